From an optimization exercise on the open Yosys and OpenROAD flow, aimed at small area, a short achievable clock period and few clock cycles; shortcuts taken in it are not production practice. In this exercise RTL edits were held to simulation tests only and were not proved equivalent to the original. The runs stand in the order in which they began. Some may have run side by side, so a run need not build on the results above it, and the first need not be the original design. Not every run is shown, and edits may drop behaviour that the tests do not exercise.

$ cat flow/config.mk
export PLATFORM = sky130hd
export DESIGN_NAME = nlm_sorter
export DESIGN_NICKNAME = nlm_sorter
export VERILOG_FILES = /design/flow/design.v
export SDC_FILE = /design/flow/constraint.sdc
export NUM_CORES = 4
export LEC_CHECK = 0
export CAP_MARGIN = 40
export CORE_MARGIN = 2
export CORE_UTILIZATION = 25
export PLACE_DENSITY = 0.35
export SLEW_MARGIN = 40
$ cat flow/constraint.sdc
create_clock -name core_clock -period 12.0 [get_ports {clk}]
set_input_delay 2.4000 -clock core_clock [delete_from_list [all_inputs] [get_ports {clk}]]
set_output_delay 2.4000 -clock core_clock [all_outputs]
set_load 0.01 [all_outputs]
$ cat flow/run.sh
#!/bin/bash
# synth_recipe.tcl (not shown) runs the flow's synth.tcl, then flattens the netlist and writes it again
# the make line also repeats each setting of config.mk as NAME=value (left out here)
make -C /OpenROAD-flow-scripts/flow DESIGN_CONFIG=/design/flow/config.mk WORK_HOME=/design/flow/orfs CLKGATE_MAP_FILE= SYNTH_SCRIPT=/design/flow/synth_recipe.tcl finish
$ cat flow/design.v
module nlm_sorter (
    input  wire               clk,
    input  wire               rst,
    output wire               ready,
    input  wire               wr_en,
    input  wire [4:0]         wr_idx,
    input  wire [15:0]        wr_vcap,
    input  wire               wr_svc,
    input  wire               start,
    input  wire signed [23:0] v_arm,
    input  wire signed [15:0] i_p,
    input  wire [14:0]        i_dead,
    input  wire [15:0]        band,
    input  wire               full_bridge,
    output reg                done,
    output reg  [31:0]        mask,      
    output reg  [5:0]         n_out,
    output reg                neg,
    output reg                dir
);
    localparam N = 32;
    localparam S_IDLE = 2'd0;
    localparam S_RANK = 2'd1;
    localparam S_DIV  = 2'd2;
    localparam S_FIN  = 2'd3;
    reg  [1:0]  state;
    reg  [15:0] vcap [0:N-1];
    reg  [N-1:0] svc;
    reg          pdir;       
    reg  [23:0] abs_v;
    reg         req_neg;     
    reg         req_zero;    
    reg         req_dir;     
    reg  [15:0] req_band;
    wire        charge = req_dir ^ req_neg;
    reg  [4:0]  j;
    reg  [4:0]  rank [0:N-1];
    reg  [20:0] sum_v;
    reg  [5:0]  cnt_m;
    reg  [5:0]  div_step;
    reg  [31:0] div_num;
    reg  [31:0] div_q;
    reg  [32:0] div_rem;
    reg  [21:0] div_den;
    assign ready = (state == S_IDLE);
    wire wr_fire    = ready && wr_en;
    wire start_fire = ready && start && !wr_en;
    wire signed [16:0] ip_ext   = {i_p[15], i_p};
    wire signed [16:0] dead_pos = {2'b00, i_dead};
    wire signed [16:0] dead_neg = -{2'b00, i_dead};
    wire new_dir = (ip_ext > dead_pos) ? 1'b1 :
                   (ip_ext < dead_neg) ? 1'b0 : pdir;
    reg signed [17:0] key [0:N-1];
    integer k;
    always @(*) begin
        for (k = 0; k < N; k = k + 1) begin
            if (!mask[k])
                key[k] = {2'b00, vcap[k]};
            else if (charge)
                key[k] = {2'b00, vcap[k]} - {2'b00, req_band};
            else
                key[k] = {2'b00, vcap[k]} + {2'b00, req_band};
        end
    end
    wire signed [17:0] key_j = key[j];
    wire               svc_j = svc[j];
    reg [N-1:0] beats;
    integer b;
    always @(*) begin
        for (b = 0; b < N; b = b + 1) begin
            if (!svc_j)
                beats[b] = 1'b0;
            else if (key_j == key[b])
                beats[b] = (j < b);
            else if (charge)
                beats[b] = (key_j < key[b]);
            else
                beats[b] = (key_j > key[b]);
        end
    end
    wire [29:0] prod_vm      = {6'd0, abs_v} * {24'd0, cnt_m};
    wire [31:0] div_num_init = {1'b0, prod_vm, 1'b0} + {11'd0, sum_v};
    wire [32:0] div_trial    = {div_rem[31:0], div_num[31]} - {11'd0, div_den};
    wire [5:0]  n_sel = (req_zero || sum_v == 21'd0) ? 6'd0 :
                        (div_q > {26'd0, cnt_m}) ? cnt_m : div_q[5:0];
    integer r;
    always @(posedge clk) begin
        if (rst) begin
            state <= S_IDLE;
            svc   <= {N{1'b0}};
                        pdir  <= 1'b1;
            done  <= 1'b0;
            mask  <= {N{1'b0}};
            n_out <= 6'd0;
            neg   <= 1'b0;
            dir   <= 1'b1;
        end else begin
            done <= 1'b0;
            case (state)
            S_IDLE: begin
                if (wr_fire) begin
                    vcap[wr_idx] <= wr_vcap;
                    svc[wr_idx]  <= wr_svc;
                end
                if (start_fire) begin
                    abs_v    <= v_arm[23] ? -v_arm : v_arm;
                    req_neg  <= full_bridge && v_arm[23];
                    req_zero <= !full_bridge && v_arm[23];
                    req_dir  <= new_dir;
                    req_band <= band;
                    j        <= 5'd0;
                    sum_v    <= 21'd0;
                    cnt_m    <= 6'd0;
                    for (r = 0; r < N; r = r + 1)
                        rank[r] <= 5'd0;
                    state    <= S_RANK;
                end
            end
            S_RANK: begin
                for (r = 0; r < N; r = r + 1)
                    if (beats[r])
                        rank[r] <= rank[r] + 5'd1;
                if (svc_j) begin
                    sum_v <= sum_v + {5'd0, vcap[j]};
                    cnt_m <= cnt_m + 6'd1;
                end
                j <= j + 5'd1;
                if (j == 5'd31) begin
                    div_step <= 6'd0;
                    state    <= S_DIV;
                end
            end
            S_DIV: begin
                if (div_step == 6'd0) begin
                    div_num  <= div_num_init;
                    div_den  <= {sum_v, 1'b0};
                    div_rem  <= 33'd0;
                    div_q    <= 32'd0;
                    div_step <= 6'd1;
                end else begin
                    if (!div_trial[32]) begin
                        div_rem <= div_trial;
                        div_q   <= {div_q[30:0], 1'b1};
                    end else begin
                        div_rem <= {div_rem[31:0], div_num[31]};
                        div_q   <= {div_q[30:0], 1'b0};
                    end
                    div_num  <= {div_num[30:0], 1'b0};
                    div_step <= div_step + 6'd1;
                    if (div_step == 6'd32)
                        state <= S_FIN;
                end
            end
            S_FIN: begin
                for (r = 0; r < N; r = r + 1)
                    mask[r]  <= svc[r] && ({1'b0, rank[r]} < n_sel);
                n_out <= n_sel;
                neg   <= req_neg;
                dir   <= (cnt_m == 6'd0) ? pdir : req_dir;
                pdir  <= (cnt_m == 6'd0) ? pdir : req_dir;
                done  <= 1'b1;
                state <= S_IDLE;
            end
            endcase
        end
    end
endmodule
==> results of run 1 <==
worst max-delay path, stage by stage (launching register included):
cell and delay [ps]:
edfxtp_1 470, inv_8 410, buf_4 660, fa_1 360
a21oi_1 110, o21a_1 220, o21ai_0 530, a21oi_1 180
xnor2_1 160, mux2i_1 530, nor2_1 250, a211oi_1 620
or4b_1 540, nor4_1 850, a32oi_4 470, buf_4 380
ha_1 360, and3_1 290, o21ai_0 130, a21boi_0 570
o21ai_0 240, a21oi_1 380, xnor2_1 220, and3_1 230
nor3_2 280, buf_4 260
state kept, by name, indices dropped and copies added (netlist names), 2 cells and up, named ones only:
register / count
vcap: 512
rank: 160
div_num: 32
div_q: 32
div_rem: 32
mask: 32
svc: 32
abs_v: 24
div_den: 21
sum_v: 21
req_band: 16
cnt_m: 6
div_step: 6
n_out: 6
j: 5
state: 2
metrics by stage:
step                setup WS [ps]  std cells  cell area, um2  utilization [%]
floorplan                    1750      13579          119000                -
global placement              883      20104          132000             27.8
detailed placement           2120      20118          133000             28.1
CTS                          2040      20389          139000             29.2
global route                 1810      20491          139000             29.2
finish                       1690      20584          139000             29.3
routing by layer:
metal	global-route usage [%]	up-vias	wire length, um
met1	48.4	61932	391000
met5	0	-	655
met4	19.5	98	58500
li1	-	51958	-
met3	7.10	1397	68800
met2	51.9	5774	366000
cells by family (layout without fill, tap and decap cells):
logic type / count (synthesis) / in the layout / share of synthesized area (%)
AO/OA/AOI/OAI: 3995 / 3995 / 21.8
XOR/XNOR: 707 / 707 / 5.19
adder cells (fa/ha/maj): 2068 / 2068 / 22.7
flip-flops: 950 / 950 / 23.2
AND/OR/NAND/NOR: 3964 / 3964 / 16.1
multiplexers: 576 / 576 / 6.61
other: 0 / 192 / 0
buffers and inverters: 1319 / 1757 / 4.36
cell usage after synthesis, drive strengths merged (83+ instances only):
cell type	instances	share of area [%]
mux4	167	3.2
fa	156	2.6
xnor2	512	3.8
a211oi	205	1.3
o211ai	108	0.68
a21oi	1090	4.6
nand3	268	1.1
ha	1911	20
and2	141	0.74
o31ai	112	0.70
nor3	371	1.6
mux2i	387	3.2
nor4	157	0.82
nor2b	180	0.94
clkbuf	363	1.1
nand4	201	1.1
a21o	351	2.2
nand2b	154	0.81
xor2	195	1.4
inv	702	2.2
o21a	147	0.93
o21ai	829	3.5
buf	246	0.98
or3	106	0.56
edfxtp	870	22
o21bai	128	0.81
a31oi	106	0.56
nor2	1174	3.7
a221oi	83	0.63
nand2	894	2.8
o22ai	123	0.65
layout make-up:
class | count | area (um2)
clock inverter | 84 | 1040
inverter | 710 | 2680
fill | 50618 | 336000
tap | 6375 | 7980
clock buffer | 187 | 4070
multi-input combinational | 11310 | 88500
sequential | 950 | 27800
timing repair buffer | 776 | 6660
antenna | 192 | 480
path summary, 6_finish.rpt:
path         slack [ps]           to  cells past startpoint
max                1690  rank[31][4]                     25
min                 460      mask[0]                      2
max reg2reg        1690  rank[31][4]                     25
min reg2reg         460      mask[0]                      2
==> summary.md, run 1 <==
| Metric | Value |
|---|---|
| Clk Latency, worst-skew pair | `940 ps` |
| HPWL after DPL | `725 mm` |
| I/O Buffers | `139` |
| Routed via count | `121159` |
| Antenna viol nets, final | `0` |
| RD Place Congestion | `1.11` |
| Post-CTS Resized | `0` |
| Share of post-route cells with drive strength above 1 | `11.2%` |
| CTS root buffer | `clkbuf_16` |
| Total of max-cap violations | `0` |
| CP Capture Type | `flop` |
| CP Data Arrival Time | `10910 ps` |
| Chip Width | `695 um` |
| Die height | `695 um` |
| CP required | `12600 ps` |
| First-pass GRT wire length | `1140 mm` |
| Grt ovf | `0` |
| Post-synthesis register bit count | `950` |
| Synth Instances | `13579` |
| Post-synth net total | `15744` |
| Number of flops mapped to enable cells by yosys | `870` |
| Setup TNS | `0 ps` |
| Post-Syn Area | `0.119 mm2` |
| Post-CTS Setup Inserts | `0` |
| HP Start | `mask[0]` |
| Crit path launch | `req_band[1]` |
| Die footprint | `0.483 mm2` |
| P&R area growth vs syn | `16.7%` |
| Final Critical Period | `10310 ps` |
| Fmax | `97.0 MHz` |
| Most used flip-flop cell after synthesis | `edfxtp_1` |
| Avg Synthesized Cell Area | `8.79 um2` |
| Core area | `0.475 mm2` |
| Period utilisation layout | `86.0%` |
| Most common cell after layout, fill and taps aside | `ha_1` |
| Post-CTS Hold Fix Bufs | `0` |
| Worst Hold Class | `reg2reg` |
| CTS max path bufs | `4` |
| Initial DRC count | `14686` |
| CTS tree | `done` |
| TritonCTS Sinks | `950` |
| Status | `timing/DRC/antenna clean` |
| Crit Path Class | `reg2reg` |
| First-pass DRT Iterations | `6` |
| Largest net degree at the start of global routing | `102` |
| Final hold vios | `0` |
| Starting density of the core | `25.1%` |
| Post-Route WL | `884 mm` |
| R2R Path Start | `req_band[1]` |
| RSZ-0062 raised after global routing | `no` |
| Wire per inst | `43.0 um` |
| # IOs | `140` |
| Clock-pin slew of the registers on the worst-case setup and hold paths | `60 ps` |
| Most frequent cells in the layout | `ha_1, nor2_1, a21oi_1` |
| Slew margin rel. | `23.3%` |
| Initial antenna violation count | `238` |
| Sequential area share after synthesis | `23.2%` |
| CP startpoint kind | `flop` |
| Final net count | `16064` |
| Yosys cell types | `104` |
| Htree depth | `4` |
| CP Max Fanout | `36` |
| Clk_skew | `74.4 ps` |
| Yosys warns | `3` |
| Worst slew pin tran | `1140 ps` |
| Asr flop ratio synth | `0%` |
| Core Rows | `253` |
| Total CTS buffers | `151` |
| Routed vias/inst | `5.89` |
| Final Max Tran Viols | `0` |
| Hold slack | `463 ps` |
| Vias in the first global route | `112575` |
| DRC viols | `0` |
| All-layer global routing usage | `35.4%` |
| Setup-failing EPs final | `0` |
Testbench counts, summed over its fixed seeds: cycles 38,016.
Power of run 1 is not shown: the default activity estimate is doubtful for this run.
==> run 2, diff against run 1 <==
==> flow/design.v (replaced) <==
module nlm_sorter (
    input  wire               clk,
    input  wire               rst,
    output wire               ready,
    input  wire               wr_en,
    input  wire [4:0]         wr_idx,
    input  wire [15:0]        wr_vcap,
    input  wire               wr_svc,
    input  wire               start,
    input  wire signed [23:0] v_arm,
    input  wire signed [15:0] i_p,
    input  wire [14:0]        i_dead,
    input  wire [15:0]        band,
    input  wire               full_bridge,
    output reg                done,
    output reg  [31:0]        mask,      
    output reg  [5:0]         n_out,
    output reg                neg,
    output reg                dir
);
    localparam N = 32;
    reg         pend;            
    reg  [23:0] is_varm;
    reg  [15:0] is_ip;
    reg  [14:0] is_dead;
    reg  [15:0] is_band;
    reg         is_fb;
    reg         busy;            
    reg  [4:0]  cc;              
    wire go = pend && !busy;     
    assign ready = !pend || !busy;
    wire wr_fire    = ready && wr_en;
    wire start_fire = ready && start && !wr_en;
    reg  [15:0] tv [0:N-1];
    reg  [N-1:0] tsvc;
    reg         ir_wr;
    reg  [4:0]  ir_idx;
    reg  [15:0] ir_v;
    reg         ir_s;
    reg         u_wr;
    reg  [15:0] u_old, u_new;
    reg         u_so, u_sn;
    reg  [20:0] s_sum;
    reg  [5:0]  m_cnt;
    wire [15:0] t_old  = tv[ir_idx];
    wire        ts_old = tsvc[ir_idx];
    always @(posedge clk) begin
        ir_idx <= wr_idx;
        ir_v   <= wr_vcap;
        ir_s   <= wr_svc;
        u_old  <= ts_old ? t_old : 16'd0;
        u_new  <= ir_s ? ir_v : 16'd0;
        u_so   <= ts_old;
        u_sn   <= ir_s;
        if (ir_wr)
            tv[ir_idx] <= ir_v;
        if (rst) begin
            ir_wr <= 1'b0;
            u_wr  <= 1'b0;
            tsvc  <= {N{1'b0}};
            s_sum <= 21'd0;
            m_cnt <= 6'd0;
        end else begin
            ir_wr <= wr_fire;
            u_wr  <= ir_wr;
            if (ir_wr)
                tsvc[ir_idx] <= ir_s;
            if (u_wr) begin
                s_sum <= s_sum - {5'd0, u_old} + {5'd0, u_new};
                m_cnt <= m_cnt - {5'd0, u_so} + {5'd0, u_sn};
            end
        end
    end
    reg  [15:0] rv [0:N-1];
    reg  [N-1:0] rsvc;
    integer t;
    always @(posedge clk) begin
        if (go) begin
            for (t = 0; t < N; t = t + 1)
                rv[t] <= tv[t];
            rsvc <= tsvc;
        end
    end
    reg         pdir;
    reg  [23:0] a_abs;
    reg         r_neg, r_zero, r_d, chg;
    reg  [15:0] r_band;
    reg         r_dir;
    wire signed [16:0] ip_ext   = {is_ip[15], is_ip};
    wire signed [16:0] dead_pos = {2'b00, is_dead};
    wire signed [16:0] dead_neg = -{2'b00, is_dead};
    wire new_d = (ip_ext > dead_pos) ? 1'b1 :
                 (ip_ext < dead_neg) ? 1'b0 : pdir;
    wire new_neg = is_fb && is_varm[23];
    reg  [5:0]  mreg;
    reg  [20:0] sreg;
    reg  [28:0] prod;
    reg  [29:0] rem;
    reg  [27:0] dd;
    reg  [5:0]  q;
    reg         ovf;
    reg  [5:0]  n_r;
    wire [29:0] rem_trial = rem - {2'b00, dd};
    reg  [17:0] P, Q;
    reg  [16:0] kb;              
    reg  [15:0] cA, cB;
    reg         ftA, ffA, ftB, ffB;
    function [37:0] thr;
        input [17:0] qin;
        input [15:0] bnd;
        input        ch;
        reg signed [19:0] da, db;
        reg [15:0] ca, cb;
        begin
            da = {2'b00, qin};
            db = {2'b00, qin} - {4'b0000, bnd};
            ca = ch ? da[15:0] : (16'd0 - da[15:0]);
            cb = ch ? db[15:0] : (16'd0 - db[15:0]);
            thr = {ca, (da >= 20'sd65536), (da <= 20'sd0),
                   cb, (db >= 20'sd65536), (db <= 20'sd0)};
        end
    endfunction
    reg [N-1:0] ltv;
    integer c;
    always @(*) begin
        for (c = 0; c < N; c = c + 1) begin
            if (mask[c])
                ltv[c] = rsvc[c] & (ftA | (!ffA & ((rv[c] < cA) ^ !chg)));
            else
                ltv[c] = rsvc[c] & (ftB | (!ffB & ((rv[c] < cB) ^ !chg)));
        end
    end
    reg [5:0] cnt;
    integer pc;
    always @(*) begin
        cnt = 6'd0;
        for (pc = 0; pc < N; pc = pc + 1)
            cnt = cnt + {5'd0, ltv[pc]};
    end
    wire ge = (cnt >= n_r);
    wire [16:0] half = kb >> 1;
    wire [17:0] c0_in = (cc == 5'd10) ? 18'd65536 :
                        (cc == 5'd28) ? P + 18'd1 : (P | {1'b0, half});
    wire [17:0] c1_in = Q | {1'b0, half};
    wire [37:0] thr0 = thr(c0_in, r_band, chg);
    wire [37:0] thr1 = thr(c1_in, r_band, chg);
    wire        pick0 = (cc == 5'd10) || (cc == 5'd28) || ge;
    wire [37:0] thr_n = pick0 ? thr0 : thr1;
    reg  [N-1:0] Lv;
    reg  [5:0]   cntL;
    reg  [N-1:0] E;
    reg  [5:0]   rr;
    reg  [1:0]   tch;
    reg          tact;
    reg  [7:0] tsel;
    reg  [3:0] tpc;
    integer tj;
    always @(*) begin
        tpc = 4'd0;
        for (tj = 0; tj < 8; tj = tj + 1) begin
            tsel[tj] = E[tj] && ({2'b00, tpc} < rr);
            tpc = tpc + {3'd0, E[tj]};
        end
    end
    always @(posedge clk) begin
        if (rst) begin
            pend  <= 1'b0;
            busy  <= 1'b0;
            cc    <= 5'd0;
            pdir  <= 1'b1;
            tact  <= 1'b0;
            done  <= 1'b0;
            mask  <= {N{1'b0}};
            n_out <= 6'd0;
            neg   <= 1'b0;
            dir   <= 1'b1;
        end else begin
            done <= 1'b0;
            if (start_fire) begin
                pend    <= 1'b1;
                is_varm <= v_arm;
                is_ip   <= i_p;
                is_dead <= i_dead;
                is_band <= band;
                is_fb   <= full_bridge;
            end else if (go) begin
                pend <= 1'b0;
            end
            if (go) begin
                busy   <= 1'b1;
                cc     <= 5'd1;
                a_abs  <= is_varm[23] ? (24'd0 - is_varm) : is_varm;
                r_neg  <= new_neg;
                r_zero <= !is_fb && is_varm[23];
                r_d    <= new_d;
                chg    <= new_d ^ new_neg;
                r_band <= is_band;
            end else if (busy) begin
                cc <= cc + 5'd1;
                case (cc)
                5'd1: begin
                    mreg <= m_cnt;
                    sreg <= s_sum;
                    prod <= a_abs * {18'd0, m_cnt};
                end
                5'd2: begin
                    rem   <= {prod, 1'b0} + {9'd0, sreg};
                    dd    <= {1'b0, sreg, 6'd0};
                    r_dir <= (mreg == 6'd0) ? pdir : r_d;
                    pdir  <= (mreg == 6'd0) ? pdir : r_d;
                end
                5'd3: begin
                    ovf <= (rem >= {1'b0, dd, 1'b0});
                    q   <= 6'd0;
                end
                5'd10: begin
                    n_r <= (r_zero || sreg == 21'd0 || mreg == 6'd0) ? 6'd0 :
                           (ovf || q > mreg) ? mreg : q;
                    P   <= 18'd0;
                    Q   <= 18'd65536;
                    kb  <= 17'h10000;
                    {cA, ftA, ffA, cB, ftB, ffB} <= thr_n;
                end
                5'd28: begin
                    Lv   <= ltv;
                    cntL <= cnt;
                    Q    <= P + 18'd1;
                    {cA, ftA, ffA, cB, ftB, ffB} <= thr_n;
                end
                5'd29: begin
                    busy  <= 1'b0;
                    cc    <= 5'd0;
                    E     <= ltv & ~Lv;
                    rr    <= n_r - cntL;
                    tch   <= 2'd0;
                    tact  <= 1'b1;
                    mask  <= Lv;
                    n_out <= n_r;
                    neg   <= r_neg;
                    dir   <= r_dir;
                end
                default: begin
                    if (cc >= 5'd4 && cc <= 5'd9) begin
                        if (!rem_trial[29]) begin
                            rem <= rem_trial;
                            q   <= {q[4:0], 1'b1};
                        end else begin
                            q   <= {q[4:0], 1'b0};
                        end
                        dd <= dd >> 1;
                    end else begin
                        P  <= ge ? P : Q;
                        Q  <= ge ? c0_in : c1_in;
                        kb <= half;
                        {cA, ftA, ffA, cB, ftB, ffB} <= thr_n;
                    end
                end
                endcase
            end
            if (tact) begin
                mask[8*tch +: 8] <= mask[8*tch +: 8] | tsel;
                rr   <= (rr > {2'b00, tpc}) ? rr - {2'b00, tpc} : 6'd0;
                E    <= E >> 8;
                tch  <= tch + 2'd1;
                if (tch == 2'd3) begin
                    tact <= 1'b0;
                    done <= 1'b1;
                end
            end
        end
    end
endmodule
==> summary.md, run 2 <==
| Metric | Value |
|---|---|
| Most used flip-flop cell after synthesis | `edfxtp_1` |
| Status | `timing/DRC/antenna clean` |
| HP Start | `is_band[12]` |
| Min-Delay Endpoint | `r_band[12]` |
| Number of flops mapped to enable cells by yosys | `1465 (+68%)` |
| RD Place Congestion | `0.872 (-21%)` |
| Final Max Tran Viols | `0 (unchanged)` |
| Commonest cells in the netlist | `edfxtp_1, ha_1, nand2_1, a21oi_1, inv_1` |
| All-layer global routing usage | `18.8% (-17 points)` |
| CTS max path bufs | `4 (unchanged)` |
| Share of post-route cells with drive strength above 1 | `10.7% (-0.43 points)` |
| Hold depth | `0 (-2)` |
| CTS tree | `done` |
| Crit Path Class | `reg2reg` |
| Die height | `620 um (-11%)` |
| Setup slack, reg-to-reg | `840 ps (-850 ps)` |
| Final hold vios | `0 (unchanged)` |
| FF-to-FF End | `cB[3]` |
| RSZ-0062 raised after global routing | `no` |
| Worst slew pin tran | `1030 ps (-112 ps)` |
| R2R Path Start | `cA[2]` |
| Avg Synthesized Cell Area | `12.2 um2 (+39%)` |
| First-pass DRT Iterations | `7 (+1)` |
| Fmax | `89.6 MHz (-7.6%)` |
| Initial antenna violation count | `22 (-91%)` |
| DP Area | `0.104 mm2 (-22%)` |
| Vias in the first global route | `65215 (-42%)` |
| CP startpoint kind | `flop` |
| Sequential area share after synthesis | `50.0% (+27 points)` |
| Starting density of the core | `25.1% (-0.050 points)` |
| Asr flop ratio synth | `0% (unchanged)` |
| CP Data Arrival Time | `11700 ps (+790 ps)` |
| P&R area growth vs syn | `17.6%` |
| Most common cell after layout, fill and taps aside | `edfxtp_1` |
| Die footprint | `0.384 mm2 (-20%)` |
| Top delay family on crit path | `adder cells` |
| Htree depth | `4 (unchanged)` |
| Setup TNS | `0 ps (unchanged)` |
| HPWL after DPL | `282 mm (-61%)` |
| DRC viols | `0 (unchanged)` |
| Most frequent cells in the layout | `edfxtp_1, ha_1, nand2_1` |
| Clk Latency, worst-skew pair | `930 ps (about the same)` |
| Post-Syn Area | `0.0947 mm2 (-21%)` |
| Final net count | `9570 (-40%)` |
| Chip Width | `620 um (-11%)` |
| Setup-failing EPs final | `0 (unchanged)` |
| Clk_skew | `63.2 ps (-11.2 ps)` |
| Grt ovf | `0 (unchanged)` |
| Largest net degree at the start of global routing | `125 (+23%)` |
| CP bufs+invs | `9 (+5)` |
| Routed via count | `64714 (-47%)` |
| CP Max Fanout | `63 (+75%)` |
| Largest stage delay, worst path | `810 ps (-40 ps)` |
| Slew margin rel. | `30.6% (+7.3 points)` |
| # IOs | `140 (unchanged)` |
| Synth area leader | `edfxtp_1` |
| Post-CTS Setup Inserts | `0 (unchanged)` |
| Yosys warns | `2 (-1)` |
| Post-CTS Hold Fix Bufs | `0 (unchanged)` |
| Post-CTS Resized | `0 (unchanged)` |
| Top Registers | `rv x512, tv x512` |
| Filler cell count | `38102 (-25%)` |
| Wire per inst | `27.7 um (-36%)` |
| I/O Buffers | `139 (unchanged)` |
| Yosys cell types | `99 (-4.8%)` |
| Initial DRC count | `5222 (-64%)` |
| CP Capture Type | `flop` |
| Synth Instances | `7734 (-43%)` |
| Post-Route WL | `368 mm (-58%)` |
| Core Rows | `226 (-11%)` |
| Most common cell in the netlist | `edfxtp_1` |
| Synth top area share | `46.4% (+25 points)` |
| TritonCTS Sinks | `1632 (+72%)` |
| Post-synthesis register bit count | `1632 (+72%)` |
| Routed vias/inst | `4.87 (-17%)` |
| First-pass GRT wire length | `516 mm (-55%)` |
| CTS root buffer | `clkbuf_16` |
| CP required | `12530 ps (-70 ps)` |
| Worst reg2reg path depth | `34 (+36%)` |
| Period utilisation layout | `93.0% (+7.1 points)` |
| Core area | `0.378 mm2 (-20%)` |
| Worst path slowest cell | `o211ai_1` |
| Worst Hold Class | `reg2reg` |
| Total of max-cap violations | `0 (unchanged)` |
| Total CTS buffers | `209 (+38%)` |
| Crit-path most repeated cell | `fa_1` |
| Clock-pin slew of the registers on the worst-case setup and hold paths | `60 ps (about the same)` |
| Area contributors post-synth | `edfxtp_1, ha_1, dfxtp_1` |
| Antenna viol nets, final | `0 (unchanged)` |
| Post-synth net total | `9204 (-42%)` |
| Final Critical Period | `11160 ps (+849 ps)` |
| Design Area, Final | `0.111 mm2 (-20%)` |
-- run 2: cell types whose count changed after synthesis, sizes merged, moves of 198 or more --
cell and change:
nor3 -244, ha -676, clkbuf -201, mux2i -322, o21ai -499, inv -276, buf -198, a21oi -587
edfxtp +595, xnor2 -347, nand2 -313, nor2 -769
-- run 2: through the flow --
stage / hold WS (ps) / std cells / setup WS, ps / utilization, %
CTS: 418 / 13287 / 861 / 29.4
finish: 417 / 13297 / 836 / 29.5
global route: 425 / 13292 / 439 / 29.5
floorplan: 329 / 7734 / 2610 / -
detailed placement: 405 / 12902 / 949 / 27.6
global placement: 403 / 12877 / 322 / 27.4
-- run 2: worst max-delay path by stage --
stage               startpoint  endpoint  slack (ps)  cells past startpoint
global route             cA[2]     cA[8]         440                     36
CTS                      cA[2]     cB[4]         860                     34
floorplan                cB[8]      P[0]        2610                     30
finish                   cA[2]     cB[3]         840                     34
detailed placement       cA[2]     cB[4]         950                     34
global placement         cA[2]     cA[6]         320                     34
-- run 2: layout make-up --
class	instances	area, um2	share of cell area (%)
Tap cell	5016	6280	5.64
Antenna cell	7	17.5	0.0157
Clock buffer	266	5640	5.06
Inverter	427	1610	1.45
Clock inverter	119	1360	1.22
Timing Repair Buffer	365	3600	3.24
Sequential cell	1632	47400	42.6
Multi-Input combinational cell	5465	45500	40.8
-- run 2: cell families (layout without fill, tap and decap cells) --
group,count (synthesis),count (layout),share of synthesized area (%)
AO/OA/AOI/OAI,1777,1777,12.2
XOR/XNOR,217,217,2.01
adder cells (fa/ha/maj),1372,1372,19.2
buffers and inverters,637,1177,2.55
flip-flops,1632,1632,50.0
multiplexers,229,229,4.37
other,0,7,0
AND/OR/NAND/NOR,1870,1870,9.70
-- run 2: per-layer routing --
metal	global-route usage, %	wire [um]	up-vias
met5	0	9	-
li1	-	-	30239
met3	2.73	17500	381
met1	26.0	171000	32572
met2	30.6	169000	1520
met4	5.11	10500	2
Testbench counts for the RTL of run 2, summed over its fixed seeds: cycles 12,944.
Power of run 2 is not shown: the default activity estimate is doubtful for this run.
==> run 3, diff against run 2 <==
--- a/flow/design.v
+++ b/flow/design.v
@@ -19,6 +19,34 @@
     output reg                dir
 );
     localparam N = 32;
+    function [31:0] addp;
+        input [31:0] a, b;
+        input        cin;
+        reg   [31:0] g, p, gg, pp, cy;
+        integer d, i;
+        begin
+            g = a & b;
+            p = a ^ b;
+            gg = g; pp = p;
+            for (d = 1; d < 32; d = d * 2)
+                for (i = 31; i >= d; i = i - 1) begin
+                    gg[i] = gg[i] | (pp[i] & gg[i-d]);
+                    pp[i] = pp[i] & pp[i-d];
+                end
+            cy[0] = cin;
+            for (i = 1; i < 32; i = i + 1)
+                cy[i] = gg[i-1] | (pp[i-1] & cin);
+            addp = p ^ cy;
+        end
+    endfunction
+    function lt16;
+        input [15:0] a, b;
+        reg   [31:0] s;
+        begin
+            s = addp({16'd0, a}, {16'd0, ~b}, 1'b1);
+            lt16 = !s[16];
+        end
+    endfunction
     reg         pend;            
     reg  [23:0] is_varm;
     reg  [15:0] is_ip;
@@ -43,6 +71,11 @@
     reg  [20:0] s_sum;
     reg  [5:0]  m_cnt;
     wire [15:0] t_old  = tv[ir_idx];
+    wire [20:0] s_x  = s_sum ^ {5'd0, u_new} ^ {5'h1f, ~u_old};
+    wire [20:0] s_c  = (s_sum & {5'd0, u_new}) | (s_sum & {5'h1f, ~u_old}) |
+                       ({5'd0, u_new} & {5'h1f, ~u_old});
+    wire [31:0] s_upd = addp({11'd0, s_x}, {10'd0, s_c, 1'b0}, 1'b1);
+    wire [31:0] m_upd = addp({26'd0, m_cnt}, {26'd0, {5{u_so & !u_sn}}, u_so ^ u_sn}, 1'b0);
     wire        ts_old = tsvc[ir_idx];
     always @(posedge clk) begin
         ir_idx <= wr_idx;
@@ -66,8 +99,8 @@
             if (ir_wr)
                 tsvc[ir_idx] <= ir_s;
             if (u_wr) begin
-                s_sum <= s_sum - {5'd0, u_old} + {5'd0, u_new};
-                m_cnt <= m_cnt - {5'd0, u_so} + {5'd0, u_sn};
+                s_sum <= s_upd[20:0];
+                m_cnt <= m_upd[5:0];
             end
         end
     end
@@ -94,13 +127,31 @@
     wire new_neg = is_fb && is_varm[23];
     reg  [5:0]  mreg;
     reg  [20:0] sreg;
-    reg  [28:0] prod;
     reg  [29:0] rem;
     reg  [27:0] dd;
     reg  [5:0]  q;
     reg         ovf;
     reg  [5:0]  n_r;
-    wire [29:0] rem_trial = rem - {2'b00, dd};
+    localparam [4:0] C_INIT = 5'd11, C_EV0 = 5'd29, C_EV1 = 5'd30;
+    wire [5:0] nsel = (r_zero || sreg == 21'd0 || mreg == 6'd0) ? 6'd0 :
+                      (ovf || q > mreg) ? mreg : q;
+    wire [31:0] rem_t32 = addp({2'd0, rem}, {4'hf, ~dd}, 1'b1);
+    wire [29:0] rem_trial = rem_t32[29:0];
+    wire [31:0] ovf_t32 = addp({2'd0, rem}, {3'h7, ~dd, 1'b1}, 1'b1);
+    wire [31:0] pp0 = addp({8'd0, mreg[0] ? a_abs : 24'd0}, {7'd0, mreg[1] ? a_abs : 24'd0, 1'b0}, 1'b0);
+    wire [31:0] pp1 = addp({8'd0, mreg[2] ? a_abs : 24'd0}, {7'd0, mreg[3] ? a_abs : 24'd0, 1'b0}, 1'b0);
+    wire [31:0] pp2 = addp({8'd0, mreg[4] ? a_abs : 24'd0}, {7'd0, mreg[5] ? a_abs : 24'd0, 1'b0}, 1'b0);
+    reg  [25:0] t0, t1, t2;
+    wire [31:0] o0 = {5'd0, t0, 1'b0};
+    wire [31:0] o1 = {3'd0, t1, 3'b0};
+    wire [31:0] o2 = {1'd0, t2, 5'b0};
+    wire [31:0] o3 = {11'd0, sreg};
+    wire [31:0] x1s = o0 ^ o1 ^ o2;
+    wire [31:0] x1c = {((o0 & o1) | (o0 & o2) | (o1 & o2)), 1'b0};
+    wire [31:0] x2s = x1s ^ x1c ^ o3;
+    wire [31:0] x2c = {((x1s & x1c) | (x1s & o3) | (x1c & o3)), 1'b0};
+    wire [31:0] num32 = addp(x2s, x2c, 1'b0);
+    wire [31:0] neg_v = addp({8'd0, ~is_varm}, 32'd0, 1'b1);
     reg  [17:0] P, Q;
     reg  [16:0] kb;              
     reg  [15:0] cA, cB;
@@ -109,15 +160,18 @@
         input [17:0] qin;
         input [15:0] bnd;
         input        ch;
-        reg signed [19:0] da, db;
+        reg [31:0] db, na, nb;
         reg [15:0] ca, cb;
+        reg        dbneg;
         begin
-            da = {2'b00, qin};
-            db = {2'b00, qin} - {4'b0000, bnd};
-            ca = ch ? da[15:0] : (16'd0 - da[15:0]);
-            cb = ch ? db[15:0] : (16'd0 - db[15:0]);
-            thr = {ca, (da >= 20'sd65536), (da <= 20'sd0),
-                   cb, (db >= 20'sd65536), (db <= 20'sd0)};
+            db = addp({14'd0, qin}, {16'hffff, ~bnd}, 1'b1);     
+            na = addp({16'd0, ~qin[15:0]}, 32'd0, 1'b1);         
+            nb = addp({16'd0, ~qin[15:0]}, {16'd0, bnd}, 1'b1);  
+            dbneg = db[31];
+            ca = ch ? qin[15:0] : na[15:0];
+            cb = ch ? db[15:0] : nb[15:0];
+            thr = {ca, (qin[17] | qin[16]), (qin == 18'd0),
+                   cb, (!dbneg && (db[18:16] != 3'd0)), (dbneg || (db[18:0] == 19'd0))};
         end
     endfunction
     reg [N-1:0] ltv;
@@ -125,43 +179,39 @@
     always @(*) begin
         for (c = 0; c < N; c = c + 1) begin
             if (mask[c])
-                ltv[c] = rsvc[c] & (ftA | (!ffA & ((rv[c] < cA) ^ !chg)));
+                ltv[c] = rsvc[c] & (ftA | (!ffA & (lt16(rv[c], cA) ^ !chg)));
             else
-                ltv[c] = rsvc[c] & (ftB | (!ffB & ((rv[c] < cB) ^ !chg)));
+                ltv[c] = rsvc[c] & (ftB | (!ffB & (lt16(rv[c], cB) ^ !chg)));
         end
     end
-    reg [5:0] cnt;
-    integer pc;
-    always @(*) begin
-        cnt = 6'd0;
-        for (pc = 0; pc < N; pc = pc + 1)
-            cnt = cnt + {5'd0, ltv[pc]};
-    end
-    wire ge = (cnt >= n_r);
+    reg  [7:0] kreg;
+    reg  [5:0] scL;
+    wire [7:0] s_cnt;
+    nls_pop32k u_pop (.x(ltv), .k(kreg), .s(s_cnt));
+    wire ge = s_cnt[7];
     wire [16:0] half = kb >> 1;
-    wire [17:0] c0_in = (cc == 5'd10) ? 18'd65536 :
-                        (cc == 5'd28) ? P + 18'd1 : (P | {1'b0, half});
+    wire [31:0] p_inc = addp({14'd0, P}, 32'd0, 1'b1);
+    wire [17:0] c0_in = (cc == C_INIT) ? 18'd65536 :
+                        (cc == C_EV0) ? p_inc[17:0] : (P | {1'b0, half});
     wire [17:0] c1_in = Q | {1'b0, half};
     wire [37:0] thr0 = thr(c0_in, r_band, chg);
     wire [37:0] thr1 = thr(c1_in, r_band, chg);
-    wire        pick0 = (cc == 5'd10) || (cc == 5'd28) || ge;
+    wire        pick0 = (cc == C_INIT) || (cc == C_EV0) || ge;
     wire [37:0] thr_n = pick0 ? thr0 : thr1;
     reg  [N-1:0] Lv;
-    reg  [5:0]   cntL;
     reg  [N-1:0] E;
     reg  [5:0]   rr;
-    reg  [1:0]   tch;
+    reg  [2:0]   tch;
     reg          tact;
-    reg  [7:0] tsel;
-    reg  [3:0] tpc;
-    integer tj;
-    always @(*) begin
-        tpc = 4'd0;
-        for (tj = 0; tj < 8; tj = tj + 1) begin
-            tsel[tj] = E[tj] && ({2'b00, tpc} < rr);
-            tpc = tpc + {3'd0, E[tj]};
-        end
-    end
+    wire [3:0] tsel;
+    wire [2:0] tp1  = {2'd0, E[0]};
+    wire [2:0] tp2  = tp1 + {2'd0, E[1]};
+    wire [2:0] tp3  = tp2 + {2'd0, E[2]};
+    wire [2:0] tpc4 = tp3 + {2'd0, E[3]};
+    assign tsel[0] = E[0] && (rr != 6'd0);
+    assign tsel[1] = E[1] && ({3'd0, tp1} < rr);
+    assign tsel[2] = E[2] && ({3'd0, tp2} < rr);
+    assign tsel[3] = E[3] && ({3'd0, tp3} < rr);
     always @(posedge clk) begin
         if (rst) begin
             pend  <= 1'b0;
@@ -189,7 +239,7 @@
             if (go) begin
                 busy   <= 1'b1;
                 cc     <= 5'd1;
-                a_abs  <= is_varm[23] ? (24'd0 - is_varm) : is_varm;
+                a_abs  <= is_varm[23] ? neg_v[23:0] : is_varm;
                 r_neg  <= new_neg;
                 r_zero <= !is_fb && is_varm[23];
                 r_d    <= new_d;
@@ -201,38 +251,42 @@
                 5'd1: begin
                     mreg <= m_cnt;
                     sreg <= s_sum;
-                    prod <= a_abs * {18'd0, m_cnt};
                 end
                 5'd2: begin
-                    rem   <= {prod, 1'b0} + {9'd0, sreg};
-                    dd    <= {1'b0, sreg, 6'd0};
+                    t0 <= pp0[25:0];
+                    t1 <= pp1[25:0];
+                    t2 <= pp2[25:0];
                     r_dir <= (mreg == 6'd0) ? pdir : r_d;
                     pdir  <= (mreg == 6'd0) ? pdir : r_d;
                 end
                 5'd3: begin
-                    ovf <= (rem >= {1'b0, dd, 1'b0});
+                    rem <= num32[29:0];
+                    dd  <= {1'b0, sreg, 6'd0};
+                end
+                5'd4: begin
+                    ovf <= !ovf_t32[31];
                     q   <= 6'd0;
                 end
-                5'd10: begin
-                    n_r <= (r_zero || sreg == 21'd0 || mreg == 6'd0) ? 6'd0 :
-                           (ovf || q > mreg) ? mreg : q;
-                    P   <= 18'd0;
-                    Q   <= 18'd65536;
-                    kb  <= 17'h10000;
+                C_INIT: begin
+                    n_r  <= nsel;
+                    kreg <= 8'd128 - {2'b00, nsel};
+                    P    <= 18'd0;
+                    Q    <= 18'd65536;
+                    kb   <= 17'h10000;
                     {cA, ftA, ffA, cB, ftB, ffB} <= thr_n;
                 end
-                5'd28: begin
+                C_EV0: begin
                     Lv   <= ltv;
-                    cntL <= cnt;
-                    Q    <= P + 18'd1;
+                    scL  <= s_cnt[5:0];
+                    Q    <= p_inc[17:0];
                     {cA, ftA, ffA, cB, ftB, ffB} <= thr_n;
                 end
-                5'd29: begin
+                C_EV1: begin
                     busy  <= 1'b0;
                     cc    <= 5'd0;
                     E     <= ltv & ~Lv;
-                    rr    <= n_r - cntL;
-                    tch   <= 2'd0;
+                    rr    <= 6'd0 - scL;    
+                    tch   <= 3'd0;
                     tact  <= 1'b1;
                     mask  <= Lv;
                     n_out <= n_r;
@@ -240,8 +294,8 @@
                     dir   <= r_dir;
                 end
                 default: begin
-                    if (cc >= 5'd4 && cc <= 5'd9) begin
-                        if (!rem_trial[29]) begin
+                    if (cc >= 5'd5 && cc <= 5'd10) begin
+                        if (!rem_t32[31]) begin
                             rem <= rem_trial;
                             q   <= {q[4:0], 1'b1};
                         end else begin
@@ -258,11 +312,11 @@
                 endcase
             end
             if (tact) begin
-                mask[8*tch +: 8] <= mask[8*tch +: 8] | tsel;
-                rr   <= (rr > {2'b00, tpc}) ? rr - {2'b00, tpc} : 6'd0;
-                E    <= E >> 8;
-                tch  <= tch + 2'd1;
-                if (tch == 2'd3) begin
+                mask[4*tch +: 4] <= mask[4*tch +: 4] | tsel;
+                rr   <= (rr > {3'd0, tpc4}) ? rr - {3'd0, tpc4} : 6'd0;
+                E    <= E >> 4;
+                tch  <= tch + 3'd1;
+                if (tch == 3'd7) begin
                     tact <= 1'b0;
                     done <= 1'b1;
                 end
@@ -270,3 +324,78 @@
         end
     end
 endmodule
+module nls_pop32k (input wire [31:0] x, input wire [7:0] k, output wire [7:0] s);
+    wire w1 = x[0] ^ x[1] ^ x[2];
+    wire w2 = (x[0] & x[1]) | (x[0] & x[2]) | (x[1] & x[2]);
+    wire w3 = x[3] ^ x[4] ^ x[5];
+    wire w4 = (x[3] & x[4]) | (x[3] & x[5]) | (x[4] & x[5]);
+    wire w5 = x[6] ^ x[7] ^ x[8];
+    wire w6 = (x[6] & x[7]) | (x[6] & x[8]) | (x[7] & x[8]);
+    wire w7 = x[9] ^ x[10] ^ x[11];
+    wire w8 = (x[9] & x[10]) | (x[9] & x[11]) | (x[10] & x[11]);
+    wire w9 = x[12] ^ x[13] ^ x[14];
+    wire w10 = (x[12] & x[13]) | (x[12] & x[14]) | (x[13] & x[14]);
+    wire w11 = x[15] ^ x[16] ^ x[17];
+    wire w12 = (x[15] & x[16]) | (x[15] & x[17]) | (x[16] & x[17]);
+    wire w13 = x[18] ^ x[19] ^ x[20];
+    wire w14 = (x[18] & x[19]) | (x[18] & x[20]) | (x[19] & x[20]);
+    wire w15 = x[21] ^ x[22] ^ x[23];
+    wire w16 = (x[21] & x[22]) | (x[21] & x[23]) | (x[22] & x[23]);
+    wire w17 = x[24] ^ x[25] ^ x[26];
+    wire w18 = (x[24] & x[25]) | (x[24] & x[26]) | (x[25] & x[26]);
+    wire w19 = x[27] ^ x[28] ^ x[29];
+    wire w20 = (x[27] & x[28]) | (x[27] & x[29]) | (x[28] & x[29]);
+    wire w21 = x[30] ^ x[31] ^ k[0];
+    wire w22 = (x[30] & x[31]) | (x[30] & k[0]) | (x[31] & k[0]);
+    wire w23 = w1 ^ w3 ^ w5;
+    wire w24 = (w1 & w3) | (w1 & w5) | (w3 & w5);
+    wire w25 = w7 ^ w9 ^ w11;
+    wire w26 = (w7 & w9) | (w7 & w11) | (w9 & w11);
+    wire w27 = w13 ^ w15 ^ w17;
+    wire w28 = (w13 & w15) | (w13 & w17) | (w15 & w17);
+    wire w29 = w19 ^ w21;
+    wire w30 = w19 & w21;
+    wire w31 = w2 ^ w4 ^ w6;
+    wire w32 = (w2 & w4) | (w2 & w6) | (w4 & w6);
+    wire w33 = w8 ^ w10 ^ w12;
+    wire w34 = (w8 & w10) | (w8 & w12) | (w10 & w12);
+    wire w35 = w14 ^ w16 ^ w18;
+    wire w36 = (w14 & w16) | (w14 & w18) | (w16 & w18);
+    wire w37 = w20 ^ w22 ^ k[1];
+    wire w38 = (w20 & w22) | (w20 & k[1]) | (w22 & k[1]);
+    wire w39 = w23 ^ w25 ^ w27;
+    wire w40 = (w23 & w25) | (w23 & w27) | (w25 & w27);
+    wire w41 = w24 ^ w26 ^ w28;
+    wire w42 = (w24 & w26) | (w24 & w28) | (w26 & w28);
+    wire w43 = w30 ^ w31 ^ w33;
+    wire w44 = (w30 & w31) | (w30 & w33) | (w31 & w33);
+    wire w45 = w35 ^ w37;
+    wire w46 = w35 & w37;
+    wire w47 = w32 ^ w34 ^ w36;
+    wire w48 = (w32 & w34) | (w32 & w36) | (w34 & w36);
+    wire w49 = w38 ^ k[2];
+    wire w50 = w38 & k[2];
+    wire w51 = w40 ^ w41 ^ w43;
+    wire w52 = (w40 & w41) | (w40 & w43) | (w41 & w43);
+    wire w53 = w42 ^ w44 ^ w46;
+    wire w54 = (w42 & w44) | (w42 & w46) | (w44 & w46);
+    wire w55 = w47 ^ w49;
+    wire w56 = w47 & w49;
+    wire w57 = w48 ^ w50 ^ k[3];
+    wire w58 = (w48 & w50) | (w48 & k[3]) | (w50 & k[3]);
+    wire w59 = w52 ^ w53 ^ w55;
+    wire w60 = (w52 & w53) | (w52 & w55) | (w53 & w55);
+    wire w61 = w54 ^ w56 ^ w57;
+    wire w62 = (w54 & w56) | (w54 & w57) | (w56 & w57);
+    wire w63 = w62 ^ w58 ^ k[4];
+    wire w64 = (w62 & w58) | (w62 & k[4]) | (w58 & k[4]);
+    wire [7:0] ra = {k[7], k[6], w64, w63, w60, w59, w51, w39};
+    wire [7:0] rb = {1'b0, 1'b0, k[5], 1'b0, w61, 1'b0, w45, w29};
+    wire [7:0] g0 = ra & rb, p0 = ra ^ rb;
+    wire [7:0] g1 = g0 | ((p0 & {g0[6:0], 1'b0}));
+    wire [7:0] p1 = p0 & {p0[6:0], 1'b0};
+    wire [7:0] g2 = g1 | ((p1 & {g1[5:0], 2'b0}));
+    wire [7:0] p2 = p1 & {p1[5:0], 2'b0};
+    wire [7:0] g3 = g2 | ((p2 & {g2[3:0], 4'b0}));
+    assign s = p0 ^ {g3[6:0], 1'b0};
+endmodule
==> summary.md, run 3 <==
| Metric | Value |
|---|---|
| Htree depth | `4 (unchanged)` |
| Worst slew pin tran | `951 ps (-80.2 ps)` |
| FF-to-FF End | `cB[7]` |
| All-layer global routing usage | `19.0% (+0.15 points)` |
| Grt ovf | `0 (unchanged)` |
| Final net count | `9855 (+3.0%)` |
| Final hold vios | `0 (unchanged)` |
| Post-CTS Setup Inserts | `0 (unchanged)` |
| CP Max Fanout | `36 (-43%)` |
| Most used flip-flop cell after synthesis | `edfxtp_1` |
| Hold slack | `377 ps (-39.9 ps)` |
| I/O Buffers | `139 (unchanged)` |
| Pre-CTS setup slack | `1590 ps (+643 ps)` |
| Clk Latency, worst-skew pair | `960 ps (+30 ps)` |
| Post-Route WL | `386 mm (+5.0%)` |
| CP startpoint kind | `flop` |
| TritonCTS Sinks | `1688 (+3.4%)` |
| RD Place Congestion | `0.869 (-0.34%)` |
| Initial DRC count | `4810 (-7.9%)` |
| Die footprint | `0.398 mm2 (+3.7%)` |
| Setup-failing EPs final | `0 (unchanged)` |
| Most common cell after layout, fill and taps aside | `edfxtp_1` |
| Period utilisation layout | `86.6% (-6.5 points)` |
| Antenna viol nets, final | `0 (unchanged)` |
| CTS max path bufs | `4 (unchanged)` |
| Sequential area share after synthesis | `49.9% (-0.064 points)` |
| DRC viols | `0 (unchanged)` |
| Final Critical Period | `10390 ps (-776 ps)` |
| Most frequent cells in the layout | `edfxtp_1, ha_1, a21oi_1` |
| Number of flops mapped to enable cells by yosys | `1521 (+3.8%)` |
| Area contributors post-synth | `edfxtp_1, ha_1, mux4_2` |
| Commonest cells in the netlist | `edfxtp_1, ha_1, a21oi_1, nor2_1, nand2_1` |
| CP Data Arrival Time | `11040 ps (-660 ps)` |
| Min-Delay Endpoint | `rv[3][6]` |
| CTS tree | `done` |
| DP Area | `0.108 mm2 (+3.6%)` |
| Worst Hold Class | `reg2reg` |
| First-pass DRT Iterations | `7 (unchanged)` |
| Design Area, Final | `0.115 mm2 (+3.3%)` |
| Clk_skew | `91.3 ps (+28.0 ps)` |
| Routed via count | `67669 (+4.6%)` |
| P&R area growth vs syn | `17.2%` |
| Post-synth net total | `9467 (+2.9%)` |
| CTS root buffer | `clkbuf_16` |
| Total of max-cap violations | `0 (unchanged)` |
| Final setup margin | `1610 ps (+776 ps)` |
| # IOs | `140 (unchanged)` |
| Largest net degree at the start of global routing | `120 (-4.0%)` |
| Chip Width | `631 um (+1.8%)` |
| Total CTS buffers | `216 (+3.3%)` |
| RSZ-0062 raised after global routing | `no` |
| Core area | `0.392 mm2 (+3.6%)` |
| Slew margin rel. | `36.3% (+5.8 points)` |
| Asr flop ratio synth | `0% (unchanged)` |
| Initial antenna violation count | `25 (+14%)` |
| Crit Path Class | `reg2reg` |
| Crit-path most repeated cell | `fa_1` |
| R2R Path Start | `cB[9]` |
| HPWL after DPL | `298 mm (+5.7%)` |
| Status | `timing/DRC/antenna clean` |
| Wire per inst | `28.2 um (+1.8%)` |
| First-pass GRT wire length | `540 mm (+4.6%)` |
| Die height | `631 um (+1.8%)` |
| Post-CTS Resized | `0 (unchanged)` |
| Vias in the first global route | `70267 (+7.7%)` |
| Worst reg2reg path depth | `28 (-18%)` |
| Worst path slowest cell | `o311ai_1` |
| Fmax | `96.3 MHz (+7.5%)` |
| Largest stage delay, worst path | `660 ps (-150 ps)` |
| Clock-pin slew of the registers on the worst-case setup and hold paths | `60 ps (about the same)` |
| Avg Synthesized Cell Area | `12.4 um2 (+1.3%)` |
| CP Capture Type | `flop` |
| Fin util | `29.4% (-0.073 points)` |
| Setup slack, reg-to-reg | `1610 ps (+780 ps)` |
| Synth Instances | `7917 (+2.4%)` |
| CP required | `12650 ps (+120 ps)` |
| Core Rows | `230 (+1.8%)` |
| Share of post-route cells with drive strength above 1 | `10.6% (-0.097 points)` |
| Post-synthesis register bit count | `1688 (+3.4%)` |
| Starting density of the core | `25.1% (about the same)` |
| Yosys cell types | `95 (-4.0%)` |
| Synth top area share | `46.5% (+0.062 points)` |
| Post-Syn Area | `0.0982 mm2 (+3.7%)` |
| Synth area leader | `edfxtp_1` |
| Hold depth | `0 (unchanged)` |
| Yosys warns | `2 (unchanged)` |
| Post-CTS Hold Fix Bufs | `0 (unchanged)` |
| HP Start | `tv[3][6]` |
| Top Registers | `rv x512, tv x512` |
| Final Max Tran Viols | `0 (unchanged)` |
| Routed vias/inst | `4.94 (+1.4%)` |
| Most common cell in the netlist | `edfxtp_1` |
run 3: cell count changes after synthesis, sizes merged, moves of 60 or more:
| cell | change |
|---|---|
| o21a | +84 |
| nand2 | -161 |
| and2 | +91 |
| ha | +129 |
| nand2b | -60 |
| a21o | -71 |
run 3: logic make-up (layout without fill, tap and decap cells):
kind of cell / after synthesis / count (layout) / share of synthesized area (%)
adders and majority gates: 1454 / 1454 / 19.2
buffers and inverters: 576 / 1140 / 2.32
xor gates and xnor gates: 261 / 261 / 2.33
AOI/OAI and AO/OA: 1924 / 1924 / 13.0
and+or+nand+nor: 1787 / 1787 / 9.07
DFF: 1688 / 1688 / 49.9
muxes: 227 / 227 / 4.24
other: 0 / 10 / 0
run 3: final cells by class:
type | instances | area, um2
inverters | 376 | 1430
clock buffers | 282 | 5860
clock inverters | 112 | 1090
multi-input cells | 5653 | 47500
fillers | 39513 | 277000
flip-flops and latches | 1688 | 49000
repair buffers | 370 | 3630
well taps | 5220 | 6530
diodes | 10 | 25.0
run 3: metal layers:
metal	up-vias	share of wire [%]	track usage, %
met1	34578	44	24.3
met2	1316	50	33.8
met3	444	3.3	1.89
met5	-	0	0
met4	0	3.2	5.47
li1	31331	-	-
run 3: how the worst max path moves through the flow:
stage | slack, ps | startpoint | to | cells past startpoint
after global placement | -40 | cB[9] | cA[4] | 27
after detailed placement | 1590 | cB[9] | cB[7] | 28
after CTS | 1490 | cB[9] | cA[4] | 29
final | 1610 | cB[9] | cB[7] | 28
after global routing | 1310 | cB[9] | cA[4] | 29
after floorplan | 10 | busy | cc[2] | 5
run 3: through the flow:
stage | std cells | TNS [ps]
3_5_place_dp | 13303 | 0
3_3_place_gp | 13270 | -40.6
6_report | 13711 | 0
5_1_grt | 13703 | 0
2_1_floorplan | 7917 | 0
4_1_cts | 13697 | 0
run 3: worst max-delay path, delay by kind of cell (launching register included):
kind / cells / cell delay, ps
and+or+nand+nor: 5 / 850
DFF: 1 / 370
xor gates and xnor gates: 2 / 560
buffers and inverters: 4 / 1330
muxes: 1 / 660
adders and majority gates: 8 / 3120
AOI/OAI and AO/OA: 8 / 3110
Testbench counts for the RTL of run 3, summed over its fixed seeds: cycles 12,984.
Power of run 3 is not shown: the default activity estimate is doubtful for this run.
==> run 4, diff against run 3 <==
--- a/flow/design.v
+++ b/flow/design.v
@@ -55,49 +55,54 @@
     reg         is_fb;
     reg         busy;            
     reg  [4:0]  cc;              
-    wire go = pend && !busy;     
-    assign ready = !pend || !busy;
+    reg  [15:0] tv [0:32];
+    reg  [32:0] tsvc;
+    reg  [5:0]  hd;              
+    reg         wb_v;            
+    reg  [4:0]  wb_idx;
+    reg  [15:0] wb_val;
+    reg         wb_s;
+    wire wmatch = wb_v && (hd == {1'b0, wb_idx});
+    wire go = pend && !busy && (hd == 6'd32);
+    assign ready = (!wb_v || wmatch) && (!pend || go);
     wire wr_fire    = ready && wr_en;
     wire start_fire = ready && start && !wr_en;
-    reg  [15:0] tv [0:N-1];
-    reg  [N-1:0] tsvc;
-    reg         ir_wr;
-    reg  [4:0]  ir_idx;
-    reg  [15:0] ir_v;
-    reg         ir_s;
     reg         u_wr;
     reg  [15:0] u_old, u_new;
     reg         u_so, u_sn;
     reg  [20:0] s_sum;
     reg  [5:0]  m_cnt;
-    wire [15:0] t_old  = tv[ir_idx];
     wire [20:0] s_x  = s_sum ^ {5'd0, u_new} ^ {5'h1f, ~u_old};
     wire [20:0] s_c  = (s_sum & {5'd0, u_new}) | (s_sum & {5'h1f, ~u_old}) |
                        ({5'd0, u_new} & {5'h1f, ~u_old});
     wire [31:0] s_upd = addp({11'd0, s_x}, {10'd0, s_c, 1'b0}, 1'b1);
     wire [31:0] m_upd = addp({26'd0, m_cnt}, {26'd0, {5{u_so & !u_sn}}, u_so ^ u_sn}, 1'b0);
-    wire        ts_old = tsvc[ir_idx];
+    integer t;
     always @(posedge clk) begin
-        ir_idx <= wr_idx;
-        ir_v   <= wr_vcap;
-        ir_s   <= wr_svc;
-        u_old  <= ts_old ? t_old : 16'd0;
-        u_new  <= ir_s ? ir_v : 16'd0;
-        u_so   <= ts_old;
-        u_sn   <= ir_s;
-        if (ir_wr)
-            tv[ir_idx] <= ir_v;
+        for (t = 0; t < 32; t = t + 1)
+            tv[t] <= tv[t+1];
+        tv[32] <= wmatch ? wb_val : tv[0];
+        if (wr_fire) begin
+            wb_idx <= wr_idx;
+            wb_val <= wr_vcap;
+            wb_s   <= wr_svc;
+        end
+        u_old  <= tsvc[0] ? tv[0] : 16'd0;
+        u_new  <= wb_s ? wb_val : 16'd0;
+        u_so   <= tsvc[0];
+        u_sn   <= wb_s;
         if (rst) begin
-            ir_wr <= 1'b0;
+            hd    <= 6'd32;
+            wb_v  <= 1'b0;
             u_wr  <= 1'b0;
-            tsvc  <= {N{1'b0}};
+            tsvc  <= 33'd0;
             s_sum <= 21'd0;
             m_cnt <= 6'd0;
         end else begin
-            ir_wr <= wr_fire;
-            u_wr  <= ir_wr;
-            if (ir_wr)
-                tsvc[ir_idx] <= ir_s;
+            hd    <= (hd == 6'd32) ? 6'd0 : hd + 6'd1;
+            wb_v  <= wr_fire || (wb_v && !wmatch);
+            u_wr  <= wmatch;
+            tsvc  <= {wmatch ? wb_s : tsvc[0], tsvc[32:1]};
             if (u_wr) begin
                 s_sum <= s_upd[20:0];
                 m_cnt <= m_upd[5:0];
@@ -106,12 +111,11 @@
     end
     reg  [15:0] rv [0:N-1];
     reg  [N-1:0] rsvc;
-    integer t;
     always @(posedge clk) begin
         if (go) begin
             for (t = 0; t < N; t = t + 1)
-                rv[t] <= tv[t];
-            rsvc <= tsvc;
+                rv[t] <= tv[t+1];
+            rsvc <= tsvc[32:1];
         end
     end
     reg         pdir;
==> summary.md, run 4 <==
| Metric | Value |
|---|---|
| Status | `timing/DRC/antenna clean` |
| Worst path slowest cell | `a2111oi_1` |
| Hold slack | `326 ps (-51.3 ps)` |
| Post-CTS Hold Fix Bufs | `0 (unchanged)` |
| Sequential area share after synthesis | `50.0% (+0.086 points)` |
| Worst Hold Class | `reg2reg` |
| HP Start | `tv[1][10]` |
| Dpl cells | `12400 (-6.8%)` |
| Synth Instances | `7533 (-4.9%)` |
| Fmax | `95.1 MHz (-1.2%)` |
| Yosys warns | `3 (+1)` |
| CP Data Arrival Time | `11070 ps (+30 ps)` |
| Post-synthesis register bit count | `1711 (+1.4%)` |
| Most common cell after layout, fill and taps aside | `ha_1` |
| Setup TNS | `0 ps (unchanged)` |
| HPWL after DPL | `228 mm (-23%)` |
| CP Capture Type | `flop` |
| CTS max path bufs | `4 (unchanged)` |
| Max FFs per register | `528` |
| P&R area growth vs syn | `17.1% (about the same)` |
| Filler cell count | `36264 (-8.2%)` |
| Wire per inst | `23.2 um (-18%)` |
| Most used flip-flop cell after synthesis | `edfxtp_1` |
| CP startpoint kind | `flop` |
| Post-Syn Area | `0.0892 mm2 (-9.2%)` |
| Top delay family on crit path | `compound AO/OA/AOI/OAI gates` |
| Vias in the first global route | `59952 (-15%)` |
| Asr flop ratio synth | `0% (unchanged)` |
| I/O Buffers | `139 (unchanged)` |
| CP required | `12550 ps (-100 ps)` |
| Starting density of the core | `25.1% (about the same)` |
| Final net count | `9411 (-4.5%)` |
| Register Area | `0.0446 mm2 (-9.1%)` |
| R2R Path Start | `cB[0]` |
| Largest reg by FF count | `tv` |
| Total of max-cap violations | `0 (unchanged)` |
| Worst slew pin tran | `973 ps (+22.3 ps)` |
| Post-synth net total | `9081 (-4.1%)` |
| Routed via count | `58916 (-13%)` |
| Crit Path Class | `reg2reg` |
| RD Place Congestion | `0.822 (-5.4%)` |
| Clk Latency, worst-skew pair | `900 ps (-60 ps)` |
| Final hold vios | `0 (unchanged)` |
| RSZ-0062 raised after global routing | `no` |
| All-layer global routing usage | `16.1% (-2.9 points)` |
| Slew margin rel. | `34.5% (-1.9 points)` |
| Non-Filler Instances | `12795 (-6.7%)` |
| Area occupied by multi-input gates | `0.0428 mm2 (-9.8%)` |
| Share of post-route cells with drive strength above 1 | `7.53% (-3.1 points)` |
| CTS root buffer | `clkbuf_16` |
| Clk_skew | `75.8 ps (-15.5 ps)` |
| Post-CTS Resized | `0 (unchanged)` |
| Clock-pin slew of the registers on the worst-case setup and hold paths | `60 ps (about the same)` |
| Crit path launch | `cB[0]` |
| First-pass GRT wire length | `430 mm (-20%)` |
| # IOs | `140 (unchanged)` |
| CP bufs+invs | `3 (-1)` |
| Top Registers | `tv x528, rv x512, tsvc x33` |
| Core area | `0.355 mm2 (-9.3%)` |
| DRC viols | `0 (unchanged)` |
| Area contributors post-synth | `edfxtp_1, ha_1, dfxtp_1` |
| Core Rows | `219 (-4.8%)` |
| Htree depth | `4 (unchanged)` |
| Crit-path most repeated cell | `fa_1` |
| Chip Width | `601 um (-4.7%)` |
| Grt ovf | `0 (unchanged)` |
| Fin util | `29.4% (about the same)` |
| Synth area leader | `edfxtp_1` |
| Post-CTS Setup Inserts | `0 (unchanged)` |
| First-pass DRT Iterations | `6 (-1)` |
| Antenna viol nets, final | `0 (unchanged)` |
| Number of flops mapped to enable cells by yosys | `1031 (-32%)` |
| Avg Synthesized Cell Area | `11.8 um2 (-4.6%)` |
| Period utilisation layout | `87.7% (+1.1 points)` |
| TritonCTS Sinks | `1711 (+1.4%)` |
| Largest stage delay, worst path | `750 ps (+90 ps)` |
| Routed vias/inst | `4.60 (-6.7%)` |
| Die height | `601 um (-4.7%)` |
| Largest net degree at the start of global routing | `131 (+9.2%)` |
| CTS tree | `done` |
| Synth top area share | `34.7% (-12 points)` |
| Post-Route WL | `297 mm (-23%)` |
| Die footprint | `0.361 mm2 (-9.2%)` |
| CP Max Fanout | `27 (-25%)` |
| Final Critical Period | `10520 ps (+131 ps)` |
| Total CTS buffers | `209 (-3.2%)` |
| Most frequent cells in the layout | `ha_1, edfxtp_1, dfxtp_1` |
| Final Max Tran Viols | `0 (unchanged)` |
| Initial DRC count | `3610 (-25%)` |
| Yosys cell types | `89 (-6.3%)` |
| Initial antenna violation count | `22 (-12%)` |
| Commonest cells in the netlist | `ha_1, edfxtp_1, dfxtp_1, a21oi_1, nor2_1` |
| Setup-failing EPs final | `0 (unchanged)` |
| Most common cell in the netlist | `ha_1` |
-- run 4: layout make-up --
type / instances / share of cell area (%)
clock inverters: 105 / 1.23
diodes: 12 / 0.0288
flip-flops and latches: 1711 / 42.7
clock buffers: 275 / 5.57
well taps: 4751 / 5.69
repair buffers: 273 / 2.44
multi-input cells: 5299 / 41.0
inverters: 369 / 1.33
-- run 4: layer usage --
| metal | GRT usage, % | vias to the layer above | part of all wire [%] |
|---|---|---|---|
| li1 | - | 28852 | - |
| met1 | 22.7 | 28542 | 49 |
| met2 | 25.2 | 1137 | 44 |
| met3 | 2.79 | 379 | 4.6 |
| met4 | 4.41 | 6 | 2.7 |
| met5 | 0 | - | 0.010 |
-- run 4: stage by stage --
stage	setup slack [ps]	area, um2
6_report	1480	104000
5_1_grt	1010	104000
4_1_cts	1500	104000
3_5_place_dp	1550	97200
3_3_place_gp	985	97000
2_1_floorplan	2340	89200
-- run 4: cell families after synthesis --
family | count (synthesis) | synth area share (%)
compound gates | 1858 | 13.6
fa+ha+maj | 1452 | 21.1
xor+xnor | 274 | 2.69
flops | 1711 | 50.0
buf+inv | 523 | 2.21
mux | 92 | 1.24
simple gates | 1623 | 9.17
-- run 4: path summary, 6_finish.rpt --
kind,end,slack [ps],depth (start not counted)
worst min-delay path,tv[0][10],330,0
worst max-delay path,cA[13],1480,29
worst min register to register,tv[0][10],330,0
worst max register to register,cA[13],1480,29
Testbench counts for the RTL of run 4, summed over its fixed seeds: cycles 12,984.
Power of run 4 is not shown: the default activity estimate is doubtful for this run.
==> run 5, diff against run 4 <==
==> flow/design.v (replaced) <==
module nlm_sorter (
    input  wire               clk,
    input  wire               rst,
    output wire               ready,
    input  wire               wr_en,
    input  wire [4:0]         wr_idx,
    input  wire [15:0]        wr_vcap,
    input  wire               wr_svc,
    input  wire               start,
    input  wire signed [23:0] v_arm,
    input  wire signed [15:0] i_p,
    input  wire [14:0]        i_dead,
    input  wire [15:0]        band,
    input  wire               full_bridge,
    output reg                done,
    output reg  [31:0]        mask,      
    output reg  [5:0]         n_out,
    output reg                neg,
    output reg                dir
);
    localparam N = 32;
    function [31:0] addp;
        input [31:0] a, b;
        input        cin;
        reg   [31:0] g, p, gg, pp, cy;
        integer d, i;
        begin
            g = a & b;
            p = a ^ b;
            gg = g; pp = p;
            for (d = 1; d < 32; d = d * 2)
                for (i = 31; i >= d; i = i - 1) begin
                    gg[i] = gg[i] | (pp[i] & gg[i-d]);
                    pp[i] = pp[i] & pp[i-d];
                end
            cy[0] = cin;
            for (i = 1; i < 32; i = i + 1)
                cy[i] = gg[i-1] | (pp[i-1] & cin);
            addp = p ^ cy;
        end
    endfunction
    reg         pend;            
    reg  [23:0] is_varm;
    reg  [15:0] is_ip;
    reg  [14:0] is_dead;
    reg  [15:0] is_band;
    reg         is_fb;
    reg         busy;            
    reg  [4:0]  cc;              
    localparam [4:0] C_ADD0 = 5'd1,  C_ADDL = 5'd9,    
                     C_INIT = 5'd9,                    
                     C_SRC0 = 5'd10, C_SRCL = 5'd26,   
                     C_CNT  = 5'd27, C_END  = 5'd28;
    reg         tact;            
    reg  [15:0] tv [0:32];
    reg  [32:0] tsvc;
    reg  [5:0]  hd;
    reg         wb_v;
    reg  [4:0]  wb_idx;
    reg  [15:0] wb_val;
    reg         wb_s;
    wire wmatch = wb_v && (hd == {1'b0, wb_idx});
    wire go = pend && !busy && !tact && (hd == 6'd32);
    reg  ready_r;
    assign ready = ready_r;
    wire wr_fire    = ready && wr_en;
    wire start_fire = ready && start && !wr_en;
    wire       wb_v_n   = wr_fire || (wb_v && !wmatch);
    wire [4:0] wb_idx_n = wr_fire ? wr_idx : wb_idx;
    wire [5:0] hd_n     = (hd == 6'd32) ? 6'd0 : hd + 6'd1;
    wire       pend_n   = start_fire || (pend && !go);
    wire       busy_n   = go || (busy && (cc != C_END));
    wire       tact_n   = (busy && cc == C_END) || (tact && tch != 2'd3);
    wire       ready_n  = (!wb_v_n || (hd_n == {1'b0, wb_idx_n})) &&
                          (!pend_n || (!busy_n && !tact_n && hd_n == 6'd32));
    reg  [1:0]  tch;
    reg  [20:0] s_sum;
    reg  [5:0]  m_cnt;
    wire [15:0] s_old = tsvc[0] ? tv[0] : 16'd0;
    wire [15:0] s_new = wb_s ? wb_val : 16'd0;
    wire [20:0] s_x  = s_sum ^ {5'd0, s_new} ^ {5'h1f, ~s_old};
    wire [20:0] s_c  = (s_sum & {5'd0, s_new}) | (s_sum & {5'h1f, ~s_old}) |
                       ({5'd0, s_new} & {5'h1f, ~s_old});
    wire [31:0] s_upd = addp({11'd0, s_x}, {10'd0, s_c, 1'b0}, 1'b1);
    wire [31:0] m_upd = addp({26'd0, m_cnt}, {26'd0, {5{tsvc[0] & !wb_s}}, tsvc[0] ^ wb_s}, 1'b0);
    integer t;
    always @(posedge clk) begin
        for (t = 0; t < 32; t = t + 1)
            tv[t] <= tv[t+1];
        tv[32] <= wmatch ? wb_val : tv[0];
        if (wr_fire) begin
            wb_idx <= wr_idx;
            wb_val <= wr_vcap;
            wb_s   <= wr_svc;
        end
        if (rst) begin
            hd    <= 6'd32;
            wb_v  <= 1'b0;
            tsvc  <= 33'd0;
            s_sum <= 21'd0;
            m_cnt <= 6'd0;
        end else begin
            hd    <= hd_n;
            wb_v  <= wb_v_n;
            tsvc  <= {wmatch ? wb_s : tsvc[0], tsvc[32:1]};
            if (wmatch) begin
                s_sum <= s_upd[20:0];
                m_cnt <= m_upd[5:0];
            end
        end
    end
    reg         pdir;
    reg  [23:0] a_abs;
    reg         r_neg, r_zero, r_d, chg;
    reg         r_dir;
    wire [31:0] dmi = addp({17'd0, is_dead}, {{16{~is_ip[15]}}, ~is_ip}, 1'b1);
    wire [31:0] dpi = addp({17'd0, is_dead}, {{16{is_ip[15]}}, is_ip}, 1'b0);
    wire new_d = dmi[31] ? 1'b1 : dpi[31] ? 1'b0 : pdir;
    wire new_neg = is_fb && is_varm[23];
    wire [31:0] neg_v = addp({8'd0, ~is_varm}, 32'd0, 1'b1);
    reg  [5:0]  mreg;
    reg  [20:0] sreg;
    reg  [29:0] rem;
    reg  [27:0] dd;
    reg  [5:0]  q;
    reg         ovf;
    reg  [5:0]  n_r;
    reg  [25:0] t0, t1, t2;
    wire [31:0] rem_t = addp({2'd0, rem}, {4'hf, ~dd}, 1'b1);           
    wire [31:0] ovf_t = addp({2'd0, rem}, {3'h7, ~dd, 1'b1}, 1'b1);     
    wire [31:0] pp0 = addp({8'd0, mreg[0] ? a_abs : 24'd0}, {7'd0, mreg[1] ? a_abs : 24'd0, 1'b0}, 1'b0);
    wire [31:0] pp1 = addp({8'd0, mreg[2] ? a_abs : 24'd0}, {7'd0, mreg[3] ? a_abs : 24'd0, 1'b0}, 1'b0);
    wire [31:0] pp2 = addp({8'd0, mreg[4] ? a_abs : 24'd0}, {7'd0, mreg[5] ? a_abs : 24'd0, 1'b0}, 1'b0);
    wire [31:0] o0 = {5'd0, t0, 1'b0};
    wire [31:0] o1 = {3'd0, t1, 3'b0};
    wire [31:0] o2 = {1'd0, t2, 5'b0};
    wire [31:0] o3 = {11'd0, sreg};
    wire [31:0] x1s = o0 ^ o1 ^ o2;
    wire [31:0] x1c = {((o0 & o1) | (o0 & o2) | (o1 & o2)), 1'b0};
    wire [31:0] x2s = x1s ^ x1c ^ o3;
    wire [31:0] x2c = {((x1s & x1c) | (x1s & o3) | (x1c & o3)), 1'b0};
    wire [31:0] num32 = addp(x2s, x2c, 1'b0);
    wire [5:0] nsel = (r_zero || sreg == 21'd0 || mreg == 6'd0) ? 6'd0 :
                      (ovf || q > mreg) ? mreg : q;
    reg  [17:0] rk [0:N-1];      
    reg  [N-1:0] rsvc;
    reg  [N-1:0] cy;             
    reg  [N-1:0] bl;             
    reg  [N-1:0] eq;             
    reg  [15:0] bsh;             
    wire adding = busy && (cc >= C_ADD0) && (cc <= C_ADDL);
    wire xm     = !chg && (cc != C_ADDL);    
    reg  srch;                               
    wire last   = (cc == C_SRCL);
    reg  [N-1:0] rk_top, rk_nxt;
    integer c;
    always @(*) begin
        for (c = 0; c < N; c = c + 1) begin
            rk_top[c] = rk[c][16];
            rk_nxt[c] = rk[c][15] | last;
        end
    end
    reg  [N-1:0] ltv;
    wire [N-1:0] ltv_g0 = bl | (eq & ~rk_top & ~rk_nxt);
    wire [N-1:0] ltv_g1 = ltv | (eq & rk_top & ~rk_nxt);
    reg  [7:0] kreg;
    wire [7:0] s_cnt;
    nls_pop32k u_pop (.x(ltv), .k(kreg), .s(s_cnt));
    wire ge = s_cnt[7];
    reg  [5:0] scL;
    always @(posedge clk) begin
        for (c = 0; c < N; c = c + 1) begin
            if (go) begin
                rk[c] <= {2'b00, tv[c+1]};
                cy[c] <= 1'b0;
            end else if (adding) begin : add2
                reg [1:0] ua, ub;
                reg       c1;
                ua = rk[c][1:0] ^ {2{xm}};
                ub = mask[c] ? 2'b00 : bsh[1:0];
                c1 = (ua[0] & ub[0]) | (ua[0] & cy[c]) | (ub[0] & cy[c]);
                rk[c] <= {ua[1] ^ ub[1] ^ c1, ua[0] ^ ub[0] ^ cy[c], rk[c][17:2]};
                cy[c] <= (ua[1] & ub[1]) | (ua[1] & c1) | (ub[1] & c1);
            end else begin
                rk[c] <= {rk[c][16:0], 1'b0};
            end
        end
        if (go)
            rsvc <= tsvc[32:1];
        if (go)
            bsh <= is_band;
        else
            bsh <= {2'b00, bsh[15:2]};
        if (busy && cc == C_INIT) begin
            bl   <= {N{1'b0}};
            eq   <= rsvc;
            ltv  <= rsvc & ~cy;       
            srch <= 1'b1;
        end else if (srch) begin
            if (!ge)
                bl <= ltv;
            eq   <= eq & (ge ? ~rk_top : rk_top);
            ltv  <= ge ? ltv_g0 : ltv_g1;
            srch <= !last;
        end
        if (rst)
            srch <= 1'b0;
    end
    reg  [N-1:0] E;
    reg  [5:0]   rr;
    reg  [7:0] tsel;
    reg  [3:0] tpc;
    integer tj;
    always @(*) begin
        tpc = 4'd0;
        for (tj = 0; tj < 8; tj = tj + 1) begin
            tsel[tj] = E[tj] && ({2'b00, tpc} < rr);
            tpc = tpc + {3'd0, E[tj]};
        end
    end
    always @(posedge clk) begin
        if (rst) begin
            ready_r <= 1'b1;
            pend  <= 1'b0;
            busy  <= 1'b0;
            cc    <= 5'd0;
            pdir  <= 1'b1;
            tact  <= 1'b0;
            done  <= 1'b0;
            mask  <= {N{1'b0}};
            n_out <= 6'd0;
            neg   <= 1'b0;
            dir   <= 1'b1;
        end else begin
            done    <= 1'b0;
            ready_r <= ready_n;
            if (start_fire) begin
                pend    <= 1'b1;
                is_varm <= v_arm;
                is_ip   <= i_p;
                is_dead <= i_dead;
                is_band <= band;
                is_fb   <= full_bridge;
            end else if (go) begin
                pend <= 1'b0;
            end
            if (go) begin
                busy   <= 1'b1;
                cc     <= 5'd1;
                a_abs  <= is_varm[23] ? neg_v[23:0] : is_varm;
                r_neg  <= new_neg;
                r_zero <= !is_fb && is_varm[23];
                r_d    <= new_d;
                chg    <= new_d ^ new_neg;
                mreg   <= m_cnt;
                sreg   <= s_sum;
                r_dir  <= (m_cnt == 6'd0) ? pdir : new_d;
                pdir   <= (m_cnt == 6'd0) ? pdir : new_d;
            end else if (busy) begin
                cc <= cc + 5'd1;
                if (cc == 5'd1) begin
                    t0 <= pp0[25:0];
                    t1 <= pp1[25:0];
                    t2 <= pp2[25:0];
                end
                if (cc == 5'd2) begin
                    rem <= num32[29:0];
                    dd  <= {1'b0, sreg, 6'd0};
                    q   <= 6'd0;
                end
                if (cc >= 5'd3 && cc <= 5'd8) begin
                    if (cc == 5'd3)
                        ovf <= !ovf_t[31];
                    if (!rem_t[31]) begin
                        rem <= rem_t[29:0];
                        q   <= {q[4:0], 1'b1};
                    end else begin
                        q   <= {q[4:0], 1'b0};
                    end
                    dd <= dd >> 1;
                end
                if (cc == C_INIT) begin
                    n_r  <= nsel;
                    kreg <= 8'd128 - {2'b00, nsel};
                end
                if (cc == C_CNT)
                    scL <= s_cnt[5:0];
                if (cc == C_END) begin
                    busy  <= 1'b0;
                    cc    <= 5'd0;
                    E     <= eq;
                    rr    <= 6'd0 - scL;    
                    tch   <= 2'd0;
                    tact  <= 1'b1;
                    mask  <= bl;
                    n_out <= n_r;
                    neg   <= r_neg;
                    dir   <= r_dir;
                end
            end
            if (tact) begin
                mask[8*tch +: 8] <= mask[8*tch +: 8] | tsel;
                rr   <= (rr > {2'b00, tpc}) ? rr - {2'b00, tpc} : 6'd0;
                E    <= E >> 8;
                tch  <= tch + 2'd1;
                if (tch == 2'd3) begin
                    tact <= 1'b0;
                    done <= 1'b1;
                end
            end
        end
    end
endmodule
module nls_pop32k (input wire [31:0] x, input wire [7:0] k, output wire [7:0] s);
    wire w1 = x[0] ^ x[1] ^ x[2];
    wire w2 = (x[0] & x[1]) | (x[0] & x[2]) | (x[1] & x[2]);
    wire w3 = x[3] ^ x[4] ^ x[5];
    wire w4 = (x[3] & x[4]) | (x[3] & x[5]) | (x[4] & x[5]);
    wire w5 = x[6] ^ x[7] ^ x[8];
    wire w6 = (x[6] & x[7]) | (x[6] & x[8]) | (x[7] & x[8]);
    wire w7 = x[9] ^ x[10] ^ x[11];
    wire w8 = (x[9] & x[10]) | (x[9] & x[11]) | (x[10] & x[11]);
    wire w9 = x[12] ^ x[13] ^ x[14];
    wire w10 = (x[12] & x[13]) | (x[12] & x[14]) | (x[13] & x[14]);
    wire w11 = x[15] ^ x[16] ^ x[17];
    wire w12 = (x[15] & x[16]) | (x[15] & x[17]) | (x[16] & x[17]);
    wire w13 = x[18] ^ x[19] ^ x[20];
    wire w14 = (x[18] & x[19]) | (x[18] & x[20]) | (x[19] & x[20]);
    wire w15 = x[21] ^ x[22] ^ x[23];
    wire w16 = (x[21] & x[22]) | (x[21] & x[23]) | (x[22] & x[23]);
    wire w17 = x[24] ^ x[25] ^ x[26];
    wire w18 = (x[24] & x[25]) | (x[24] & x[26]) | (x[25] & x[26]);
    wire w19 = x[27] ^ x[28] ^ x[29];
    wire w20 = (x[27] & x[28]) | (x[27] & x[29]) | (x[28] & x[29]);
    wire w21 = x[30] ^ x[31] ^ k[0];
    wire w22 = (x[30] & x[31]) | (x[30] & k[0]) | (x[31] & k[0]);
    wire w23 = w1 ^ w3 ^ w5;
    wire w24 = (w1 & w3) | (w1 & w5) | (w3 & w5);
    wire w25 = w7 ^ w9 ^ w11;
    wire w26 = (w7 & w9) | (w7 & w11) | (w9 & w11);
    wire w27 = w13 ^ w15 ^ w17;
    wire w28 = (w13 & w15) | (w13 & w17) | (w15 & w17);
    wire w29 = w19 ^ w21;
    wire w30 = w19 & w21;
    wire w31 = w2 ^ w4 ^ w6;
    wire w32 = (w2 & w4) | (w2 & w6) | (w4 & w6);
    wire w33 = w8 ^ w10 ^ w12;
    wire w34 = (w8 & w10) | (w8 & w12) | (w10 & w12);
    wire w35 = w14 ^ w16 ^ w18;
    wire w36 = (w14 & w16) | (w14 & w18) | (w16 & w18);
    wire w37 = w20 ^ w22 ^ k[1];
    wire w38 = (w20 & w22) | (w20 & k[1]) | (w22 & k[1]);
    wire w39 = w23 ^ w25 ^ w27;
    wire w40 = (w23 & w25) | (w23 & w27) | (w25 & w27);
    wire w41 = w24 ^ w26 ^ w28;
    wire w42 = (w24 & w26) | (w24 & w28) | (w26 & w28);
    wire w43 = w30 ^ w31 ^ w33;
    wire w44 = (w30 & w31) | (w30 & w33) | (w31 & w33);
    wire w45 = w35 ^ w37;
    wire w46 = w35 & w37;
    wire w47 = w32 ^ w34 ^ w36;
    wire w48 = (w32 & w34) | (w32 & w36) | (w34 & w36);
    wire w49 = w38 ^ k[2];
    wire w50 = w38 & k[2];
    wire w51 = w40 ^ w41 ^ w43;
    wire w52 = (w40 & w41) | (w40 & w43) | (w41 & w43);
    wire w53 = w42 ^ w44 ^ w46;
    wire w54 = (w42 & w44) | (w42 & w46) | (w44 & w46);
    wire w55 = w47 ^ w49;
    wire w56 = w47 & w49;
    wire w57 = w48 ^ w50 ^ k[3];
    wire w58 = (w48 & w50) | (w48 & k[3]) | (w50 & k[3]);
    wire w59 = w52 ^ w53 ^ w55;
    wire w60 = (w52 & w53) | (w52 & w55) | (w53 & w55);
    wire w61 = w54 ^ w56 ^ w57;
    wire w62 = (w54 & w56) | (w54 & w57) | (w56 & w57);
    wire w63 = w62 ^ w58 ^ k[4];
    wire w64 = (w62 & w58) | (w62 & k[4]) | (w58 & k[4]);
    wire [7:0] ra = {k[7], k[6], w64, w63, w60, w59, w51, w39};
    wire [7:0] rb = {1'b0, 1'b0, k[5], 1'b0, w61, 1'b0, w45, w29};
    wire [7:0] g0 = ra & rb, p0 = ra ^ rb;
    wire [7:0] g1 = g0 | ((p0 & {g0[6:0], 1'b0}));
    wire [7:0] p1 = p0 & {p0[6:0], 1'b0};
    wire [7:0] g2 = g1 | ((p1 & {g1[5:0], 2'b0}));
    wire [7:0] p2 = p1 & {p1[5:0], 2'b0};
    wire [7:0] g3 = g2 | ((p2 & {g2[3:0], 4'b0}));
    assign s = p0 ^ {g3[6:0], 1'b0};
endmodule
==> summary.md, run 5 <==
| Metric | Value |
|---|---|
| Status | `timing/DRC/antenna clean` |
| Total CTS buffers | `202 (-3.3%)` |
| R2R Path Start | `ltv[15]` |
| CTS max path bufs | `4 (unchanged)` |
| Avg Synthesized Cell Area | `9.80 um2 (-17%)` |
| # IOs | `140 (unchanged)` |
| CP required | `12740 ps (+190 ps)` |
| Yosys cell types | `78 (-12%)` |
| TritonCTS Sinks | `1748 (+2.2%)` |
| All-layer global routing usage | `14.2% (-1.9 points)` |
| First-pass GRT wire length | `324 mm (-25%)` |
| Pre-CTS setup slack | `5850 ps (+4300 ps)` |
| Routed vias/inst | `4.43 (-3.7%)` |
| Die footprint | `0.293 mm2 (-19%)` |
| Sequential area share after synthesis | `54.5% (+4.5 points)` |
| CP Max Fanout | `42 (+56%)` |
| First-pass DRT Iterations | `5 (-1)` |
| Final hold vios | `0 (unchanged)` |
| Most common cell after layout, fill and taps aside | `nand2_1` |
| Worst slew pin tran | `824 ps (-149 ps)` |
| Commonest cells in the netlist | `nand2_1, dfxtp_1, nor2_1, a31oi_1, edfxtp_1` |
| Top delay family on crit path | `adder cells` |
| Chip Width | `542 um (-9.9%)` |
| Largest reg by FF count | `rk` |
| Vias in the first global route | `51337 (-14%)` |
| HPWL after DPL | `147 mm (-36%)` |
| CP bufs+invs | `4 (+1)` |
| Post-synth net total | `7906 (-13%)` |
| Top Registers | `rk x576, tv x528, tsvc x33` |
| Starting density of the core | `25.1% (about the same)` |
| Share of post-route cells with drive strength above 1 | `6.42% (-1.1 points)` |
| Yosys warns | `3 (unchanged)` |
| Largest stage delay, worst path | `660 ps (-90 ps)` |
| Final net count | `7939 (-16%)` |
| Total of max-cap violations | `0 (unchanged)` |
| Max FFs per register | `576 (+9.1%)` |
| Die height | `542 um (-9.9%)` |
| Wire per inst | `18.6 um (-20%)` |
| Most frequent cells in the layout | `nand2_1, dfxtp_1, nor2_1` |
| Post-Syn Area | `0.0723 mm2 (-19%)` |
| CTS root buffer | `clkbuf_16` |
| FF-to-FF End | `bl[29]` |
| Clk_skew | `96.9 ps (+21.1 ps)` |
| RSZ-0062 raised after global routing | `no` |
| Antenna viol nets, final | `0 (unchanged)` |
| CP Data Arrival Time | `6790 ps (-4280 ps)` |
| Initial antenna violation count | `10 (-55%)` |
| Setup slack, reg-to-reg | `5950 ps (+4470 ps)` |
| Post-synthesis register bit count | `1748 (+2.2%)` |
| DRC viols | `0 (unchanged)` |
| Synth Instances | `7371 (-2.2%)` |
| Most used flip-flop cell after synthesis | `dfxtp_1` |
| Fmax | `165 MHz (+74%)` |
| HP Start | `tv[16][3]` |
| Final Critical Period | `6050 ps (-4470 ps)` |
| CTS tree | `done` |
| Post-CTS Setup Inserts | `0 (unchanged)` |
| CP cell instances | `fa_1 > fa_1 > inv_1 > fa_1 > fa_1 > inv_1 > fa_1 > ha_1 > a31oi_1 > nor2b_1 > a21oi_1 > nor2b_1 > xnor2_2 > buf_4 > nand2_1 > buf_4 > nand2_1 > a21oi_1` |
| P&R area growth vs syn | `17.1% (about the same)` |
| Area contributors post-synth | `dfxtp_1, edfxtp_1, nand2_1` |
| Min-Delay Endpoint | `tv[15][3]` |
| Clk Latency, worst-skew pair | `900 ps (about the same)` |
| I/O Buffers | `139 (unchanged)` |
| CP Depth | `18 (-38%)` |
| DP Area | `0.0778 mm2 (-20%)` |
| Crit-path most repeated cell | `fa_1` |
| Worst reg2reg path depth | `18 (-38%)` |
| Post-CTS Hold Fix Bufs | `0 (unchanged)` |
| CP startpoint kind | `flop` |
| CP Capture Type | `flop` |
| Post-Route WL | `212 mm (-29%)` |
| Core Rows | `197 (-10%)` |
| Setup-failing EPs final | `0 (unchanged)` |
| Post-CTS Resized | `0 (unchanged)` |
| Number of flops mapped to enable cells by yosys | `440 (-57%)` |
| Period utilisation layout | `50.4% (-37 points)` |
| Final Max Tran Viols | `0 (unchanged)` |
| Hold depth | `0 (unchanged)` |
| Asr flop ratio synth | `0% (unchanged)` |
| Clock-pin slew of the registers on the worst-case setup and hold paths | `60 ps (about the same)` |
| Largest net degree at the start of global routing | `211 (+61%)` |
| Htree depth | `4 (unchanged)` |
| Slew margin rel. | `45.1% (+11 points)` |
| Final setup margin | `5950 ps (+4470 ps)` |
| Setup TNS | `0 ps (unchanged)` |
| Routed via count | `50334 (-15%)` |
| Most common cell in the netlist | `nand2_1` |
| Crit Path Class | `reg2reg` |
| Worst path slowest cell | `buf_4` |
| Core area | `0.288 mm2 (-19%)` |
| Synth area leader | `dfxtp_1` |
| Grt ovf | `0 (unchanged)` |
| Worst Hold Class | `reg2reg` |
| Design Area, Final | `0.0846 mm2 (-19%)` |
| Synth top area share | `36.2% (+1.5 points)` |
| Initial DRC count | `2875 (-20%)` |
| RD Place Congestion | `0.775 (-5.7%)` |
-- run 5: cell count changes in the layout (fill, tap and decap cells not counted), moves of 86 or more --
cell / change
nand2_1: +1244
ha_1: -1082
dfxtp_1: +627
edfxtp_1: -591
a31oi_1: +484
nor2_1: +307
o21ai_0: -190
a21oi_1: -176
o21a_1: -167
a21o_1: -155
nand4_1: -86
-- run 5: layer usage --
metal	track usage [%]	vias to the layer above	wire [um]
li1	-	25058	-
met1	19.2	24322	101000
met2	24.0	702	99900
met3	1.92	252	6730
met4	3.23	0	4230
met5	0	-	0
-- run 5: per-stage QoR --
stage | instances | hold WS (ps) | util, %
CTS | 11348 | 322 | 29.4
global route | 11357 | 329 | 29.4
global placement | 10968 | 339 | 27.0
floorplan | 7371 | 331 | -
detailed placement | 10978 | 336 | 27.0
finish | 11357 | 332 | 29.4
-- run 5: worst max-delay path by stage --
stage	start	endpoint	slack, ps
3_5_place_dp	ltv[15]	bl[29]	5850
2_1_floorplan	rst	ready_r	1650
6_report	ltv[15]	bl[29]	5950
4_1_cts	ltv[15]	bl[13]	5860
5_1_grt	ltv[15]	bl[14]	5530
3_3_place_gp	ltv[15]	bl[31]	5880
-- run 5: area by class of cell --
type / instances / area (um2)
Antenna cell: 6 / 15.0
Clock buffer: 303 / 5980
Clock inverter: 67 / 691
Fill cell: 30050 / 203000
Inverter: 275 / 1040
Multi-Input combinational cell: 4965 / 30500
Sequential cell: 1748 / 39400
Tap cell: 3781 / 4730
Timing Repair Buffer: 212 / 2200
-- run 5: cell families after synthesis --
group,Yosys count,share of synthesized area [%]
XOR/XNOR,281,3.41
AND/OR/NAND/NOR,2801,16.3
buffers and inverters,658,3.44
multiplexers,102,1.64
flip-flops,1748,54.5
AO/OA/AOI/OAI,1344,11.5
adder cells (fa/ha/maj),437,9.20
Testbench counts for the RTL of run 5, summed over its fixed seeds: cycles 12,936.
Power of run 5 is not shown: the default activity estimate is doubtful for this run.
==> run 6, diff against run 5 <==
--- a/flow/design.v
+++ b/flow/design.v
@@ -47,10 +47,10 @@
     reg         is_fb;
     reg         busy;            
     reg  [4:0]  cc;              
-    localparam [4:0] C_ADD0 = 5'd1,  C_ADDL = 5'd9,    
-                     C_INIT = 5'd9,                    
-                     C_SRC0 = 5'd10, C_SRCL = 5'd26,   
-                     C_CNT  = 5'd27, C_END  = 5'd28;
+    localparam [4:0] C_ADD0 = 5'd1,  C_ADDL = 5'd8,    
+                     C_INIT = 5'd8,                    
+                     C_SRC0 = 5'd9,  C_SRCL = 5'd25,   
+                     C_CNT  = 5'd26, C_END  = 5'd27;
     reg         tact;            
     reg  [15:0] tv [0:32];
     reg  [32:0] tsvc;
@@ -142,24 +142,37 @@
     wire [31:0] num32 = addp(x2s, x2c, 1'b0);
     wire [5:0] nsel = (r_zero || sreg == 21'd0 || mreg == 6'd0) ? 6'd0 :
                       (ovf || q > mreg) ? mreg : q;
-    reg  [17:0] rk [0:N-1];      
+    reg  [15:0] rk [0:N-1];      
     reg  [N-1:0] rsvc;
     reg  [N-1:0] cy;             
-    reg  [N-1:0] bl;             
-    reg  [N-1:0] eq;             
+    reg  [N-1:0] cy_n;
+    reg  [N-1:0] blp, ltvp, eqp, topp;
+    reg          gp;
+    wire [N-1:0] bl = gp ? blp : ltvp;
+    wire [N-1:0] eq = eqp & (gp ? ~topp : topp);
     reg  [15:0] bsh;             
     wire adding = busy && (cc >= C_ADD0) && (cc <= C_ADDL);
-    wire xm     = !chg && (cc != C_ADDL);    
+    wire xm     = !chg;                      
     reg  srch;                               
     wire last   = (cc == C_SRCL);
     reg  [N-1:0] rk_top, rk_nxt;
     integer c;
     always @(*) begin
         for (c = 0; c < N; c = c + 1) begin
-            rk_top[c] = rk[c][16];
+            rk_top[c] = cy[c];
             rk_nxt[c] = rk[c][15] | last;
         end
     end
+    always @(*) begin
+        for (c = 0; c < N; c = c + 1) begin : cyo
+            reg [1:0] ua, ub;
+            reg       c1;
+            ua = rk[c][1:0] ^ {2{xm}};
+            ub = mask[c] ? 2'b00 : bsh[1:0];
+            c1 = (ua[0] & ub[0]) | (ua[0] & cy[c]) | (ub[0] & cy[c]);
+            cy_n[c] = (ua[1] & ub[1]) | (ua[1] & c1) | (ub[1] & c1);
+        end
+    end
     reg  [N-1:0] ltv;
     wire [N-1:0] ltv_g0 = bl | (eq & ~rk_top & ~rk_nxt);
     wire [N-1:0] ltv_g1 = ltv | (eq & rk_top & ~rk_nxt);
@@ -171,7 +184,7 @@
     always @(posedge clk) begin
         for (c = 0; c < N; c = c + 1) begin
             if (go) begin
-                rk[c] <= {2'b00, tv[c+1]};
+                rk[c] <= tv[c+1];
                 cy[c] <= 1'b0;
             end else if (adding) begin : add2
                 reg [1:0] ua, ub;
@@ -179,10 +192,11 @@
                 ua = rk[c][1:0] ^ {2{xm}};
                 ub = mask[c] ? 2'b00 : bsh[1:0];
                 c1 = (ua[0] & ub[0]) | (ua[0] & cy[c]) | (ub[0] & cy[c]);
-                rk[c] <= {ua[1] ^ ub[1] ^ c1, ua[0] ^ ub[0] ^ cy[c], rk[c][17:2]};
-                cy[c] <= (ua[1] & ub[1]) | (ua[1] & c1) | (ub[1] & c1);
+                rk[c] <= {ua[1] ^ ub[1] ^ c1, ua[0] ^ ub[0] ^ cy[c], rk[c][15:2]};
+                cy[c] <= cy_n[c];
             end else begin
-                rk[c] <= {rk[c][16:0], 1'b0};
+                rk[c] <= {rk[c][14:0], 1'b0};
+                cy[c] <= rk[c][15];
             end
         end
         if (go)
@@ -192,16 +206,25 @@
         else
             bsh <= {2'b00, bsh[15:2]};
         if (busy && cc == C_INIT) begin
-            bl   <= {N{1'b0}};
-            eq   <= rsvc;
-            ltv  <= rsvc & ~cy;       
+            blp  <= {N{1'b0}};
+            eqp  <= rsvc;
+            gp   <= 1'b1;
+            topp <= {N{1'b0}};
+            ltv  <= rsvc & ~cy_n;     
             srch <= 1'b1;
         end else if (srch) begin
-            if (!ge)
-                bl <= ltv;
-            eq   <= eq & (ge ? ~rk_top : rk_top);
+            blp  <= bl;
+            ltvp <= ltv;
+            eqp  <= eq;
+            topp <= rk_top;
+            gp   <= ge;
             ltv  <= ge ? ltv_g0 : ltv_g1;
             srch <= !last;
+        end else begin
+            blp  <= bl;
+            eqp  <= eq;
+            gp   <= 1'b1;
+            topp <= {N{1'b0}};
         end
         if (rst)
             srch <= 1'b0;
@@ -265,10 +288,10 @@
                 end
                 if (cc == 5'd2) begin
                     rem <= num32[29:0];
-                    dd  <= {1'b0, sreg, 6'd0};
+                    dd  <= {2'b0, sreg, 5'd0};
                     q   <= 6'd0;
                 end
-                if (cc >= 5'd3 && cc <= 5'd8) begin
+                if (cc >= 5'd3 && cc <= 5'd7) begin
                     if (cc == 5'd3)
                         ovf <= !ovf_t[31];
                     if (!rem_t[31]) begin
==> summary.md, run 6 <==
| Metric | Value |
|---|---|
| Status | `timing/DRC/antenna clean` |
| Clk_skew | `96.7 ps (-0.281 ps)` |
| R2R Path Start | `ltv[9]` |
| Post-Route WL | `218 mm (+3.0%)` |
| Initial DRC count | `2983 (+3.8%)` |
| Largest reg by FF count | `tv` |
| Core area | `0.288 mm2 (about the same)` |
| Area contributors post-synth | `dfxtp_1, edfxtp_1, nand2_1` |
| First-pass GRT wire length | `332 mm (+2.3%)` |
| Simple logic cell fraction of the synthesized area | `16.6% (+0.29 points)` |
| Starting density of the core | `25.1% (about the same)` |
| Final Max Tran Viols | `0 (unchanged)` |
| CTS root buffer | `clkbuf_16` |
| Number of flops mapped to enable cells by yosys | `439 (-0.23%)` |
| Htree depth | `4 (unchanged)` |
| Met2 usage | `23.9% (-0.042 points)` |
| CTS tree | `done` |
| Post-CTS Resized | `0 (unchanged)` |
| RD Place Congestion | `0.780 (+0.66%)` |
| Post-Syn Area | `0.0722 mm2 (about the same)` |
| GR Layer Usage met1 | `20.5% (+1.3 points)` |
| Commonest cells in the netlist | `nand2_1, dfxtp_1, nor2_1, a31oi_1, edfxtp_1` |
| Synth area leader | `dfxtp_1` |
| CP Data Arrival Time | `5640 ps (-1150 ps)` |
| Period utilisation layout | `42.7% (-7.7 points)` |
| M3 GR Usage | `1.74% (-0.18 points)` |
| Avg Synthesized Cell Area | `9.93 um2 (+1.2%)` |
| Worst Hold Class | `reg2reg` |
| Worst slew pin tran | `809 ps (-14.3 ps)` |
| Max FFs per register | `528 (-8.3%)` |
| Yosys cell types | `80 (+2.6%)` |
| Die footprint | `0.293 mm2 (about the same)` |
| Most used flip-flop cell after synthesis | `dfxtp_1` |
| XOR/XNOR Fraction of Synth Area | `3.32% (-0.084 points)` |
| RSZ-0062 raised after global routing | `no` |
| GRT Max-Usage Layer | `met2` |
| Final net count | `7853 (-1.1%)` |
| Chip Width | `542 um (about the same)` |
| Yosys warns | `3 (unchanged)` |
| P&R area growth vs syn | `17.1% (about the same)` |
| CP startpoint kind | `flop` |
| All-layer global routing usage | `14.7% (+0.43 points)` |
| Total of max-cap violations | `0 (unchanged)` |
| Synth top area share | `36.3% (about the same)` |
| Synth Instances | `7279 (-1.2%)` |
| I/O Buffers | `139 (unchanged)` |
| Die height | `542 um (about the same)` |
| Routed vias/inst | `4.47 (+0.86%)` |
| Asr flop ratio synth | `0% (unchanged)` |
| CTS max path bufs | `4 (unchanged)` |
| Crit Path Class | `reg2reg` |
| Final Critical Period | `5120 ps (-927 ps)` |
| Main combinational cell family by area after synthesis | `simple AND/OR/NAND/NOR gates` |
| Most common cell in the netlist | `nand2_1` |
| # IOs | `140 (unchanged)` |
| Clk Latency, worst-skew pair | `890 ps (about the same)` |
| Initial antenna violation count | `10 (unchanged)` |
| Grt ovf | `0 (unchanged)` |
| Fmax | `195 MHz (+18%)` |
| Crit path launch | `ltv[9]` |
| Slew margin rel. | `45.6% (+0.46 points)` |
| CP required | `12520 ps (-220 ps)` |
| Post-CTS Hold Fix Bufs | `0 (unchanged)` |
| Antenna viol nets, final | `0 (unchanged)` |
| Total CTS buffers | `206 (+2.0%)` |
| Top Registers | `tv x528, rk x512, tsvc x33` |
| Routed via count | `50378 (+0.087%)` |
| Setup-failing EPs final | `0 (unchanged)` |
| Wire per inst | `19.3 um (+3.8%)` |
| Share of post-route cells with drive strength above 1 | `6.47% (+0.046 points)` |
| CP Max Fanout | `36 (-14%)` |
| Post-synthesis compound-gate area fraction | `11.8% (+0.25 points)` |
| Largest net degree at the start of global routing | `216 (+2.4%)` |
| Most common cell after layout, fill and taps aside | `nand2_1` |
| Post-CTS Setup Inserts | `0 (unchanged)` |
| First-pass DRT Iterations | `8 (+3)` |
| Adder-cell area share of the yosys netlist | `9.20% (about the same)` |
| Post-synthesis mux area share | `1.31% (-0.32 points)` |
| DRC viols | `0 (unchanged)` |
| Clock-pin slew of the registers on the worst-case setup and hold paths | `60 ps (about the same)` |
| Final hold vios | `0 (unchanged)` |
| Sequential area share after synthesis | `54.5% (about the same)` |
| TritonCTS Sinks | `1748 (unchanged)` |
| HPWL after DPL | `152 mm (+3.7%)` |
| Post-synthesis register bit count | `1748 (unchanged)` |
| Setup TNS | `0 ps (unchanged)` |
| Vias in the first global route | `50998 (-0.66%)` |
| Core Rows | `197 (unchanged)` |
| HP Start | `tv[1][0]` |
| CP Capture Type | `flop` |
| Post-synth net total | `7814 (-1.2%)` |
| Most frequent cells in the layout | `nand2_1, dfxtp_1, nor2_1` |
-- run 6: changes by cell type after synthesis, moves of 44 or more --
cell / before / now
nor3_1: 29 / 78
a21oi_1: 350 / 297
nand2_1: 1612 / 1334
buf_2: 9 / 70
nor2_1: 688 / 782
o21ai_0: 153 / 212
inv_1: 274 / 230
clkbuf_1: 355 / 290
-- run 6: final cells by class --
class / instances / area (um2)
diodes: 4 / 10.0
clock buffers: 306 / 6150
clock inverters: 69 / 617
fillers: 29812 / 203000
inverters: 232 / 876
multi-input cells: 4918 / 30600
flip-flops and latches: 1748 / 39400
well taps: 3781 / 4730
repair buffers: 212 / 2250
-- run 6: layer usage --
layer,vias to the layer above,routed length (um)
met5,-,13
met4,2,4590
met3,264,6640
met2,704,100000
met1,24348,106000
li1,25060,-
-- run 6: cell families (layout without fill, tap and decap cells) --
group / after synthesis / after routing
DFF: 1748 / 1748
AOI/OAI and AO/OA: 1361 / 1361
xor gates and xnor gates: 274 / 274
buffers and inverters: 613 / 819
and+or+nand+nor: 2764 / 2764
adders and majority gates: 437 / 437
muxes: 82 / 82
other: 0 / 4
-- run 6: critical path, cell delays in order, from the launching register on --
cell and delay [ps]:
edfxtp_1 440, fa_1 520, fa_1 570, inv_1 80
fa_1 440, fa_1 510, inv_1 50, fa_1 390
ha_1 330, a31oi_1 100, nor2b_1 180, a21oi_1 90
nand2b_1 170, xnor2_2 160, buf_4 390, nor2_1 100
a21oi_1 120, o21ai_0 90
-- run 6: worst paths after layout --
kind | slack (ps) | cells past startpoint | to
worst max-delay path | 6880 | 17 | ltv[3]
worst max register to register | 6880 | 17 | ltv[3]
worst min-delay path | 320 | 0 | tv[0][0]
worst min register to register | 320 | 0 | tv[0][0]
-- run 6: metrics by stage --
step	area [um2]	util (%)	hold WS (ps)	setup WS [ps]	std cells
finish	84600	29.4	324	6880	11270
floorplan	72200	-	331	1910	7279
detailed placement	77800	27.0	343	6900	10887
CTS	84500	29.4	327	6810	11262
global placement	77400	26.9	341	6870	10872
global route	84600	29.4	339	6530	11270
Testbench counts for the RTL of run 6, summed over its fixed seeds: cycles 12,928.
Power of run 6 is not shown: the default activity estimate is doubtful for this run.
==> run 7, diff against run 6 <==
==> flow/config.mk (replaced) <==
export PLATFORM = sky130hd
export DESIGN_NAME = nlm_sorter
export DESIGN_NICKNAME = nlm_sorter
export VERILOG_FILES = /design/flow/design.v
export SDC_FILE = /design/flow/constraint.sdc
export NUM_CORES = 4
export LEC_CHECK = 0
export CAP_MARGIN = 20
export CORE_MARGIN = 2
export CORE_UTILIZATION = 50
export PLACE_DENSITY = 0.65
export SLEW_MARGIN = 20
==> summary.md, run 7 <==
| Metric | Value |
|---|---|
| Period utilisation layout | `44.5% (+1.8 points)` |
| Initial antenna violation count | `6 (-4)` |
| P&R area growth vs syn | `11.9%` |
| RSZ-0062 raised after global routing | `no` |
| Core area | `0.143 mm2 (-50%)` |
| Post-synthesis register bit count | `1748 (unchanged)` |
| Max FFs per register | `528 (unchanged)` |
| Chip Width | `384 um (-29%)` |
| First-pass DRT Iterations | `6 (-2)` |
| Largest reg by FF count | `tv` |
| All-layer global routing usage | `23.7% (+9.0 points)` |
| Worst path slowest cell | `buf_4` |
| CP startpoint kind | `flop` |
| Total CTS buffers | `174 (-16%)` |
| Yosys warns | `3 (unchanged)` |
| Clk_skew | `41.7 ps (-55.0 ps)` |
| Worst slew pin tran | `1250 ps (+446 ps)` |
| Htree depth | `4 (unchanged)` |
| GR Layer Usage met1 | `33.7% (+13 points)` |
| Largest stage delay, worst path | `550 ps (-20 ps)` |
| Asr flop ratio synth | `0% (unchanged)` |
| Slew margin rel. | `16.3% (-29 points)` |
| Share of post-route cells with drive strength above 1 | `5.27% (-1.2 points)` |
| Antenna viol nets, final | `0 (unchanged)` |
| CTS root buffer | `clkbuf_16` |
| I/O Buffers | `139 (unchanged)` |
| Post-synth net total | `7814 (unchanged)` |
| M3 GR Usage | `3.20% (+1.5 points)` |
| Synth top area share | `36.3% (unchanged)` |
| HPWL after DPL | `121 mm (-21%)` |
| Post-CTS Hold Fix Bufs | `0 (unchanged)` |
| Fmax | `187 MHz (-4.1%)` |
| Routed via count | `51115 (+1.5%)` |
| Post-Route WL | `175 mm (-20%)` |
| CP Capture Type | `flop` |
| Synth Instances | `7279 (unchanged)` |
| Most common cell in the netlist | `nand2_1` |
| GRT Max-Usage Layer | `met2` |
| Clk Latency, worst-skew pair | `820 ps (-70 ps)` |
| Post-Syn Area | `0.0722 mm2 (unchanged)` |
| Post-CTS Setup Inserts | `0 (unchanged)` |
| Initial DRC count | `4077 (+37%)` |
| Top delay family on crit path | `adder cells` |
| First-pass GRT wire length | `279 mm (-16%)` |
| Sequential area share after synthesis | `54.5% (unchanged)` |
| Crit-path most repeated cell | `fa_1` |
| Avg Synthesized Cell Area | `9.93 um2 (unchanged)` |
| Die height | `384 um (-29%)` |
| Filler cell count | `12405 (-58%)` |
| CP Data Arrival Time | `5850 ps (+210 ps)` |
| CP cell instances | `fa_1 > fa_1 > inv_1 > fa_1 > fa_1 > inv_1 > fa_1 > ha_1 > a31oi_1 > nor2b_1 > a21oi_1 > nand2b_1 > xnor2_2 > buf_4 > mux2i_1 > a21oi_1 > o21ai_0` |
| CTS tree | `done` |
| CP required | `12510 ps (about the same)` |
| Routed vias/inst | `5.49 (+23%)` |
| Commonest cells in the netlist | `nand2_1, dfxtp_1, nor2_1, a31oi_1, edfxtp_1` |
| Most used flip-flop cell after synthesis | `dfxtp_1` |
| Top Registers | `tv x528, rk x512, tsvc x33` |
| Met2 usage | `38.0% (+14 points)` |
| RD Place Congestion | `0.888 (+14%)` |
| Starting density of the core | `50.4% (+25 points)` |
| CP Max Fanout | `65 (+81%)` |
| Final Critical Period | `5340 ps (+217 ps)` |
| Final Max Tran Viols | `0 (unchanged)` |
| Largest net degree at the start of global routing | `285 (+32%)` |
| Yosys cell types | `80 (unchanged)` |
| CTS max path bufs | `3 (-1)` |
| Post-CTS Resized | `0 (unchanged)` |
| Wire per inst | `18.8 um (-2.7%)` |
| Synth area leader | `dfxtp_1` |
| Final hold vios | `0 (unchanged)` |
| Most frequent cells in the layout | `nand2_1, dfxtp_1, nor2_1` |
| Grt ovf | `0 (unchanged)` |
| Clock-pin slew of the registers on the worst-case setup and hold paths | `60 ps (about the same)` |
| Setup-failing EPs final | `0 (unchanged)` |
| Vias in the first global route | `49223 (-3.5%)` |
| Crit Path Class | `reg2reg` |
| Core Rows | `139 (-29%)` |
| Die footprint | `0.148 mm2 (-50%)` |
| # IOs | `140 (unchanged)` |
| DRC viols | `0 (unchanged)` |
| Area contributors post-synth | `dfxtp_1, edfxtp_1, nand2_1` |
| Final net count | `7795 (-0.74%)` |
| Setup TNS | `0 ps (unchanged)` |
| TritonCTS Sinks | `1748 (unchanged)` |
| Most common cell after layout, fill and taps aside | `nand2_1` |
| Total of max-cap violations | `0 (unchanged)` |
| Worst Hold Class | `reg2reg` |
| CP bufs+invs | `3 (unchanged)` |
| Status | `timing/DRC/antenna clean` |
| Number of flops mapped to enable cells by yosys | `439 (unchanged)` |
## run 7: cell counts after synthesis
No cell type changed its count.
## run 7: routing by layer
layer | vias to the layer above | part of all wire [%]
met1 | 24832 | 47
met3 | 237 | 4.9
met2 | 1181 | 46
met4 | 2 | 2.0
met5 | - | 0.0074
li1 | 24863 | -
## run 7: kinds of logic after synthesis
kind of cell               Yosys count  synth area share (%)
and+or+nand+nor                   2764                  16.6
adders and majority gates          437                  9.20
buffers and inverters              613                  3.31
muxes                               82                  1.31
AOI/OAI and AO/OA                 1361                  11.8
DFF                               1748                  54.5
xor gates and xnor gates           274                  3.32
## run 7: final cells by class
cell class                      count  area (um2)  share of cell area, %
Timing Repair Buffer              186        1820                   2.25
Tap cell                         1903        2380                   2.95
Sequential cell                  1748       39400                   48.7
Clock inverter                     56         598                  0.740
Antenna cell                        2        5.00                0.00619
Inverter                          232         876                   1.08
Multi-Input combinational cell   4918       30600                   37.8
Clock buffer                      263        5190                   6.42
## run 7: worst paths after layout
check / from / end / slack [ps] / depth (start not counted)
worst max-delay path: ltv[9] / ltv[21] / 6660 / 17
worst max register to register: ltv[9] / ltv[21] / 6660 / 17
worst min-delay path: tv[18][10] / tv[17][10] / 340 / 0
worst min register to register: tv[18][10] / tv[17][10] / 340 / 0
## run 7: stage by stage
stage          hold slack [ps]  cells  instance area [um2]  worst slack (ps)  utilization (%)
2_1_floorplan              331   7279                72200              1910                -
3_3_place_gp               335   8986                75000              6810             52.3
3_5_place_dp               339   8986                75000              6710             52.3
4_1_cts                    345   9305                80800              6660             56.3
5_1_grt                    351   9306                80800              6420             56.3
6_report                   345   9308                80800              6660             56.3
## run 7: worst reg2reg max path, stage by stage (launching register included)
cell      delay, ps
edfxtp_1        430
fa_1            520
fa_1            500
inv_1            90
fa_1            480
fa_1            520
inv_1            50
fa_1            400
ha_1            330
a31oi_1         180
nor2b_1          90
a21oi_1         150
nand2b_1        160
xnor2_2         110
buf_4           550
mux2i_1         250
a21oi_1         140
o21ai_0         100
Power of run 7 is not shown: the default activity estimate is doubtful for this run.
==> run 8, diff against run 7 <==
--- a/flow/design.v
+++ b/flow/design.v
@@ -41,8 +41,8 @@
     endfunction
     reg         pend;            
     reg  [23:0] is_varm;
-    reg  [15:0] is_ip;
-    reg  [14:0] is_dead;
+    reg         is_gt;           
+    reg         is_lt;           
     reg  [15:0] is_band;
     reg         is_fb;
     reg         busy;            
@@ -60,7 +60,8 @@
     reg  [15:0] wb_val;
     reg         wb_s;
     wire wmatch = wb_v && (hd == {1'b0, wb_idx});
-    wire go = pend && !busy && !tact && (hd == 6'd32);
+    reg  go_r;
+    wire go = go_r;             
     reg  ready_r;
     assign ready = ready_r;
     wire wr_fire    = ready && wr_en;
@@ -110,12 +111,11 @@
         end
     end
     reg         pdir;
-    reg  [23:0] a_abs;
     reg         r_neg, r_zero, r_d, chg;
     reg         r_dir;
-    wire [31:0] dmi = addp({17'd0, is_dead}, {{16{~is_ip[15]}}, ~is_ip}, 1'b1);
-    wire [31:0] dpi = addp({17'd0, is_dead}, {{16{is_ip[15]}}, is_ip}, 1'b0);
-    wire new_d = dmi[31] ? 1'b1 : dpi[31] ? 1'b0 : pdir;
+    wire [31:0] dmi = addp({17'd0, i_dead}, {{16{~i_p[15]}}, ~i_p}, 1'b1);
+    wire [31:0] dpi = addp({17'd0, i_dead}, {{16{i_p[15]}}, i_p}, 1'b0);
+    wire new_d = is_gt ? 1'b1 : is_lt ? 1'b0 : pdir;
     wire new_neg = is_fb && is_varm[23];
     wire [31:0] neg_v = addp({8'd0, ~is_varm}, 32'd0, 1'b1);
     reg  [5:0]  mreg;
@@ -125,16 +125,14 @@
     reg  [5:0]  q;
     reg         ovf;
     reg  [5:0]  n_r;
-    reg  [25:0] t0, t1, t2;
     wire [31:0] rem_t = addp({2'd0, rem}, {4'hf, ~dd}, 1'b1);           
     wire [31:0] ovf_t = addp({2'd0, rem}, {3'h7, ~dd, 1'b1}, 1'b1);     
-    wire [31:0] pp0 = addp({8'd0, mreg[0] ? a_abs : 24'd0}, {7'd0, mreg[1] ? a_abs : 24'd0, 1'b0}, 1'b0);
-    wire [31:0] pp1 = addp({8'd0, mreg[2] ? a_abs : 24'd0}, {7'd0, mreg[3] ? a_abs : 24'd0, 1'b0}, 1'b0);
-    wire [31:0] pp2 = addp({8'd0, mreg[4] ? a_abs : 24'd0}, {7'd0, mreg[5] ? a_abs : 24'd0, 1'b0}, 1'b0);
-    wire [31:0] o0 = {5'd0, t0, 1'b0};
-    wire [31:0] o1 = {3'd0, t1, 3'b0};
-    wire [31:0] o2 = {1'd0, t2, 5'b0};
-    wire [31:0] o3 = {11'd0, sreg};
+    reg  [26:0] a_sh;            
+    reg  [2:0]  m_sh;            
+    wire [31:0] o0 = {4'd0, m_sh[0] ? a_sh : 27'd0, 1'b0};
+    wire [31:0] o1 = {3'd0, m_sh[1] ? a_sh : 27'd0, 2'b0};
+    wire [31:0] o2 = {2'd0, m_sh[2] ? a_sh : 27'd0, 3'b0};
+    wire [31:0] o3 = (cc == 5'd1) ? {11'd0, sreg} : {2'd0, rem};
     wire [31:0] x1s = o0 ^ o1 ^ o2;
     wire [31:0] x1c = {((o0 & o1) | (o0 & o2) | (o1 & o2)), 1'b0};
     wire [31:0] x2s = x1s ^ x1c ^ o3;
@@ -229,7 +227,7 @@
         if (rst)
             srch <= 1'b0;
     end
-    reg  [N-1:0] E;
+    wire [7:0]   E = eqp[8*tch +: 8];
     reg  [5:0]   rr;
     reg  [7:0] tsel;
     reg  [3:0] tpc;
@@ -237,13 +235,14 @@
     always @(*) begin
         tpc = 4'd0;
         for (tj = 0; tj < 8; tj = tj + 1) begin
-            tsel[tj] = E[tj] && ({2'b00, tpc} < rr);
+            tsel[tj] = E[tj] && ((rr[5:3] != 3'd0) || (tpc[2:0] < rr[2:0]));
             tpc = tpc + {3'd0, E[tj]};
         end
     end
     always @(posedge clk) begin
         if (rst) begin
             ready_r <= 1'b1;
+            go_r    <= 1'b0;
             pend  <= 1'b0;
             busy  <= 1'b0;
             cc    <= 5'd0;
@@ -257,11 +256,12 @@
         end else begin
             done    <= 1'b0;
             ready_r <= ready_n;
+            go_r    <= pend_n && !busy_n && !tact_n && (hd_n == 6'd32);
             if (start_fire) begin
                 pend    <= 1'b1;
                 is_varm <= v_arm;
-                is_ip   <= i_p;
-                is_dead <= i_dead;
+                is_gt   <= dmi[31];
+                is_lt   <= dpi[31];
                 is_band <= band;
                 is_fb   <= full_bridge;
             end else if (go) begin
@@ -270,7 +270,8 @@
             if (go) begin
                 busy   <= 1'b1;
                 cc     <= 5'd1;
-                a_abs  <= is_varm[23] ? neg_v[23:0] : is_varm;
+                a_sh   <= {3'd0, is_varm[23] ? neg_v[23:0] : is_varm};
+                m_sh   <= m_cnt[2:0];
                 r_neg  <= new_neg;
                 r_zero <= !is_fb && is_varm[23];
                 r_d    <= new_d;
@@ -282,9 +283,9 @@
             end else if (busy) begin
                 cc <= cc + 5'd1;
                 if (cc == 5'd1) begin
-                    t0 <= pp0[25:0];
-                    t1 <= pp1[25:0];
-                    t2 <= pp2[25:0];
+                    rem  <= num32[29:0];
+                    a_sh <= {a_sh[23:0], 3'd0};
+                    m_sh <= mreg[5:3];
                 end
                 if (cc == 5'd2) begin
                     rem <= num32[29:0];
@@ -311,7 +312,6 @@
                 if (cc == C_END) begin
                     busy  <= 1'b0;
                     cc    <= 5'd0;
-                    E     <= eq;
                     rr    <= 6'd0 - scL;    
                     tch   <= 2'd0;
                     tact  <= 1'b1;
@@ -324,7 +324,6 @@
             if (tact) begin
                 mask[8*tch +: 8] <= mask[8*tch +: 8] | tsel;
                 rr   <= (rr > {2'b00, tpc}) ? rr - {2'b00, tpc} : 6'd0;
-                E    <= E >> 8;
                 tch  <= tch + 2'd1;
                 if (tch == 2'd3) begin
                     tact <= 1'b0;
==> flow/config.mk (replaced) <==
export PLATFORM = sky130hd
export DESIGN_NAME = nlm_sorter
export DESIGN_NICKNAME = nlm_sorter
export VERILOG_FILES = /design/flow/design.v
export SDC_FILE = /design/flow/constraint.sdc
export NUM_CORES = 4
export LEC_CHECK = 0
export CAP_MARGIN = 40
export CORE_MARGIN = 2
export CORE_UTILIZATION = 25
export PLACE_DENSITY = 0.35
export SLEW_MARGIN = 40
==> summary.md, run 8 <==
| Metric | Value |
|---|---|
| Initial antenna violation count | `15 (+9)` |
| Setup-failing EPs final | `0 (unchanged)` |
| First-pass GRT wire length | `291 mm (+4.4%)` |
| Setup TNS | `0 ps (unchanged)` |
| Post-synthesis compound-gate area fraction | `10.5% (-1.3 points)` |
| Avg Synthesized Cell Area | `10.5 um2 (+6.0%)` |
| CTS tree | `done` |
| Sequential area share after synthesis | `53.8% (-0.69 points)` |
| RD Place Congestion | `0.800 (-9.9%)` |
| Period utilisation layout | `47.5% (+3.0 points)` |
| Most common cell in the netlist | `dfxtp_1` |
| Largest reg by FF count | `tv` |
| Most common cell after layout, fill and taps aside | `dfxtp_1` |
| Core area | `0.262 mm2 (+83%)` |
| Area occupied by multi-input gates | `0.0283 mm2 (-7.3%)` |
| Post-CTS Resized | `0 (unchanged)` |
| Asr flop ratio synth | `0% (unchanged)` |
| Filler cell count | `27017 (+120%)` |
| Routed vias/inst | `4.30 (-22%)` |
| # IOs | `140 (unchanged)` |
| Adder-cell area share of the yosys netlist | `8.77% (-0.43 points)` |
| Min-Delay Endpoint | `tv[31][8]` |
| Top Registers | `tv x528, rk x512, tsvc x33` |
| Register Area | `0.0355 mm2 (-10%)` |
| Initial DRC count | `2320 (-43%)` |
| Non-Filler Instances | `9998 (+7.4%)` |
| Slew margin rel. | `39.3% (+23 points)` |
| First-pass DRT Iterations | `8 (+2)` |
| CP startpoint kind | `flop` |
| Post-CTS Hold Fix Bufs | `0 (unchanged)` |
| Max FFs per register | `528 (unchanged)` |
| Total CTS buffers | `184 (+5.7%)` |
| Post-synth net total | `6720 (-14%)` |
| Clk Latency, worst-skew pair | `850 ps (+30 ps)` |
| Total of max-cap violations | `0 (unchanged)` |
| Synth area leader | `dfxtp_1` |
| Worst path slowest cell | `mux4_2` |
| CP Data Arrival Time | `6230 ps (+380 ps)` |
| Crit-path most repeated cell | `ha_1` |
| Die footprint | `0.268 mm2 (+81%)` |
| Most frequent cells in the layout | `dfxtp_1, nand2_1, o21ai_0` |
| Synth Instances | `6260 (-14%)` |
| Post-CTS Setup Inserts | `0 (unchanged)` |
| Post-Route WL | `191 mm (+9.0%)` |
| Area contributors post-synth | `dfxtp_1, edfxtp_1, mux2i_1` |
| Clk_skew | `57.9 ps (+16.2 ps)` |
| Fin util | `29.5% (-27 points)` |
| Largest stage delay, worst path | `620 ps (+70 ps)` |
| Wire per inst | `19.1 um (+1.5%)` |
| Crit Path Class | `reg2reg` |
| Simple logic cell fraction of the synthesized area | `11.6% (-5.0 points)` |
| Synth top area share | `39.8% (+3.6 points)` |
| CP Max Fanout | `24 (-63%)` |
| Final hold vios | `0 (unchanged)` |
| DRC viols | `0 (unchanged)` |
| Yosys cell types | `83 (+3.8%)` |
| CTS max path bufs | `3 (unchanged)` |
| Final Critical Period | `5690 ps (+359 ps)` |
| Routed via count | `43008 (-16%)` |
| Commonest cells in the netlist | `dfxtp_1, nand2_1, o21ai_0, mux2i_1, edfxtp_1` |
| R2R Path Start | `tch[0]` |
| Starting density of the core | `25.1% (-25 points)` |
| RSZ-0062 raised after global routing | `no` |
| CTS root buffer | `clkbuf_16` |
| Clock-pin slew of the registers on the worst-case setup and hold paths | `60 ps (about the same)` |
| CP Capture Type | `flop` |
| Die height | `517 um (+35%)` |
| Hold depth | `0 (unchanged)` |
| Dpl cells | `9650 (+7.4%)` |
| XOR/XNOR Fraction of Synth Area | `2.83% (-0.49 points)` |
| Worst slew pin tran | `904 ps (-351 ps)` |
| HPWL after DPL | `136 mm (+12%)` |
| Worst reg2reg path depth | `16 (-1)` |
| HP Start | `tv[32][8]` |
| Final Max Tran Viols | `0 (unchanged)` |
| FF-to-FF End | `rr[2]` |
| CP required | `12540 ps (+30 ps)` |
| All-layer global routing usage | `14.3% (-9.4 points)` |
| Post-Syn Area | `0.0658 mm2 (-8.9%)` |
| TritonCTS Sinks | `1617 (-7.5%)` |
| Post-synthesis mux area share | `9.22% (+7.9 points)` |
| Most used flip-flop cell after synthesis | `dfxtp_1` |
| Yosys warns | `3 (unchanged)` |
| CP cell instances | `buf_4 > mux4_2 > fa_1 > ha_1 > fa_1 > ha_1 > ha_1 > ha_1 > ha_1 > xnor2_1 > ha_1 > a21o_1 > a21oi_1 > a41oi_1 > o31ai_1 > o22ai_1` |
| Main combinational cell family by area after synthesis | `simple AND/OR/NAND/NOR gates` |
| Number of flops mapped to enable cells by yosys | `307 (-30%)` |
| Status | `timing/DRC/antenna clean` |
| Final net count | `6785 (-13%)` |
| I/O Buffers | `139 (unchanged)` |
| Htree depth | `4 (unchanged)` |
| Worst Hold Class | `reg2reg` |
| Chip Width | `517 um (+35%)` |
| P&R area growth vs syn | `17.5%` |
| Share of post-route cells with drive strength above 1 | `6.51% (+1.2 points)` |
| Vias in the first global route | `44071 (-10%)` |
| Post-synthesis register bit count | `1617 (-7.5%)` |
| Antenna viol nets, final | `0 (unchanged)` |
| Core Rows | `188 (+35%)` |
| Grt ovf | `0 (unchanged)` |
| Setup slack, reg-to-reg | `6310 ps (-360 ps)` |
| Fmax | `176 MHz (-6.3%)` |
| Largest net degree at the start of global routing | `156 (-45%)` |
[run 8: final cells by class]
type                       instances  area share [%]
sequential                      1617            45.8
multi-input combinational       4081            36.6
clock buffer                     292            7.02
tap                             3515            5.69
timing repair buffer             205            2.76
inverter                         236            1.15
clock inverter                    47           0.885
antenna                            5          0.0162
[run 8: worst max-delay path by stage]
stage          cells past startpoint         end  startpoint  slack (ps)
6_report                          16       rr[2]      tch[0]        6310
5_1_grt                           16       rr[2]      tch[0]        5990
4_1_cts                           16       rr[2]      tch[0]        6330
3_5_place_dp                      16       rr[2]      tch[0]        6380
3_3_place_gp                      16       rr[5]      tch[0]        6360
2_1_floorplan                      2  is_band[0]         rst        4590
[run 8: through the flow]
step	setup WS, ps	area (um2)	hold WS (ps)
CTS	6330	77300	334
finish	6310	77300	323
global placement	6360	70900	341
floorplan	4590	65800	331
global route	5990	77300	341
detailed placement	6380	71200	340
[run 8: metal layers]
metal	vias up	global-route usage [%]	part of all wire, %
li1	21641	-	-
met1	20589	21.0	51
met2	568	22.0	44
met3	210	2.07	3.3
met4	0	3.42	1.8
met5	-	0	0
[run 8: worst max-delay path, delay by kind of cell, from the launching register on]
family	cells	cell delay, ps
buffers and inverters	1	300
adder cells (fa/ha/maj)	8	2810
AO/OA/AOI/OAI	5	1140
flip-flops	1	320
XOR/XNOR	1	190
multiplexers	1	620
[run 8: kinds of logic after synthesis]
family                     after synthesis
AOI/OAI and AO/OA                     1219
xor gates and xnor gates               213
adders and majority gates              362
buffers and inverters                  562
DFF                                   1617
muxes                                  583
and+or+nand+nor                       1704
Testbench counts for the RTL of run 8, summed over its fixed seeds: cycles 12,928.
Power of run 8 is not shown: the default activity estimate is doubtful for this run.
==> run 9, diff against run 8 <==
--- a/flow/design.v
+++ b/flow/design.v
@@ -49,9 +49,8 @@
     reg  [4:0]  cc;              
     localparam [4:0] C_ADD0 = 5'd1,  C_ADDL = 5'd8,    
                      C_INIT = 5'd8,                    
-                     C_SRC0 = 5'd9,  C_SRCL = 5'd25,   
-                     C_CNT  = 5'd26, C_END  = 5'd27;
-    reg         tact;            
+                     C_SRC0 = 5'd9,  C_SRCL = 5'd30,   
+                     C_END  = 5'd31;
     reg  [15:0] tv [0:32];
     reg  [32:0] tsvc;
     reg  [5:0]  hd;
@@ -71,10 +70,8 @@
     wire [5:0] hd_n     = (hd == 6'd32) ? 6'd0 : hd + 6'd1;
     wire       pend_n   = start_fire || (pend && !go);
     wire       busy_n   = go || (busy && (cc != C_END));
-    wire       tact_n   = (busy && cc == C_END) || (tact && tch != 2'd3);
     wire       ready_n  = (!wb_v_n || (hd_n == {1'b0, wb_idx_n})) &&
-                          (!pend_n || (!busy_n && !tact_n && hd_n == 6'd32));
-    reg  [1:0]  tch;
+                          (!pend_n || (!busy_n && hd_n == 6'd32));
     reg  [20:0] s_sum;
     reg  [5:0]  m_cnt;
     wire [15:0] s_old = tsvc[0] ? tv[0] : 16'd0;
@@ -141,7 +138,6 @@
     wire [5:0] nsel = (r_zero || sreg == 21'd0 || mreg == 6'd0) ? 6'd0 :
                       (ovf || q > mreg) ? mreg : q;
     reg  [15:0] rk [0:N-1];      
-    reg  [N-1:0] rsvc;
     reg  [N-1:0] cy;             
     reg  [N-1:0] cy_n;
     reg  [N-1:0] blp, ltvp, eqp, topp;
@@ -153,6 +149,13 @@
     wire xm     = !chg;                      
     reg  srch;                               
     wire last   = (cc == C_SRCL);
+    wire [4:0] ixs;
+    genvar gb;
+    generate
+        for (gb = 0; gb < 5; gb = gb + 1) begin : g_ixs
+            assign ixs[4-gb] = srch && (cc == C_SRC0 + gb);
+        end
+    endgenerate
     reg  [N-1:0] rk_top, rk_nxt;
     integer c;
     always @(*) begin
@@ -178,7 +181,6 @@
     wire [7:0] s_cnt;
     nls_pop32k u_pop (.x(ltv), .k(kreg), .s(s_cnt));
     wire ge = s_cnt[7];
-    reg  [5:0] scL;
     always @(posedge clk) begin
         for (c = 0; c < N; c = c + 1) begin
             if (go) begin
@@ -193,22 +195,21 @@
                 rk[c] <= {ua[1] ^ ub[1] ^ c1, ua[0] ^ ub[0] ^ cy[c], rk[c][15:2]};
                 cy[c] <= cy_n[c];
             end else begin
-                rk[c] <= {rk[c][14:0], 1'b0};
+                rk[c] <= {rk[c][14:0], |(ixs & c[4:0])};
                 cy[c] <= rk[c][15];
             end
         end
         if (go)
-            rsvc <= tsvc[32:1];
-        if (go)
             bsh <= is_band;
         else
             bsh <= {2'b00, bsh[15:2]};
-        if (busy && cc == C_INIT) begin
+        if (go) begin
+            eqp  <= tsvc[32:1];       
+        end else if (busy && cc == C_INIT) begin
             blp  <= {N{1'b0}};
-            eqp  <= rsvc;
             gp   <= 1'b1;
             topp <= {N{1'b0}};
-            ltv  <= rsvc & ~cy_n;     
+            ltv  <= eqp & ~cy_n;      
             srch <= 1'b1;
         end else if (srch) begin
             blp  <= bl;
@@ -227,18 +228,6 @@
         if (rst)
             srch <= 1'b0;
     end
-    wire [7:0]   E = eqp[8*tch +: 8];
-    reg  [5:0]   rr;
-    reg  [7:0] tsel;
-    reg  [3:0] tpc;
-    integer tj;
-    always @(*) begin
-        tpc = 4'd0;
-        for (tj = 0; tj < 8; tj = tj + 1) begin
-            tsel[tj] = E[tj] && ((rr[5:3] != 3'd0) || (tpc[2:0] < rr[2:0]));
-            tpc = tpc + {3'd0, E[tj]};
-        end
-    end
     always @(posedge clk) begin
         if (rst) begin
             ready_r <= 1'b1;
@@ -247,7 +236,6 @@
             busy  <= 1'b0;
             cc    <= 5'd0;
             pdir  <= 1'b1;
-            tact  <= 1'b0;
             done  <= 1'b0;
             mask  <= {N{1'b0}};
             n_out <= 6'd0;
@@ -256,7 +244,7 @@
         end else begin
             done    <= 1'b0;
             ready_r <= ready_n;
-            go_r    <= pend_n && !busy_n && !tact_n && (hd_n == 6'd32);
+            go_r    <= pend_n && !busy_n && (hd_n == 6'd32);
             if (start_fire) begin
                 pend    <= 1'b1;
                 is_varm <= v_arm;
@@ -307,29 +295,16 @@
                     n_r  <= nsel;
                     kreg <= 8'd128 - {2'b00, nsel};
                 end
-                if (cc == C_CNT)
-                    scL <= s_cnt[5:0];
                 if (cc == C_END) begin
                     busy  <= 1'b0;
                     cc    <= 5'd0;
-                    rr    <= 6'd0 - scL;    
-                    tch   <= 2'd0;
-                    tact  <= 1'b1;
-                    mask  <= bl;
+                    mask  <= (n_r != 6'd0) ? (bl | eq) : {N{1'b0}};
+                    done  <= 1'b1;
                     n_out <= n_r;
                     neg   <= r_neg;
                     dir   <= r_dir;
                 end
             end
-            if (tact) begin
-                mask[8*tch +: 8] <= mask[8*tch +: 8] | tsel;
-                rr   <= (rr > {2'b00, tpc}) ? rr - {2'b00, tpc} : 6'd0;
-                tch  <= tch + 2'd1;
-                if (tch == 2'd3) begin
-                    tact <= 1'b0;
-                    done <= 1'b1;
-                end
-            end
         end
     end
 endmodule
==> summary.md, run 9 <==
| Metric | Value |
|---|---|
| Status | `timing/DRC/antenna clean` |
| Yosys warns | `3 (unchanged)` |
| P&R area growth vs syn | `17.7%` |
| TritonCTS Sinks | `1570 (-2.9%)` |
| Filler cell count | `26290 (-2.7%)` |
| RSZ-0062 raised after global routing | `no` |
| Post-Syn Area | `0.0639 mm2 (-3.0%)` |
| Final net count | `6486 (-4.4%)` |
| Period utilisation layout | `49.1% (+1.6 points)` |
| Worst reg2reg path depth | `20 (+4)` |
| Final Critical Period | `5890 ps (+192 ps)` |
| Avg Synthesized Cell Area | `10.7 um2 (+1.3%)` |
| Hold slack | `317 ps (-6.05 ps)` |
| FF-to-FF End | `ltv[30]` |
| Initial antenna violation count | `11 (-4)` |
| Register Area | `0.0350 mm2 (-1.2%)` |
| Die height | `510 um (-1.5%)` |
| Worst Hold Class | `reg2reg` |
| Post-CTS Setup Inserts | `0 (unchanged)` |
| Synth area leader | `dfxtp_1` |
| CP required | `12710 ps (+170 ps)` |
| First-pass GRT wire length | `283 mm (-2.8%)` |
| Chip Width | `510 um (-1.5%)` |
| Routed via count | `41310 (-3.9%)` |
| Area contributors post-synth | `dfxtp_1, edfxtp_1, mux2i_1` |
| Number of flops mapped to enable cells by yosys | `358 (+17%)` |
| First-pass DRT Iterations | `5 (-3)` |
| Most common cell after layout, fill and taps aside | `dfxtp_1` |
| Post-CTS Hold Fix Bufs | `0 (unchanged)` |
| Htree depth | `4 (unchanged)` |
| Total of max-cap violations | `0 (unchanged)` |
| Sequential area share after synthesis | `54.8% (+0.96 points)` |
| Clk_skew | `65.6 ps (+7.75 ps)` |
| Post-synth net total | `6418 (-4.5%)` |
| CP startpoint kind | `flop` |
| Dpl cells | `9238 (-4.3%)` |
| Area occupied by multi-input gates | `0.0268 mm2 (-5.3%)` |
| HPWL after DPL | `129 mm (-5.3%)` |
| Most common cell in the netlist | `dfxtp_1` |
| Max FFs per register | `528 (unchanged)` |
| Top Registers | `tv x528, rk x512, tsvc x33` |
| R2R Path Start | `ltv[16]` |
| All-layer global routing usage | `14.4% (+0.029 points)` |
| Worst slew pin tran | `853 ps (-50.9 ps)` |
| Asr flop ratio synth | `0% (unchanged)` |
| CP Data Arrival Time | `6600 ps (+370 ps)` |
| Final Max Tran Viols | `0 (unchanged)` |
| CTS tree | `done` |
| Setup-failing EPs final | `0 (unchanged)` |
| Post-CTS Resized | `0 (unchanged)` |
| Initial DRC count | `2377 (+2.5%)` |
| Hold depth | `0 (unchanged)` |
| Crit Path Class | `reg2reg` |
| I/O Buffers | `139 (unchanged)` |
| Clk Latency, worst-skew pair | `840 ps (about the same)` |
| Core Rows | `185 (-1.6%)` |
| Core area | `0.254 mm2 (-3.1%)` |
| Min-Delay Endpoint | `tv[8][10]` |
| HP Start | `tv[9][10]` |
| Setup slack, reg-to-reg | `6110 ps (-190 ps)` |
| Most used flip-flop cell after synthesis | `dfxtp_1` |
| Largest reg by FF count | `tv` |
| Synth Instances | `5996 (-4.2%)` |
| Post-synthesis register bit count | `1570 (-2.9%)` |
| Yosys cell types | `81 (-2.4%)` |
| Setup TNS | `0 ps (unchanged)` |
| Most frequent cells in the layout | `dfxtp_1, nand2_1, o21ai_0` |
| Share of post-route cells with drive strength above 1 | `6.73% (+0.21 points)` |
| Synth top area share | `38.0% (-1.9 points)` |
| Final hold vios | `0 (unchanged)` |
| CP Max Fanout | `37 (+54%)` |
| Die footprint | `0.260 mm2 (-2.9%)` |
| DP Area | `0.0690 mm2 (-3.1%)` |
| RD Place Congestion | `0.767 (-4.1%)` |
| CTS root buffer | `clkbuf_16` |
| Vias in the first global route | `42540 (-3.5%)` |
| Antenna viol nets, final | `0 (unchanged)` |
| Fmax | `170 MHz (-3.3%)` |
| Design Area, Final | `0.0752 mm2 (-2.8%)` |
| CTS max path bufs | `3 (unchanged)` |
| Total CTS buffers | `184 (unchanged)` |
| # IOs | `140 (unchanged)` |
| Wire per inst | `19.5 um (+2.0%)` |
| Clock-pin slew of the registers on the worst-case setup and hold paths | `60 ps (about the same)` |
| Routed vias/inst | `4.31 (+0.24%)` |
| Post-Route WL | `187 mm (-2.2%)` |
| CP Capture Type | `flop` |
| Slew margin rel. | `43.1% (+3.9 points)` |
| DRC viols | `0 (unchanged)` |
| Grt ovf | `0 (unchanged)` |
| Non-Filler Instances | `9580 (-4.2%)` |
| Largest net degree at the start of global routing | `151 (-3.2%)` |
| Starting density of the core | `25.1% (+0.038 points)` |
| Commonest cells in the netlist | `dfxtp_1, nand2_1, o21ai_0, mux2i_1, edfxtp_1` |
==> run 9: changes by cell type in the layout (fill, tap and decap cells not counted), sizes merged, moves of 28 or more <==
cell	change
or4	+31
o211ai	+28
nor2	-35
ha	-34
dfxtp	-98
edfxtp	+51
o21ai	-87
a21oi	-43
o41ai	-30
nor3	-31
==> run 9: how the worst max path moves through the flow <==
stage | endpoint | slack, ps | startpoint | cells past startpoint
final | ltv[30] | 6110 | ltv[16] | 20
after global placement | ltv[20] | 5800 | ltv[15] | 16
after global routing | ltv[25] | 5730 | ltv[3] | 18
after detailed placement | ltv[18] | 5930 | ltv[3] | 17
after CTS | ltv[18] | 5860 | ltv[3] | 17
after floorplan | is_band[0] | 4630 | rst | 2
==> run 9: cell families (layout without fill, tap and decap cells) <==
| group | count (synthesis) | count (layout) | share of synthesized area (%) |
|---|---|---|---|
| compound gates | 1124 | 1124 | 10.2 |
| xor+xnor | 216 | 216 | 2.97 |
| fa+ha+maj | 324 | 324 | 8.25 |
| buf+inv | 563 | 779 | 3.41 |
| flops | 1570 | 1570 | 54.8 |
| mux | 565 | 565 | 8.90 |
| other cells | 0 | 2 | 0 |
| simple gates | 1634 | 1634 | 11.5 |
==> run 9: per-stage QoR <==
stage | util, % | setup WS (ps)
finish | 29.6 | 6110
global route | 29.6 | 5730
CTS | 29.6 | 5860
detailed placement | 27.1 | 5930
global placement | 27.1 | 5800
floorplan | - | 4630
==> run 9: final cells by class <==
| class | count | share of cell area [%] |
|---|---|---|
| Clock inverter | 49 | 0.943 |
| Tap cell | 3366 | 5.60 |
| Sequential cell | 1570 | 46.6 |
| Inverter | 235 | 1.18 |
| Clock buffer | 285 | 7.21 |
| Antenna cell | 2 | 0.00665 |
| Timing Repair Buffer | 210 | 2.83 |
| Multi-Input combinational cell | 3863 | 35.7 |
==> run 9: metal layers <==
layer / up-vias / GRT usage [%] / wire (um)
met4: 0 / 3.43 / 3570
met1: 19754 / 20.7 / 94800
met3: 223 / 2.13 / 5810
met5: - / 0 / 0
met2: 564 / 22.4 / 82500
li1: 20769 / - / -
==> run 9: worst max-delay path: stages (launching register included) <==
cell and delay [ps]:
edfxtp_1 450, fa_1 450, fa_1 550, inv_1 70
fa_1 440, fa_1 400, inv_1 80, fa_1 150
inv_1 50, fa_1 390, inv_1 60, ha_1 210
nor3b_1 130, o21ai_0 420, xnor2_4 320, buf_8 250
buf_4 360, buf_12 270, xnor2_1 80, or4_1 490
nand3_1 90
Testbench counts for the RTL of run 9, summed over its fixed seeds: cycles 12,928.
Power of run 9 is not shown: the default activity estimate is doubtful for this run.
==> run 10, diff against run 9 <==
--- a/flow/config.mk
+++ b/flow/config.mk
@@ -8,5 +8,7 @@
 export CAP_MARGIN = 40
 export CORE_MARGIN = 2
 export CORE_UTILIZATION = 25
+export CTS_CLUSTER_DIAMETER = 100
+export CTS_CLUSTER_SIZE = 30
 export PLACE_DENSITY = 0.35
 export SLEW_MARGIN = 40
==> summary.md, run 10 <==
| Metric | Value |
|---|---|
| Post-CTS Hold Fix Bufs | `0 (unchanged)` |
| TritonCTS Sinks | `1570 (unchanged)` |
| Yosys warns | `3 (unchanged)` |
| Initial antenna violation count | `10 (-1)` |
| Core Rows | `185 (unchanged)` |
| Vias in the first global route | `41582 (-2.3%)` |
| Worst slew pin tran | `851 ps (-2.67 ps)` |
| P&R area growth vs syn | `13.3%` |
| Main combinational cell family by area after synthesis | `simple AND/OR/NAND/NOR gates` |
| Final setup margin | `6090 ps (-21.3 ps)` |
| Antenna viol nets, final | `0 (unchanged)` |
| # IOs | `140 (unchanged)` |
| Synth Instances | `5996 (unchanged)` |
| Most common cell after layout, fill and taps aside | `dfxtp_1` |
| CP Capture Type | `flop` |
| Simple logic cell fraction of the synthesized area | `11.5% (unchanged)` |
| Grt ovf | `0 (unchanged)` |
| Most frequent cells in the layout | `dfxtp_1, nand2_1, o21ai_0` |
| Clk Latency, worst-skew pair | `790 ps (-50 ps)` |
| Routed via count | `40762 (-1.3%)` |
| CP Data Arrival Time | `6550 ps (-50 ps)` |
| Wire per inst | `19.6 um (+0.41%)` |
| CTS max path bufs | `3 (unchanged)` |
| Min-Delay Endpoint | `tv[9][15]` |
| Share of post-route cells with drive strength above 1 | `5.04% (-1.7 points)` |
| Synth area leader | `dfxtp_1` |
| Asr flop ratio synth | `0% (unchanged)` |
| Final net count | `6389 (-1.5%)` |
| Post-synthesis mux area share | `8.90% (unchanged)` |
| Final hold vios | `0 (unchanged)` |
| Post-CTS Setup Inserts | `0 (unchanged)` |
| CP Max Fanout | `37 (unchanged)` |
| Largest net degree at the start of global routing | `151 (unchanged)` |
| Post-synth net total | `6418 (unchanged)` |
| Die footprint | `0.260 mm2 (unchanged)` |
| Most common cell in the netlist | `dfxtp_1` |
| Top Registers | `tv x528, rk x512, tsvc x33` |
| Worst Hold Class | `reg2reg` |
| All-layer global routing usage | `14.1% (-0.26 points)` |
| Total of max-cap violations | `0 (unchanged)` |
| Total CTS buffers | `87 (-53%)` |
| Status | `timing/DRC/antenna clean` |
| Post-Syn Area | `0.0639 mm2 (unchanged)` |
| DRC viols | `0 (unchanged)` |
| RD Place Congestion | `0.767 (unchanged)` |
| Yosys cell types | `81 (unchanged)` |
| Final Critical Period | `5910 ps (+21.3 ps)` |
| Routed vias/inst | `4.33 (+0.52%)` |
| Post-synthesis compound-gate area fraction | `10.2% (unchanged)` |
| I/O Buffers | `139 (unchanged)` |
| Post-Route WL | `184 mm (-1.4%)` |
| Filler cell count | `26464 (+0.66%)` |
| Worst reg2reg path depth | `20 (unchanged)` |
| Hold depth | `0 (unchanged)` |
| Starting density of the core | `25.1% (unchanged)` |
| Avg Synthesized Cell Area | `10.7 um2 (unchanged)` |
| HP Start | `tv[10][15]` |
| RSZ-0062 raised after global routing | `no` |
| Post-synthesis register bit count | `1570 (unchanged)` |
| First-pass GRT wire length | `278 mm (-1.5%)` |
| Setup TNS | `0 ps (unchanged)` |
| Chip Width | `510 um (unchanged)` |
| Initial DRC count | `2396 (+0.80%)` |
| CP required | `12640 ps (-70 ps)` |
| CTS tree | `done` |
| Setup-failing EPs final | `0 (unchanged)` |
| R2R Path Start | `ltv[9]` |
| Area contributors post-synth | `dfxtp_1, edfxtp_1, mux2i_1` |
| Core area | `0.254 mm2 (unchanged)` |
| Largest reg by FF count | `tv` |
| Die height | `510 um (unchanged)` |
| Max FFs per register | `528 (unchanged)` |
| First-pass DRT Iterations | `5 (unchanged)` |
| Pre-CTS setup slack | `5930 ps (unchanged)` |
| Clk_skew | `55.6 ps (-10.1 ps)` |
| Final Max Tran Viols | `0 (unchanged)` |
| Setup slack, reg-to-reg | `6090 ps (-20 ps)` |
| Sequential area share after synthesis | `54.8% (unchanged)` |
| Period utilisation layout | `49.2% (+0.18 points)` |
| FF-to-FF End | `ltv[30]` |
| Crit Path Class | `reg2reg` |
| HPWL after DPL | `129 mm (unchanged)` |
| Number of flops mapped to enable cells by yosys | `358 (unchanged)` |
| Adder-cell area share of the yosys netlist | `8.25% (unchanged)` |
| XOR/XNOR Fraction of Synth Area | `2.97% (unchanged)` |
| CTS root buffer | `clkbuf_16` |
| Post-CTS Resized | `0 (unchanged)` |
| Htree depth | `3 (-1)` |
| CP startpoint kind | `flop` |
| Commonest cells in the netlist | `dfxtp_1, nand2_1, o21ai_0, mux2i_1, edfxtp_1` |
| Synth top area share | `38.0% (unchanged)` |
| Fmax | `169 MHz (-0.36%)` |
| Clock-pin slew of the registers on the worst-case setup and hold paths | `120 ps (+60 ps)` |
| Slew margin rel. | `43.3% (+0.18 points)` |
| Most used flip-flop cell after synthesis | `dfxtp_1` |
[run 10: changes by cell type in the layout (fill, tap and decap cells not counted), moves of 9 or more]
cell	change
clkbuf_1	-55
clkinv_2	-12
inv_12	+10
clkinv_8	+13
clkbuf_8	-38
bufinv_16	-9
clkbuf_16	-98
[run 10: per-layer routing]
layer | global-route usage, % | vias up | wire length [um]
met5 | 0 | - | 0
met4 | 3.04 | 0 | 3060
met3 | 1.46 | 140 | 5340
met2 | 22.2 | 493 | 81800
met1 | 20.7 | 19643 | 93700
li1 | - | 20486 | -
[run 10: logic make-up (layout without fill, tap and decap cells)]
family | count (synthesis) | count (layout)
buffers and inverters | 563 | 602
and+or+nand+nor | 1634 | 1634
muxes | 565 | 565
adders and majority gates | 324 | 324
xor gates and xnor gates | 216 | 216
other | 0 | 3
AOI/OAI and AO/OA | 1124 | 1124
DFF | 1570 | 1570
[run 10: metrics by stage]
| stage | cells | instance area [um2] | utilization (%) | hold WS, ps |
|---|---|---|---|---|
| floorplan | 5996 | 63900 | - | 331 |
| global placement | 9232 | 68800 | 27.1 | 338 |
| detailed placement | 9238 | 69000 | 27.1 | 339 |
| CTS | 9395 | 72300 | 28.4 | 308 |
| global route | 9402 | 72400 | 28.5 | 327 |
| finish | 9404 | 72400 | 28.5 | 321 |
[run 10: layout make-up]
cell class                 instances  area, um2  area share (%)
sequential                      1570      35000            48.4
tap                             3366       4210            5.82
clock buffer                      93       2230            3.08
inverter                         235        885            1.22
antenna                            3       7.51          0.0104
multi-input combinational       3863      26800            37.1
timing repair buffer             210       2130            2.94
clock inverter                    64       1050            1.46
[run 10: critical path, stage by stage, from the launching register on]
cell	delay (ps)
edfxtp_1	460
fa_1	500
fa_1	500
inv_1	70
fa_1	440
fa_1	400
inv_1	80
fa_1	150
inv_1	50
fa_1	390
inv_1	60
ha_1	210
nor3b_1	130
o21ai_0	420
xnor2_4	310
buf_8	260
buf_4	360
buf_12	260
xnor2_1	80
or4_1	490
nand3_1	90
[run 10: worst max path at each step]
stage | start | endpoint | slack, ps | cells after the start
2_1_floorplan | rst | is_band[0] | 4630 | 2
3_3_place_gp | ltv[15] | ltv[20] | 5800 | 16
3_5_place_dp | ltv[3] | ltv[18] | 5930 | 17
4_1_cts | ltv[9] | ltv[18] | 5880 | 17
5_1_grt | ltv[21] | ltv[25] | 5720 | 20
6_report | ltv[9] | ltv[30] | 6090 | 20
Power of run 10 is not shown: the default activity estimate is doubtful for this run.
==> run 11, diff against run 10 <==
--- a/flow/design.v
+++ b/flow/design.v
@@ -47,6 +47,7 @@
     reg         is_fb;
     reg         busy;            
     reg  [4:0]  cc;              
+    reg  [8:1]  ph;              
     localparam [4:0] C_ADD0 = 5'd1,  C_ADDL = 5'd8,    
                      C_INIT = 5'd8,                    
                      C_SRC0 = 5'd9,  C_SRCL = 5'd30,   
@@ -129,7 +130,7 @@
     wire [31:0] o0 = {4'd0, m_sh[0] ? a_sh : 27'd0, 1'b0};
     wire [31:0] o1 = {3'd0, m_sh[1] ? a_sh : 27'd0, 2'b0};
     wire [31:0] o2 = {2'd0, m_sh[2] ? a_sh : 27'd0, 3'b0};
-    wire [31:0] o3 = (cc == 5'd1) ? {11'd0, sreg} : {2'd0, rem};
+    wire [31:0] o3 = ph[1] ? {11'd0, sreg} : {2'd0, rem};
     wire [31:0] x1s = o0 ^ o1 ^ o2;
     wire [31:0] x1c = {((o0 & o1) | (o0 & o2) | (o1 & o2)), 1'b0};
     wire [31:0] x2s = x1s ^ x1c ^ o3;
@@ -145,7 +146,7 @@
     wire [N-1:0] bl = gp ? blp : ltvp;
     wire [N-1:0] eq = eqp & (gp ? ~topp : topp);
     reg  [15:0] bsh;             
-    wire adding = busy && (cc >= C_ADD0) && (cc <= C_ADDL);
+    wire adding = |ph[8:1];
     wire xm     = !chg;                      
     reg  srch;                               
     wire last   = (cc == C_SRCL);
@@ -174,7 +175,8 @@
             cy_n[c] = (ua[1] & ub[1]) | (ua[1] & c1) | (ub[1] & c1);
         end
     end
-    reg  [N-1:0] ltv;
+    reg  [N-1:0] g0r, g1r;
+    wire [N-1:0] ltv = gp ? g0r : g1r;
     wire [N-1:0] ltv_g0 = bl | (eq & ~rk_top & ~rk_nxt);
     wire [N-1:0] ltv_g1 = ltv | (eq & rk_top & ~rk_nxt);
     reg  [7:0] kreg;
@@ -205,11 +207,11 @@
             bsh <= {2'b00, bsh[15:2]};
         if (go) begin
             eqp  <= tsvc[32:1];       
-        end else if (busy && cc == C_INIT) begin
+        end else if (ph[8]) begin
             blp  <= {N{1'b0}};
             gp   <= 1'b1;
             topp <= {N{1'b0}};
-            ltv  <= eqp & ~cy_n;      
+            g0r  <= eqp & ~cy_n;      
             srch <= 1'b1;
         end else if (srch) begin
             blp  <= bl;
@@ -217,7 +219,8 @@
             eqp  <= eq;
             topp <= rk_top;
             gp   <= ge;
-            ltv  <= ge ? ltv_g0 : ltv_g1;
+            g0r  <= ltv_g0;
+            g1r  <= ltv_g1;
             srch <= !last;
         end else begin
             blp  <= bl;
@@ -232,6 +235,7 @@
         if (rst) begin
             ready_r <= 1'b1;
             go_r    <= 1'b0;
+            ph      <= 8'd0;
             pend  <= 1'b0;
             busy  <= 1'b0;
             cc    <= 5'd0;
@@ -255,6 +259,7 @@
             end else if (go) begin
                 pend <= 1'b0;
             end
+            ph <= {ph[7:1], go};
             if (go) begin
                 busy   <= 1'b1;
                 cc     <= 5'd1;
@@ -270,18 +275,18 @@
                 pdir   <= (m_cnt == 6'd0) ? pdir : new_d;
             end else if (busy) begin
                 cc <= cc + 5'd1;
-                if (cc == 5'd1) begin
+                if (ph[1]) begin
                     rem  <= num32[29:0];
                     a_sh <= {a_sh[23:0], 3'd0};
                     m_sh <= mreg[5:3];
                 end
-                if (cc == 5'd2) begin
+                if (ph[2]) begin
                     rem <= num32[29:0];
                     dd  <= {2'b0, sreg, 5'd0};
                     q   <= 6'd0;
                 end
-                if (cc >= 5'd3 && cc <= 5'd7) begin
-                    if (cc == 5'd3)
+                if (|ph[7:3]) begin
+                    if (ph[3])
                         ovf <= !ovf_t[31];
                     if (!rem_t[31]) begin
                         rem <= rem_t[29:0];
@@ -291,7 +296,7 @@
                     end
                     dd <= dd >> 1;
                 end
-                if (cc == C_INIT) begin
+                if (ph[8]) begin
                     n_r  <= nsel;
                     kreg <= 8'd128 - {2'b00, nsel};
                 end
--- a/flow/config.mk
+++ b/flow/config.mk
@@ -8,7 +8,5 @@
 export CAP_MARGIN = 40
 export CORE_MARGIN = 2
 export CORE_UTILIZATION = 25
-export CTS_CLUSTER_DIAMETER = 100
-export CTS_CLUSTER_SIZE = 30
 export PLACE_DENSITY = 0.35
 export SLEW_MARGIN = 40
==> summary.md, run 11 <==
| Metric | Value |
|---|---|
| Total of max-cap violations | `0 (unchanged)` |
| CP startpoint kind | `flop` |
| Max FFs per register | `528 (unchanged)` |
| Largest net degree at the start of global routing | `229 (+52%)` |
| Commonest cells in the netlist | `dfxtp_1, nand2_1, o21ai_0, mux2i_1, edfxtp_1` |
| Fmax | `194 MHz (+14%)` |
| RD Place Congestion | `0.772 (+0.64%)` |
| Final hold vios | `0 (unchanged)` |
| Routed vias/inst | `4.33 (about the same)` |
| # IOs | `140 (unchanged)` |
| Final Max Tran Viols | `0 (unchanged)` |
| CTS max path bufs | `3 (unchanged)` |
| CP required | `12560 ps (-80 ps)` |
| Largest reg by FF count | `tv` |
| Post-Route WL | `189 mm (+2.5%)` |
| Avg Synthesized Cell Area | `10.9 um2 (+2.0%)` |
| Core area | `0.259 mm2 (+2.0%)` |
| Post-CTS Resized | `0 (unchanged)` |
| CP Capture Type | `flop` |
| Register Area | `0.0361 mm2 (+3.2%)` |
| CTS root buffer | `clkbuf_16` |
| Most common cell in the netlist | `dfxtp_1` |
| Starting density of the core | `25.1% (-0.046 points)` |
| Htree depth | `4 (+1)` |
| Initial DRC count | `2374 (-0.92%)` |
| Post-CTS Setup Inserts | `0 (unchanged)` |
| Wire per inst | `19.6 um (about the same)` |
| Most used flip-flop cell after synthesis | `dfxtp_1` |
| Post-CTS Hold Fix Bufs | `0 (unchanged)` |
| Most frequent cells in the layout | `dfxtp_1, nand2_1, o21ai_0` |
| Filler cell count | `26708 (+0.92%)` |
| Core Rows | `187 (+1.1%)` |
| First-pass GRT wire length | `287 mm (+3.0%)` |
| I/O Buffers | `139 (unchanged)` |
| Grt ovf | `0 (unchanged)` |
| Routed via count | `41768 (+2.5%)` |
| Post-Syn Area | `0.0651 mm2 (+1.8%)` |
| Share of post-route cells with drive strength above 1 | `7.96% (+2.9 points)` |
| Clk_skew | `38.8 ps (-16.8 ps)` |
| HPWL after DPL | `131 mm (+2.1%)` |
| Period utilisation layout | `43.0% (-6.2 points)` |
| Total CTS buffers | `192 (+120%)` |
| Clock-pin slew of the registers on the worst-case setup and hold paths | `60 ps (-60 ps)` |
| Synth Instances | `5986 (-0.17%)` |
| Area contributors post-synth | `dfxtp_1, edfxtp_1, mux2i_1` |
| All-layer global routing usage | `14.2% (+0.15 points)` |
| Worst slew pin tran | `820 ps (-30.3 ps)` |
| Final Critical Period | `5170 ps (-743 ps)` |
| Synth area leader | `dfxtp_1` |
| Area occupied by multi-input gates | `0.0269 mm2 (about the same)` |
| Setup-failing EPs final | `0 (unchanged)` |
| Worst reg2reg path depth | `18 (-10%)` |
| Final net count | `6486 (+1.5%)` |
| Yosys cell types | `78 (-3.7%)` |
| Antenna viol nets, final | `0 (unchanged)` |
| Worst Hold Class | `reg2reg` |
| Chip Width | `514 um (+0.90%)` |
| Status | `timing/DRC/antenna clean` |
| Post-synthesis register bit count | `1610 (+2.5%)` |
| Top Registers | `tv x528, rk x512, tsvc x33` |
| Die height | `514 um (+0.90%)` |
| First-pass DRT Iterations | `5 (unchanged)` |
| Sequential area share after synthesis | `55.5% (+0.75 points)` |
| Slew margin rel. | `45.3% (+2.0 points)` |
| Hold depth | `0 (unchanged)` |
| Synth top area share | `37.5% (-0.43 points)` |
| CP Max Fanout | `24 (-35%)` |
| P&R area growth vs syn | `18.0%` |
| RSZ-0062 raised after global routing | `no` |
| Most common cell after layout, fill and taps aside | `dfxtp_1` |
| Yosys warns | `3 (unchanged)` |
| Crit Path Class | `reg2reg` |
| CP Data Arrival Time | `5720 ps (-830 ps)` |
| Initial antenna violation count | `8 (-2)` |
| Die footprint | `0.264 mm2 (+1.8%)` |
| Post-synth net total | `6408 (-0.16%)` |
| Clk Latency, worst-skew pair | `840 ps (+50 ps)` |
| CTS tree | `done` |
| Asr flop ratio synth | `0% (unchanged)` |
| TritonCTS Sinks | `1610 (+2.5%)` |
| DRC viols | `0 (unchanged)` |
| Setup TNS | `0 ps (unchanged)` |
| Number of flops mapped to enable cells by yosys | `390 (+8.9%)` |
| Vias in the first global route | `43559 (+4.8%)` |
## run 11: cell types whose count changed after synthesis, sizes merged, moves of 18 or more
cell and delta:
nand3b -31, or4 -29, mux2 +58, edfxtp +32, nor2 +18, o41a +32, xnor2 -30, a21o +26
and3 -35, o211ai -19, nor3 +27, nand2 -67, o22ai +32
## run 11: path summary, 6_finish.rpt
kind / start / endpoint / slack (ps)
max: gp / gp / 6830
min: tv[31][5] / tv[30][5] / 330
max reg2reg: gp / gp / 6830
min reg2reg: tv[31][5] / tv[30][5] / 330
## run 11: cells by family after synthesis
group | count (synthesis) | share of synthesized area (%)
compound gates | 1149 | 10.3
simple gates | 1524 | 10.3
buf+inv | 561 | 3.36
flops | 1610 | 55.5
fa+ha+maj | 324 | 8.10
xor+xnor | 194 | 2.61
mux | 624 | 9.76
## run 11: final cells by class
type	instances	area share [%]
clock buffer	297	7.58
timing repair buffer	199	2.70
sequential	1610	47.1
antenna	7	0.0228
clock inverter	62	0.862
inverter	246	1.21
tap	3402	5.55
multi-input combinational	3815	35.0
## run 11: layer usage
metal	part of all wire, %	track usage [%]	vias up
met1	47	18.9	20151
met5	0	0	-
met4	2.3	4.11	0
met3	3.6	2.64	242
li1	-	-	20809
met2	47	23.5	566
## run 11: per-stage QoR
| step | utilization (%) | instances | setup WS, ps | instance area [um2] | hold slack [ps] |
|---|---|---|---|---|---|
| 2_1_floorplan | - | 5986 | 4770 | 65100 | 331 |
| 3_3_place_gp | 27.0 | 9260 | 6570 | 70000 | 340 |
| 3_5_place_dp | 27.0 | 9265 | 6730 | 70100 | 335 |
| 4_1_cts | 29.5 | 9624 | 6720 | 76600 | 325 |
| 5_1_grt | 29.6 | 9633 | 6580 | 76700 | 340 |
| 6_report | 29.6 | 9638 | 6830 | 76800 | 332 |
## run 11: worst max-delay path, cell delays in order, from the launching register on
cell      delay [ps]
edfxtp_1         360
buf_4            380
buf_12           270
mux2_2           400
fa_1             560
inv_1             80
fa_1             430
fa_1             420
fa_1             420
inv_1             90
fa_1             180
inv_1             50
fa_1             380
inv_1             60
ha_1             210
nor3b_1          140
o21ai_0          200
xor2_1           160
nand2_1           70
Testbench counts for the RTL of run 11, summed over its fixed seeds: cycles 12,928.
Power of run 11 is not shown: the default activity estimate is doubtful for this run.
==> run 12, diff against run 11 <==
--- a/flow/config.mk
+++ b/flow/config.mk
@@ -8,5 +8,7 @@
 export CAP_MARGIN = 40
 export CORE_MARGIN = 2
 export CORE_UTILIZATION = 25
+export CTS_CLUSTER_DIAMETER = 80
+export CTS_CLUSTER_SIZE = 20
 export PLACE_DENSITY = 0.35
 export SLEW_MARGIN = 40
==> summary.md, run 12 <==
| Metric | Value |
|---|---|
| Post-CTS Setup Inserts | `0 (unchanged)` |
| Fmax | `192 MHz (-0.81%)` |
| CP required | `12510 ps (-50 ps)` |
| P&R area growth vs syn | `13.8%` |
| Final hold vios | `0 (unchanged)` |
| Largest net degree at the start of global routing | `229 (unchanged)` |
| First-pass DRT Iterations | `5 (unchanged)` |
| Routed via count | `41111 (-1.6%)` |
| TritonCTS Sinks | `1610 (unchanged)` |
| CTS tree | `done` |
| Status | `timing/DRC/antenna clean` |
| HP Start | `tv[27][13]` |
| # IOs | `140 (unchanged)` |
| All-layer global routing usage | `14.0% (-0.23 points)` |
| Initial antenna violation count | `7 (-1)` |
| Max FFs per register | `528 (unchanged)` |
| Number of flops mapped to enable cells by yosys | `390 (unchanged)` |
| CP Max Fanout | `44 (+83%)` |
| Synth Instances | `5986 (unchanged)` |
| CTS root buffer | `clkbuf_16` |
| Final net count | `6410 (-1.2%)` |
| Post-CTS Resized | `0 (unchanged)` |
| CP Capture Type | `flop` |
| Yosys cell types | `78 (unchanged)` |
| Initial DRC count | `2318 (-2.4%)` |
| Hold slack | `329 ps (-2.80 ps)` |
| R2R Path Start | `gp` |
| Setup TNS | `0 ps (unchanged)` |
| Synth area leader | `dfxtp_1` |
| Chip Width | `514 um (unchanged)` |
| Starting density of the core | `25.1% (unchanged)` |
| Total of max-cap violations | `0 (unchanged)` |
| CP startpoint kind | `flop` |
| Post-synth net total | `6408 (unchanged)` |
| Post-CTS Hold Fix Bufs | `0 (unchanged)` |
| Crit Path Class | `reg2reg` |
| Die height | `514 um (unchanged)` |
| Wire per inst | `19.6 um (+0.40%)` |
| RD Place Congestion | `0.772 (unchanged)` |
| Crit path launch | `gp` |
| Share of post-route cells with drive strength above 1 | `6.29% (-1.7 points)` |
| Routed vias/inst | `4.34 (about the same)` |
| Vias in the first global route | `42642 (-2.1%)` |
| Top Registers | `tv x528, rk x512, tsvc x33` |
| CP Data Arrival Time | `5720 ps (about the same)` |
| Antenna viol nets, final | `0 (unchanged)` |
| Final Critical Period | `5210 ps (+42.4 ps)` |
| Avg Synthesized Cell Area | `10.9 um2 (unchanged)` |
| Setup-failing EPs final | `0 (unchanged)` |
| Sequential area share after synthesis | `55.5% (unchanged)` |
| Worst slew pin tran | `835 ps (+14.2 ps)` |
| Most used flip-flop cell after synthesis | `dfxtp_1` |
| Area contributors post-synth | `dfxtp_1, edfxtp_1, mux2i_1` |
| Clk Latency, worst-skew pair | `800 ps (-40 ps)` |
| CTS max path bufs | `3 (unchanged)` |
| Clk_skew | `47.1 ps (+8.32 ps)` |
| Htree depth | `3 (-1)` |
| HPWL after DPL | `131 mm (unchanged)` |
| Period utilisation layout | `43.4% (+0.35 points)` |
| Grt ovf | `0 (unchanged)` |
| Most common cell in the netlist | `dfxtp_1` |
| Post-Syn Area | `0.0651 mm2 (unchanged)` |
| First-pass GRT wire length | `283 mm (-1.1%)` |
| Commonest cells in the netlist | `dfxtp_1, nand2_1, o21ai_0, mux2i_1, edfxtp_1` |
| Die footprint | `0.264 mm2 (unchanged)` |
| Total CTS buffers | `114 (-41%)` |
| Largest reg by FF count | `tv` |
| Post-Route WL | `186 mm (-1.3%)` |
| Worst Hold Class | `reg2reg` |
| Final Max Tran Viols | `0 (unchanged)` |
| Clock-pin slew of the registers on the worst-case setup and hold paths | `80 ps (+20 ps)` |
| Yosys warns | `3 (unchanged)` |
| RSZ-0062 raised after global routing | `no` |
| Core area | `0.259 mm2 (unchanged)` |
| Most frequent cells in the layout | `dfxtp_1, nand2_1, o21ai_0` |
| Asr flop ratio synth | `0% (unchanged)` |
| Post-synthesis register bit count | `1610 (unchanged)` |
| Core Rows | `187 (unchanged)` |
| I/O Buffers | `139 (unchanged)` |
| Synth top area share | `37.5% (unchanged)` |
| Slew margin rel. | `44.4% (-0.94 points)` |
| DRC viols | `0 (unchanged)` |
| Most common cell after layout, fill and taps aside | `dfxtp_1` |
run 12: cell counts after synthesis:
No cell type changed its count.
run 12: kinds of logic (layout without fill, tap and decap cells):
family,after synthesis,count (layout),share of synthesized area (%)
AOI/OAI and AO/OA,1149,1149,10.3
muxes,624,624,9.76
buffers and inverters,561,649,3.36
DFF,1610,1610,55.5
adders and majority gates,324,324,8.10
xor gates and xnor gates,194,194,2.61
and+or+nand+nor,1524,1524,10.3
other,0,3,0
run 12: per-layer routing:
layer | GRT usage, % | vias to the layer above | routed length [um]
met5 | 0 | - | 0
met4 | 2.89 | 0 | 2900
met3 | 1.75 | 165 | 4930
met2 | 23.8 | 386 | 89100
met1 | 19.0 | 19973 | 89300
li1 | - | 20587 | -
run 12: worst paths after layout:
kind	slack [ps]	endpoint	depth (start not counted)
max	6790	gp	17
min	330	tv[26][13]	0
max reg2reg	6790	gp	17
min reg2reg	330	tv[26][13]	0
run 12: per-stage QoR:
step | instances | setup WS [ps] | area (um2) | util [%]
floorplan | 5986 | 4770 | 65100 | -
global placement | 9260 | 6570 | 70000 | 27.0
detailed placement | 9265 | 6730 | 70100 | 27.0
CTS | 9467 | 6720 | 73900 | 28.5
global route | 9477 | 6510 | 74100 | 28.6
finish | 9479 | 6790 | 74100 | 28.6
run 12: layout make-up:
cell class	instances	area, um2
diodes	3	7.51
clock buffers	135	3050
clock inverters	67	722
fillers	26857	185000
inverters	246	927
multi-input cells	3815	26900
flip-flops and latches	1610	36100
well taps	3402	4260
repair buffers	201	2110
run 12: worst max-delay path, cell delays in order (launching register included):
cell,delay (ps)
edfxtp_1,370
buf_4,660
mux2_2,450
fa_1,550
inv_1,80
fa_1,430
fa_1,420
fa_1,420
inv_1,90
fa_1,180
inv_1,50
fa_1,380
inv_1,60
ha_1,210
nor3b_1,140
o21ai_0,200
xor2_1,160
nand2_1,70
Power of run 12 is not shown: the default activity estimate is doubtful for this run.
==> run 13, diff against run 12 <==
--- a/flow/design.v
+++ b/flow/design.v
@@ -180,9 +180,10 @@
     wire [N-1:0] ltv_g0 = bl | (eq & ~rk_top & ~rk_nxt);
     wire [N-1:0] ltv_g1 = ltv | (eq & rk_top & ~rk_nxt);
     reg  [7:0] kreg;
-    wire [7:0] s_cnt;
-    nls_pop32k u_pop (.x(ltv), .k(kreg), .s(s_cnt));
-    wire ge = s_cnt[7];
+    wire [7:0] s_cnt0, s_cnt1;
+    nls_pop32k u_pop0 (.x(g0r), .k(kreg), .s(s_cnt0));
+    nls_pop32k u_pop1 (.x(g1r), .k(kreg), .s(s_cnt1));
+    wire ge = gp ? s_cnt0[7] : s_cnt1[7];
     always @(posedge clk) begin
         for (c = 0; c < N; c = c + 1) begin
             if (go) begin
@@ -205,33 +206,31 @@
             bsh <= is_band;
         else
             bsh <= {2'b00, bsh[15:2]};
-        if (go) begin
-            eqp  <= tsvc[32:1];       
-        end else if (ph[8]) begin
-            blp  <= {N{1'b0}};
-            gp   <= 1'b1;
-            topp <= {N{1'b0}};
-            g0r  <= eqp & ~cy_n;      
+        eqp  <= go ? tsvc[32:1] : eq;
+        blp  <= ph[8] ? {N{1'b0}} : bl;
+        ltvp <= ltv;
+        topp <= srch ? rk_top : {N{1'b0}};
+        gp   <= srch ? ge : 1'b1;
+        g0r  <= ph[8] ? (eqp & ~cy_n) : ltv_g0;    
+        g1r  <= ltv_g1;
+        if (ph[8])
             srch <= 1'b1;
-        end else if (srch) begin
-            blp  <= bl;
-            ltvp <= ltv;
-            eqp  <= eq;
-            topp <= rk_top;
-            gp   <= ge;
-            g0r  <= ltv_g0;
-            g1r  <= ltv_g1;
+        else if (srch)
             srch <= !last;
-        end else begin
-            blp  <= bl;
-            eqp  <= eq;
-            gp   <= 1'b1;
-            topp <= {N{1'b0}};
-        end
         if (rst)
             srch <= 1'b0;
     end
     always @(posedge clk) begin
+        a_sh <= go ? {3'd0, is_varm[23] ? neg_v[23:0] : is_varm} : {a_sh[23:0], 3'd0};
+        m_sh <= go ? m_cnt[2:0] : mreg[5:3];
+        dd   <= ph[2] ? {2'b0, sreg, 5'd0} : dd >> 1;
+        q    <= ph[2] ? 6'd0 : {q[4:0], !rem_t[31]};
+        if (ph[1] || ph[2])
+            rem <= num32[29:0];
+        else if (!rem_t[31])
+            rem <= rem_t[29:0];
+    end
+    always @(posedge clk) begin
         if (rst) begin
             ready_r <= 1'b1;
             go_r    <= 1'b0;
@@ -263,8 +262,6 @@
             if (go) begin
                 busy   <= 1'b1;
                 cc     <= 5'd1;
-                a_sh   <= {3'd0, is_varm[23] ? neg_v[23:0] : is_varm};
-                m_sh   <= m_cnt[2:0];
                 r_neg  <= new_neg;
                 r_zero <= !is_fb && is_varm[23];
                 r_d    <= new_d;
@@ -275,27 +272,8 @@
                 pdir   <= (m_cnt == 6'd0) ? pdir : new_d;
             end else if (busy) begin
                 cc <= cc + 5'd1;
-                if (ph[1]) begin
-                    rem  <= num32[29:0];
-                    a_sh <= {a_sh[23:0], 3'd0};
-                    m_sh <= mreg[5:3];
-                end
-                if (ph[2]) begin
-                    rem <= num32[29:0];
-                    dd  <= {2'b0, sreg, 5'd0};
-                    q   <= 6'd0;
-                end
-                if (|ph[7:3]) begin
-                    if (ph[3])
-                        ovf <= !ovf_t[31];
-                    if (!rem_t[31]) begin
-                        rem <= rem_t[29:0];
-                        q   <= {q[4:0], 1'b1};
-                    end else begin
-                        q   <= {q[4:0], 1'b0};
-                    end
-                    dd <= dd >> 1;
-                end
+                if (ph[3])
+                    ovf <= !ovf_t[31];
                 if (ph[8]) begin
                     n_r  <= nsel;
                     kreg <= 8'd128 - {2'b00, nsel};
==> summary.md, run 13 <==
| Metric | Value |
|---|---|
| Status | `timing/DRC/antenna clean` |
| Crit Path Class | `reg2reg` |
| Synth top area share | `47.0% (+9.4 points)` |
| Final Critical Period | `5160 ps (-52.0 ps)` |
| Post-CTS Setup Inserts | `0 (unchanged)` |
| Post-Syn Area | `0.0629 mm2 (-3.4%)` |
| Initial antenna violation count | `9 (+2)` |
| Commonest cells in the netlist | `dfxtp_1, nand2_1, o21ai_0, mux2i_1, inv_1` |
| Register Area | `0.0336 mm2 (-7.0%)` |
| Setup slack, reg-to-reg | `6840 ps (+50 ps)` |
| FF-to-FF End | `rem[22]` |
| Avg Synthesized Cell Area | `10.4 um2 (-4.1%)` |
| Yosys warns | `3 (unchanged)` |
| Die height | `506 um (-1.7%)` |
| Htree depth | `3 (unchanged)` |
| Final hold vios | `0 (unchanged)` |
| Sequential area share after synthesis | `53.4% (-2.1 points)` |
| CP Data Arrival Time | `5620 ps (-100 ps)` |
| Dpl cells | `9256 (-0.097%)` |
| First-pass DRT Iterations | `5 (unchanged)` |
| Min-Delay Endpoint | `tv[30][0]` |
| Most used flip-flop cell after synthesis | `dfxtp_1` |
| HP Start | `tv[31][0]` |
| Clock-pin slew of the registers on the worst-case setup and hold paths | `80 ps (about the same)` |
| Area occupied by multi-input gates | `0.0273 mm2 (+1.6%)` |
| DRC viols | `0 (unchanged)` |
| Fmax | `194 MHz (+1.0%)` |
| Synth Instances | `6033 (+0.79%)` |
| Vias in the first global route | `41249 (-3.3%)` |
| Clk_skew | `79.3 ps (+32.2 ps)` |
| Hold depth | `0 (unchanged)` |
| Routed vias/inst | `4.21 (-2.9%)` |
| Most common cell after layout, fill and taps aside | `dfxtp_1` |
| Total of max-cap violations | `0 (unchanged)` |
| CP Capture Type | `flop` |
| Core Rows | `184 (-1.6%)` |
| Period utilisation layout | `43.0% (-0.43 points)` |
| # IOs | `140 (unchanged)` |
| Worst path slowest cell | `dfxtp_1` |
| CP startpoint kind | `flop` |
| CP required | `12470 ps (-40 ps)` |
| Post-synthesis mux area share | `9.54% (-0.22 points)` |
| R2R Path Start | `m_sh[0]` |
| CTS root buffer | `clkbuf_16` |
| Crit-path most repeated cell | `fa_1` |
| Post-Route WL | `177 mm (-5.0%)` |
| Chip Width | `506 um (-1.7%)` |
| Die footprint | `0.256 mm2 (-3.3%)` |
| Fin util | `28.7% (+0.096 points)` |
| Wire per inst | `18.7 um (-4.8%)` |
| Most frequent cells in the layout | `dfxtp_1, nand2_1, o21ai_0` |
| Hold slack | `341 ps (+11.6 ps)` |
| Filler cell count | `26038 (-3.0%)` |
| Adder-cell area share of the yosys netlist | `9.41% (+1.3 points)` |
| Slew margin rel. | `47.9% (+3.6 points)` |
| RSZ-0062 raised after global routing | `no` |
| Post-CTS Resized | `0 (unchanged)` |
| Synth area leader | `dfxtp_1` |
| Max FFs per register | `528 (unchanged)` |
| Worst reg2reg path depth | `15 (-2)` |
| HPWL after DPL | `124 mm (-5.3%)` |
| CP Max Fanout | `27 (-39%)` |
| Largest stage delay, worst path | `550 ps (-110 ps)` |
| Main combinational cell family by area after synthesis | `simple AND/OR/NAND/NOR gates` |
| Final Max Tran Viols | `0 (unchanged)` |
| Routed via count | `39828 (-3.1%)` |
| Worst slew pin tran | `773 ps (-61.7 ps)` |
| Starting density of the core | `25.1% (about the same)` |
| Yosys cell types | `72 (-7.7%)` |
| TritonCTS Sinks | `1610 (unchanged)` |
| P&R area growth vs syn | `14.3%` |
| Share of post-route cells with drive strength above 1 | `5.36% (-0.93 points)` |
| Total CTS buffers | `112 (-1.8%)` |
| Non-Filler Instances | `9456 (-0.24%)` |
| CP cell instances | `and2_1 > fa_1 > inv_1 > fa_1 > inv_1 > fa_1 > a211o_1 > a211oi_1 > nor2_1 > o21ai_0 > o21ai_0 > a21o_1 > a31oi_1 > xnor2_1 > mux2_2` |
| Simple logic cell fraction of the synthesized area | `11.3% (+0.98 points)` |
| Worst Hold Class | `reg2reg` |
| First-pass GRT wire length | `269 mm (-5.0%)` |
| Post-synthesis compound-gate area fraction | `10.3% (+0.024 points)` |
| Area contributors post-synth | `dfxtp_1, mux2i_1, edfxtp_1` |
| Post-synth net total | `6490 (+1.3%)` |
| Top Registers | `tv x528, rk x512, tsvc x33` |
| Core area | `0.251 mm2 (-3.3%)` |
| RD Place Congestion | `0.772 (about the same)` |
| XOR/XNOR Fraction of Synth Area | `2.67% (+0.063 points)` |
| Antenna viol nets, final | `0 (unchanged)` |
| Clk Latency, worst-skew pair | `780 ps (-20 ps)` |
| I/O Buffers | `139 (unchanged)` |
| All-layer global routing usage | `13.7% (-0.30 points)` |
| CTS tree | `done` |
| Setup TNS | `0 ps (unchanged)` |
| Asr flop ratio synth | `0% (unchanged)` |
| Grt ovf | `0 (unchanged)` |
| Post-synthesis register bit count | `1610 (unchanged)` |
| Largest net degree at the start of global routing | `220 (-3.9%)` |
| Final net count | `6481 (+1.1%)` |
| Initial DRC count | `2170 (-6.4%)` |
| Number of flops mapped to enable cells by yosys | `135 (-65%)` |
| Largest reg by FF count | `tv` |
| Post-CTS Hold Fix Bufs | `0 (unchanged)` |
| CTS max path bufs | `3 (unchanged)` |
| Most common cell in the netlist | `dfxtp_1` |
| Setup-failing EPs final | `0 (unchanged)` |
## run 13: cell types whose count changed in the layout (fill, tap and decap cells not counted), moves of 16 or more
cell / delta
a21oi_1: +19
nor2_1: +26
dfxtp_1: +252
nor2b_1: +25
mux2i_1: -16
o41a_1: -31
edfxtp_1: -255
and2_1: +64
mux2_2: -17
nand3_1: -17
o22ai_1: -29
fa_1: +28
a211o_1: +33
## run 13: routing by layer
metal	wire length, um	up-vias	global-route usage, %	part of all wire (%)
met1	86600	18946	19.0	49
met5	0	-	0	0
met4	3920	0	3.22	2.2
met2	81900	418	22.5	46
met3	4490	169	1.81	2.5
li1	-	20295	-	-
## run 13: worst max-delay path by stage
stage	start	end	slack (ps)
finish	m_sh[0]	rem[22]	6840
global route	m_sh[0]	rem[22]	6470
CTS	m_sh[0]	rem[22]	6730
detailed placement	m_sh[0]	rem[22]	6820
global placement	m_sh[0]	rem[22]	6820
floorplan	rst	ready_r	4520
## run 13: critical path: cells and delay by family (launching register included)
kind            cells  cell delay [ps]
simple gates        2              390
buf+inv             2              130
compound gates      6             1900
mux                 1              260
fa+ha+maj           3             1540
xor+xnor            1              100
flops               1              550
## run 13: cell type report
| cell class | instances | share of cell area, % |
|---|---|---|
| Multi-Input combinational cell | 3865 | 38.0 |
| Sequential cell | 1610 | 46.8 |
| Inverter | 249 | 1.30 |
| Antenna cell | 11 | 0.0383 |
| Timing Repair Buffer | 186 | 2.75 |
| Tap cell | 3348 | 5.83 |
| Clock inverter | 54 | 1.16 |
| Clock buffer | 133 | 4.20 |
## run 13: kinds of logic after synthesis
| kind of cell | after synthesis |
|---|---|
| DFF | 1610 |
| and+or+nand+nor | 1592 |
| AOI/OAI and AO/OA | 1131 |
| muxes | 591 |
| buffers and inverters | 558 |
| adders and majority gates | 359 |
| xor gates and xnor gates | 192 |
## run 13: through the flow
step	area (um2)	worst slack (ps)
2_1_floorplan	62900	4520
3_3_place_gp	67800	6820
3_5_place_dp	67900	6820
4_1_cts	71800	6730
5_1_grt	71900	6470
6_report	71900	6840
Testbench counts for the RTL of run 13, summed over its fixed seeds: cycles 12,928.
Power of run 13 is not shown: the default activity estimate is doubtful for this run.
==> run 14, diff against run 13 <==
--- a/flow/config.mk
+++ b/flow/config.mk
@@ -5,10 +5,10 @@
 export SDC_FILE = /design/flow/constraint.sdc
 export NUM_CORES = 4
 export LEC_CHECK = 0
-export CAP_MARGIN = 40
+export CAP_MARGIN = 20
 export CORE_MARGIN = 2
 export CORE_UTILIZATION = 25
 export CTS_CLUSTER_DIAMETER = 80
 export CTS_CLUSTER_SIZE = 20
 export PLACE_DENSITY = 0.35
-export SLEW_MARGIN = 40
+export SLEW_MARGIN = 20
==> summary.md, run 14 <==
| Metric | Value |
|---|---|
| CP Data Arrival Time | `5570 ps (-50 ps)` |
| Min-Delay Endpoint | `tv[2][0]` |
| # IOs | `140 (unchanged)` |
| Htree depth | `3 (unchanged)` |
| Wire per inst | `18.7 um (-0.20%)` |
| Post-Syn Area | `0.0629 mm2 (unchanged)` |
| Synth Instances | `6033 (unchanged)` |
| FF-to-FF End | `rem[22]` |
| CTS tree | `done` |
| Clk Latency, worst-skew pair | `810 ps (+30 ps)` |
| Routed via count | `39694 (-0.34%)` |
| I/O Buffers | `139 (unchanged)` |
| Top Registers | `tv x528, rk x512, tsvc x33` |
| Clk_skew | `78.4 ps (-0.842 ps)` |
| Post-synth net total | `6490 (unchanged)` |
| Largest reg by FF count | `tv` |
| Final hold vios | `0 (unchanged)` |
| DR WL met3 | `4.82 mm (+7.3%)` |
| Synth top area share | `47.0% (unchanged)` |
| Worst reg2reg path depth | `15 (unchanged)` |
| Total CTS buffers | `114 (+1.8%)` |
| Crit Path Class | `reg2reg` |
| All-layer global routing usage | `13.7% (-0.060 points)` |
| Asr flop ratio synth | `0% (unchanged)` |
| Yosys cell types | `72 (unchanged)` |
| Top sig layer | `met4` |
| Chip Width | `506 um (unchanged)` |
| Setup slack, reg-to-reg | `6930 ps (+90 ps)` |
| TritonCTS Sinks | `1610 (unchanged)` |
| Dpl cells | `9251 (-0.054%)` |
| Share of post-route cells with drive strength above 1 | `5.23% (-0.13 points)` |
| CP Capture Type | `flop` |
| Avg Synthesized Cell Area | `10.4 um2 (unchanged)` |
| Most common cell after layout, fill and taps aside | `dfxtp_1` |
| Die footprint | `0.256 mm2 (unchanged)` |
| Clock-pin slew of the registers on the worst-case setup and hold paths | `80 ps (about the same)` |
| Area contributors post-synth | `dfxtp_1, mux2i_1, edfxtp_1` |
| Area occupied by multi-input gates | `0.0273 mm2 (about the same)` |
| Final Max Tran Viols | `0 (unchanged)` |
| Grt ovf | `0 (unchanged)` |
| Status | `timing/DRC/antenna clean` |
| Filler cell count | `26039 (+0.0038%)` |
| CTS max path bufs | `3 (unchanged)` |
| First-pass DRT Iterations | `5 (unchanged)` |
| Most used flip-flop cell after synthesis | `dfxtp_1` |
| Vias in the first global route | `40995 (-0.62%)` |
| Core area | `0.251 mm2 (unchanged)` |
| Register Area | `0.0336 mm2 (about the same)` |
| M1 WL | `85.5 mm (-1.2%)` |
| Final Critical Period | `5070 ps (-88.6 ps)` |
| RSZ-0062 raised after global routing | `no` |
| Post-CTS Hold Fix Bufs | `0 (unchanged)` |
| CP Max Fanout | `27 (unchanged)` |
| Starting density of the core | `25.1% (unchanged)` |
| Worst Hold Class | `reg2reg` |
| Largest net degree at the start of global routing | `252 (+15%)` |
| CP required | `12500 ps (+30 ps)` |
| Post-Route WL | `176 mm (-0.25%)` |
| Most common cell in the netlist | `dfxtp_1` |
| Die height | `506 um (unchanged)` |
| Initial DRC count | `2405 (+11%)` |
| Met2 wire len | `81.4 mm (-0.70%)` |
| CTS root buffer | `clkbuf_16` |
| Initial antenna violation count | `8 (-1)` |
| HPWL after DPL | `123 mm (-0.96%)` |
| Setup-failing EPs final | `0 (unchanged)` |
| Synth area leader | `dfxtp_1` |
| Routed vias/inst | `4.20 (-0.28%)` |
| Most frequent cells in the layout | `dfxtp_1, nand2_1, o21ai_0` |
| Total of max-cap violations | `0 (unchanged)` |
| Crit path launch | `m_sh[0]` |
| R2R Path Start | `m_sh[0]` |
| RD Place Congestion | `0.772 (unchanged)` |
| Final net count | `6476 (-0.077%)` |
| Slew margin rel. | `16.0% (-32 points)` |
| P&R area growth vs syn | `13.9%` |
| Post-CTS Setup Inserts | `0 (unchanged)` |
| Hold depth | `0 (unchanged)` |
| Core Rows | `184 (unchanged)` |
| Number of flops mapped to enable cells by yosys | `135 (unchanged)` |
| Fmax | `197 MHz (+1.7%)` |
| Worst slew pin tran | `1260 ps (+488 ps)` |
| Sequential area share after synthesis | `53.4% (unchanged)` |
| CP startpoint kind | `flop` |
| Yosys warns | `3 (unchanged)` |
| First-pass GRT wire length | `268 mm (-0.45%)` |
| Commonest cells in the netlist | `dfxtp_1, nand2_1, o21ai_0, mux2i_1, inv_1` |
| Post-synthesis register bit count | `1610 (unchanged)` |
| Antenna viol nets, final | `0 (unchanged)` |
| Period utilisation layout | `42.2% (-0.74 points)` |
| DRC viols | `0 (unchanged)` |
| Setup TNS | `0 ps (unchanged)` |
| Post-CTS Resized | `0 (unchanged)` |
| Max FFs per register | `528 (unchanged)` |
| HP Start | `tv[3][0]` |
| Non-Filler Instances | `9451 (-0.053%)` |
## run 14: worst max-delay path by stage
| stage | endpoint | slack [ps] | depth (start not counted) |
|---|---|---|---|
| after floorplan | ready_r | 4520 | 5 |
| after global placement | rem[22] | 6820 | 15 |
| after detailed placement | rem[22] | 6880 | 15 |
| after CTS | rem[22] | 6810 | 15 |
| after global routing | rem[22] | 6560 | 15 |
| final | rem[22] | 6930 | 15 |
## run 14: cell families (layout without fill, tap and decap cells)
group / Yosys count / in the layout / synth area share (%)
other cells: 0 / 6 / 0
flops: 1610 / 1610 / 53.4
xor+xnor: 192 / 192 / 2.67
fa+ha+maj: 359 / 359 / 9.41
simple gates: 1592 / 1592 / 11.3
compound gates: 1131 / 1131 / 10.3
mux: 591 / 591 / 9.54
buf+inv: 558 / 622 / 3.33
## run 14: area by class of cell
class,count,share of cell area [%]
Sequential cell,1610,46.9
Multi-Input combinational cell,3865,38.1
Tap cell,3348,5.85
Clock buffer,133,4.20
Timing Repair Buffer,179,2.48
Inverter,249,1.31
Clock inverter,61,1.13
Antenna cell,6,0.0210
## run 14: per-layer routing
| layer | global-route usage [%] | vias to the layer above |
|---|---|---|
| met3 | 1.85 | 171 |
| met2 | 22.3 | 432 |
| met4 | 3.68 | 0 |
| li1 | - | 20263 |
| met1 | 18.8 | 18828 |
| met5 | 0 | - |
## run 14: metrics by stage
step / hold WS [ps] / setup WS [ps] / cell area [um2] / utilization (%)
detailed placement: 336 / 6880 / 67800 / 27.0
global placement: 340 / 6820 / 67800 / 27.0
floorplan: 331 / 4520 / 62900 / -
CTS: 335 / 6810 / 71600 / 28.5
finish: 345 / 6930 / 71600 / 28.6
global route: 358 / 6560 / 71600 / 28.6
## run 14: worst max-delay path: stages (launching register included)
cell	delay, ps
dfxtp_1	550
and2_1	280
fa_1	530
inv_1	50
fa_1	540
inv_1	70
fa_1	480
a211o_1	350
a211oi_1	220
nor2_1	110
o21ai_0	490
o21ai_0	260
a21o_1	290
a31oi_1	220
xnor2_1	100
mux2_2	260
Power of run 14 is not shown: the default activity estimate is doubtful for this run.
==> run 15, diff against run 14 <==
--- a/flow/design.v
+++ b/flow/design.v
@@ -125,19 +125,17 @@
     reg  [5:0]  n_r;
     wire [31:0] rem_t = addp({2'd0, rem}, {4'hf, ~dd}, 1'b1);           
     wire [31:0] ovf_t = addp({2'd0, rem}, {3'h7, ~dd, 1'b1}, 1'b1);     
-    reg  [26:0] a_sh;            
-    reg  [2:0]  m_sh;            
-    wire [31:0] o0 = {4'd0, m_sh[0] ? a_sh : 27'd0, 1'b0};
-    wire [31:0] o1 = {3'd0, m_sh[1] ? a_sh : 27'd0, 2'b0};
-    wire [31:0] o2 = {2'd0, m_sh[2] ? a_sh : 27'd0, 3'b0};
+    reg  [27:0] a_sh;            
+    reg  [1:0]  m_sh;            
+    wire [31:0] o0 = {3'd0, m_sh[0] ? a_sh : 28'd0, 1'b0};
+    wire [31:0] o1 = {2'd0, m_sh[1] ? a_sh : 28'd0, 2'b0};
     wire [31:0] o3 = ph[1] ? {11'd0, sreg} : {2'd0, rem};
-    wire [31:0] x1s = o0 ^ o1 ^ o2;
-    wire [31:0] x1c = {((o0 & o1) | (o0 & o2) | (o1 & o2)), 1'b0};
-    wire [31:0] x2s = x1s ^ x1c ^ o3;
-    wire [31:0] x2c = {((x1s & x1c) | (x1s & o3) | (x1c & o3)), 1'b0};
-    wire [31:0] num32 = addp(x2s, x2c, 1'b0);
+    wire [31:0] x1s = o0 ^ o1 ^ o3;
+    wire [31:0] x1c = {((o0 & o1) | (o0 & o3) | (o1 & o3)), 1'b0};
+    wire [31:0] num32 = addp(x1s, x1c, 1'b0);
+    wire [4:0] qf = {q[3:0], !rem_t[31]};
     wire [5:0] nsel = (r_zero || sreg == 21'd0 || mreg == 6'd0) ? 6'd0 :
-                      (ovf || q > mreg) ? mreg : q;
+                      (ovf || {1'b0, qf} > mreg) ? mreg : {1'b0, qf};
     reg  [15:0] rk [0:N-1];      
     reg  [N-1:0] cy;             
     reg  [N-1:0] cy_n;
@@ -146,7 +144,7 @@
     wire [N-1:0] bl = gp ? blp : ltvp;
     wire [N-1:0] eq = eqp & (gp ? ~topp : topp);
     reg  [15:0] bsh;             
-    wire adding = |ph[8:1];
+    reg  adding;                 
     wire xm     = !chg;                      
     reg  srch;                               
     wire last   = (cc == C_SRCL);
@@ -221,11 +219,11 @@
             srch <= 1'b0;
     end
     always @(posedge clk) begin
-        a_sh <= go ? {3'd0, is_varm[23] ? neg_v[23:0] : is_varm} : {a_sh[23:0], 3'd0};
-        m_sh <= go ? m_cnt[2:0] : mreg[5:3];
-        dd   <= ph[2] ? {2'b0, sreg, 5'd0} : dd >> 1;
-        q    <= ph[2] ? 6'd0 : {q[4:0], !rem_t[31]};
-        if (ph[1] || ph[2])
+        a_sh <= go ? {4'd0, is_varm[23] ? neg_v[23:0] : is_varm} : {a_sh[25:0], 2'd0};
+        m_sh <= go ? m_cnt[1:0] : ph[1] ? mreg[3:2] : mreg[5:4];
+        dd   <= ph[3] ? {2'b0, sreg, 5'd0} : dd >> 1;
+        q    <= ph[3] ? 6'd0 : {q[4:0], !rem_t[31]};
+        if (ph[1] || ph[2] || ph[3])
             rem <= num32[29:0];
         else if (!rem_t[31])
             rem <= rem_t[29:0];
@@ -235,6 +233,7 @@
             ready_r <= 1'b1;
             go_r    <= 1'b0;
             ph      <= 8'd0;
+            adding  <= 1'b0;
             pend  <= 1'b0;
             busy  <= 1'b0;
             cc    <= 5'd0;
@@ -259,6 +258,7 @@
                 pend <= 1'b0;
             end
             ph <= {ph[7:1], go};
+            adding <= go || (adding && !ph[8]);
             if (go) begin
                 busy   <= 1'b1;
                 cc     <= 5'd1;
@@ -272,7 +272,7 @@
                 pdir   <= (m_cnt == 6'd0) ? pdir : new_d;
             end else if (busy) begin
                 cc <= cc + 5'd1;
-                if (ph[3])
+                if (ph[4])
                     ovf <= !ovf_t[31];
                 if (ph[8]) begin
                     n_r  <= nsel;
==> summary.md, run 15 <==
| Metric | Value |
|---|---|
| Crit Path Class | `reg2reg` |
| Most frequent cells in the layout | `dfxtp_1, nand2_1, o21ai_0` |
| CTS tree | `done` |
| Status | `timing/DRC/antenna clean` |
| HP Start | `tv[19][4]` |
| Routed via count | `39423 (-0.68%)` |
| Setup-failing EPs final | `0 (unchanged)` |
| Yosys cell types | `72 (unchanged)` |
| Synth top area share | `47.5% (+0.50 points)` |
| Worst reg2reg path depth | `23 (+8)` |
| Initial antenna violation count | `17 (+9)` |
| Antenna viol nets, final | `0 (unchanged)` |
| Vias in the first global route | `40402 (-1.4%)` |
| Final Max Tran Viols | `0 (unchanged)` |
| DP Area | `0.0670 mm2 (-1.1%)` |
| Core Rows | `183 (-0.54%)` |
| Initial DRC count | `2306 (-4.1%)` |
| Post-synth net total | `6396 (-1.4%)` |
| Post-Route WL | `173 mm (-1.8%)` |
| Final Critical Period | `5670 ps (+602 ps)` |
| RSZ-0062 raised after global routing | `no` |
| Post-CTS Resized | `0 (unchanged)` |
| CTS root buffer | `clkbuf_16` |
| Area contributors post-synth | `dfxtp_1, mux2i_1, edfxtp_1` |
| Filler cell count | `25693 (-1.3%)` |
| Largest net degree at the start of global routing | `257 (+2.0%)` |
| Grt ovf | `0 (unchanged)` |
| Top Registers | `tv x528, rk x512, tsvc x33` |
| Wire per inst | `18.5 um (-1.2%)` |
| Setup TNS | `0 ps (unchanged)` |
| Design Area, Final | `0.0711 mm2 (-0.67%)` |
| Most common cell after layout, fill and taps aside | `dfxtp_1` |
| Die height | `503 um (-0.56%)` |
| Final setup margin | `6330 ps (-602 ps)` |
| Asr flop ratio synth | `0% (unchanged)` |
| First-pass GRT wire length | `263 mm (-1.7%)` |
| Period utilisation layout | `47.2% (+5.0 points)` |
| Number of flops mapped to enable cells by yosys | `135 (unchanged)` |
| CP required | `12620 ps (+120 ps)` |
| Post-CTS Hold Fix Bufs | `0 (unchanged)` |
| Post-synthesis register bit count | `1609 (-0.062%)` |
| Clk_skew | `49.7 ps (-28.7 ps)` |
| CP Data Arrival Time | `6290 ps (+720 ps)` |
| CTS max path bufs | `3 (unchanged)` |
| Sequential area share after synthesis | `54.0% (+0.58 points)` |
| Post-CTS Setup Inserts | `0 (unchanged)` |
| Final hold vios | `0 (unchanged)` |
| Synth area leader | `dfxtp_1` |
| First-pass DRT Iterations | `7 (+2)` |
| Setup slack, reg-to-reg | `6330 ps (-600 ps)` |
| Core area | `0.248 mm2 (-1.1%)` |
| Most used flip-flop cell after synthesis | `dfxtp_1` |
| Slew margin rel. | `26.5% (+11 points)` |
| Avg Synthesized Cell Area | `10.4 um2 (about the same)` |
| Crit path launch | `rem[5]` |
| Share of post-route cells with drive strength above 1 | `5.44% (+0.20 points)` |
| P&R area growth vs syn | `14.4%` |
| DRC viols | `0 (unchanged)` |
| Final net count | `6392 (-1.3%)` |
| CP Capture Type | `flop` |
| Die footprint | `0.253 mm2 (-1.1%)` |
| Chip Width | `503 um (-0.56%)` |
| HPWL after DPL | `123 mm (+0.17%)` |
| Starting density of the core | `25.1% (about the same)` |
| Synth Instances | `5967 (-1.1%)` |
| Largest reg by FF count | `tv` |
| RD Place Congestion | `0.795 (+3.0%)` |
| Total CTS buffers | `115 (+0.88%)` |
| R2R Path Start | `rem[5]` |
| All-layer global routing usage | `13.6% (-0.029 points)` |
| Max FFs per register | `528 (unchanged)` |
| Worst slew pin tran | `1100 ps (-159 ps)` |
| Commonest cells in the netlist | `dfxtp_1, nand2_1, o21ai_0, mux2i_1, clkbuf_1` |
| Most common cell in the netlist | `dfxtp_1` |
| Hold depth | `0 (unchanged)` |
| # IOs | `140 (unchanged)` |
| Clock-pin slew of the registers on the worst-case setup and hold paths | `80 ps (about the same)` |
| Min-Delay Endpoint | `tv[18][4]` |
| FF-to-FF End | `kreg[4]` |
| I/O Buffers | `139 (unchanged)` |
| Total of max-cap violations | `0 (unchanged)` |
| Worst Hold Class | `reg2reg` |
| CP Max Fanout | `17 (-37%)` |
| Htree depth | `3 (unchanged)` |
| Post-Syn Area | `0.0622 mm2 (-1.1%)` |
| CP startpoint kind | `flop` |
| Clk Latency, worst-skew pair | `780 ps (-30 ps)` |
| Yosys warns | `3 (unchanged)` |
| Pre-CTS setup slack | `6330 ps (-543 ps)` |
| Routed vias/inst | `4.20 (about the same)` |
| Fmax | `176 MHz (-11%)` |
| TritonCTS Sinks | `1609 (-0.062%)` |
[run 15: worst max-delay path by stage]
| stage | end | slack, ps | cells after the start |
|---|---|---|---|
| after floorplan | is_band[0] | 4770 | 1 |
| after global placement | kreg[4] | 5940 | 22 |
| after detailed placement | kreg[4] | 6330 | 23 |
| after CTS | kreg[4] | 6330 | 23 |
| after global routing | kreg[4] | 5790 | 23 |
| final | kreg[4] | 6330 | 23 |
[run 15: final cells by class]
type	instances	area [um2]	share of cell area [%]
Timing Repair Buffer	179	1740	2.45
Clock buffer	138	3150	4.42
Clock inverter	69	931	1.31
Sequential cell	1609	33600	47.2
Antenna cell	4	10.0	0.0141
Tap cell	3330	4170	5.86
Inverter	267	1000	1.41
Multi-Input combinational cell	3791	26500	37.3
[run 15: worst max-delay path, stage by stage (launching register included)]
cell	delay [ps]
edfxtp_1	430
ha_1	380
and2_4	160
a22o_1	220
o2111a_1	330
nor4_1	480
o21ai_1	270
a31oi_1	330
nand2_1	290
clkinv_1	260
ha_1	180
nor2b_1	40
o21a_1	160
o21a_1	160
o21ai_0	150
nand2b_1	100
a21oi_2	600
nor2_1	80
a21oi_1	170
nand2b_1	130
ha_1	240
nor2_1	70
a21oi_1	150
a2bb2oi_1	180
[run 15: cells by family after synthesis]
family | synth area share [%]
flops | 54.0
simple gates | 11.1
compound gates | 10.1
mux | 10.0
buf+inv | 3.43
fa+ha+maj | 8.67
xor+xnor | 2.68
[run 15: per-layer routing]
metal	track usage (%)	wire length (um)	vias up
met5	0	0	-
li1	-	-	20094
met3	1.64	5320	151
met1	19.8	87800	18736
met2	21.4	77200	442
met4	3.12	2990	0
[run 15: through the flow]
step	instances	utilization, %	hold WS [ps]
global route	9384	28.7	356
finish	9387	28.7	349
CTS	9383	28.7	346
detailed placement	9176	27.0	335
floorplan	5967	-	331
global placement	9175	27.0	337
Testbench counts for the RTL of run 15, summed over its fixed seeds: cycles 12,928.
Power of run 15 is not shown: the default activity estimate is doubtful for this run.
==> run 16, diff against run 15 <==
--- a/flow/config.mk
+++ b/flow/config.mk
@@ -5,10 +5,10 @@
 export SDC_FILE = /design/flow/constraint.sdc
 export NUM_CORES = 4
 export LEC_CHECK = 0
-export CAP_MARGIN = 20
+export CAP_MARGIN = 10
 export CORE_MARGIN = 2
 export CORE_UTILIZATION = 25
 export CTS_CLUSTER_DIAMETER = 80
 export CTS_CLUSTER_SIZE = 20
 export PLACE_DENSITY = 0.35
-export SLEW_MARGIN = 20
+export SLEW_MARGIN = 10
==> summary.md, run 16 <==
| Metric | Value |
|---|---|
| Fmax | `176 MHz (about the same)` |
| CTS tree | `done` |
| Most used flip-flop cell after synthesis | `dfxtp_1` |
| First-pass GRT wire length | `263 mm (about the same)` |
| DRC viols | `0 (unchanged)` |
| All-layer global routing usage | `13.7% (+0.021 points)` |
| Non-Filler Instances | `9393 (+0.064%)` |
| Wire per inst | `18.5 um (about the same)` |
| Core Rows | `183 (unchanged)` |
| Worst reg2reg path depth | `23 (unchanged)` |
| I/O Buffers | `139 (unchanged)` |
| Antenna viol nets, final | `0 (unchanged)` |
| Htree depth | `3 (unchanged)` |
| Status | `timing/DRC/antenna clean` |
| Post-Syn Area | `0.0622 mm2 (unchanged)` |
| Filler cell count | `25695 (+0.0078%)` |
| CP Capture Type | `flop` |
| Largest stage delay, worst path | `590 ps (about the same)` |
| Post-CTS Setup Inserts | `0 (unchanged)` |
| Total of max-cap violations | `0 (unchanged)` |
| Slew margin rel. | `23.1% (-3.5 points)` |
| CP startpoint kind | `flop` |
| CP Data Arrival Time | `6290 ps (about the same)` |
| Post-CTS Resized | `0 (unchanged)` |
| Post-CTS Hold Fix Bufs | `0 (unchanged)` |
| Initial DRC count | `2172 (-5.8%)` |
| Worst slew pin tran | `1150 ps (+52.3 ps)` |
| Clock-pin slew of the registers on the worst-case setup and hold paths | `90 ps (about the same)` |
| Final net count | `6393 (+0.016%)` |
| Most common cell in the netlist | `dfxtp_1` |
| Starting density of the core | `25.1% (unchanged)` |
| Period utilisation layout | `47.2% (about the same)` |
| Most frequent cells in the layout | `dfxtp_1, nand2_1, o21ai_0` |
| HPWL after DPL | `123 mm (-0.33%)` |
| Die height | `503 um (unchanged)` |
| Die footprint | `0.253 mm2 (unchanged)` |
| Synth top area share | `47.5% (unchanged)` |
| Total CTS buffers | `117 (+1.7%)` |
| Hold depth | `0 (unchanged)` |
| Pre-CTS setup slack | `5920 ps (-409 ps)` |
| TritonCTS Sinks | `1609 (unchanged)` |
| Grt ovf | `0 (unchanged)` |
| Crit-path most repeated cell | `ha_1` |
| Top Registers | `tv x528, rk x512, tsvc x33` |
| RD Place Congestion | `0.795 (unchanged)` |
| Synth Instances | `5967 (unchanged)` |
| Yosys cell types | `72 (unchanged)` |
| Clk_skew | `59.7 ps (+10.0 ps)` |
| Chip Width | `503 um (unchanged)` |
| Post-synthesis register bit count | `1609 (unchanged)` |
| Asr flop ratio synth | `0% (unchanged)` |
| Initial antenna violation count | `20 (+3)` |
| Avg Synthesized Cell Area | `10.4 um2 (unchanged)` |
| # IOs | `140 (unchanged)` |
| Sequential area share after synthesis | `54.0% (unchanged)` |
| Commonest cells in the netlist | `dfxtp_1, nand2_1, o21ai_0, mux2i_1, clkbuf_1` |
| FF-to-FF End | `kreg[4]` |
| CP required | `12620 ps (about the same)` |
| Routed via count | `39523 (+0.25%)` |
| Crit Path Class | `reg2reg` |
| Final setup margin | `6330 ps (+2.82 ps)` |
| Yosys warns | `3 (unchanged)` |
| Min-Delay Endpoint | `tv[13][7]` |
| CP Max Fanout | `17 (unchanged)` |
| CTS max path bufs | `3 (unchanged)` |
| Synth area leader | `dfxtp_1` |
| Setup slack, reg-to-reg | `6330 ps (about the same)` |
| Clk Latency, worst-skew pair | `780 ps (about the same)` |
| Vias in the first global route | `40522 (+0.30%)` |
| R2R Path Start | `rem[5]` |
| Final Critical Period | `5670 ps (-2.82 ps)` |
| Dpl cells | `9175 (-0.011%)` |
| CTS root buffer | `clkbuf_16` |
| Number of flops mapped to enable cells by yosys | `135 (unchanged)` |
| Worst Hold Class | `reg2reg` |
| Routed vias/inst | `4.21 (+0.19%)` |
| Largest reg by FF count | `tv` |
| Share of post-route cells with drive strength above 1 | `5.41% (-0.022 points)` |
| HP Start | `tv[14][7]` |
| Max FFs per register | `528 (unchanged)` |
| Setup-failing EPs final | `0 (unchanged)` |
| P&R area growth vs syn | `14.4% (about the same)` |
| Post-Route WL | `173 mm (+0.14%)` |
| RSZ-0062 raised after global routing | `no` |
| First-pass DRT Iterations | `5 (-2)` |
| Largest net degree at the start of global routing | `257 (unchanged)` |
| Final hold vios | `0 (unchanged)` |
| Final Max Tran Viols | `0 (unchanged)` |
| Most common cell after layout, fill and taps aside | `dfxtp_1` |
| Worst path slowest cell | `a21oi_2` |
| Setup TNS | `0 ps (unchanged)` |
| CP cell instances | `ha_1 > and2_4 > a22o_1 > o2111a_1 > nor4_1 > o21ai_1 > a31oi_1 > nand2_1 > clkinv_1 > ha_1 > nor2b_1 > o21a_1 > o21a_1 > o21ai_0 > nand2b_1 > a21oi_2 > nor2_1 > a21oi_1 > nand2b_1 > ha_1 > nor2_1 > a21oi_1 > a2bb2oi_1` |
| Post-synth net total | `6396 (unchanged)` |
| Core area | `0.248 mm2 (unchanged)` |
| Area contributors post-synth | `dfxtp_1, mux2i_1, edfxtp_1` |
-- run 16: cell types whose count changed in the layout (fill, tap and decap cells not counted), moves of 2 or more --
cell        before   now
inv_6           20    15
bufinv_16       10     7
clkinv_2        10     5
inv_8            2     8
dfxtp_1       1464  1466
dfxtp_2          6     4
clkinvlp_4       5    11
clkinv_8         8     6
clkbuf_1         7    12
clkbuf_16      117   121
-- run 16: worst max path at each step --
stage	startpoint	endpoint	slack (ps)	cells past startpoint
finish	rem[5]	kreg[4]	6330	23
global route	rem[0]	kreg[4]	5790	23
CTS	rem[2]	kreg[4]	5960	22
detailed placement	rem[5]	kreg[4]	5920	22
global placement	rem[4]	kreg[4]	5940	22
floorplan	rst	is_band[0]	4770	1
-- run 16: cell families (layout without fill, tap and decap cells) --
| logic type | Yosys count | count (layout) | synth area share (%) |
|---|---|---|---|
| flip-flops | 1609 | 1609 | 54.0 |
| AND/OR/NAND/NOR | 1571 | 1571 | 11.1 |
| other | 0 | 4 | 0 |
| adder cells (fa/ha/maj) | 331 | 331 | 8.67 |
| AO/OA/AOI/OAI | 1082 | 1082 | 10.1 |
| multiplexers | 617 | 617 | 10.0 |
| XOR/XNOR | 190 | 190 | 2.68 |
| buffers and inverters | 567 | 659 | 3.43 |
-- run 16: final cells by class --
| class | count | area, um2 | area share [%] |
|---|---|---|---|
| clock buffer | 147 | 3270 | 4.59 |
| inverter | 267 | 1000 | 1.41 |
| sequential | 1609 | 33600 | 47.2 |
| timing repair buffer | 178 | 1720 | 2.42 |
| clock inverter | 67 | 861 | 1.21 |
| antenna | 4 | 10.0 | 0.0141 |
| multi-input combinational | 3791 | 26500 | 37.3 |
| tap | 3330 | 4170 | 5.86 |
-- run 16: worst max-delay path, delay by kind of cell (launching register included) --
kind                       cells  cell delay, ps
AOI/OAI and AO/OA             11            2730
buffers and inverters          1             240
DFF                            1             430
and+or+nand+nor                8            1330
adders and majority gates      3             810
-- run 16: through the flow --
step	cell area, um2	utilization, %	hold slack, ps
floorplan	62200	-	331
global placement	67000	27.0	337
detailed placement	67000	27.0	341
CTS	71100	28.7	349
global route	71100	28.7	350
finish	71100	28.7	351
-- run 16: routing by layer --
layer  wire length (um)  global-route usage [%]  up-vias
li1                   -                       -    20106
met1              87500                    19.7    18748
met2              76500                    21.3      493
met3               5710                    1.84      176
met4               3710                    3.57        0
met5                  0                       0        -
Power of run 16 is not shown: the default activity estimate is doubtful for this run.
==> run 17, diff against run 16 <==
--- a/flow/design.v
+++ b/flow/design.v
@@ -59,7 +59,7 @@
     reg  [4:0]  wb_idx;
     reg  [15:0] wb_val;
     reg         wb_s;
-    wire wmatch = wb_v && (hd == {1'b0, wb_idx});
+    reg  wmatch;                 
     reg  go_r;
     wire go = go_r;             
     reg  ready_r;
@@ -75,8 +75,10 @@
                           (!pend_n || (!busy_n && hd_n == 6'd32));
     reg  [20:0] s_sum;
     reg  [5:0]  m_cnt;
-    wire [15:0] s_old = tsvc[0] ? tv[0] : 16'd0;
-    wire [15:0] s_new = wb_s ? wb_val : 16'd0;
+    reg         ds_v;
+    reg  [15:0] ds_new, ds_old;
+    wire [15:0] s_old = ds_old;
+    wire [15:0] s_new = ds_new;
     wire [20:0] s_x  = s_sum ^ {5'd0, s_new} ^ {5'h1f, ~s_old};
     wire [20:0] s_c  = (s_sum & {5'd0, s_new}) | (s_sum & {5'h1f, ~s_old}) |
                        ({5'd0, s_new} & {5'h1f, ~s_old});
@@ -87,6 +89,8 @@
         for (t = 0; t < 32; t = t + 1)
             tv[t] <= tv[t+1];
         tv[32] <= wmatch ? wb_val : tv[0];
+        ds_new <= wb_s ? wb_val : 16'd0;
+        ds_old <= tsvc[0] ? tv[0] : 16'd0;
         if (wr_fire) begin
             wb_idx <= wr_idx;
             wb_val <= wr_vcap;
@@ -98,14 +102,16 @@
             tsvc  <= 33'd0;
             s_sum <= 21'd0;
             m_cnt <= 6'd0;
+            ds_v  <= 1'b0;
         end else begin
             hd    <= hd_n;
             wb_v  <= wb_v_n;
             tsvc  <= {wmatch ? wb_s : tsvc[0], tsvc[32:1]};
-            if (wmatch) begin
+            ds_v  <= wmatch;
+            if (ds_v)
                 s_sum <= s_upd[20:0];
+            if (wmatch)
                 m_cnt <= m_upd[5:0];
-            end
         end
     end
     reg         pdir;
@@ -129,13 +135,22 @@
     reg  [1:0]  m_sh;            
     wire [31:0] o0 = {3'd0, m_sh[0] ? a_sh : 28'd0, 1'b0};
     wire [31:0] o1 = {2'd0, m_sh[1] ? a_sh : 28'd0, 2'b0};
-    wire [31:0] o3 = ph[1] ? {11'd0, sreg} : {2'd0, rem};
+    wire [31:0] o3 = ph[1] ? {11'd0, s_sum} : {2'd0, rem};
     wire [31:0] x1s = o0 ^ o1 ^ o3;
     wire [31:0] x1c = {((o0 & o1) | (o0 & o3) | (o1 & o3)), 1'b0};
     wire [31:0] num32 = addp(x1s, x1c, 1'b0);
-    wire [4:0] qf = {q[3:0], !rem_t[31]};
-    wire [5:0] nsel = (r_zero || sreg == 21'd0 || mreg == 6'd0) ? 6'd0 :
-                      (ovf || {1'b0, qf} > mreg) ? mreg : {1'b0, qf};
+    wire       q0 = !rem_t[31];
+    function [5:0] nfun;
+        input [4:0] qv;
+        begin
+            nfun = (r_zero || sreg == 21'd0 || mreg == 6'd0) ? 6'd0 :
+                   (ovf || {1'b0, qv} > mreg) ? mreg : {1'b0, qv};
+        end
+    endfunction
+    wire [5:0] nsel0 = nfun({q[3:0], 1'b0});
+    wire [5:0] nsel1 = nfun({q[3:0], 1'b1});
+    wire [7:0] ksel0 = 8'd128 - {2'b00, nsel0};
+    wire [7:0] ksel1 = 8'd128 - {2'b00, nsel1};
     reg  [15:0] rk [0:N-1];      
     reg  [N-1:0] cy;             
     reg  [N-1:0] cy_n;
@@ -232,6 +247,7 @@
         if (rst) begin
             ready_r <= 1'b1;
             go_r    <= 1'b0;
+            wmatch  <= 1'b0;
             ph      <= 8'd0;
             adding  <= 1'b0;
             pend  <= 1'b0;
@@ -246,6 +262,7 @@
         end else begin
             done    <= 1'b0;
             ready_r <= ready_n;
+            wmatch  <= wb_v_n && (hd_n == {1'b0, wb_idx_n});
             go_r    <= pend_n && !busy_n && (hd_n == 6'd32);
             if (start_fire) begin
                 pend    <= 1'b1;
@@ -267,16 +284,17 @@
                 r_d    <= new_d;
                 chg    <= new_d ^ new_neg;
                 mreg   <= m_cnt;
-                sreg   <= s_sum;
                 r_dir  <= (m_cnt == 6'd0) ? pdir : new_d;
                 pdir   <= (m_cnt == 6'd0) ? pdir : new_d;
             end else if (busy) begin
                 cc <= cc + 5'd1;
+                if (ph[1])
+                    sreg <= s_sum;    
                 if (ph[4])
                     ovf <= !ovf_t[31];
                 if (ph[8]) begin
-                    n_r  <= nsel;
-                    kreg <= 8'd128 - {2'b00, nsel};
+                    n_r  <= q0 ? nsel1 : nsel0;
+                    kreg <= q0 ? ksel1 : ksel0;
                 end
                 if (cc == C_END) begin
                     busy  <= 1'b0;
--- a/flow/config.mk
+++ b/flow/config.mk
@@ -5,10 +5,10 @@
 export SDC_FILE = /design/flow/constraint.sdc
 export NUM_CORES = 4
 export LEC_CHECK = 0
-export CAP_MARGIN = 10
+export CAP_MARGIN = 20
 export CORE_MARGIN = 2
 export CORE_UTILIZATION = 25
 export CTS_CLUSTER_DIAMETER = 80
 export CTS_CLUSTER_SIZE = 20
 export PLACE_DENSITY = 0.35
-export SLEW_MARGIN = 10
+export SLEW_MARGIN = 20
==> summary.md, run 17 <==
| Metric | Value |
|---|---|
| CTS tree | `done` |
| Number of flops mapped to enable cells by yosys | `135 (unchanged)` |
| Top Registers | `tv x528, rk x512, tsvc x33` |
| Synth top area share | `48.0% (+0.48 points)` |
| Hold depth | `0 (unchanged)` |
| First-pass DRT Iterations | `7 (+2)` |
| Setup TNS | `0 ps (unchanged)` |
| Most frequent cells in the layout | `dfxtp_1, nand2_1, o21ai_0` |
| R2R Path Start | `m_sh[1]` |
| Sequential area share after synthesis | `54.4% (+0.40 points)` |
| Final Critical Period | `4530 ps (-1130 ps)` |
| Post-CTS Setup Inserts | `0 (unchanged)` |
| CP required | `12530 ps (-90 ps)` |
| Pre-CTS setup slack | `7310 ps (+1390 ps)` |
| Worst reg2reg path depth | `13 (-43%)` |
| Clock-pin slew of the registers on the worst-case setup and hold paths | `90 ps (about the same)` |
| Area occupied by multi-input gates | `0.0265 mm2 (about the same)` |
| Post-synthesis register bit count | `1643 (+2.1%)` |
| Fmax | `221 MHz (+25%)` |
| Vias in the first global route | `40609 (+0.21%)` |
| Yosys warns | `3 (unchanged)` |
| I/O Buffers | `139 (unchanged)` |
| Min-Delay Endpoint | `tv[7][13]` |
| Die footprint | `0.256 mm2 (+1.3%)` |
| Largest net degree at the start of global routing | `285 (+11%)` |
| Final Max Tran Viols | `0 (unchanged)` |
| Register Area | `0.0343 mm2 (+2.0%)` |
| Initial antenna violation count | `5 (-75%)` |
| Most used flip-flop cell after synthesis | `dfxtp_1` |
| # IOs | `140 (unchanged)` |
| Setup slack, reg-to-reg | `7470 ps (+1130 ps)` |
| Routed via count | `39114 (-1.0%)` |
| Synth Instances | `5956 (-0.18%)` |
| Die height | `506 um (+0.63%)` |
| CP Data Arrival Time | `5060 ps (-1230 ps)` |
| Worst Hold Class | `reg2reg` |
| Core Rows | `184 (+0.55%)` |
| Post-Syn Area | `0.0630 mm2 (+1.3%)` |
| Total CTS buffers | `110 (-6.0%)` |
| Htree depth | `3 (unchanged)` |
| Starting density of the core | `25.1% (about the same)` |
| Worst slew pin tran | `1210 ps (+60.1 ps)` |
| Post-CTS Resized | `0 (unchanged)` |
| CTS root buffer | `clkbuf_16` |
| Crit Path Class | `reg2reg` |
| TritonCTS Sinks | `1643 (+2.1%)` |
| Wire per inst | `18.4 um (-0.47%)` |
| Largest reg by FF count | `tv` |
| Final setup margin | `7470 ps (+1130 ps)` |
| Total of max-cap violations | `0 (unchanged)` |
| RSZ-0062 raised after global routing | `no` |
| Grt ovf | `0 (unchanged)` |
| Design Area, Final | `0.0715 mm2 (+0.54%)` |
| CP Capture Type | `flop` |
| Synth area leader | `dfxtp_1` |
| Max FFs per register | `528 (unchanged)` |
| Clk_skew | `37.6 ps (-22.1 ps)` |
| Setup-failing EPs final | `0 (unchanged)` |
| Routed vias/inst | `4.17 (-0.78%)` |
| Final net count | `6372 (-0.33%)` |
| Post-synth net total | `6385 (-0.17%)` |
| Post-Route WL | `172 mm (-0.72%)` |
| Antenna viol nets, final | `0 (unchanged)` |
| Post-CTS Hold Fix Bufs | `0 (unchanged)` |
| Yosys cell types | `79 (+9.7%)` |
| CP Max Fanout | `28 (+11)` |
| Most common cell after layout, fill and taps aside | `dfxtp_1` |
| Avg Synthesized Cell Area | `10.6 um2 (+1.5%)` |
| FF-to-FF End | `rem[28]` |
| Filler cell count | `26054 (+1.4%)` |
| First-pass GRT wire length | `263 mm (-0.26%)` |
| All-layer global routing usage | `13.3% (-0.34 points)` |
| RD Place Congestion | `0.801 (+0.74%)` |
| Area contributors post-synth | `dfxtp_1, mux2i_1, edfxtp_1` |
| Clk Latency, worst-skew pair | `780 ps (about the same)` |
| Most common cell in the netlist | `dfxtp_1` |
| Status | `timing/DRC/antenna clean` |
| DRC viols | `0 (unchanged)` |
| Initial DRC count | `2128 (-2.0%)` |
| Share of post-route cells with drive strength above 1 | `5.17% (-0.24 points)` |
| P&R area growth vs syn | `13.6%` |
| Period utilisation layout | `37.8% (-9.4 points)` |
| HPWL after DPL | `122 mm (-1.1%)` |
| Chip Width | `506 um (+0.63%)` |
| DP Area | `0.0678 mm2 (+1.2%)` |
| CTS max path bufs | `3 (unchanged)` |
| Commonest cells in the netlist | `dfxtp_1, nand2_1, o21ai_0, mux2i_1, nor2_1` |
| Slew margin rel. | `19.1% (-4.0 points)` |
| CP startpoint kind | `flop` |
| Final hold vios | `0 (unchanged)` |
| HP Start | `tv[8][13]` |
| Core area | `0.251 mm2 (+1.2%)` |
| Asr flop ratio synth | `0% (unchanged)` |
run 17: layout make-up:
type / count / share of cell area, %
multi-input cells: 3727 / 37.1
clock buffers: 127 / 4.07
clock inverters: 58 / 1.14
flip-flops and latches: 1643 / 47.9
inverters: 278 / 1.46
repair buffers: 183 / 2.48
diodes: 5 / 0.0175
well taps: 3348 / 5.86
run 17: worst max path at each step:
stage                     slack, ps    endpoint  cells after the start  startpoint
after detailed placement       7310     mreg[2]                      3         rst
after floorplan                4600  is_band[0]                      2         rst
final                          7470     rem[28]                     13     m_sh[1]
after global routing           7080     rem[28]                     16     m_sh[1]
after CTS                      7370     rem[29]                     14     m_sh[1]
after global placement         7300       is_gt                     13      i_p[0]
run 17: critical path, stage by stage (launching register included):
cell     delay, ps
dfxtp_1        940
nand2_1        170
fa_1           550
inv_1           40
ha_1           370
a211o_1        340
or3_1          310
o211a_1        260
o22a_1         240
a21o_1         230
a221o_1        350
a31oi_1        210
xor2_1         170
mux2i_1         80
run 17: logic make-up after synthesis:
kind of cell	share of synthesized area [%]
buffers and inverters	3.55
AO/OA/AOI/OAI	9.75
adder cells (fa/ha/maj)	8.56
multiplexers	10.5
XOR/XNOR	2.70
AND/OR/NAND/NOR	10.6
flip-flops	54.4
run 17: layer usage:
layer | global-route usage, % | vias up | wire, um
met5 | 0 | - | 0
met4 | 3.15 | 0 | 2910
met3 | 1.60 | 149 | 4310
met2 | 22.0 | 345 | 80100
met1 | 18.4 | 18632 | 84900
li1 | - | 19988 | -
run 17: through the flow:
step	util (%)	cells	hold WS (ps)
floorplan	-	5956	331
global route	28.5	9365	324
global placement	27.0	9179	341
CTS	28.5	9364	310
detailed placement	27.0	9179	338
finish	28.5	9369	324
Testbench counts for the RTL of run 17, summed over its fixed seeds: cycles 12,928.
Power of run 17 is not shown: the default activity estimate is doubtful for this run.
==> run 18, diff against run 17 <==
--- a/flow/design.v
+++ b/flow/design.v
@@ -135,7 +135,7 @@
     reg  [1:0]  m_sh;            
     wire [31:0] o0 = {3'd0, m_sh[0] ? a_sh : 28'd0, 1'b0};
     wire [31:0] o1 = {2'd0, m_sh[1] ? a_sh : 28'd0, 2'b0};
-    wire [31:0] o3 = ph[1] ? {11'd0, s_sum} : {2'd0, rem};
+    wire [31:0] o3 = {2'd0, rem};
     wire [31:0] x1s = o0 ^ o1 ^ o3;
     wire [31:0] x1c = {((o0 & o1) | (o0 & o3) | (o1 & o3)), 1'b0};
     wire [31:0] num32 = addp(x1s, x1c, 1'b0);
@@ -238,7 +238,9 @@
         m_sh <= go ? m_cnt[1:0] : ph[1] ? mreg[3:2] : mreg[5:4];
         dd   <= ph[3] ? {2'b0, sreg, 5'd0} : dd >> 1;
         q    <= ph[3] ? 6'd0 : {q[4:0], !rem_t[31]};
-        if (ph[1] || ph[2] || ph[3])
+        if (go)
+            rem <= {9'd0, ds_v ? s_upd[20:0] : s_sum};    
+        else if (ph[1] || ph[2] || ph[3])
             rem <= num32[29:0];
         else if (!rem_t[31])
             rem <= rem_t[29:0];
==> summary.md, run 18 <==
| Metric | Value |
|---|---|
| Status | `timing/DRC/antenna clean` |
| Core area | `0.251 mm2 (about the same)` |
| I/O Buffers | `139 (unchanged)` |
| Antenna viol nets, final | `0 (unchanged)` |
| RD Place Congestion | `0.759 (-5.3%)` |
| Number of flops mapped to enable cells by yosys | `126 (-6.7%)` |
| Post-synthesis register bit count | `1643 (unchanged)` |
| Post-synth net total | `6433 (+0.75%)` |
| CP Data Arrival Time | `5150 ps (+90 ps)` |
| Worst setup path end | `rem[27]` |
| P&R area growth vs syn | `14.5%` |
| Worst Hold Class | `reg2reg` |
| Initial antenna violation count | `5 (unchanged)` |
| # IOs | `140 (unchanged)` |
| Vias in the first global route | `40781 (+0.42%)` |
| Routed vias/inst | `4.19 (+0.29%)` |
| Initial DRC count | `1978 (-7.0%)` |
| Core Rows | `184 (unchanged)` |
| Fmax | `225 MHz (+1.8%)` |
| Slew margin rel. | `14.9% (-4.2 points)` |
| Clk Latency, worst-skew pair | `800 ps (+20 ps)` |
| Post-Syn Area | `0.0629 mm2 (-0.11%)` |
| Post-CTS Resized | `0 (unchanged)` |
| Most common cell in the netlist | `dfxtp_1` |
| Chip Width | `506 um (about the same)` |
| Non-Filler Instances | `9440 (+0.76%)` |
| Yosys cell types | `80 (+1.3%)` |
| Starting density of the core | `25.1% (about the same)` |
| Routed via count | `39523 (+1.0%)` |
| Top sig layer | `met5` |
| Final Max Tran Viols | `0 (unchanged)` |
| Worst slew pin tran | `1280 ps (+62.9 ps)` |
| First-pass GRT wire length | `269 mm (+2.2%)` |
| CTS root buffer | `clkbuf_16` |
| Asr flop ratio synth | `0% (unchanged)` |
| DR WL met3 | `4.39 mm (+1.9%)` |
| Clock-pin slew of the registers on the worst-case setup and hold paths | `80 ps (about the same)` |
| Share of post-route cells with drive strength above 1 | `5.49% (+0.32 points)` |
| All-layer global routing usage | `13.7% (+0.42 points)` |
| Wire per inst | `18.7 um (+2.0%)` |
| Total of max-cap violations | `0 (unchanged)` |
| CP required | `12700 ps (+170 ps)` |
| Synth top area share | `48.3% (+0.34 points)` |
| CP Max Fanout | `28 (unchanged)` |
| Most used flip-flop cell after synthesis | `dfxtp_1` |
| Commonest cells in the netlist | `dfxtp_1, nand2_1, o21ai_0, mux2i_1, inv_1` |
| Largest reg by FF count | `tv` |
| RSZ-0062 raised after global routing | `no` |
| CTS tree | `done` |
| Avg Synthesized Cell Area | `10.5 um2 (-0.91%)` |
| Area contributors post-synth | `dfxtp_1, mux2i_1, edfxtp_1` |
| Setup-failing EPs final | `0 (unchanged)` |
| Setup TNS | `0 ps (unchanged)` |
| DRC viols | `0 (unchanged)` |
| Post-Route WL | `177 mm (+2.8%)` |
| Most common cell after layout, fill and taps aside | `dfxtp_1` |
| Yosys warns | `3 (unchanged)` |
| Final net count | `6425 (+0.83%)` |
| Crit path launch | `m_sh[0]` |
| FF-to-FF End | `rem[27]` |
| Total CTS buffers | `115 (+4.5%)` |
| Post-CTS Hold Fix Bufs | `0 (unchanged)` |
| Grt ovf | `0 (unchanged)` |
| Synth area leader | `dfxtp_1` |
| Final hold vios | `0 (unchanged)` |
| Pre-CTS setup slack | `7070 ps (-248 ps)` |
| HPWL after DPL | `126 mm (+3.3%)` |
| Clk_skew | `41.4 ps (+3.74 ps)` |
| Final Critical Period | `4450 ps (-79.7 ps)` |
| Die footprint | `0.256 mm2 (-0.11%)` |
| HP Start | `tv[32][15]` |
| Max FFs per register | `528 (unchanged)` |
| Synth Instances | `6004 (+0.81%)` |
| Largest net degree at the start of global routing | `223 (-22%)` |
| Most frequent cells in the layout | `dfxtp_1, nand2_1, o21ai_0` |
| Post-CTS Setup Inserts | `0 (unchanged)` |
| TritonCTS Sinks | `1643 (unchanged)` |
| Setup slack, reg-to-reg | `7550 ps (+80 ps)` |
| R2R Path Start | `m_sh[0]` |
| Die height | `506 um (about the same)` |
| CTS max path bufs | `3 (unchanged)` |
| Period utilisation layout | `37.1% (-0.66 points)` |
| Top Registers | `tv x528, rk x512, tsvc x33` |
| Sequential area share after synthesis | `54.3% (-0.084 points)` |
| Htree depth | `3 (unchanged)` |
| Crit Path Class | `reg2reg` |
| CP startpoint kind | `flop` |
| First-pass DRT Iterations | `6 (-1)` |
| Final setup margin | `7550 ps (+79.7 ps)` |
| Met2 wire len | `78.9 mm (-1.4%)` |
| Worst reg2reg path depth | `14 (+1)` |
| CP Capture Type | `flop` |
| Dpl cells | `9225 (+0.50%)` |
| M1 WL | `89.7 mm (+5.6%)` |
run 18: logic make-up (layout without fill, tap and decap cells):
logic type	after synthesis	count (layout)	share of synthesized area, %
flip-flops	1643	1643	54.3
AND/OR/NAND/NOR	1470	1470	10.3
AO/OA/AOI/OAI	1112	1112	10.3
buffers and inverters	631	714	3.77
multiplexers	627	627	10.1
adder cells (fa/ha/maj)	331	331	8.57
XOR/XNOR	190	190	2.65
other	0	5	0
run 18: worst min path at each step:
stage	cells past startpoint	to	slack, ps
after floorplan	0	tv[11][0]	330
after global placement	0	tv[14][12]	340
after detailed placement	0	tv[12][11]	340
after CTS	0	tv[31][15]	350
after global routing	0	tv[9][0]	360
final	0	tv[31][15]	340
run 18: worst max-delay path, cell delays in order, from the launching register on:
cell,delay [ps]
dfxtp_2,700
nand2_1,180
fa_1,600
inv_1,60
ha_1,290
a21o_1,190
a21oi_1,190
nand2b_1,230
a2111oi_0,190
o311ai_0,710
a21oi_1,240
a211o_1,310
a21oi_1,170
xnor2_1,160
o2bb2ai_1,130
run 18: routing by layer:
| metal | vias up | GRT usage, % |
|---|---|---|
| li1 | 20137 | - |
| met1 | 18838 | 19.6 |
| met2 | 365 | 21.8 |
| met3 | 181 | 1.81 |
| met4 | 2 | 3.22 |
| met5 | - | 0 |
run 18: area by class of cell:
type                            instances  area (um2)
Inverter                              328        1230
Multi-Input combinational cell       3730       26400
Clock buffer                          142        3240
Sequential cell                      1643       34200
Timing Repair Buffer                  178        1820
Tap cell                             3348        4190
Antenna cell                            5        12.5
Clock inverter                         66         947
Fill cell                           26167      179000
run 18: per-stage QoR:
step / hold WS, ps / area [um2] / util [%]
after floorplan: 331 / 62900 / -
after global placement: 338 / 67800 / 27.0
after detailed placement: 335 / 67800 / 27.0
after CTS: 348 / 72000 / 28.7
after global routing: 356 / 72000 / 28.7
final: 343 / 72000 / 28.7
Testbench counts for the RTL of run 18, summed over its fixed seeds: cycles 12,928.
Power of run 18 is not shown: the default activity estimate is doubtful for this run.
==> run 19, diff against run 18 <==
--- a/flow/config.mk
+++ b/flow/config.mk
@@ -8,7 +8,7 @@
 export CAP_MARGIN = 20
 export CORE_MARGIN = 2
 export CORE_UTILIZATION = 25
-export CTS_CLUSTER_DIAMETER = 80
-export CTS_CLUSTER_SIZE = 20
+export CTS_CLUSTER_DIAMETER = 90
+export CTS_CLUSTER_SIZE = 24
 export PLACE_DENSITY = 0.35
 export SLEW_MARGIN = 20
==> summary.md, run 19 <==
| Metric | Value |
|---|---|
| Status | `timing/DRC/antenna clean` |
| Fmax | `223 MHz (-0.72%)` |
| Avg Synthesized Cell Area | `10.5 um2 (unchanged)` |
| Synth area leader | `dfxtp_1` |
| Setup slack, reg-to-reg | `7510 ps (-30 ps)` |
| Wire per inst | `18.8 um (about the same)` |
| XOR/XNOR Fraction of Synth Area | `2.65% (unchanged)` |
| Routed vias/inst | `4.20 (+0.29%)` |
| All-layer global routing usage | `13.7% (about the same)` |
| FF-to-FF End | `rem[19]` |
| CP Capture Type | `flop` |
| Max FFs per register | `528 (unchanged)` |
| CP cell instances | `nand2_1 > fa_1 > inv_1 > ha_1 > a21o_1 > a21oi_1 > nand2b_1 > a2111oi_0 > o311ai_0 > a21oi_1 > a311oi_1 > a211oi_1 > a31oi_1` |
| Setup TNS | `0 ps (unchanged)` |
| Final hold vios | `0 (unchanged)` |
| CP Depth | `13 (-1)` |
| RD Place Congestion | `0.759 (unchanged)` |
| Sequential area share after synthesis | `54.3% (unchanged)` |
| Clk_skew | `41.8 ps (+0.410 ps)` |
| CP required | `12480 ps (-220 ps)` |
| Synth top area share | `48.3% (unchanged)` |
| Clk Latency, worst-skew pair | `780 ps (-20 ps)` |
| Post-Route WL | `177 mm (about the same)` |
| First-pass GRT wire length | `268 mm (-0.11%)` |
| Post-CTS Setup Inserts | `0 (unchanged)` |
| TritonCTS Sinks | `1643 (unchanged)` |
| Final setup margin | `7510 ps (-32.3 ps)` |
| Most used flip-flop cell after synthesis | `dfxtp_1` |
| Top delay family on crit path | `compound AO/OA/AOI/OAI gates` |
| Post-synth net total | `6433 (unchanged)` |
| Largest net degree at the start of global routing | `223 (unchanged)` |
| Crit Path Class | `reg2reg` |
| Post-synthesis compound-gate area fraction | `10.3% (unchanged)` |
| CP bufs+invs | `1 (unchanged)` |
| R2R Path Start | `m_sh[0]` |
| Share of post-route cells with drive strength above 1 | `5.35% (-0.13 points)` |
| HP Start | `tv[15][11]` |
| Largest stage delay, worst path | `710 ps (about the same)` |
| Crit path launch | `m_sh[0]` |
| Initial DRC count | `1997 (+0.96%)` |
| Most common cell in the netlist | `dfxtp_1` |
| Post-synthesis register bit count | `1643 (unchanged)` |
| Worst Hold Class | `reg2reg` |
| # IOs | `140 (unchanged)` |
| Post-CTS Hold Fix Bufs | `0 (unchanged)` |
| CTS max path bufs | `3 (unchanged)` |
| Routed via count | `39589 (+0.17%)` |
| Die height | `506 um (unchanged)` |
| Total CTS buffers | `107 (-7.0%)` |
| Pre-CTS setup slack | `7070 ps (unchanged)` |
| Initial antenna violation count | `6 (+1)` |
| I/O Buffers | `139 (unchanged)` |
| Total of max-cap violations | `0 (unchanged)` |
| Core area | `0.251 mm2 (unchanged)` |
| Post-Syn Area | `0.0629 mm2 (unchanged)` |
| Most frequent cells in the layout | `dfxtp_1, nand2_1, o21ai_0` |
| Asr flop ratio synth | `0% (unchanged)` |
| P&R area growth vs syn | `13.8%` |
| Crit-path most repeated cell | `a21oi_1` |
| Core Rows | `184 (unchanged)` |
| CP Max Fanout | `28 (unchanged)` |
| Simple logic cell fraction of the synthesized area | `10.3% (unchanged)` |
| Period utilisation layout | `37.4% (+0.27 points)` |
| Htree depth | `3 (unchanged)` |
| Hold depth | `0 (unchanged)` |
| Setup-failing EPs final | `0 (unchanged)` |
| Clock-pin slew of the registers on the worst-case setup and hold paths | `90 ps (about the same)` |
| Most common cell after layout, fill and taps aside | `dfxtp_1` |
| Largest reg by FF count | `tv` |
| Vias in the first global route | `40764 (-0.042%)` |
| Main combinational cell family by area after synthesis | `simple AND/OR/NAND/NOR gates` |
| HPWL after DPL | `126 mm (unchanged)` |
| Number of flops mapped to enable cells by yosys | `126 (unchanged)` |
| Post-CTS Resized | `0 (unchanged)` |
| Chip Width | `506 um (unchanged)` |
| Post-synthesis mux area share | `10.1% (unchanged)` |
| First-pass DRT Iterations | `5 (-1)` |
| CP Data Arrival Time | `4960 ps (-190 ps)` |
| Grt ovf | `0 (unchanged)` |
| Worst reg2reg path depth | `13 (-1)` |
| Slew margin rel. | `20.3% (+5.4 points)` |
| Adder-cell area share of the yosys netlist | `8.57% (unchanged)` |
| Yosys cell types | `80 (unchanged)` |
| Commonest cells in the netlist | `dfxtp_1, nand2_1, o21ai_0, mux2i_1, inv_1` |
| Final Critical Period | `4490 ps (+32.3 ps)` |
| Die footprint | `0.256 mm2 (unchanged)` |
| Starting density of the core | `25.1% (unchanged)` |
| Final net count | `6417 (-0.12%)` |
| Synth Instances | `6004 (unchanged)` |
| Yosys warns | `3 (unchanged)` |
| DRC viols | `0 (unchanged)` |
| CTS tree | `done` |
| Top Registers | `tv x528, rk x512, tsvc x33` |
| Final Max Tran Viols | `0 (unchanged)` |
| CP startpoint kind | `flop` |
| Antenna viol nets, final | `0 (unchanged)` |
| RSZ-0062 raised after global routing | `no` |
| Area contributors post-synth | `dfxtp_1, mux2i_1, edfxtp_1` |
| CTS root buffer | `clkbuf_16` |
| Worst slew pin tran | `1180 ps (-92.3 ps)` |
| Worst setup path end | `rem[19]` |
| Worst path slowest cell | `a2111oi_0` |
run 19: logic make-up (layout without fill, tap and decap cells):
group,count (synthesis),after routing
AOI/OAI and AO/OA,1112,1112
xor gates and xnor gates,190,190
adders and majority gates,331,331
buffers and inverters,631,699
DFF,1643,1643
muxes,627,627
other,0,8
and+or+nand+nor,1470,1470
run 19: worst min-delay path by stage:
| stage | end |
|---|---|
| 4_1_cts | tv[11][15] |
| 3_3_place_gp | tv[14][12] |
| 5_1_grt | tv[17][2] |
| 6_report | tv[14][11] |
| 3_5_place_dp | tv[12][11] |
| 2_1_floorplan | tv[11][0] |
run 19: layout make-up:
class                      count  area (um2)
multi-input combinational   3730       26400
clock inverter                77         915
antenna                        8        20.0
inverter                     328        1230
fill                       26247      179000
tap                         3348        4190
clock buffer                 116        2800
sequential                  1643       34200
timing repair buffer         178        1820
run 19: metrics by stage:
| step | utilization [%] | instances | hold WS, ps | cell area [um2] |
|---|---|---|---|---|
| 2_1_floorplan | - | 6004 | 331 | 62900 |
| 3_3_place_gp | 27.0 | 9225 | 338 | 67800 |
| 3_5_place_dp | 27.0 | 9225 | 335 | 67800 |
| 4_1_cts | 28.5 | 9418 | 338 | 71500 |
| 5_1_grt | 28.5 | 9422 | 355 | 71600 |
| 6_report | 28.5 | 9428 | 346 | 71600 |
run 19: metal layers:
metal	wire length, um	track usage (%)
met1	89600	19.6
met2	78600	21.8
met3	4700	1.80
met4	3990	3.30
met5	17	0
Power of run 19 is not shown: the default activity estimate is doubtful for this run.
==> run 20, diff against run 19 <==
--- a/flow/config.mk
+++ b/flow/config.mk
@@ -7,8 +7,8 @@
 export LEC_CHECK = 0
 export CAP_MARGIN = 20
 export CORE_MARGIN = 2
-export CORE_UTILIZATION = 25
-export CTS_CLUSTER_DIAMETER = 90
-export CTS_CLUSTER_SIZE = 24
-export PLACE_DENSITY = 0.35
+export CORE_UTILIZATION = 45
+export CTS_CLUSTER_DIAMETER = 80
+export CTS_CLUSTER_SIZE = 20
+export PLACE_DENSITY = 0.6
 export SLEW_MARGIN = 20
==> summary.md, run 20 <==
| Metric | Value |
|---|---|
| Share of post-route cells with drive strength above 1 | `4.03% (-1.3 points)` |
| Worst reg2reg path depth | `13 (unchanged)` |
| Core area | `0.139 mm2 (-44%)` |
| Top delay family on crit path | `compound AO/OA/AOI/OAI gates` |
| FF-to-FF End | `rem[19]` |
| Asr flop ratio synth | `0% (unchanged)` |
| Status | `timing/DRC/antenna clean` |
| Sequential area share after synthesis | `54.3% (unchanged)` |
| Filler cell count | `12787 (-51%)` |
| First-pass GRT wire length | `224 mm (-17%)` |
| Slew margin rel. | `23.0% (+2.7 points)` |
| Die footprint | `0.143 mm2 (-44%)` |
| Yosys warns | `3 (unchanged)` |
| Setup slack, reg-to-reg | `7270 ps (-240 ps)` |
| Worst path slowest cell | `dfxtp_1` |
| CP Capture Type | `flop` |
| Most used flip-flop cell after synthesis | `dfxtp_1` |
| TritonCTS Sinks | `1643 (unchanged)` |
| All-layer global routing usage | `19.9% (+6.2 points)` |
| Worst Hold Class | `reg2reg` |
| Synth area leader | `dfxtp_1` |
| Vias in the first global route | `39062 (-4.2%)` |
| Period utilisation layout | `39.4% (+2.0 points)` |
| Final net count | `6402 (-0.23%)` |
| Final Critical Period | `4730 ps (+244 ps)` |
| Crit path launch | `m_sh[0]` |
| DRC viols | `0 (unchanged)` |
| CP Depth | `13 (unchanged)` |
| Synth Instances | `6004 (unchanged)` |
| Die height | `378 um (-25%)` |
| Number of flops mapped to enable cells by yosys | `126 (unchanged)` |
| Avg Synthesized Cell Area | `10.5 um2 (unchanged)` |
| Starting density of the core | `45.2% (+20 points)` |
| Routed via count | `39551 (-0.096%)` |
| Crit-path most repeated cell | `a21oi_1` |
| Most common cell in the netlist | `dfxtp_1` |
| Final Max Tran Viols | `0 (unchanged)` |
| Clk Latency, worst-skew pair | `730 ps (-50 ps)` |
| Final hold vios | `0 (unchanged)` |
| DP Area | `0.0659 mm2 (-2.8%)` |
| Worst setup path end | `rem[19]` |
| Routed vias/inst | `5.01 (+19%)` |
| Htree depth | `3 (unchanged)` |
| Synth top area share | `48.3% (unchanged)` |
| Post-synth net total | `6433 (unchanged)` |
| Post-CTS Hold Fix Bufs | `0 (unchanged)` |
| CTS root buffer | `clkbuf_16` |
| R2R Path Start | `m_sh[0]` |
| Chip Width | `378 um (-25%)` |
| Post-CTS Setup Inserts | `0 (unchanged)` |
| Total CTS buffers | `97 (-9.3%)` |
| Initial DRC count | `2630 (+32%)` |
| RD Place Congestion | `0.823 (+8.5%)` |
| Area contributors post-synth | `dfxtp_1, mux2i_1, edfxtp_1` |
| CP required | `12440 ps (-40 ps)` |
| P&R area growth vs syn | `9.14%` |
| # IOs | `140 (unchanged)` |
| Largest net degree at the start of global routing | `276 (+24%)` |
| Largest stage delay, worst path | `970 ps (+260 ps)` |
| CP cell instances | `nand2_1 > fa_1 > inv_1 > ha_1 > a21o_1 > a21oi_1 > nand2b_1 > a2111oi_0 > o311ai_0 > a21oi_1 > a311oi_1 > a211oi_1 > a31oi_1` |
| Grt ovf | `0 (unchanged)` |
| Yosys cell types | `80 (unchanged)` |
| I/O Buffers | `139 (unchanged)` |
| Top Registers | `tv x528, rk x512, tsvc x33` |
| Setup-failing EPs final | `0 (unchanged)` |
| Max FFs per register | `528 (unchanged)` |
| CTS tree | `done` |
| CP Max Fanout | `28 (unchanged)` |
| RSZ-0062 raised after global routing | `no` |
| Design Area, Final | `0.0686 mm2 (-4.1%)` |
| Post-CTS Resized | `0 (unchanged)` |
| Initial antenna violation count | `6 (unchanged)` |
| Commonest cells in the netlist | `dfxtp_1, nand2_1, o21ai_0, mux2i_1, inv_1` |
| Worst slew pin tran | `1150 ps (-30.1 ps)` |
| Clk_skew | `33.3 ps (-8.42 ps)` |
| Wire per inst | `17.9 um (-4.5%)` |
| Setup TNS | `0 ps (unchanged)` |
| Fmax | `211 MHz (-5.2%)` |
| Clock-pin slew of the registers on the worst-case setup and hold paths | `90 ps (about the same)` |
| Post-Route WL | `141 mm (-20%)` |
| Antenna viol nets, final | `0 (unchanged)` |
| Post-synthesis register bit count | `1643 (unchanged)` |
| CP startpoint kind | `flop` |
| First-pass DRT Iterations | `6 (+1)` |
| CP Data Arrival Time | `5170 ps (+210 ps)` |
| CP bufs+invs | `1 (unchanged)` |
| Hold depth | `0 (unchanged)` |
| Crit Path Class | `reg2reg` |
| Largest reg by FF count | `tv` |
| Most common cell after layout, fill and taps aside | `dfxtp_1` |
| Most frequent cells in the layout | `dfxtp_1, nand2_1, o21ai_0` |
| CTS max path bufs | `3 (unchanged)` |
| Post-Syn Area | `0.0629 mm2 (unchanged)` |
| Total of max-cap violations | `0 (unchanged)` |
| HPWL after DPL | `100 mm (-20%)` |
| Core Rows | `137 (-26%)` |
[run 20: worst min path at each step]
stage	to	startpoint	slack, ps
6_report	tv[15][11]	tv[16][11]	340
5_1_grt	tv[0][12]	tv[1][12]	350
4_1_cts	tv[18][15]	tv[19][15]	350
3_5_place_dp	tv[10][11]	tv[11][11]	340
3_3_place_gp	tv[11][15]	tv[12][15]	340
2_1_floorplan	tv[11][0]	tv[12][0]	330
[run 20: routing by layer]
| layer | track usage, % | routed length [um] |
|---|---|---|
| met5 | 0 | 24 |
| met4 | 5.40 | 2990 |
| met2 | 31.1 | 62700 |
| met3 | 2.80 | 6020 |
| met1 | 28.8 | 69600 |
[run 20: cells by family after synthesis]
| logic type | Yosys count | share of synthesized area [%] |
|---|---|---|
| multiplexers | 627 | 10.1 |
| AND/OR/NAND/NOR | 1470 | 10.3 |
| adder cells (fa/ha/maj) | 331 | 8.57 |
| XOR/XNOR | 190 | 2.65 |
| AO/OA/AOI/OAI | 1112 | 10.3 |
| buffers and inverters | 631 | 3.77 |
| flip-flops | 1643 | 54.3 |
[run 20: final cells by class]
class / instances / area [um2] / area share, %
inverter: 328 / 1230 / 1.79
antenna: 4 / 10.0 / 0.0146
sequential: 1643 / 34200 / 49.8
multi-input combinational: 3730 / 26400 / 38.5
timing repair buffer: 173 / 1720 / 2.50
clock inverter: 18 / 214 / 0.312
clock buffer: 117 / 2550 / 3.72
tap: 1876 / 2350 / 3.42
[run 20: stage by stage]
step / setup WS, ps / hold slack (ps) / instances / utilization [%]
after floorplan: 4570 / 331 / 6004 / -
after global placement: 7390 / 339 / 7749 / 47.3
after detailed placement: 7360 / 337 / 7750 / 47.3
after CTS: 7330 / 348 / 7885 / 49.3
after global routing: 6960 / 347 / 7887 / 49.3
final: 7270 / 342 / 7889 / 49.3
Power of run 20 is not shown: the default activity estimate is doubtful for this run.

==> separate check: timing with driven ports <==
How much do the figures lean on ideal ports? The routed layouts below were timed once more, with nothing changed but the port constraints. Step 1: set_driving_cell puts a clkbuf_16 on clk and a buf_2 on each other input, an assumption about the parent block. Step 2, shift: input delay + t, output delay - t, t = (earliest + latest rising clock arrival at the registers) / 2. This alone moves slack from input paths to output paths. Three values: ideal ports, drivers, drivers and shift; two values: the first two.
| run | shift t [ns] | slack for setup (ns) | clock arrival spread, ns | worst slew at a driven data input, ns | cell pins on the clock port's net |
|---|---|---|---|---|---|
| run 1 | 1.049 | 1.686 / 1.686 / 1.686 | 0.088 / 0.088 | 0.13 | 1 |
| run 2 | 0.997 | 0.836 / 0.836 / 0.836 | 0.067 / 0.067 | 0.16 | 1 |
| run 3 | 1.022 | 1.612 / 1.612 / 1.612 | 0.098 / 0.098 | 0.11 | 1 |
| run 4 | 0.957 | 1.481 / 1.481 / 1.481 | 0.085 / 0.085 | 0.10 | 1 |
| run 5 | 0.953 | 5.954 / 5.954 / 5.954 | 0.103 / 0.103 | 0.10 | 1 |
| run 6 | 0.929 | 6.881 / 6.881 / 6.881 | 0.099 / 0.099 | 0.17 | 1 |
| run 7 | 0.875 | 6.665 / 6.665 / 6.665 | 0.042 / 0.042 | 0.08 | 1 |
| run 8 | 0.906 | 6.306 / 6.306 / 6.306 | 0.072 / 0.071 | 0.10 | 1 |
| run 9 | 0.895 | 6.114 / 6.114 / 6.114 | 0.070 / 0.070 | 0.07 | 1 |
| run 10 | 0.841 | 6.092 / 6.092 / 6.092 | 0.070 / 0.070 | 0.07 | 1 |
| run 11 | 0.910 | 6.835 / 6.835 / 6.835 | 0.042 / 0.042 | 0.12 | 1 |
| run 12 | 0.861 | 6.793 / 6.793 / 6.793 | 0.054 / 0.054 | 0.10 | 1 |
| run 13 | 0.845 | 6.845 / 6.845 / 6.845 | 0.101 / 0.102 | 0.08 | 1 |
| run 14 | 0.859 | 6.933 / 6.933 / 6.933 | 0.081 / 0.081 | 0.08 | 1 |
| run 15 | 0.837 | 6.331 / 6.331 / 6.331 | 0.054 / 0.054 | 0.06 | 1 |
| run 16 | 0.838 | 6.334 / 6.334 / 6.334 | 0.075 / 0.075 | 0.06 | 1 |
| run 17 | 0.859 | 7.466 / 7.466 / 7.311 | 0.045 / 0.045 | 0.09 | 1 |
| run 18 | 0.869 | 7.546 / 7.473 / 7.302 | 0.043 / 0.043 | 0.08 | 1 |
| run 19 | 0.853 | 7.514 / 7.473 / 7.317 | 0.046 / 0.045 | 0.08 | 1 |
| run 20 | 0.794 | 7.269 / 7.269 / 7.269 | 0.037 / 0.037 | 0.07 | 1 |
After both steps every run listed still meets setup and hold. The setup slack of run 18, which loses most, moves by -0.073 ns with the drivers and by -0.244 ns with both steps.
